Source: an optimization exercise on an open RTL-to-GDS flow (aim: small area and a short achievable clock period). Production flows keep margins and buffers that such runs may drop.
At most, simulation tests tie the RTL to the original design; equivalence was not proved.
Runs are listed by start time; runs that overlapped did not see each other's results, and the first one shown may already differ from the original design.
Not every run is shown, and edits may drop behaviour that the tests do not exercise.
Function not checked in runs 2 to 9: the RTL went through the layout flow alone.

--- flow/constraint.sdc ---
create_clock -name core_clock -period 30.0 [get_ports {clk}]
set_input_delay 6.0000 -clock core_clock [delete_from_list [all_inputs] [get_ports {clk}]]
set_output_delay 6.0000 -clock core_clock [all_outputs]
set_load 0.01 [all_outputs]
--- flow/run.sh ---
#!/bin/bash
# synth_recipe.tcl (not shown) runs the flow's synth.tcl, then flattens the netlist and writes it again
# the make line also repeats each setting of config.mk as NAME=value (left out here)
make -C /OpenROAD-flow-scripts/flow DESIGN_CONFIG=/design/flow/config.mk WORK_HOME=/design/flow/orfs CLKGATE_MAP_FILE= SYNTH_SCRIPT=/design/flow/synth_recipe.tcl finish
--- flow/config.mk ---
export PLATFORM = sky130hd
export DESIGN_NAME = ckv_unit
export DESIGN_NICKNAME = ckv_unit
export VERILOG_FILES = /design/flow/design.v
export SDC_FILE = /design/flow/constraint.sdc
export NUM_CORES = 4
export LEC_CHECK = 0
export CAP_MARGIN = 20
export CORE_MARGIN = 2
export CORE_UTILIZATION = 40
export SLEW_MARGIN = 20
--- flow/design.v ---
module ckv_unit (
    input  wire        clk,
    input  wire        rst,
    input  wire        in_valid,
    input  wire        in_sof,
    input  wire        in_eof,
    input  wire [3:0]  in_nbytes,
    input  wire [63:0] in_data,
    input  wire [1:0]  in_alg,
    input  wire [1:0]  in_mode,
    input  wire [15:0] in_tenant,
    input  wire [15:0] in_pseq,
    input  wire [63:0] in_ctx,
    input  wire [23:0] in_dest,
    input  wire [63:0] in_expect,
    output reg         res_valid,
    output reg  [63:0] res_crc,
    output reg  [63:0] res_state,
    output reg         res_match
);
    localparam [1:0] ALG_CRC32C = 2'd0;
    localparam [1:0] ALG_CRC32  = 2'd1;
    localparam [1:0] ALG_CRC16  = 2'd2;
    localparam [1:0] ALG_CRC64  = 2'd3;
    localparam [1:0] MODE_PLAIN  = 2'd0;
    localparam [1:0] MODE_PCW    = 2'd1;
    localparam [1:0] MODE_RESUME = 2'd2;
    function [31:0] crc32c_byte(input [31:0] c, input [7:0] b);
        integer k;
        reg [31:0] r;
        begin
            r = c ^ {24'd0, b};
            for (k = 0; k < 8; k = k + 1)
                r = r[0] ? ((r >> 1) ^ 32'h82F63B78) : (r >> 1);
            crc32c_byte = r;
        end
    endfunction
    function [31:0] crc32_byte(input [31:0] c, input [7:0] b);
        integer k;
        reg [31:0] r;
        begin
            r = c ^ {24'd0, b};
            for (k = 0; k < 8; k = k + 1)
                r = r[0] ? ((r >> 1) ^ 32'hEDB88320) : (r >> 1);
            crc32_byte = r;
        end
    endfunction
    function [15:0] crc16_byte(input [15:0] c, input [7:0] b);
        integer k;
        reg [15:0] r;
        begin
            r = c ^ {b, 8'd0};
            for (k = 0; k < 8; k = k + 1)
                r = r[15] ? ((r << 1) ^ 16'h8BB7) : (r << 1);
            crc16_byte = r;
        end
    endfunction
    function [63:0] crc64_byte(input [63:0] c, input [7:0] b);
        integer k;
        reg [63:0] r;
        begin
            r = c ^ {56'd0, b};
            for (k = 0; k < 8; k = k + 1)
                r = r[0] ? ((r >> 1) ^ 64'h9A6C9329AC4BC9B5) : (r >> 1);
            crc64_byte = r;
        end
    endfunction
    function [31:0] crc32c_beat(input [31:0] c, input [63:0] d, input [3:0] n);
        integer i;
        reg [31:0] r;
        begin
            r = c;
            for (i = 0; i < 8; i = i + 1)
                if (i < n) r = crc32c_byte(r, d[8*i +: 8]);
            crc32c_beat = r;
        end
    endfunction
    function [31:0] crc32_beat(input [31:0] c, input [63:0] d, input [3:0] n);
        integer i;
        reg [31:0] r;
        begin
            r = c;
            for (i = 0; i < 8; i = i + 1)
                if (i < n) r = crc32_byte(r, d[8*i +: 8]);
            crc32_beat = r;
        end
    endfunction
    function [15:0] crc16_beat(input [15:0] c, input [63:0] d, input [3:0] n);
        integer i;
        reg [15:0] r;
        begin
            r = c;
            for (i = 0; i < 8; i = i + 1)
                if (i < n) r = crc16_byte(r, d[8*i +: 8]);
            crc16_beat = r;
        end
    endfunction
    function [63:0] crc64_beat(input [63:0] c, input [63:0] d, input [3:0] n);
        integer i;
        reg [63:0] r;
        begin
            r = c;
            for (i = 0; i < 8; i = i + 1)
                if (i < n) r = crc64_byte(r, d[8*i +: 8]);
            crc64_beat = r;
        end
    endfunction
    reg [63:0] crc_q;    
    reg [1:0]  alg_q;    
    reg        pcw_q;    
    reg [1:0]  alg;
    reg        pcw;
    reg [63:0] start;
    reg [63:0] next;
    reg [63:0] width_mask;
    reg [63:0] xorout;
    reg [31:0] folded;
    reg [63:0] final_crc;
    always @(*) begin
        if (in_sof) begin
            pcw = (in_mode == MODE_PCW);
            alg = pcw ? ALG_CRC32C : in_alg;
        end else begin
            pcw = pcw_q;
            alg = alg_q;
        end
        case (alg)
            ALG_CRC16: width_mask = 64'h0000_0000_0000_FFFF;
            ALG_CRC64: width_mask = 64'hFFFF_FFFF_FFFF_FFFF;
            default:   width_mask = 64'h0000_0000_FFFF_FFFF;
        endcase
        case (alg)
            ALG_CRC16: xorout = 64'd0;
            default:   xorout = width_mask;
        endcase
        if (in_sof) begin
            if (in_mode == MODE_PCW)
                start = {32'd0, 32'hFFFF_FFFF ^ {in_tenant, in_pseq}};
            else if (in_mode == MODE_RESUME)
                start = in_ctx & width_mask;
            else
                start = xorout;   
        end else begin
            start = crc_q;
        end
        case (alg)
            ALG_CRC32C: next = {32'd0, crc32c_beat(start[31:0], in_data, in_nbytes)};
            ALG_CRC32:  next = {32'd0, crc32_beat(start[31:0], in_data, in_nbytes)};
            ALG_CRC16:  next = {48'd0, crc16_beat(start[15:0], in_data, in_nbytes)};
            default:    next = crc64_beat(start, in_data, in_nbytes);
        endcase
        folded = crc32c_beat(next[31:0], {40'd0, in_dest}, 4'd4);
        if (pcw)
            final_crc = {32'd0, folded ^ 32'hFFFF_FFFF};
        else
            final_crc = next ^ xorout;
    end
    always @(posedge clk) begin
        if (in_valid) begin
            crc_q <= next;
            if (in_sof) begin
                alg_q <= alg;
                pcw_q <= pcw;
            end
        end
    end
    always @(posedge clk) begin
        if (rst) begin
            res_valid <= 1'b0;
        end else begin
            res_valid <= in_valid && in_eof;
        end
    end
    always @(posedge clk) begin
        if (in_valid && in_eof) begin
            res_crc   <= final_crc;
            res_state <= next;
            res_match <= (final_crc == (in_expect & width_mask));
        end
    end
endmodule
==> summary.md, run 1 <==
| Metric | Value |
|---|---|
| Status | no timing/DRC/antenna violations |
| Met2 usage | 56.1% |
| Setup crit start | in_mode[0] |
| DRC violations left | 0 |
| CP max FO | 20 |
| Routed WL | 302000 um |
| Min-delay src | pcw_q |
| Clk Latency, worst-skew pair | 0.47 ns |
| Clock buffer depth | 2 |
| PostCTS Resize Cnt | 0 |
| CP arrival | 29.18 ns |
| Worst-Margin Slew | 1.26 ns |
| DR iter-0 viols | 7692 |
| CP Capture Type | register |
| Setup TNS Final | 0 ns |
| Global-route wire length before repair | 420000 um |
| GR Util met3 | 4.22% |
| CTS Root Cell | clkbuf_16 |
| Die ar. | 0.164 mm^2 |
| Required @ worst endpoint | 30.29 ns |
| Mapped Avg Cell Area | 8.48 um^2 |
| Area Overhead vs Synth | 10.8% |
| Gr ovfl total | 0 |
| Cells after synthesis | 7583 |
| Netlist Area Pre-Place | 0.0643 mm^2 |
| Max transition margin | 15.9% |
| Fmax achieved | 34.6 MHz |
| Placer's final routability congestion estimate | 1.03 |
| Finished Layout Cells | 9826 |
| FP Rows | 147 |
| Number of buffers added for setup after CTS | 0 |
| Post-DR vias/cell | 6.00 |
| Clk_skew | 0.0145 ns |
| Final Hold Viols | 0 |
| Commonest non-fill, non-tap cell in the layout | xnor2_1 |
| Minimum clock period | 28.88 ns |
| Synth cell types | 133 |
| Tcrit/Tclk final | 96.3% |
| Number of global-route vias before repair | 55721 |
| Crit-path max cell delay | 0.93 ns |
| Slowest CP cell | clkdlybuf4s50_1 |
| GR Layer Usage met1 | 46.8% |
| Reg-to-reg startpoint | alg_q[0] |
| Ys flop type | edfxtp_1 |
| Synthesis-stage register bit count | 197 |
| Die W | 405 um |
| H-tree Lvls | 4 |
| Dpl cells | 9789 |
| GRT Total Usage | 35.4% |
| Core Footprint | 0.160 mm^2 |
| Yosys warning count | 1 |
| Syn nets | 7844 |
| Vias | 58921 |
| GR peak layer | met2 |
| Max-cap violations | 0 |
| Clock sinks | 197 |
| CTS Buf Count | 17 |
| Most frequent cell on the critical path | xnor3_1 |
| Number of synthesized flops with an enable pin | 196 |
| Buffers on Ports | 390 |
| Initial Utilization | 40.2% |
| Commonest cells after routing, fill and taps aside | 1943 x xnor2_1, 748 x nor2_1, 676 x xor2_1 |
| Hold_buf cts | 0 |
| Setup crit start kind | input port |
| Sequential-to-total area share from yosys stat | 9.18% |
| Final nets | 7984 |
| Reg clk slew, reported paths | 0.08 ns |
| Largest net degree at the start of global routing | 152 |
| Finish-stage setup viols | 0 |
| Initial antenna violation count | 21 |
| Post-DP HPWL | 249000 um |
| Worst hold-check path type | reg -> reg |
| Final Max Slew Viols | 0 |
| IO Pins | 391 |
| RSZ-0062 raised after global routing | false |
| Die height | 405 um |
| First-pass DRT Iterations | 8 |
| Post-route ant nets | 0 |
| Setup Crit Path Kind | in -> reg |
| CTS tree | built |
| DR WL/cell | 30.7 um |
| Layout cell share with drive strength beyond 1 | 7.74% |
| Fraction of registers with async set/reset | 0% |
[final timing paths]
kind / to / cells past startpoint / slack [ns]
max: res_match / 55 / 1.12
min: res_crc[21] / 3 / 1.14
max reg2reg: res_match / 54 / 7.34
min reg2reg: res_crc[21] / 3 / 1.14
[sequential cells by signal, indices dropped and copies added, names as in the netlist]
register	flops
crc_q	64
pcw_q	1
res_match	1
res_crc	64
res_state	64
res_valid	1
alg_q	2
[metrics by stage]
step | cell area, um^2 | util [%] | setup WS (ns) | hold WS, ns
3_5_place_dp | 70600 | 44.1 | 0.903 | 1.09
4_1_cts | 71200 | 44.5 | 1.34 | 1.12
6_report | 71200 | 44.5 | 1.12 | 1.14
3_3_place_gp | 70600 | 44.1 | 0.919 | 1.06
5_1_grt | 71200 | 44.5 | 0.0585 | 1.17
2_1_floorplan | 64300 | - | 6.06 | 0.695
[routing by layer]
metal | wire length [um] | up-vias
met1 | 123000 | 28829
met4 | 20200 | 6
met3 | 23500 | 675
met2 | 136000 | 3179
met5 | 42 | -
li1 | - | 26232
[synth_stat cells, types with 34 or more instances]
| master | n | area [um^2] |
|---|---|---|
| clkbuf_1 | 290 | 1090 |
| buf_2 | 52 | 260 |
| nand3_1 | 90 | 450 |
| o211ai_1 | 64 | 480 |
| nand2_1 | 556 | 2090 |
| o2bb2ai_1 | 37 | 324 |
| mux2i_1 | 193 | 1930 |
| mux2_2 | 38 | 428 |
| o21ai_0 | 415 | 2080 |
| xnor2_2 | 72 | 1170 |
| and2_1 | 55 | 344 |
| xnor3_1 | 373 | 8400 |
| nor3_1 | 82 | 410 |
| xor2_1 | 676 | 5920 |
| xnor2_1 | 1944 | 17000 |
| or3_1 | 34 | 213 |
| inv_1 | 70 | 263 |
| xor3_1 | 49 | 1160 |
| nor2_1 | 753 | 2830 |
| edfxtp_1 | 196 | 5890 |
| a21oi_1 | 567 | 2840 |
| and3_1 | 45 | 282 |
| a211oi_1 | 58 | 435 |
| buf_1 | 103 | 387 |
[critical path, delay by kind of cell]
family	cells	cell delay [ns]
buffers and inverters	3	1.45
AO/OA/AOI/OAI	13	4.50
AND/OR/NAND/NOR	7	2.32
XOR/XNOR	30	14.06
multiplexers	2	0.77
[cells by family after synthesis]
| kind of cell | after synthesis | synth area share, % |
|---|---|---|
| AND/OR/NAND/NOR | 1823 | 12.7 |
| buffers and inverters | 548 | 3.44 |
| XOR/XNOR | 3183 | 54.7 |
| multiplexers | 256 | 4.35 |
| AO/OA/AOI/OAI | 1576 | 15.6 |
| flip-flops | 197 | 9.18 |
[cell type report]
type / count / area [um^2]
Clock inverter: 15 / 159
Timing Repair Buffer: 589 / 5420
Inverter: 80 / 300
Tap cell: 2086 / 2610
Multi-Input combinational cell: 6838 / 56400
Antenna cell: 4 / 10.0
Clock buffer: 17 / 425
Sequential cell: 197 / 5910
Fill cell: 15998 / 88800
Power of run 1 is left out: the tool's default activity adds up to more than one toggle a clock period on the data nets, which glitch-free logic cannot reach.
==> run 2: changes to the inputs <==
==> flow/design.v (replaced) <==
module ckv_unit (
    input  wire        clk,
    input  wire        rst,
    input  wire        in_valid,
    input  wire        in_sof,
    input  wire        in_eof,
    input  wire [3:0]  in_nbytes,
    input  wire [63:0] in_data,
    input  wire [1:0]  in_alg,
    input  wire [1:0]  in_mode,
    input  wire [15:0] in_tenant,
    input  wire [15:0] in_pseq,
    input  wire [63:0] in_ctx,
    input  wire [23:0] in_dest,
    input  wire [63:0] in_expect,
    output reg         res_valid,
    output reg  [63:0] res_crc,
    output reg  [63:0] res_state,
    output reg         res_match
);
    wire       pcw_i = (in_mode == 2'd1);
    wire [1:0] alg_i = pcw_i ? 2'd0 : in_alg;
    reg [63:0] bmask;
    integer b;
    always @(*) begin
        for (b = 0; b < 8; b = b + 1)
            bmask[8*b +: 8] = (b < in_nbytes) ? 8'hFF : 8'h00;
    end
    reg [63:0] start;
    always @(*) begin
        if (pcw_i)
            start = {32'd0, ~in_tenant, ~in_pseq};
        else if (in_mode == 2'd2)
            case (alg_i)
                2'd2:    start = {48'd0, in_ctx[7:0], in_ctx[15:8]};
                2'd3:    start = in_ctx;
                default: start = {32'd0, in_ctx[31:0]};
            endcase
        else
            case (alg_i)
                2'd2:    start = 64'd0;
                2'd3:    start = {64{1'b1}};
                default: start = {32'd0, 32'hFFFF_FFFF};
            endcase
    end
    wire [63:0] x_in = (in_data & bmask) ^ (in_sof ? start : 64'd0);
    wire [3:0]  k_in = 4'd8 - in_nbytes;
    reg        v_r, sof_r, eof_r;
    reg [2:0]  k_r;
    reg [63:0] x_r;
    reg [23:0] dest_r;
    reg [63:0] exp_r;
    reg [1:0]  alg_q;
    reg        pcw_q;
    always @(posedge clk) begin
        v_r    <= in_valid & ~rst;
        sof_r  <= in_sof;
        eof_r  <= in_eof;
        k_r    <= k_in[2:0];
        x_r    <= x_in;
        dest_r <= in_dest;
        exp_r  <= in_expect;
        if (in_valid && in_sof) begin
            alg_q <= alg_i;
            pcw_q <= pcw_i;
        end
    end
    wire [63:0] s = sof_r ? 64'd0 :
                    (alg_q == 2'd2) ? {48'd0, res_state[7:0], res_state[15:8]} : res_state;
    wire [63:0]  x = x_r ^ s;
    wire [127:0] z = {64'd0, x} << {k_r, 3'b000};
    wire [63:0]  w = z[63:0];
    wire [63:0]  h = z[127:64];
    wire [31:0] c0;
    wire [31:0] c1;
    wire [15:0] c2;
    wire [63:0] c3;
    ckv_net u_net (.w(w), .c0(c0), .c1(c1), .c2(c2), .c3(c3));
    reg [63:0] next;
    always @(*) begin
        case (alg_q)
            2'd0:    next = {32'd0, c0 ^ h[31:0]};
            2'd1:    next = {32'd0, c1 ^ h[31:0]};
            2'd2:    next = {48'd0, c2 ^ {h[7:0], h[15:8]}};
            default: next = c3 ^ h;
        endcase
    end
    wire [31:0] fv = next[31:0] ^ {8'd0, dest_r};
    wire [31:0] f;
    ckv_fold u_fold (.fv(fv), .f(f));
    reg [63:0] mask;
    reg [63:0] final_crc;
    always @(*) begin
        case (alg_q)
            2'd2:    mask = 64'h0000_0000_0000_FFFF;
            2'd3:    mask = 64'hFFFF_FFFF_FFFF_FFFF;
            default: mask = 64'h0000_0000_FFFF_FFFF;
        endcase
        if (pcw_q)
            final_crc = {32'd0, ~f};
        else if (alg_q == 2'd2)
            final_crc = next;
        else
            final_crc = next ^ mask;
    end
    always @(posedge clk) begin
        if (v_r)
            res_state <= next;
        res_valid <= v_r & eof_r & ~rst;
        res_crc   <= final_crc;
        res_match <= (final_crc == (exp_r & mask));
    end
endmodule
module ckv_net (
    input  wire [63:0] w,
    output wire [31:0] c0,
    output wire [31:0] c1,
    output wire [15:0] c2,
    output wire [63:0] c3
);
    wire t_t0, t_t1, t_t2, t_t3, t_t4, t_t5, t_t6, t_t7, t_t8, t_t9, t_t10, t_t11, t_t12, t_t13, t_t14, t_t15, t_t16, t_t17, t_t18, t_t19, t_t20, t_t21, t_t22, t_t23, t_t24, t_t25, t_t26, t_t27, t_t28, t_t29, t_t30, t_t31, t_t32, t_t33, t_t34, t_t35, t_t36, t_t37, t_t38, t_t39, t_t40, t_t41, t_t42, t_t43, t_t44, t_t45, t_t46, t_t47, t_t48, t_t49, t_t50, t_t51, t_t52, t_t53, t_t54, t_t55, t_t56, t_t57, t_t58, t_t59, t_t60, t_t61, t_t62, t_t63, t_t64, t_t65, t_t66, t_t67, t_t68, t_t69, t_t70, t_t71, t_t72, t_t73, t_t74, t_t75, t_t76, t_t77, t_t78, t_t79, t_t80, t_t81, t_t82, t_t83, t_t84, t_t85, t_t86, t_t87, t_t88, t_t89, t_t90, t_t91, t_t92, t_t93, t_t94, t_t95, t_t96, t_t97, t_t98, t_t99, t_t100, t_t101, t_t102, t_t103, t_t104, t_t105, t_t106, t_t107, t_t108, t_t109, t_t110, t_t111, t_t112, t_t113, t_t114, t_t115, t_t116, t_t117, t_t118, t_t119, t_t120, t_t121, t_t122, t_t123, t_t124, t_t125, t_t126, t_t127, t_t128, t_t129, t_t130, t_t131, t_t132, t_t133, t_t134, t_t135, t_t136, t_t137, t_t138, t_t139, t_t140, t_t141, t_t142, t_t143, t_t144, t_t145, t_t146, t_t147, t_t148, t_t149, t_t150, t_t151, t_t152, t_t153, t_t154, t_t155, t_t156, t_t157, t_t158, t_t159, t_t160, t_t161, t_t162, t_t163, t_t164, t_t165, t_t166, t_t167, t_t168, t_t169, t_t170, t_t171, t_t172, t_t173, t_t174, t_t175, t_t176, t_t177, t_t178, t_t179, t_t180, t_t181, t_t182, t_t183, t_t184, t_t185, t_t186, t_t187, t_t188, t_t189, t_t190, t_t191, t_t192, t_t193, t_t194, t_t195, t_t196, t_t197, t_t198, t_t199, t_t200, t_t201, t_t202, t_t203, t_t204, t_t205, t_t206, t_t207, t_t208, t_t209, t_t210, t_t211, t_t212, t_t213, t_t214, t_t215, t_t216, t_t217, t_t218, t_t219, t_t220, t_t221, t_t222, t_t223, t_t224, t_t225, t_t226, t_t227, t_t228, t_t229, t_t230, t_t231, t_t232, t_t233, t_t234, t_t235, t_t236, t_t237, t_t238, t_t239, t_t240, t_t241, t_t242, t_t243, t_t244, t_t245, t_t246, t_t247, t_t248, t_t249, t_t250, t_t251, t_t252, t_t253, t_t254, t_t255, t_t256, t_t257, t_t258, t_t259, t_t260, t_t261, t_t262, t_t263, t_t264, t_t265, t_t266, t_t267, t_t268, t_t269, t_t270, t_t271, t_t272, t_t273, t_t274, t_t275, t_t276, t_t277, t_t278, t_t279, t_t280, t_t281, t_t282, t_t283, t_t284, t_t285, t_t286, t_t287, t_t288, t_t289, t_t290, t_t291, t_t292, t_t293, t_t294, t_t295, t_t296, t_t297, t_t298, t_t299, t_t300, t_t301, t_t302, t_t303, t_t304, t_t305, t_t306, t_t307, t_t308, t_t309, t_t310, t_t311, t_t312, t_t313, t_t314, t_t315, t_t316, t_t317, t_t318, t_t319, t_t320, t_t321, t_t322, t_t323, t_t324, t_t325, t_t326, t_t327, t_t328, t_t329, t_t330, t_t331, t_t332, t_t333, t_t334, t_t335, t_t336, t_t337, t_t338, t_t339, t_t340, t_t341, t_t342, t_t343, t_t344, t_t345, t_t346, t_t347, t_t348, t_t349, t_t350, t_t351, t_t352, t_t353, t_t354, t_t355, t_t356, t_t357, t_t358, t_t359, t_t360, t_t361, t_t362, t_t363, t_t364, t_t365, t_t366, t_t367, t_t368, t_t369, t_t370, t_t371, t_t372, t_t373, t_t374, t_t375, t_t376, t_t377, t_t378, t_t379, t_t380, t_t381, t_t382, t_t383, t_t384, t_t385, t_t386, t_t387, t_t388, t_t389, t_t390, t_t391, t_t392, t_t393, t_t394, t_t395, t_t396, t_t397, t_t398, t_t399, t_t400, t_t401, t_t402, t_t403, t_t404, t_t405, t_t406, t_t407, t_t408, t_t409, t_t410, t_t411, t_t412, t_t413, t_t414, t_t415, t_t416, t_t417, t_t418, t_t419, t_t420, t_t421, t_t422, t_t423, t_t424, t_t425, t_t426, t_t427, t_t428, t_t429, t_t430, t_t431, t_t432, t_t433, t_t434, t_t435, t_t436, t_t437, t_t438, t_t439, t_t440, t_t441, t_t442, t_t443, t_t444, t_t445, t_t446, t_t447, t_t448, t_t449, t_t450, t_t451, t_t452, t_t453, t_t454, t_t455, t_t456, t_t457, t_t458, t_t459, t_t460, t_t461, t_t462, t_t463, t_t464, t_t465, t_t466, t_t467, t_t468, t_t469, t_t470, t_t471, t_t472, t_t473, t_t474, t_t475, t_t476, t_t477, t_t478, t_t479, t_t480, t_t481, t_t482, t_t483, t_t484, t_t485, t_t486, t_t487, t_t488, t_t489, t_t490, t_t491, t_t492;
    assign t_t0 = w[8] ^ w[43];
    assign t_t1 = w[11] ^ w[55];
    assign t_t2 = w[13] ^ w[62];
    assign t_t3 = w[15] ^ w[38];
    assign t_t4 = w[12] ^ w[35];
    assign t_t5 = w[16] ^ w[39];
    assign t_t6 = w[19] ^ w[48];
    assign t_t7 = w[22] ^ w[59];
    assign t_t8 = w[18] ^ w[34];
    assign t_t9 = w[21] ^ w[41];
    assign t_t10 = w[29] ^ w[52];
    assign t_t11 = w[50] ^ w[57];
    assign t_t12 = w[60] ^ w[61];
    assign t_t13 = w[5] ^ w[40];
    assign t_t14 = w[14] ^ w[37];
    assign t_t15 = w[27] ^ w[54];
    assign t_t16 = w[30] ^ w[51];
    assign t_t17 = w[4] ^ w[36];
    assign t_t18 = w[6] ^ w[45];
    assign t_t19 = w[10] ^ w[28];
    assign t_t20 = w[20] ^ w[49];
    assign t_t21 = w[53] ^ w[56];
    assign t_t22 = w[1] ^ w[23];
    assign t_t23 = w[0] ^ w[33];
    assign t_t24 = w[3] ^ w[44];
    assign t_t25 = w[32] ^ w[63];
    assign t_t26 = w[9] ^ w[58];
    assign t_t27 = w[17] ^ w[46];
    assign t_t28 = w[7] ^ w[42];
    assign t_t29 = w[26] ^ w[47];
    assign t_t30 = w[24] ^ w[25];
    assign t_t31 = w[2] ^ w[31];
    assign t_t32 = t_t0 ^ t_t14;
    assign t_t33 = t_t1 ^ t_t6;
    assign t_t34 = t_t3 ^ t_t8;
    assign t_t35 = t_t4 ^ t_t16;
    assign t_t36 = w[2] ^ t_t7;
    assign t_t37 = w[3] ^ t_t2;
    assign t_t38 = t_t9 ^ t_t12;
    assign t_t39 = t_t11 ^ t_t19;
    assign t_t40 = t_t13 ^ t_t20;
    assign t_t41 = w[63] ^ t_t10;
    assign t_t42 = t_t5 ^ t_t23;
    assign t_t43 = w[23] ^ w[31];
    assign t_t44 = w[8] ^ t_t15;
    assign t_t45 = w[26] ^ t_t21;
    assign t_t46 = w[14] ^ w[25];
    assign t_t47 = w[11] ^ t_t24;
    assign t_t48 = w[51] ^ t_t17;
    assign t_t49 = w[52] ^ t_t28;
    assign t_t50 = t_t22 ^ t_t31;
    assign t_t51 = w[1] ^ w[56];
    assign t_t52 = w[10] ^ w[18];
    assign t_t53 = w[17] ^ w[42];
    assign t_t54 = w[30] ^ w[49];
    assign t_t55 = w[9] ^ t_t25;
    assign t_t56 = w[16] ^ t_t26;
    assign t_t57 = w[44] ^ t_t18;
    assign t_t58 = w[60] ^ t_t9;
    assign t_t59 = w[4] ^ w[34];
    assign t_t60 = w[21] ^ w[48];
    assign t_t61 = w[24] ^ w[40];
    assign t_t62 = w[32] ^ w[36];
    assign t_t63 = w[33] ^ w[59];
    assign t_t64 = w[50] ^ w[58];
    assign t_t65 = w[57] ^ t_t29;
    assign t_t66 = w[62] ^ t_t11;
    assign t_t67 = t_t2 ^ t_t24;
    assign t_t68 = w[2] ^ w[22];
    assign t_t69 = w[37] ^ w[47];
    assign t_t70 = w[35] ^ t_t27;
    assign t_t71 = w[39] ^ t_t17;
    assign t_t72 = w[0] ^ w[54];
    assign t_t73 = w[5] ^ w[24];
    assign t_t74 = w[6] ^ w[38];
    assign t_t75 = w[7] ^ w[46];
    assign t_t76 = w[12] ^ w[61];
    assign t_t77 = w[19] ^ t_t5;
    assign t_t78 = w[27] ^ t_t30;
    assign t_t79 = t_t0 ^ t_t7;
    assign t_t80 = t_t3 ^ t_t15;
    assign t_t81 = w[13] ^ w[43];
    assign t_t82 = w[28] ^ w[41];
    assign t_t83 = w[15] ^ t_t8;
    assign t_t84 = w[19] ^ t_t23;
    assign t_t85 = w[20] ^ t_t13;
    assign t_t86 = w[45] ^ t_t4;
    assign t_t87 = w[53] ^ t_t10;
    assign t_t88 = w[55] ^ t_t25;
    assign t_t89 = t_t14 ^ t_t22;
    assign t_t90 = w[3] ^ w[29];
    assign t_t91 = w[9] ^ w[52];
    assign t_t92 = w[12] ^ t_t12;
    assign t_t93 = w[47] ^ t_t21;
    assign t_t94 = w[48] ^ t_t1;
    assign t_t95 = t_t0 ^ t_t18;
    assign t_t96 = t_t6 ^ t_t20;
    assign t_t97 = t_t15 ^ t_t32;
    assign t_t98 = w[0] ^ w[20];
    assign t_t99 = w[11] ^ w[45];
    assign t_t100 = w[13] ^ w[35];
    assign t_t101 = w[25] ^ w[31];
    assign t_t102 = w[38] ^ w[56];
    assign t_t103 = w[1] ^ t_t7;
    assign t_t104 = w[16] ^ t_t13;
    assign t_t105 = w[39] ^ t_t19;
    assign t_t106 = w[50] ^ t_t27;
    assign t_t107 = w[60] ^ t_t26;
    assign t_t108 = w[62] ^ t_t19;
    assign t_t109 = t_t16 ^ t_t30;
    assign t_t110 = w[6] ^ t_t35;
    assign t_t111 = t_t22 ^ t_t34;
    assign t_t112 = w[4] ^ w[23];
    assign t_t113 = w[6] ^ w[12];
    assign t_t114 = w[15] ^ w[26];
    assign t_t115 = w[18] ^ w[63];
    assign t_t116 = w[21] ^ w[28];
    assign t_t117 = w[22] ^ w[33];
    assign t_t118 = w[27] ^ w[61];
    assign t_t119 = w[31] ^ w[44];
    assign t_t120 = w[32] ^ w[41];
    assign t_t121 = w[37] ^ w[49];
    assign t_t122 = w[42] ^ w[46];
    assign t_t123 = w[43] ^ w[58];
    assign t_t124 = w[48] ^ w[57];
    assign t_t125 = w[51] ^ w[54];
    assign t_t126 = w[36] ^ t_t29;
    assign t_t127 = w[59] ^ t_t21;
    assign t_t128 = t_t18 ^ t_t25;
    assign t_t129 = t_t26 ^ t_t33;
    assign t_t130 = w[1] ^ w[4];
    assign t_t131 = w[7] ^ w[40];
    assign t_t132 = w[10] ^ w[14];
    assign t_t133 = w[28] ^ w[30];
    assign t_t134 = w[33] ^ w[55];
    assign t_t135 = w[34] ^ w[55];
    assign t_t136 = w[38] ^ w[53];
    assign t_t137 = w[5] ^ t_t2;
    assign t_t138 = w[5] ^ t_t30;
    assign t_t139 = w[7] ^ t_t27;
    assign t_t140 = w[9] ^ t_t10;
    assign t_t141 = w[16] ^ t_t23;
    assign t_t142 = w[17] ^ t_t28;
    assign t_t143 = w[23] ^ t_t5;
    assign t_t144 = w[24] ^ t_t4;
    assign t_t145 = w[39] ^ t_t53;
    assign t_t146 = w[53] ^ t_t3;
    assign t_t147 = w[54] ^ t_t16;
    assign t_t148 = t_t1 ^ t_t12;
    assign t_t149 = t_t3 ^ t_t11;
    assign t_t150 = t_t17 ^ t_t51;
    assign t_t151 = t_t21 ^ t_t29;
    assign t_t152 = w[8] ^ t_t38;
    assign t_t153 = w[18] ^ t_t38;
    assign t_t154 = w[22] ^ t_t41;
    assign t_t155 = w[29] ^ t_t47;
    assign t_t156 = w[35] ^ t_t42;
    assign t_t157 = w[59] ^ t_t32;
    assign t_t158 = t_t2 ^ t_t36;
    assign t_t159 = t_t10 ^ t_t50;
    assign t_t160 = t_t55 ^ t_t80;
    assign t_t161 = w[0] ^ w[44];
    assign t_t162 = w[10] ^ w[61];
    assign t_t163 = w[13] ^ w[58];
    assign t_t164 = w[15] ^ w[30];
    assign t_t165 = w[17] ^ w[34];
    assign t_t166 = w[45] ^ w[62];
    assign t_t167 = w[46] ^ w[56];
    assign t_t168 = w[3] ^ t_t7;
    assign t_t169 = w[3] ^ t_t82;
    assign t_t170 = w[11] ^ t_t4;
    assign t_t171 = w[13] ^ t_t90;
    assign t_t172 = w[21] ^ t_t52;
    assign t_t173 = w[26] ^ t_t5;
    assign t_t174 = w[31] ^ t_t6;
    assign t_t175 = w[32] ^ t_t15;
    assign t_t176 = w[36] ^ t_t27;
    assign t_t177 = w[46] ^ t_t28;
    assign t_t178 = w[49] ^ t_t13;
    assign t_t179 = w[51] ^ t_t28;
    assign t_t180 = w[57] ^ t_t8;
    assign t_t181 = t_t14 ^ t_t98;
    assign t_t182 = t_t18 ^ t_t62;
    assign t_t183 = t_t20 ^ t_t22;
    assign t_t184 = w[15] ^ t_t45;
    assign t_t185 = w[19] ^ t_t34;
    assign t_t186 = w[25] ^ t_t56;
    assign t_t187 = w[29] ^ t_t39;
    assign t_t188 = w[37] ^ t_t40;
    assign t_t189 = w[37] ^ t_t65;
    assign t_t190 = w[50] ^ t_t87;
    assign t_t191 = w[56] ^ t_t33;
    assign t_t192 = t_t1 ^ t_t37;
    assign t_t193 = t_t1 ^ t_t44;
    assign t_t194 = t_t18 ^ t_t58;
    assign t_t195 = t_t26 ^ t_t66;
    assign t_t196 = t_t29 ^ t_t39;
    assign t_t197 = t_t40 ^ t_t106;
    assign t_t198 = t_t41 ^ t_t60;
    assign t_t199 = t_t43 ^ t_t48;
    assign t_t200 = t_t44 ^ t_t59;
    assign t_t201 = t_t45 ^ t_t78;
    assign t_t202 = t_t46 ^ t_t94;
    assign t_t203 = t_t49 ^ t_t57;
    assign t_t204 = t_t61 ^ t_t71;
    assign t_t205 = w[60] ^ t_t110;
    assign t_t206 = w[0] ^ w[7];
    assign t_t207 = w[2] ^ w[15];
    assign t_t208 = w[8] ^ w[32];
    assign t_t209 = w[12] ^ w[53];
    assign t_t210 = w[18] ^ w[42];
    assign t_t211 = w[25] ^ w[45];
    assign t_t212 = w[27] ^ w[40];
    assign t_t213 = w[28] ^ w[50];
    assign t_t214 = w[29] ^ w[41];
    assign t_t215 = w[34] ^ w[44];
    assign t_t216 = w[46] ^ w[63];
    assign t_t217 = w[47] ^ w[49];
    assign t_t218 = w[51] ^ w[60];
    assign t_t219 = w[55] ^ w[61];
    assign t_t220 = w[2] ^ t_t62;
    assign t_t221 = w[9] ^ t_t24;
    assign t_t222 = w[12] ^ t_t46;
    assign t_t223 = w[13] ^ t_t43;
    assign t_t224 = w[14] ^ t_t30;
    assign t_t225 = w[19] ^ t_t25;
    assign t_t226 = w[22] ^ t_t8;
    assign t_t227 = w[23] ^ t_t20;
    assign t_t228 = w[23] ^ t_t59;
    assign t_t229 = w[27] ^ t_t69;
    assign t_t230 = w[31] ^ t_t5;
    assign t_t231 = w[37] ^ t_t6;
    assign t_t232 = w[38] ^ t_t166;
    assign t_t233 = w[40] ^ t_t27;
    assign t_t234 = w[40] ^ t_t74;
    assign t_t235 = w[42] ^ t_t72;
    assign t_t236 = w[43] ^ t_t54;
    assign t_t237 = w[44] ^ t_t30;
    assign t_t238 = w[44] ^ t_t53;
    assign t_t239 = w[47] ^ t_t17;
    assign t_t240 = w[47] ^ t_t52;
    assign t_t241 = w[55] ^ t_t9;
    assign t_t242 = w[57] ^ t_t31;
    assign t_t243 = w[58] ^ t_t2;
    assign t_t244 = w[59] ^ t_t112;
    assign t_t245 = t_t1 ^ t_t73;
    assign t_t246 = t_t8 ^ t_t14;
    assign t_t247 = t_t9 ^ t_t19;
    assign t_t248 = t_t9 ^ t_t102;
    assign t_t249 = t_t12 ^ t_t29;
    assign t_t250 = t_t16 ^ t_t115;
    assign t_t251 = t_t17 ^ t_t75;
    assign t_t252 = t_t28 ^ t_t51;
    assign t_t253 = t_t31 ^ t_t64;
    assign t_t254 = w[5] ^ t_t42;
    assign t_t255 = w[10] ^ t_t56;
    assign t_t256 = w[20] ^ t_t35;
    assign t_t257 = w[26] ^ t_t87;
    assign t_t258 = w[31] ^ t_t47;
    assign t_t259 = w[33] ^ t_t80;
    assign t_t260 = w[33] ^ t_t103;
    assign t_t261 = w[52] ^ t_t57;
    assign t_t262 = w[54] ^ t_t89;
    assign t_t263 = w[62] ^ t_t138;
    assign t_t264 = w[63] ^ t_t144;
    assign t_t265 = t_t6 ^ t_t34;
    assign t_t266 = t_t10 ^ t_t77;
    assign t_t267 = t_t24 ^ t_t42;
    assign t_t268 = t_t24 ^ t_t84;
    assign t_t269 = t_t35 ^ t_t88;
    assign t_t270 = t_t37 ^ t_t118;
    assign t_t271 = t_t40 ^ t_t58;
    assign t_t272 = t_t44 ^ t_t65;
    assign t_t273 = t_t63 ^ t_t86;
    assign t_t274 = t_t86 ^ t_t123;
    assign t_t275 = t_t89 ^ t_t133;
    assign t_t276 = t_t91 ^ t_t146;
    assign t_t277 = t_t95 ^ t_t147;
    assign t_t278 = w[10] ^ t_t157;
    assign t_t279 = w[0] ^ w[56];
    assign t_t280 = w[0] ^ w[62];
    assign t_t281 = w[1] ^ w[28];
    assign t_t282 = w[4] ^ w[39];
    assign t_t283 = w[7] ^ w[30];
    assign t_t284 = w[14] ^ w[21];
    assign t_t285 = w[14] ^ w[41];
    assign t_t286 = w[16] ^ w[34];
    assign t_t287 = w[17] ^ w[57];
    assign t_t288 = w[20] ^ w[35];
    assign t_t289 = w[24] ^ w[32];
    assign t_t290 = w[25] ^ w[51];
    assign t_t291 = w[34] ^ w[41];
    assign t_t292 = w[38] ^ w[39];
    assign t_t293 = w[2] ^ t_t61;
    assign t_t294 = w[4] ^ t_t7;
    assign t_t295 = w[5] ^ t_t46;
    assign t_t296 = w[6] ^ t_t12;
    assign t_t297 = w[9] ^ t_t76;
    assign t_t298 = w[10] ^ t_t0;
    assign t_t299 = w[10] ^ t_t125;
    assign t_t300 = w[11] ^ t_t8;
    assign t_t301 = w[11] ^ t_t11;
    assign t_t302 = w[14] ^ t_t63;
    assign t_t303 = w[16] ^ t_t68;
    assign t_t304 = w[17] ^ t_t4;
    assign t_t305 = w[18] ^ t_t54;
    assign t_t306 = w[19] ^ t_t11;
    assign t_t307 = w[20] ^ t_t11;
    assign t_t308 = w[21] ^ t_t6;
    assign t_t309 = w[22] ^ t_t18;
    assign t_t310 = w[26] ^ t_t9;
    assign t_t311 = w[27] ^ t_t120;
    assign t_t312 = w[29] ^ t_t60;
    assign t_t313 = w[29] ^ t_t75;
    assign t_t314 = w[30] ^ t_t5;
    assign t_t315 = w[32] ^ t_t134;
    assign t_t316 = w[33] ^ t_t16;
    assign t_t317 = w[33] ^ t_t76;
    assign t_t318 = w[36] ^ t_t7;
    assign t_t319 = w[38] ^ t_t59;
    assign t_t320 = w[39] ^ t_t116;
    assign t_t321 = w[41] ^ t_t136;
    assign t_t322 = w[42] ^ t_t68;
    assign t_t323 = w[43] ^ t_t161;
    assign t_t324 = w[46] ^ t_t117;
    assign t_t325 = w[48] ^ t_t81;
    assign t_t326 = w[52] ^ t_t20;
    assign t_t327 = w[52] ^ t_t52;
    assign t_t328 = w[52] ^ t_t132;
    assign t_t329 = w[54] ^ t_t54;
    assign t_t330 = w[55] ^ t_t5;
    assign t_t331 = w[55] ^ t_t43;
    assign t_t332 = w[57] ^ t_t23;
    assign t_t333 = w[57] ^ t_t130;
    assign t_t334 = w[58] ^ t_t10;
    assign t_t335 = w[58] ^ t_t22;
    assign t_t336 = w[59] ^ t_t72;
    assign t_t337 = w[60] ^ t_t1;
    assign t_t338 = w[61] ^ t_t0;
    assign t_t339 = w[61] ^ t_t120;
    assign t_t340 = w[63] ^ t_t12;
    assign t_t341 = w[63] ^ t_t82;
    assign t_t342 = t_t0 ^ t_t101;
    assign t_t343 = t_t2 ^ t_t29;
    assign t_t344 = t_t3 ^ t_t76;
    assign t_t345 = t_t4 ^ t_t12;
    assign t_t346 = t_t4 ^ t_t30;
    assign t_t347 = t_t9 ^ t_t101;
    assign t_t348 = t_t10 ^ t_t63;
    assign t_t349 = t_t12 ^ t_t25;
    assign t_t350 = t_t14 ^ t_t124;
    assign t_t351 = t_t16 ^ t_t27;
    assign t_t352 = t_t17 ^ t_t99;
    assign t_t353 = t_t19 ^ t_t73;
    assign t_t354 = t_t20 ^ t_t163;
    assign t_t355 = t_t24 ^ t_t60;
    assign t_t356 = t_t26 ^ t_t74;
    assign t_t357 = t_t30 ^ t_t124;
    assign t_t358 = t_t59 ^ t_t164;
    assign t_t359 = t_t61 ^ t_t208;
    assign t_t360 = t_t62 ^ t_t74;
    assign t_t361 = t_t64 ^ t_t69;
    assign t_t362 = t_t64 ^ t_t119;
    assign t_t363 = t_t69 ^ t_t122;
    assign t_t364 = t_t73 ^ t_t116;
    assign t_t365 = t_t75 ^ t_t120;
    assign t_t366 = t_t76 ^ t_t165;
    assign t_t367 = t_t102 ^ t_t135;
    assign t_t368 = t_t113 ^ t_t114;
    assign t_t369 = t_t115 ^ t_t164;
    assign t_t370 = t_t119 ^ t_t162;
    assign t_t371 = t_t167 ^ t_t211;
    assign t_t372 = t_t212 ^ t_t218;
    assign t_t373 = w[11] ^ t_t104;
    assign t_t374 = w[13] ^ t_t231;
    assign t_t375 = w[14] ^ t_t34;
    assign t_t376 = w[21] ^ t_t67;
    assign t_t377 = w[24] ^ t_t34;
    assign t_t378 = w[24] ^ t_t37;
    assign t_t379 = w[25] ^ t_t233;
    assign t_t380 = w[28] ^ t_t70;
    assign t_t381 = w[29] ^ t_t50;
    assign t_t382 = w[30] ^ t_t33;
    assign t_t383 = w[35] ^ t_t33;
    assign t_t384 = w[36] ^ t_t225;
    assign t_t385 = w[37] ^ t_t170;
    assign t_t386 = w[38] ^ t_t93;
    assign t_t387 = w[40] ^ t_t36;
    assign t_t388 = w[40] ^ t_t109;
    assign t_t389 = w[42] ^ t_t93;
    assign t_t390 = w[43] ^ t_t104;
    assign t_t391 = w[45] ^ t_t181;
    assign t_t392 = w[45] ^ t_t243;
    assign t_t393 = w[49] ^ t_t37;
    assign t_t394 = w[50] ^ t_t107;
    assign t_t395 = w[53] ^ t_t35;
    assign t_t396 = w[58] ^ t_t50;
    assign t_t397 = t_t2 ^ t_t88;
    assign t_t398 = t_t3 ^ t_t32;
    assign t_t399 = t_t3 ^ t_t35;
    assign t_t400 = t_t5 ^ t_t36;
    assign t_t401 = t_t6 ^ t_t36;
    assign t_t402 = t_t6 ^ t_t56;
    assign t_t403 = t_t8 ^ t_t183;
    assign t_t404 = t_t13 ^ t_t32;
    assign t_t405 = t_t13 ^ t_t67;
    assign t_t406 = t_t15 ^ t_t79;
    assign t_t407 = t_t16 ^ t_t50;
    assign t_t408 = t_t18 ^ t_t149;
    assign t_t409 = t_t19 ^ t_t180;
    assign t_t410 = t_t20 ^ t_t93;
    assign t_t411 = t_t21 ^ t_t67;
    assign t_t412 = t_t21 ^ t_t140;
    assign t_t413 = t_t23 ^ t_t247;
    assign t_t414 = t_t25 ^ t_t70;
    assign t_t415 = t_t27 ^ t_t39;
    assign t_t416 = t_t27 ^ t_t48;
    assign t_t417 = t_t28 ^ t_t45;
    assign t_t418 = t_t30 ^ t_t55;
    assign t_t419 = t_t33 ^ t_t39;
    assign t_t420 = t_t33 ^ t_t81;
    assign t_t421 = t_t35 ^ t_t72;
    assign t_t422 = t_t36 ^ t_t40;
    assign t_t423 = t_t37 ^ t_t63;
    assign t_t424 = t_t38 ^ t_t57;
    assign t_t425 = t_t38 ^ t_t113;
    assign t_t426 = t_t40 ^ t_t109;
    assign t_t427 = t_t41 ^ t_t169;
    assign t_t428 = t_t42 ^ t_t45;
    assign t_t429 = t_t46 ^ t_t85;
    assign t_t430 = t_t47 ^ t_t290;
    assign t_t431 = t_t48 ^ t_t100;
    assign t_t432 = t_t48 ^ t_t326;
    assign t_t433 = t_t49 ^ t_t79;
    assign t_t434 = t_t49 ^ t_t105;
    assign t_t435 = t_t51 ^ t_t235;
    assign t_t436 = t_t54 ^ t_t141;
    assign t_t437 = t_t56 ^ t_t210;
    assign t_t438 = t_t57 ^ t_t78;
    assign t_t439 = t_t58 ^ t_t298;
    assign t_t440 = t_t65 ^ t_t293;
    assign t_t441 = t_t66 ^ t_t92;
    assign t_t442 = t_t66 ^ t_t123;
    assign t_t443 = t_t67 ^ t_t253;
    assign t_t444 = t_t70 ^ t_t99;
    assign t_t445 = t_t71 ^ t_t78;
    assign t_t446 = t_t75 ^ t_t92;
    assign t_t447 = t_t77 ^ t_t150;
    assign t_t448 = t_t79 ^ t_t91;
    assign t_t449 = t_t81 ^ t_t84;
    assign t_t450 = t_t83 ^ t_t128;
    assign t_t451 = t_t85 ^ t_t139;
    assign t_t452 = t_t94 ^ t_t230;
    assign t_t453 = t_t95 ^ t_t127;
    assign t_t454 = t_t96 ^ t_t143;
    assign t_t455 = t_t103 ^ t_t105;
    assign t_t456 = t_t108 ^ t_t150;
    assign t_t457 = t_t126 ^ t_t141;
    assign t_t458 = t_t126 ^ t_t172;
    assign t_t459 = t_t142 ^ t_t356;
    assign t_t460 = t_t145 ^ t_t178;
    assign t_t461 = t_t148 ^ t_t252;
    assign t_t462 = t_t170 ^ t_t216;
    assign t_t463 = t_t171 ^ t_t226;
    assign t_t464 = t_t239 ^ t_t367;
    assign t_t465 = t_t241 ^ t_t297;
    assign t_t466 = w[53] ^ t_t111;
    assign t_t467 = w[58] ^ t_t155;
    assign t_t468 = t_t0 ^ t_t158;
    assign t_t469 = t_t44 ^ t_t266;
    assign t_t470 = t_t47 ^ t_t194;
    assign t_t471 = t_t53 ^ t_t190;
    assign t_t472 = t_t64 ^ t_t260;
    assign t_t473 = t_t68 ^ t_t256;
    assign t_t474 = t_t71 ^ t_t411;
    assign t_t475 = t_t81 ^ t_t265;
    assign t_t476 = t_t86 ^ t_t160;
    assign t_t477 = t_t89 ^ t_t449;
    assign t_t478 = t_t93 ^ t_t275;
    assign t_t479 = t_t96 ^ t_t152;
    assign t_t480 = t_t96 ^ t_t274;
    assign t_t481 = t_t97 ^ t_t129;
    assign t_t482 = t_t97 ^ t_t292;
    assign t_t483 = t_t100 ^ t_t185;
    assign t_t484 = t_t113 ^ t_t155;
    assign t_t485 = t_t128 ^ t_t193;
    assign t_t486 = t_t137 ^ t_t154;
    assign t_t487 = t_t153 ^ t_t156;
    assign t_t488 = t_t186 ^ t_t248;
    assign t_t489 = t_t197 ^ t_t276;
    assign t_t490 = t_t199 ^ t_t300;
    assign t_t491 = t_t203 ^ t_t269;
    assign t_t492 = t_t278 ^ t_t377;
    assign c0[0] = (t_t409 ^ t_t420) ^ (((t_t102 ^ t_t176) ^ (t_t229 ^ t_t334)) ^ ((t_t36 ^ t_t58) ^ t_t254));
    assign c0[1] = ((t_t345 ^ t_t96) ^ (((w[0] ^ t_t7) ^ t_t145) ^ (t_t180 ^ t_t234))) ^ (t_t467 ^ t_t478);
    assign c0[2] = ((t_t336 ^ ((t_t2 ^ t_t283) ^ t_t149)) ^ t_t480) ^ (t_t381 ^ (t_t153 ^ t_t204));
    assign c0[3] = (t_t88 ^ (t_t103 ^ t_t77)) ^ (((t_t14 ^ (w[36] ^ t_t122)) ^ t_t152) ^ (t_t426 ^ t_t443));
    assign c0[4] = ((t_t187 ^ t_t199) ^ (t_t270 ^ t_t429)) ^ (t_t450 ^ ((t_t122 ^ t_t173) ^ t_t129));
    assign c0[5] = ((t_t204 ^ t_t375) ^ t_t205) ^ (t_t397 ^ ((w[26] ^ t_t124) ^ (t_t68 ^ (t_t20 ^ t_t206))));
    assign c0[6] = ((t_t70 ^ t_t79) ^ (t_t90 ^ (t_t131 ^ t_t217))) ^ (t_t202 ^ ((t_t34 ^ t_t340) ^ (t_t39 ^ t_t50)));
    assign c0[7] = (t_t415 ^ t_t448) ^ ((((t_t121 ^ t_t73) ^ (w[26] ^ t_t118)) ^ (t_t228 ^ t_t315)) ^ (t_t376 ^ t_t399));
    assign c0[8] = (t_t438 ^ ((w[14] ^ t_t19) ^ t_t156)) ^ (t_t490 ^ ((t_t386 ^ t_t394) ^ t_t486));
    assign c0[9] = (t_t259 ^ t_t269) ^ (((t_t151 ^ t_t224) ^ (t_t303 ^ t_t335)) ^ ((t_t81 ^ (t_t131 ^ t_t18)) ^ t_t153));
    assign c0[10] = t_t467 ^ (((t_t172 ^ t_t249) ^ (t_t72 ^ (t_t28 ^ t_t43))) ^ (t_t263 ^ t_t398));
    assign c0[11] = (t_t79 ^ ((t_t130 ^ t_t280) ^ t_t173)) ^ (t_t438 ^ ((t_t344 ^ t_t55) ^ t_t382));
    assign c0[12] = (t_t189 ^ t_t403) ^ ((((w[12] ^ t_t131) ^ t_t232) ^ (t_t318 ^ t_t323)) ^ ((t_t347 ^ t_t41) ^ t_t129));
    assign c0[13] = ((t_t86 ^ t_t87) ^ t_t403) ^ (t_t457 ^ (((t_t0 ^ t_t11) ^ (t_t133 ^ t_t25)) ^ (t_t238 ^ t_t245)));
    assign c0[14] = ((t_t321 ^ t_t337) ^ (t_t39 ^ t_t57)) ^ (t_t421 ^ (((w[47] ^ t_t91) ^ t_t103) ^ (t_t138 ^ t_t230)));
    assign c0[15] = (t_t94 ^ ((w[39] ^ t_t163) ^ t_t182)) ^ (((t_t299 ^ t_t92) ^ t_t159) ^ (t_t379 ^ t_t417));
    assign c0[16] = (t_t192 ^ t_t440) ^ (t_t97 ^ (((t_t63 ^ t_t76) ^ (w[52] ^ t_t21)) ^ (t_t305 ^ t_t365)));
    assign c0[17] = (t_t67 ^ (t_t134 ^ t_t107)) ^ (((t_t149 ^ t_t174) ^ (t_t222 ^ t_t341)) ^ (t_t200 ^ t_t389));
    assign c0[18] = (t_t84 ^ ((t_t14 ^ t_t29) ^ t_t322)) ^ ((t_t153 ^ t_t160) ^ (t_t432 ^ t_t444));
    assign c0[19] = ((t_t127 ^ t_t301) ^ (t_t335 ^ t_t37)) ^ (t_t92 ^ ((t_t207 ^ t_t214) ^ (t_t53 ^ t_t98)));
    assign c0[20] = (((t_t123 ^ t_t284) ^ (w[59] ^ (w[16] ^ w[2]))) ^ (t_t235 ^ t_t250)) ^ ((t_t333 ^ t_t92) ^ t_t378);
    assign c0[21] = ((t_t350 ^ t_t42) ^ t_t155) ^ (t_t456 ^ ((t_t216 ^ (w[47] ^ t_t118)) ^ (t_t34 ^ t_t347)));
    assign c0[22] = ((t_t327 ^ t_t58) ^ t_t273) ^ (t_t397 ^ ((t_t150 ^ t_t236) ^ (t_t212 ^ (t_t114 ^ t_t122))));
    assign c0[23] = t_t198 ^ ((((w[14] ^ w[59]) ^ t_t136) ^ (t_t219 ^ t_t52)) ^ (t_t145 ^ t_t362));
    assign c0[24] = (t_t87 ^ ((t_t135 ^ t_t69) ^ (w[49] ^ t_t124))) ^ (((t_t104 ^ t_t220) ^ (t_t351 ^ t_t80)) ^ (t_t392 ^ t_t413));
    assign c0[25] = ((t_t389 ^ t_t427) ^ t_t472) ^ (t_t452 ^ ((t_t329 ^ t_t70) ^ (t_t74 ^ t_t246)));
    assign c0[26] = (t_t49 ^ (t_t175 ^ t_t223)) ^ (((t_t247 ^ t_t324) ^ (t_t64 ^ ((w[15] ^ w[4]) ^ t_t121))) ^ (t_t373 ^ t_t395));
    assign c0[27] = t_t471 ^ (((t_t141 ^ t_t223) ^ (t_t245 ^ t_t360)) ^ (t_t79 ^ (((w[12] ^ w[14]) ^ (w[34] ^ w[47])) ^ (t_t125 ^ t_t82))));
    assign c0[28] = (((w[39] ^ t_t142) ^ t_t262) ^ t_t205) ^ (t_t412 ^ ((t_t237 ^ t_t315) ^ (t_t325 ^ t_t83)));
    assign c0[29] = t_t483 ^ ((((t_t131 ^ t_t134) ^ (w[45] ^ (w[16] ^ w[36]))) ^ (t_t237 ^ t_t242)) ^ ((t_t328 ^ t_t329) ^ (t_t338 ^ t_t45)));
    assign c0[30] = (t_t195 ^ t_t391) ^ ((((t_t101 ^ t_t24) ^ (t_t291 ^ t_t62)) ^ (t_t70 ^ t_t77)) ^ (t_t184 ^ t_t193));
    assign c0[31] = (t_t273 ^ t_t437) ^ (((t_t233 ^ t_t48) ^ (t_t51 ^ ((w[20] ^ w[21]) ^ t_t19))) ^ ((t_t80 ^ t_t88) ^ t_t189));
    assign c1[0] = (t_t328 ^ ((w[3] ^ (w[1] ^ w[33])) ^ t_t175)) ^ (t_t129 ^ ((t_t234 ^ t_t314) ^ (t_t288 ^ (t_t165 ^ t_t17))));
    assign c1[1] = ((t_t71 ^ t_t83) ^ t_t188) ^ (t_t413 ^ ((t_t127 ^ t_t304) ^ (t_t31 ^ (w[7] ^ t_t1))));
    assign c1[2] = (t_t58 ^ (t_t306 ^ t_t360)) ^ (((w[8] ^ t_t104) ^ t_t385) ^ (t_t435 ^ t_t463));
    assign c1[3] = t_t477 ^ (((((w[41] ^ w[57]) ^ t_t219) ^ t_t71) ^ t_t459) ^ t_t473);
    assign c1[4] = ((t_t376 ^ t_t396) ^ (t_t85 ^ (((w[36] ^ w[39]) ^ t_t279) ^ t_t49))) ^ t_t492;
    assign c1[5] = ((t_t77 ^ (t_t32 ^ t_t333)) ^ t_t470) ^ (t_t418 ^ ((w[35] ^ t_t146) ^ t_t387));
    assign c1[6] = (t_t345 ^ (((w[34] ^ w[46]) ^ t_t114) ^ (t_t22 ^ t_t68))) ^ (t_t382 ^ ((t_t295 ^ t_t311) ^ t_t203));
    assign c1[7] = ((t_t31 ^ ((w[15] ^ w[28]) ^ t_t21)) ^ t_t270) ^ (t_t457 ^ ((t_t144 ^ t_t177) ^ (t_t227 ^ t_t95)));
    assign c1[8] = ((t_t312 ^ t_t67) ^ t_t418) ^ (t_t97 ^ ((t_t139 ^ t_t239) ^ (t_t286 ^ (t_t11 ^ t_t281))));
    assign c1[9] = t_t469 ^ ((((t_t281 ^ t_t68) ^ t_t126) ^ t_t188) ^ (t_t430 ^ t_t450));
    assign c1[10] = (((t_t64 ^ t_t99) ^ (w[34] ^ t_t209)) ^ (t_t105 ^ t_t220)) ^ ((t_t310 ^ t_t313) ^ t_t262);
    assign c1[11] = (((w[33] ^ t_t61) ^ t_t171) ^ (t_t36 ^ t_t363)) ^ (t_t193 ^ t_t399);
    assign c1[12] = ((t_t169 ^ t_t222) ^ (t_t314 ^ t_t325)) ^ ((t_t91 ^ (w[60] ^ t_t43)) ^ t_t464);
    assign c1[13] = ((t_t289 ^ ((w[29] ^ w[4]) ^ t_t100)) ^ (t_t350 ^ t_t370)) ^ (t_t184 ^ t_t460);
    assign c1[14] = (t_t305 ^ ((w[41] ^ t_t46) ^ t_t182)) ^ (t_t442 ^ (t_t259 ^ t_t373));
    assign c1[15] = ((t_t179 ^ t_t341) ^ (t_t362 ^ t_t368)) ^ (t_t77 ^ ((t_t27 ^ t_t63) ^ (w[37] ^ t_t135)));
    assign c1[16] = (t_t71 ^ (t_t107 ^ t_t171)) ^ (t_t277 ^ ((t_t240 ^ t_t252) ^ (t_t302 ^ t_t33)));
    assign c1[17] = t_t278 ^ ((((t_t161 ^ t_t91) ^ t_t242) ^ (t_t358 ^ t_t40)) ^ (t_t191 ^ t_t446));
    assign c1[18] = (t_t408 ^ t_t410) ^ (((((w[1] ^ w[32]) ^ t_t4) ^ t_t137) ^ t_t152) ^ (t_t255 ^ t_t258));
    assign c1[19] = ((t_t301 ^ t_t42) ^ t_t158) ^ (t_t416 ^ (((t_t26 ^ t_t28) ^ (t_t60 ^ t_t76)) ^ ((w[54] ^ t_t132) ^ t_t128)));
    assign c1[20] = t_t205 ^ ((((w[18] ^ t_t69) ^ t_t137) ^ (t_t251 ^ t_t79)) ^ (t_t160 ^ t_t454));
    assign c1[21] = (t_t364 ^ ((t_t100 ^ t_t206) ^ (t_t22 ^ t_t54))) ^ (t_t258 ^ ((t_t349 ^ t_t361) ^ t_t200));
    assign c1[22] = t_t469 ^ (((t_t253 ^ t_t366) ^ (t_t99 ^ t_t108)) ^ (t_t85 ^ (t_t109 ^ t_t168)));
    assign c1[23] = (t_t257 ^ t_t379) ^ (((((w[18] ^ w[28]) ^ (w[4] ^ w[59])) ^ (t_t43 ^ t_t98)) ^ (t_t55 ^ t_t58)) ^ (t_t110 ^ t_t192));
    assign c1[24] = (t_t85 ^ (t_t151 ^ t_t38)) ^ ((t_t264 ^ t_t452) ^ (t_t459 ^ t_t463));
    assign c1[25] = t_t488 ^ ((t_t192 ^ t_t433) ^ (t_t317 ^ (t_t180 ^ t_t183)));
    assign c1[26] = ((t_t45 ^ (t_t107 ^ t_t145)) ^ t_t468) ^ (t_t264 ^ ((t_t161 ^ (w[21] ^ t_t132)) ^ (t_t228 ^ t_t306)));
    assign c1[27] = t_t475 ^ ((((t_t112 ^ t_t12) ^ (t_t287 ^ t_t7)) ^ (t_t109 ^ t_t88)) ^ (t_t254 ^ t_t261));
    assign c1[28] = (t_t94 ^ ((t_t12 ^ t_t43) ^ (t_t52 ^ t_t54))) ^ ((t_t251 ^ t_t45) ^ ((t_t138 ^ t_t175) ^ (t_t221 ^ t_t232)));
    assign c1[29] = t_t485 ^ ((t_t196 ^ t_t263) ^ (t_t317 ^ (((w[19] ^ w[31]) ^ t_t121) ^ (t_t167 ^ t_t282))));
    assign c1[30] = (t_t196 ^ t_t421) ^ (t_t447 ^ ((t_t139 ^ t_t295) ^ (t_t37 ^ t_t41)));
    assign c1[31] = t_t483 ^ (((t_t299 ^ t_t55) ^ (t_t90 ^ ((w[53] ^ w[8]) ^ t_t31))) ^ (t_t189 ^ t_t254));
    assign c2[0] = ((t_t66 ^ (t_t177 ^ t_t337)) ^ t_t478) ^ (t_t384 ^ ((t_t288 ^ ((w[5] ^ w[8]) ^ t_t215)) ^ (t_t348 ^ t_t56)));
    assign c2[1] = (t_t50 ^ ((t_t125 ^ t_t284) ^ t_t106)) ^ (((t_t108 ^ t_t344) ^ t_t191) ^ (t_t203 ^ t_t390));
    assign c2[2] = (((w[56] ^ t_t169) ^ t_t394) ^ t_t477) ^ (t_t460 ^ ((t_t182 ^ t_t35) ^ (t_t36 ^ t_t83)));
    assign c2[3] = t_t492 ^ ((t_t159 ^ t_t268) ^ (t_t431 ^ ((t_t296 ^ t_t307) ^ (w[41] ^ t_t177))));
    assign c2[4] = ((t_t149 ^ t_t244) ^ (t_t320 ^ t_t371)) ^ (t_t88 ^ (((w[2] ^ w[43]) ^ (w[51] ^ w[61])) ^ (t_t23 ^ t_t90)));
    assign c2[5] = ((t_t48 ^ t_t55) ^ t_t383) ^ (t_t417 ^ (((t_t213 ^ t_t61) ^ t_t143) ^ (t_t168 ^ t_t181)));
    assign c2[6] = (t_t188 ^ t_t259) ^ (t_t439 ^ ((t_t22 ^ ((w[12] ^ w[17]) ^ t_t10)) ^ (t_t357 ^ t_t48)));
    assign c2[7] = ((t_t65 ^ (t_t183 ^ t_t313)) ^ t_t487) ^ (t_t384 ^ ((t_t74 ^ (w[56] ^ t_t46)) ^ t_t158));
    assign c2[8] = (t_t184 ^ t_t380) ^ (t_t400 ^ ((t_t118 ^ t_t140) ^ (t_t245 ^ t_t355)));
    assign c2[9] = (((t_t51 ^ t_t246) ^ t_t197) ^ (t_t255 ^ t_t268)) ^ ((t_t49 ^ (t_t294 ^ t_t346)) ^ t_t485);
    assign c2[10] = ((t_t194 ^ t_t196) ^ (t_t420 ^ t_t451)) ^ ((t_t48 ^ ((t_t4 ^ t_t63) ^ (w[9] ^ (w[25] ^ w[2])))) ^ t_t466);
    assign c2[11] = (t_t428 ^ t_t465) ^ (((t_t22 ^ (w[6] ^ t_t15)) ^ (t_t250 ^ t_t39)) ^ (t_t387 ^ t_t393));
    assign c2[12] = (t_t396 ^ t_t419) ^ (((t_t142 ^ t_t37) ^ (t_t61 ^ (t_t218 ^ t_t285))) ^ (t_t154 ^ t_t200));
    assign c2[13] = (t_t427 ^ t_t437) ^ (((t_t207 ^ t_t244) ^ (t_t338 ^ t_t40)) ^ (t_t202 ^ t_t395));
    assign c2[14] = ((t_t368 ^ (t_t174 ^ t_t336)) ^ t_t471) ^ (t_t439 ^ ((t_t54 ^ (w[9] ^ t_t17)) ^ t_t405));
    assign c2[15] = (t_t406 ^ t_t409) ^ ((((w[35] ^ t_t10) ^ t_t243) ^ (t_t217 ^ (t_t167 ^ t_t18))) ^ ((t_t339 ^ t_t84) ^ t_t199));
    assign c3[0] = ((t_t410 ^ t_t423) ^ t_t481) ^ (t_t434 ^ (((t_t115 ^ t_t43) ^ t_t176) ^ t_t194));
    assign c3[1] = (t_t67 ^ ((t_t117 ^ t_t43) ^ t_t311)) ^ (t_t408 ^ ((t_t334 ^ t_t366) ^ t_t204));
    assign c3[2] = ((t_t244 ^ t_t246) ^ t_t156) ^ (t_t392 ^ (((t_t25 ^ t_t82) ^ (w[53] ^ t_t13)) ^ (t_t109 ^ t_t177)));
    assign c3[3] = (t_t192 ^ t_t201) ^ (((t_t105 ^ t_t312) ^ (t_t26 ^ ((w[35] ^ w[45]) ^ t_t206))) ^ (t_t111 ^ t_t188));
    assign c3[4] = (t_t447 ^ t_t462) ^ (((t_t234 ^ t_t310) ^ (t_t36 ^ t_t44)) ^ ((t_t54 ^ t_t224) ^ t_t187));
    assign c3[5] = (t_t277 ^ t_t401) ^ ((((w[46] ^ t_t23) ^ t_t172) ^ (t_t178 ^ t_t222)) ^ ((t_t41 ^ t_t66) ^ t_t184));
    assign c3[6] = (t_t83 ^ (t_t173 ^ t_t238)) ^ ((t_t60 ^ (t_t166 ^ t_t51)) ^ ((t_t316 ^ t_t318) ^ (t_t32 ^ t_t39)));
    assign c3[7] = (t_t56 ^ ((w[23] ^ t_t121) ^ t_t242)) ^ (((t_t323 ^ t_t372) ^ t_t154) ^ (t_t185 ^ t_t444));
    assign c3[8] = (t_t55 ^ ((w[50] ^ t_t119) ^ t_t144)) ^ (((t_t74 ^ (t_t2 ^ t_t60)) ^ t_t436) ^ (t_t461 ^ t_t97));
    assign c3[9] = ((t_t401 ^ t_t425) ^ t_t466) ^ (t_t430 ^ (((w[52] ^ w[58]) ^ t_t175) ^ (t_t307 ^ t_t363)));
    assign c3[10] = ((t_t49 ^ ((t_t125 ^ t_t134) ^ t_t249)) ^ t_t480) ^ (t_t400 ^ ((t_t136 ^ (t_t112 ^ t_t116)) ^ t_t378));
    assign c3[11] = ((t_t224 ^ (t_t135 ^ (w[23] ^ t_t12))) ^ t_t474) ^ (t_t406 ^ (t_t197 ^ t_t198));
    assign c3[12] = (t_t85 ^ ((t_t11 ^ t_t114) ^ (t_t162 ^ t_t163))) ^ (((t_t174 ^ t_t316) ^ (t_t47 ^ t_t70)) ^ (t_t433 ^ t_t445));
    assign c3[13] = (((w[32] ^ (w[27] ^ w[28])) ^ (t_t29 ^ (t_t209 ^ t_t280))) ^ (t_t157 ^ t_t186)) ^ ((t_t261 ^ t_t271) ^ t_t490);
    assign c3[14] = ((t_t260 ^ t_t374) ^ (t_t353 ^ ((t_t28 ^ t_t4) ^ t_t106))) ^ (t_t424 ^ (t_t160 ^ t_t257));
    assign c3[15] = t_t488 ^ ((t_t168 ^ t_t231) ^ (t_t41 ^ ((t_t165 ^ t_t31) ^ (w[61] ^ t_t16))));
    assign c3[16] = t_t481 ^ ((t_t251 ^ t_t65) ^ ((t_t128 ^ t_t248) ^ (t_t133 ^ (t_t100 ^ t_t117))));
    assign c3[17] = t_t486 ^ ((((t_t287 ^ t_t72) ^ (w[43] ^ t_t209)) ^ t_t185) ^ t_t470);
    assign c3[18] = (t_t448 ^ t_t456) ^ (((t_t304 ^ t_t38) ^ (w[48] ^ t_t229)) ^ (t_t258 ^ t_t436));
    assign c3[19] = (t_t92 ^ (t_t136 ^ (w[48] ^ t_t121))) ^ (((t_t137 ^ t_t226) ^ (t_t238 ^ t_t352)) ^ ((t_t50 ^ t_t55) ^ t_t187));
    assign c3[20] = (t_t256 ^ t_t386) ^ ((((t_t62 ^ t_t73) ^ t_t140) ^ t_t152) ^ (t_t142 ^ (((w[27] ^ w[48]) ^ (w[55] ^ w[59])) ^ (t_t213 ^ t_t31))));
    assign c3[21] = (t_t37 ^ ((w[22] ^ t_t121) ^ t_t105)) ^ (((t_t147 ^ t_t296) ^ (t_t332 ^ t_t342)) ^ ((t_t62 ^ (t_t210 ^ t_t60)) ^ t_t412));
    assign c3[22] = (t_t257 ^ t_t262) ^ (((t_t131 ^ (t_t1 ^ t_t117)) ^ (t_t225 ^ t_t236)) ^ ((t_t319 ^ t_t370) ^ t_t195));
    assign c3[23] = ((t_t364 ^ t_t49) ^ (((t_t14 ^ t_t217) ^ t_t106) ^ (t_t220 ^ t_t221))) ^ (t_t205 ^ t_t475);
    assign c3[24] = (t_t398 ^ t_t431) ^ (((((w[61] ^ w[7]) ^ t_t101) ^ t_t240) ^ (t_t309 ^ t_t96)) ^ (t_t190 ^ t_t267));
    assign c3[25] = t_t489 ^ (((t_t215 ^ ((w[62] ^ w[7]) ^ t_t208)) ^ (t_t308 ^ t_t352)) ^ (t_t89 ^ (t_t147 ^ t_t173)));
    assign c3[26] = t_t489 ^ ((((t_t52 ^ t_t69) ^ (w[51] ^ t_t31)) ^ (t_t241 ^ t_t309)) ^ ((t_t42 ^ t_t44) ^ t_t264));
    assign c3[27] = t_t472 ^ ((t_t232 ^ t_t32) ^ (t_t372 ^ ((t_t101 ^ t_t20) ^ (t_t25 ^ t_t286))));
    assign c3[28] = (t_t443 ^ t_t97) ^ (((t_t179 ^ t_t182) ^ t_t383) ^ (t_t34 ^ ((t_t162 ^ t_t20) ^ t_t151)));
    assign c3[29] = ((t_t191 ^ t_t267) ^ t_t476) ^ (t_t432 ^ (((t_t116 ^ t_t75) ^ t_t66) ^ t_t157));
    assign c3[30] = ((t_t66 ^ ((t_t15 ^ t_t285) ^ t_t174)) ^ t_t484) ^ (t_t390 ^ ((t_t179 ^ t_t294) ^ t_t111));
    assign c3[31] = t_t491 ^ (((t_t73 ^ t_t82) ^ t_t354) ^ (t_t77 ^ (((w[17] ^ w[60]) ^ t_t0) ^ (t_t112 ^ t_t207))));
    assign c3[32] = (((t_t15 ^ t_t214) ^ t_t108) ^ (t_t143 ^ t_t178)) ^ ((t_t237 ^ t_t33) ^ (t_t340 ^ t_t361));
    assign c3[33] = ((t_t190 ^ t_t388) ^ (t_t446 ^ t_t458)) ^ ((t_t84 ^ ((w[3] ^ t_t26) ^ t_t223)) ^ t_t482);
    assign c3[34] = ((t_t276 ^ t_t388) ^ (t_t343 ^ (t_t119 ^ t_t181))) ^ (t_t455 ^ ((t_t33 ^ t_t339) ^ t_t200));
    assign c3[35] = ((t_t202 ^ t_t271) ^ t_t476) ^ (t_t428 ^ ((w[42] ^ t_t108) ^ t_t159));
    assign c3[36] = (t_t402 ^ t_t441) ^ (((t_t359 ^ t_t83) ^ (t_t7 ^ (t_t283 ^ t_t29))) ^ (t_t159 ^ t_t391));
    assign c3[37] = ((t_t407 ^ t_t414) ^ t_t479) ^ (t_t423 ^ ((t_t146 ^ t_t78) ^ t_t255));
    assign c3[38] = (t_t95 ^ ((t_t219 ^ t_t64) ^ t_t228)) ^ (t_t374 ^ ((t_t303 ^ t_t365) ^ t_t201));
    assign c3[39] = (t_t302 ^ (t_t102 ^ t_t179)) ^ (((t_t221 ^ t_t227) ^ t_t263) ^ (t_t272 ^ t_t380));
    assign c3[40] = (t_t196 ^ t_t198) ^ (t_t445 ^ ((t_t83 ^ t_t95) ^ (w[55] ^ t_t107)));
    assign c3[41] = ((t_t154 ^ t_t277) ^ t_t487) ^ (t_t429 ^ ((t_t331 ^ t_t67) ^ (t_t53 ^ t_t126)));
    assign c3[42] = (((w[54] ^ t_t23) ^ t_t249) ^ (t_t354 ^ t_t358)) ^ ((t_t359 ^ t_t47) ^ t_t455);
    assign c3[43] = (t_t202 ^ t_t273) ^ (t_t381 ^ ((t_t104 ^ t_t38) ^ (t_t59 ^ ((w[27] ^ w[50]) ^ (w[62] ^ w[9])))));
    assign c3[44] = ((t_t349 ^ t_t353) ^ t_t110) ^ (t_t393 ^ ((t_t176 ^ t_t322) ^ (t_t291 ^ (t_t114 ^ t_t279))));
    assign c3[45] = t_t479 ^ (((t_t127 ^ t_t330) ^ t_t187) ^ (t_t70 ^ ((t_t130 ^ t_t211) ^ (t_t26 ^ t_t72))));
    assign c3[46] = (t_t435 ^ t_t458) ^ ((t_t195 ^ t_t422) ^ (t_t351 ^ (w[29] ^ t_t148)));
    assign c3[47] = (t_t425 ^ t_t442) ^ (((t_t229 ^ t_t327) ^ (w[63] ^ t_t168)) ^ (t_t191 ^ t_t407));
    assign c3[48] = t_t482 ^ ((((t_t289 ^ t_t68) ^ t_t240) ^ (t_t332 ^ t_t57)) ^ (t_t416 ^ t_t465));
    assign c3[49] = (t_t129 ^ t_t405) ^ (t_t434 ^ (((t_t117 ^ t_t69) ^ t_t371) ^ t_t111));
    assign c3[50] = (t_t453 ^ t_t454) ^ (t_t462 ^ (((t_t132 ^ t_t214) ^ t_t319) ^ t_t440));
    assign c3[51] = (t_t84 ^ (t_t331 ^ t_t346)) ^ (((t_t369 ^ t_t39) ^ (w[62] ^ t_t127)) ^ (t_t261 ^ t_t404));
    assign c3[52] = (t_t78 ^ (t_t108 ^ t_t32)) ^ (((t_t330 ^ t_t348) ^ (t_t355 ^ t_t65)) ^ ((t_t53 ^ (w[51] ^ (w[32] ^ w[49]))) ^ t_t111));
    assign c3[53] = (t_t201 ^ t_t265) ^ ((((t_t213 ^ t_t68) ^ t_t107) ^ (t_t236 ^ t_t41)) ^ ((t_t99 ^ ((w[17] ^ w[40]) ^ (w[44] ^ w[4]))) ^ t_t156));
    assign c3[54] = ((t_t198 ^ t_t404) ^ (t_t343 ^ (t_t23 ^ (t_t11 ^ t_t215)))) ^ (t_t461 ^ (t_t110 ^ t_t186));
    assign c3[55] = ((t_t320 ^ ((w[54] ^ t_t122) ^ t_t148)) ^ t_t473) ^ (t_t268 ^ (t_t111 ^ t_t189));
    assign c3[56] = (t_t308 ^ ((t_t61 ^ t_t98) ^ (w[22] ^ t_t5))) ^ ((t_t159 ^ t_t270) ^ (t_t274 ^ t_t464));
    assign c3[57] = t_t474 ^ (((t_t9 ^ t_t357) ^ t_t275) ^ (t_t414 ^ t_t422));
    assign c3[58] = t_t468 ^ ((((t_t282 ^ t_t3) ^ t_t140) ^ t_t201) ^ (t_t419 ^ t_t451));
    assign c3[59] = t_t484 ^ ((((t_t19 ^ t_t21) ^ (t_t26 ^ t_t46)) ^ (t_t143 ^ t_t250)) ^ (t_t271 ^ t_t272));
    assign c3[60] = ((t_t90 ^ t_t151) ^ t_t204) ^ (t_t441 ^ ((t_t227 ^ t_t32) ^ (t_t324 ^ t_t369)));
    assign c3[61] = ((t_t415 ^ t_t426) ^ (t_t49 ^ (t_t17 ^ t_t148))) ^ (t_t453 ^ (t_t267 ^ t_t375));
    assign c3[62] = (((t_t342 ^ t_t83) ^ t_t195) ^ (t_t266 ^ t_t385)) ^ (t_t424 ^ ((t_t130 ^ (t_t125 ^ t_t13)) ^ (t_t139 ^ t_t151)));
    assign c3[63] = ((t_t158 ^ t_t272) ^ t_t491) ^ (t_t402 ^ (((w[61] ^ t_t52) ^ t_t176) ^ (t_t321 ^ t_t85)));
endmodule
module ckv_fold (
    input  wire [31:0] fv,
    output wire [31:0] f
);
    wire t_t0, t_t1, t_t2, t_t3, t_t4, t_t5, t_t6, t_t7, t_t8, t_t9, t_t10, t_t11, t_t12, t_t13, t_t14, t_t15, t_t16, t_t17, t_t18, t_t19, t_t20, t_t21, t_t22, t_t23, t_t24, t_t25, t_t26, t_t27, t_t28, t_t29, t_t30, t_t31, t_t32, t_t33, t_t34, t_t35, t_t36, t_t37, t_t38, t_t39, t_t40, t_t41, t_t42, t_t43, t_t44, t_t45, t_t46, t_t47, t_t48, t_t49, t_t50, t_t51, t_t52, t_t53, t_t54, t_t55, t_t56, t_t57, t_t58, t_t59, t_t60, t_t61, t_t62, t_t63, t_t64, t_t65, t_t66, t_t67, t_t68, t_t69, t_t70, t_t71, t_t72, t_t73, t_t74;
    assign t_t0 = fv[0] ^ fv[23];
    assign t_t1 = fv[6] ^ fv[15];
    assign t_t2 = fv[1] ^ fv[20];
    assign t_t3 = fv[2] ^ fv[25];
    assign t_t4 = fv[4] ^ fv[13];
    assign t_t5 = fv[10] ^ fv[26];
    assign t_t6 = fv[21] ^ fv[22];
    assign t_t7 = fv[3] ^ fv[17];
    assign t_t8 = fv[5] ^ fv[14];
    assign t_t9 = fv[7] ^ fv[16];
    assign t_t10 = fv[9] ^ fv[27];
    assign t_t11 = fv[28] ^ fv[29];
    assign t_t12 = fv[30] ^ fv[31];
    assign t_t13 = fv[19] ^ t_t0;
    assign t_t14 = fv[12] ^ fv[18];
    assign t_t15 = fv[8] ^ t_t4;
    assign t_t16 = fv[11] ^ t_t2;
    assign t_t17 = fv[24] ^ t_t1;
    assign t_t18 = t_t3 ^ t_t7;
    assign t_t19 = t_t5 ^ t_t11;
    assign t_t20 = fv[9] ^ t_t6;
    assign t_t21 = fv[5] ^ fv[12];
    assign t_t22 = fv[6] ^ fv[29];
    assign t_t23 = fv[7] ^ t_t14;
    assign t_t24 = fv[18] ^ t_t10;
    assign t_t25 = fv[24] ^ t_t6;
    assign t_t26 = fv[26] ^ t_t3;
    assign t_t27 = fv[28] ^ t_t12;
    assign t_t28 = fv[30] ^ t_t8;
    assign t_t29 = fv[1] ^ t_t17;
    assign t_t30 = fv[10] ^ t_t16;
    assign t_t31 = t_t9 ^ t_t13;
    assign t_t32 = fv[11] ^ fv[22];
    assign t_t33 = fv[16] ^ fv[23];
    assign t_t34 = fv[27] ^ fv[31];
    assign t_t35 = fv[4] ^ t_t8;
    assign t_t36 = fv[17] ^ t_t10;
    assign t_t37 = fv[19] ^ t_t2;
    assign t_t38 = fv[23] ^ t_t9;
    assign t_t39 = t_t5 ^ t_t8;
    assign t_t40 = fv[3] ^ t_t23;
    assign t_t41 = fv[8] ^ t_t18;
    assign t_t42 = fv[14] ^ t_t15;
    assign t_t43 = fv[11] ^ fv[13];
    assign t_t44 = fv[19] ^ fv[25];
    assign t_t45 = fv[25] ^ fv[30];
    assign t_t46 = fv[0] ^ t_t7;
    assign t_t47 = fv[2] ^ t_t6;
    assign t_t48 = fv[11] ^ t_t1;
    assign t_t49 = fv[12] ^ t_t9;
    assign t_t50 = fv[15] ^ t_t0;
    assign t_t51 = fv[21] ^ t_t4;
    assign t_t52 = fv[24] ^ t_t0;
    assign t_t53 = fv[26] ^ t_t11;
    assign t_t54 = fv[27] ^ t_t12;
    assign t_t55 = fv[28] ^ t_t10;
    assign t_t56 = fv[29] ^ t_t3;
    assign t_t57 = t_t5 ^ t_t14;
    assign t_t58 = fv[3] ^ t_t13;
    assign t_t59 = fv[8] ^ t_t20;
    assign t_t60 = fv[8] ^ t_t36;
    assign t_t61 = fv[21] ^ t_t19;
    assign t_t62 = t_t1 ^ t_t13;
    assign t_t63 = t_t7 ^ t_t24;
    assign t_t64 = t_t12 ^ t_t35;
    assign t_t65 = t_t14 ^ t_t18;
    assign t_t66 = t_t15 ^ t_t26;
    assign t_t67 = t_t16 ^ t_t22;
    assign t_t68 = t_t17 ^ t_t38;
    assign t_t69 = t_t19 ^ t_t32;
    assign t_t70 = t_t20 ^ t_t28;
    assign t_t71 = t_t33 ^ t_t48;
    assign t_t72 = t_t37 ^ t_t46;
    assign t_t73 = t_t25 ^ t_t31;
    assign t_t74 = t_t29 ^ t_t58;
    assign f[0] = t_t68 ^ ((t_t16 ^ t_t26) ^ (t_t35 ^ t_t55));
    assign f[1] = (t_t17 ^ (t_t9 ^ (fv[27] ^ t_t21))) ^ (t_t41 ^ t_t61);
    assign f[2] = t_t63 ^ (((fv[6] ^ t_t32) ^ (t_t45 ^ t_t9)) ^ (t_t15 ^ t_t53));
    assign f[3] = (t_t23 ^ (t_t13 ^ t_t19)) ^ (t_t60 ^ t_t64);
    assign f[4] = (t_t31 ^ t_t42) ^ (t_t56 ^ (t_t5 ^ (fv[18] ^ t_t12)));
    assign f[5] = t_t41 ^ (((fv[4] ^ fv[6]) ^ t_t27) ^ t_t31);
    assign f[6] = t_t71 ^ ((t_t34 ^ ((fv[14] ^ fv[18]) ^ t_t11)) ^ t_t41);
    assign f[7] = (t_t28 ^ (fv[27] ^ t_t13)) ^ (t_t65 ^ t_t67);
    assign f[8] = ((t_t27 ^ t_t37) ^ t_t40) ^ (t_t51 ^ ((fv[26] ^ fv[2]) ^ t_t17));
    assign f[9] = (((fv[31] ^ t_t43) ^ t_t53) ^ t_t59) ^ t_t74;
    assign f[10] = (t_t21 ^ (fv[30] ^ t_t1)) ^ t_t69;
    assign f[11] = (t_t43 ^ (t_t0 ^ t_t22)) ^ (t_t49 ^ t_t54);
    assign f[12] = (t_t36 ^ (t_t21 ^ (fv[20] ^ t_t12))) ^ (t_t66 ^ t_t71);
    assign f[13] = (t_t30 ^ t_t65) ^ (t_t51 ^ (fv[31] ^ t_t50));
    assign f[14] = t_t40 ^ (((t_t1 ^ t_t44) ^ t_t55) ^ (t_t6 ^ (fv[23] ^ (fv[13] ^ fv[20]))));
    assign f[15] = ((fv[20] ^ t_t19) ^ t_t42) ^ t_t73;
    assign f[16] = ((t_t25 ^ t_t28) ^ t_t60) ^ (t_t50 ^ ((fv[25] ^ fv[29]) ^ t_t16));
    assign f[17] = t_t29 ^ (((t_t3 ^ t_t33) ^ t_t20) ^ (t_t27 ^ t_t57));
    assign f[18] = t_t72 ^ ((t_t4 ^ t_t8) ^ (((fv[10] ^ fv[22]) ^ (fv[31] ^ fv[9])) ^ (t_t1 ^ t_t11)));
    assign f[19] = ((fv[24] ^ t_t45) ^ t_t24) ^ t_t61;
    assign f[20] = (t_t44 ^ t_t54) ^ t_t69;
    assign f[21] = (t_t29 ^ t_t64) ^ (t_t56 ^ (fv[9] ^ t_t49));
    assign f[22] = (t_t30 ^ t_t42) ^ (t_t52 ^ ((t_t10 ^ t_t7) ^ t_t27));
    assign f[23] = (t_t34 ^ ((fv[20] ^ fv[21]) ^ t_t22)) ^ (t_t38 ^ t_t57);
    assign f[24] = (((fv[16] ^ fv[17]) ^ t_t2) ^ t_t62) ^ (t_t66 ^ t_t70);
    assign f[25] = (t_t47 ^ ((fv[31] ^ t_t2) ^ t_t39)) ^ (t_t63 ^ t_t68);
    assign f[26] = t_t72 ^ ((fv[18] ^ t_t39) ^ t_t59);
    assign f[27] = (t_t30 ^ t_t62) ^ (t_t47 ^ (fv[4] ^ t_t24));
    assign f[28] = ((t_t21 ^ (fv[3] ^ (fv[28] ^ fv[2]))) ^ t_t30) ^ t_t73;
    assign f[29] = t_t67 ^ (((fv[12] ^ fv[23]) ^ t_t15) ^ (t_t18 ^ t_t25));
    assign f[30] = (t_t40 ^ t_t70) ^ (t_t52 ^ (t_t4 ^ t_t26));
    assign f[31] = (t_t39 ^ (((fv[22] ^ fv[25]) ^ t_t34) ^ t_t15)) ^ t_t74;
endmodule
--- a/flow/config.mk
+++ b/flow/config.mk
@@ -9,3 +9,4 @@
 export CORE_MARGIN = 2
 export CORE_UTILIZATION = 40
 export SLEW_MARGIN = 20
+export SYNTH_HIERARCHICAL = 1
==> run 2 against run 1 <==
  * Utilization grew 4.0 points
  * Global-route usage grew 13 points
  * Register-to-register slack gained 9.3 ns
  * Critical endpoint is now res_match
  * Highest routed layer unchanged
==> summary.md, run 2 <==
| Metric | Value |
|---|---|
| Status | no timing/DRC/antenna violations |
| GRT Total Usage | 48.3% |
| PostCTS Resize Cnt | 0 |
| Layout cell share with drive strength beyond 1 | 10.3% |
| CP Capture Type | register |
| Max-cap violations | 0 |
| Fraction of registers with async set/reset | 0% |
| Vias | 35683 |
| Setup TNS Final | 0 ns |
| RSZ-0062 raised after global routing | false |
| Most frequent cell after synthesis | xnor2_1 |
| CTS Root Cell | clkbuf_16 |
| Routed WL | 243000 um |
| Global-route wire length before repair | 312000 um |
| Clk Latency, worst-skew pair | 0.59 ns |
| WP buf/inv | 3 |
| Tcrit/Tclk final | 44.5% |
| Final nets | 4578 |
| Netlist Area Pre-Place | 0.0378 mm^2 |
| DR iter-0 viols | 6688 |
| Post-DR vias/cell | 6.37 |
| Finish-stage setup viols | 0 |
| Yosys warning count | 7 |
| CTS Buf Count | 34 |
| Hold_buf cts | 0 |
| Largest net degree at the start of global routing | 68 |
| DRC violations left | 0 |
| First-pass DRT Iterations | 6 |
| Crit-path max cell delay | 0.83 ns |
| CP max FO | 52 |
| Setup Crit Path Kind | reg -> reg |
| Fmax achieved | 74.8 MHz |
| Buffers on Ports | 390 |
| Clock sinks | 291 |
| Sequential-to-total area share from yosys stat | 17.2% |
| Reg clk slew, reported paths | 0.07 ns |
| FP Rows | 112 |
| Ys flop type | dfxtp_1 |
| Core Footprint | 0.0935 mm^2 |
| Final Max Slew Viols | 0 |
| Minimum clock period | 13.36 ns |
| IO Pins | 391 |
| Cell taking the most area after synthesis | xnor2_1 |
| Slowest CP cell | xnor3_1 |
| Delay-heaviest family, CP | XOR/XNOR gates |
| Setup crit start kind | register |
| DP Worst Slack | 17.57 ns |
| Largest cells by area after synthesis | xnor2_1 27%, xnor3_1 15%, dfxtp_1 12%, xor2_1 11%, edfxtp_1 5.3% |
| Gr ovfl total | 0 |
| Cells after synthesis | 3924 |
| Initial antenna violation count | 9 |
| Synth cell types | 96 |
| Clk_skew | 0.0339 ns |
| Final Hold Viols | 0 |
| Number of buffers added for setup after CTS | 0 |
| Post-route ant nets | 0 |
| Synth top area share | 26.7% |
| Die height | 311 um |
| Number of synthesized flops with an enable pin | 67 |
| Post-DP HPWL | 194000 um |
| Die ar. | 0.0970 mm^2 |
| Required @ worst endpoint | 30.52 ns |
| Placer's final routability congestion estimate | 1.18 |
| Clock buffer depth | 3 |
| DR WL/cell | 43.4 um |
| Worst hold-check path type | reg -> reg |
| CP arrival | 13.88 ns |
| Commonest non-fill, non-tap cell in the layout | xnor2_1 |
| CTS tree | built |
| Area Overhead vs Synth | 20.0% |
| Post-route setup slack | 16.64 ns |
| Worst-Margin Slew | 1.34 ns |
| H-tree Lvls | 2 |
| Most frequent cell on the critical path | xnor2_1 |
| Mapped Avg Cell Area | 9.63 um^2 |
| Commonest cells after routing, fill and taps aside | 1136 x xnor2_1, 476 x xor2_1, 390 x clkdlybuf4s50_1 |
| Post-synth top cells | 1151 x xnor2_1, 479 x xor2_1, 247 x xnor3_1, 231 x nand2_1, 224 x dfxtp_1 |
| Number of global-route vias before repair | 32724 |
| Die W | 311 um |
| Initial Utilization | 40.4% |
| Syn nets | 4187 |
| Synthesis-stage register bit count | 291 |
| Max transition margin | 10.1% |
==> run 2: changes by cell type after synthesis, moves of 175 or more <==
cell	before	now
dfxtp_1	1	224
o21ai_0	415	107
xor2_1	676	479
nor2_1	753	206
a21oi_1	567	113
xnor2_1	1944	1151
nand2_1	556	231
clkbuf_1	290	115
==> run 2: metrics by stage <==
step	cell area, um^2	hold slack [ns]	util (%)	std cells
floorplan	37800	0.395	-	3924
global placement	44100	0.460	47.2	5531
detailed placement	44200	0.464	47.3	5532
CTS	45300	0.501	48.5	5593
global route	45300	0.514	48.5	5594
finish	45400	0.499	48.5	5598
==> run 2: worst register-to-register path: cells and delay by family, from the launching register on <==
kind | cells | cell delay (ns)
XOR/XNOR | 12 | 5.61
AND/OR/NAND/NOR | 10 | 2.37
multiplexers | 2 | 0.78
flip-flops | 1 | 0.32
AO/OA/AOI/OAI | 9 | 2.85
buffers and inverters | 3 | 1.35
==> run 2: modules after synthesis (local to each module, per instance) <==
module	flops+latches	cells inside	area, um^2
ckv_unit	291	2103	17700
ckv_net	0	1606	17600
ckv_fold	0	215	2430
==> run 2: path summary, 6_finish.rpt <==
kind	cells after the start	slack, ns	endpoint	startpoint
setup / recovery	36	16.64	res_match	alg_q[0]
hold / removal	2	0.50	res_valid	eof_r
setup reg to reg	36	16.64	res_match	alg_q[0]
hold reg to reg	2	0.50	res_valid	eof_r
==> run 2: cells by family after synthesis <==
logic type,count (synthesis),synth area share [%]
compound gates,555,9.86
xor+xnor,1969,57.5
fa+ha+maj,2,0.0662
buf+inv,290,3.55
flops,291,17.2
mux,95,2.72
simple gates,722,9.09
==> run 2: cell type report <==
| class | count | area, um^2 |
|---|---|---|
| antenna | 4 | 10.0 |
| clock buffer | 44 | 940 |
| clock inverter | 17 | 198 |
| fill | 8827 | 48100 |
| inverter | 30 | 113 |
| multi-input combinational | 3343 | 30400 |
| sequential | 291 | 6510 |
| tap | 1254 | 1570 |
| timing repair buffer | 615 | 5600 |
==> run 2: layer usage <==
| metal | up-vias | global-route usage [%] | share of wire [%] |
|---|---|---|---|
| li1 | 14024 | - | - |
| met1 | 17402 | 62.3 | 38 |
| met2 | 3461 | 65.9 | 39 |
| met3 | 782 | 21.7 | 16 |
| met4 | 14 | 27.7 | 7.4 |
| met5 | - | 1.04 | 0.16 |
Power of run 2 is left out for the same reason.
==> run 3: changes to the inputs <==
--- a/flow/design.v
+++ b/flow/design.v
@@ -18,97 +18,108 @@
     output reg  [63:0] res_state,
     output reg         res_match
 );
+    reg  [1:0] alg_q;    
+    reg        pcw_q;    
     wire       pcw_i = (in_mode == 2'd1);
+    wire       res_i = (in_mode == 2'd2);
     wire [1:0] alg_i = pcw_i ? 2'd0 : in_alg;
+    wire [1:0] alg_b = in_sof ? alg_i : alg_q;      
     reg [63:0] bmask;
     integer b;
     always @(*) begin
         for (b = 0; b < 8; b = b + 1)
             bmask[8*b +: 8] = (b < in_nbytes) ? 8'hFF : 8'h00;
     end
-    reg [63:0] start;
-    always @(*) begin
-        if (pcw_i)
-            start = {32'd0, ~in_tenant, ~in_pseq};
-        else if (in_mode == 2'd2)
-            case (alg_i)
-                2'd2:    start = {48'd0, in_ctx[7:0], in_ctx[15:8]};
-                2'd3:    start = in_ctx;
-                default: start = {32'd0, in_ctx[31:0]};
-            endcase
-        else
-            case (alg_i)
-                2'd2:    start = 64'd0;
-                2'd3:    start = {64{1'b1}};
-                default: start = {32'd0, 32'hFFFF_FFFF};
-            endcase
-    end
-    wire [63:0] x_in = (in_data & bmask) ^ (in_sof ? start : 64'd0);
+    wire        ctx_lo  = in_sof & res_i & (alg_i != 2'd2);
+    wire        ctx_sw  = in_sof & res_i & (alg_i == 2'd2);
+    wire        ctx_hi  = in_sof & res_i & (alg_i == 2'd3);
+    wire        ctx_mid = ctx_lo;
+    wire        tp_on   = in_sof & pcw_i;
+    wire [63:0] start_v = {in_ctx[63:32] & {32{ctx_hi}},
+                           (in_ctx[31:16] & {16{ctx_mid}}) ^ (in_tenant & {16{tp_on}}),
+                           (in_ctx[15:0] & {16{ctx_lo}}) ^ ({in_ctx[7:0], in_ctx[15:8]} & {16{ctx_sw}})
+                               ^ (in_pseq & {16{tp_on}})};
+    wire [63:0] x_in = (in_data & bmask) ^ start_v;
     wire [3:0]  k_in = 4'd8 - in_nbytes;
     reg        v_r, sof_r, eof_r;
-    reg [2:0]  k_r;
+    reg        kone_r;    
+    reg [2:0]  k_a, k_b, k_c;    
     reg [63:0] x_r;
     reg [23:0] dest_r;
     reg [63:0] exp_r;
-    reg [1:0]  alg_q;
-    reg        pcw_q;
+    reg [3:0]  sel_r;     
+    reg        pcw_r;     
+    reg        sw_r;      
+    reg        st_r;      
     always @(posedge clk) begin
         v_r    <= in_valid & ~rst;
         sof_r  <= in_sof;
         eof_r  <= in_eof;
-        k_r    <= k_in[2:0];
+        kone_r <= in_sof & (pcw_i | (~res_i & (alg_i != 2'd2)));
+        k_a    <= k_in[2:0];
+        k_b    <= k_in[2:0];
+        k_c    <= k_in[2:0];
         x_r    <= x_in;
         dest_r <= in_dest;
         exp_r  <= in_expect;
+        sel_r  <= 4'b0001 << alg_b;
+        pcw_r  <= in_sof ? pcw_i : pcw_q;
+        sw_r   <= ~in_sof & (alg_q == 2'd2);
+        st_r   <= ~in_sof & (alg_q != 2'd2);
         if (in_valid && in_sof) begin
             alg_q <= alg_i;
             pcw_q <= pcw_i;
         end
     end
-    wire [63:0] s = sof_r ? 64'd0 :
-                    (alg_q == 2'd2) ? {48'd0, res_state[7:0], res_state[15:8]} : res_state;
-    wire [63:0]  x = x_r ^ s;
-    wire [127:0] z = {64'd0, x} << {k_r, 3'b000};
-    wire [63:0]  w = z[63:0];
-    wire [63:0]  h = z[127:64];
+    reg  [63:0] crc_q;   
+    wire [63:0] kconst = {{32{kone_r & sel_r[3]}}, {32{kone_r}}};
+    wire [63:0] s = (crc_q & {64{st_r}})
+                  ^ ({48'd0, crc_q[7:0], crc_q[15:8]} & {64{sw_r}})
+                  ^ kconst;
+    wire [63:0] x = x_r ^ s;
+    wire [71:0]  z1 = k_a[0] ? {x, 8'd0} : {8'd0, x};
+    wire [87:0]  z2 = k_b[1] ? {z1, 16'd0} : {16'd0, z1};
+    wire [119:0] z3 = k_c[2] ? {z2, 32'd0} : {32'd0, z2};
+    wire [63:0]  w = z3[63:0];
+    wire [63:0]  h = {8'd0, z3[119:64]};
     wire [31:0] c0;
     wire [31:0] c1;
     wire [15:0] c2;
     wire [63:0] c3;
     ckv_net u_net (.w(w), .c0(c0), .c1(c1), .c2(c2), .c3(c3));
-    reg [63:0] next;
-    always @(*) begin
-        case (alg_q)
-            2'd0:    next = {32'd0, c0 ^ h[31:0]};
-            2'd1:    next = {32'd0, c1 ^ h[31:0]};
-            2'd2:    next = {48'd0, c2 ^ {h[7:0], h[15:8]}};
-            default: next = c3 ^ h;
-        endcase
+    wire [63:0] m = ({32'd0, c0} & {64{sel_r[0]}})
+                  | ({32'd0, c1} & {64{sel_r[1]}})
+                  | ({48'd0, c2} & {64{sel_r[2]}})
+                  | (c3 & {64{sel_r[3]}});
+    wire [63:0] hx = sel_r[2] ? {48'd0, h[7:0], h[15:8]} : h;
+    wire [63:0] next = m ^ hx;
+    reg        e2;        
+    reg [23:0] dest2;
+    reg [63:0] exp2;
+    reg        pcw2;
+    reg        w16_2, w64_2;
+    always @(posedge clk) begin
+        if (v_r)
+            crc_q <= next;
+        e2    <= v_r & eof_r & ~rst;
+        dest2 <= dest_r;
+        exp2  <= exp_r;
+        pcw2  <= pcw_r;
+        w16_2 <= sel_r[2];
+        w64_2 <= sel_r[3];
     end
-    wire [31:0] fv = next[31:0] ^ {8'd0, dest_r};
+    wire [31:0] fv = crc_q[31:0] ^ {8'd0, dest2};
     wire [31:0] f;
     ckv_fold u_fold (.fv(fv), .f(f));
-    reg [63:0] mask;
-    reg [63:0] final_crc;
-    always @(*) begin
-        case (alg_q)
-            2'd2:    mask = 64'h0000_0000_0000_FFFF;
-            2'd3:    mask = 64'hFFFF_FFFF_FFFF_FFFF;
-            default: mask = 64'h0000_0000_FFFF_FFFF;
-        endcase
-        if (pcw_q)
-            final_crc = {32'd0, ~f};
-        else if (alg_q == 2'd2)
-            final_crc = next;
-        else
-            final_crc = next ^ mask;
-    end
+    wire [63:0] mask = w16_2 ? 64'h0000_0000_0000_FFFF :
+                       w64_2 ? 64'hFFFF_FFFF_FFFF_FFFF : 64'h0000_0000_FFFF_FFFF;
+    wire [63:0] final_crc = pcw2  ? {32'd0, ~f} :
+                            w16_2 ? crc_q : (crc_q ^ mask);
     always @(posedge clk) begin
-        if (v_r)
-            res_state <= next;
-        res_valid <= v_r & eof_r & ~rst;
+        res_valid <= e2 & ~rst;
+        res_state <= crc_q;
         res_crc   <= final_crc;
-        res_match <= (final_crc == (exp_r & mask));
+        res_match <= (final_crc == (exp2 & mask));
     end
 endmodule
 module ckv_net (
==> flow/flow/run.sh (new file) <==
#!/bin/bash
# Standard ORFS layout, with repair_timing asked for extra setup margin so the
# critical paths get sized and buffered (the constraints are unchanged).
set -euo pipefail
bash standard.sh SETUP_SLACK_MARGIN=22 finish > standard_make.log 2>&1
==> flow/standard.sh (new file) <==
#!/bin/bash
# synth_recipe.tcl (not shown) runs the flow's synth.tcl, then flattens the netlist and writes it again
# the make line also repeats each setting of config.mk as NAME=value (left out here)
make -C /OpenROAD-flow-scripts/flow DESIGN_CONFIG=/design/flow/config.mk WORK_HOME=/design/flow/orfs CLKGATE_MAP_FILE= SYNTH_SCRIPT=/design/flow/synth_recipe.tcl "${@:-finish}"
removed: flow/run.sh
==> run 3 against run 2 <==
  * Area after synthesis increased by 9.4%
  * Global-route usage is 4.3 points lower
  * Register-to-register slack improved by 5.9 ns
  * Via count fell by 6.7%
  * Routed wire length fell by 2.0%
  * Critical path depth down 30
  * Worst hold slack worse by 0.18 ns
  * Utilization barely moved
  * Flip-flop and latch count increased by 163
==> summary.md, run 3 <==
| Metric | Value |
|---|---|
| Final Max Slew Viols | 0 |
| Final Cell Area | 0.0496 mm^2 |
| CTS Buf Count | 47 |
| Required @ worst endpoint | 30.53 ns |
| Reg2Reg Depth | 16 |
| Hold Path Depth | 0 |
| Yosys warning count | 7 |
| Syn nets | 4257 |
| DR WL/cell | 41.1 um |
| FP Rows | 117 |
| Commonest non-fill, non-tap cell in the layout | xnor2_1 |
| Most frequent cell on the critical path | or2_2 |
| Reg-to-Reg End | crc_q[5] |
| H-tree Lvls | 2 |
| Ys flop type | dfxtp_1 |
| Die height | 326 um |
| Largest net degree at the start of global routing | 81 |
| Synth cell types | 72 |
| Routed met3 length | 22100 um |
| Cell taking the most area after synthesis | xnor2_1 |
| Worst-Margin Slew | 1.28 ns |
| CP arrival | 8.41 ns |
| Reg-to-reg startpoint | st_r |
| Placer's final routability congestion estimate | 1.10 |
| Tcrit/Tclk final | 26.3% |
| Setup crit start | in_nbytes[3] |
| Clk Latency, worst-skew pair | 0.63 ns |
| Setup Crit Path Kind | in -> reg |
| CP cell instances | clkdlybuf4s50_1 -> or2_2 -> or2_2 -> nand2_1 -> xor2_1 -> xnor2_1 |
| Fmax achieved | 127 MHz |
| Post-synth top cells | 1221 x xnor2_1, 489 x xor2_1, 387 x dfxtp_1, 323 x nand2_1, 287 x xnor3_1 |
| Initial Utilization | 40.5% |
| Worst hold endpoint | exp2[38] |
| Mapped Avg Cell Area | 10.4 um^2 |
| CTS tree | built |
| Post-DP HPWL | 184000 um |
| Number of global-route vias before repair | 32127 |
| Die W | 326 um |
| DRC violations left | 0 |
| Buffers on Ports | 390 |
| Gr ovfl total | 0 |
| Netlist Area Pre-Place | 0.0414 mm^2 |
| Max-cap violations | 0 |
| GRT Total Usage | 44.1% |
| Most frequent cell after synthesis | xnor2_1 |
| WL met2 | 104000 um |
| Placed Area | 0.0478 mm^2 |
| Post-DR vias/cell | 5.74 |
| CP max FO | 14 |
| Clock buffer depth | 3 |
| Setup crit start kind | input port |
| Delay-heaviest family, CP | simple AND/OR/NAND/NOR gates |
| Finish-stage setup viols | 0 |
| Cells after synthesis | 3994 |
| CP Capture Type | register |
| Commonest cells after routing, fill and taps aside | 1195 x xnor2_1, 486 x xor2_1, 390 x clkdlybuf4s50_1 |
| DP Worst Slack | 21.43 ns |
| Worst path depth | 6 |
| Final nets | 4649 |
| Largest cells by area after synthesis | xnor2_1 26%, dfxtp_1 19%, xnor3_1 16%, xor2_1 10%, edfxtp_1 4.9% |
| Number of synthesized flops with an enable pin | 67 |
| Clock sinks | 454 |
| Clk_skew | 0.0323 ns |
| Final Hold Viols | 0 |
| Slowest CP cell | clkdlybuf4s50_1 |
| Initial antenna violation count | 6 |
| Routed WL | 238000 um |
| WP buf/inv | 1 |
| IO Pins | 391 |
| Crit-path max cell delay | 0.91 ns |
| Post-route ant nets | 0 |
| CTS Root Cell | clkbuf_16 |
| DR iter-0 viols | 4198 |
| Setup TNS Final | 0 ns |
| Worst hold-check path type | reg -> reg |
| Synth top area share | 25.9% |
| Fill cell count | 9600 |
| Layout cell share with drive strength beyond 1 | 11.1% |
| Max transition margin | 14.0% |
| Min-delay src | exp_r[38] |
| Status | no timing/DRC/antenna violations |
| Top sig layer | met5 |
| Setup slack, reg-to-reg | 22.50 ns |
| Post-Route M1 WL | 86800 um |
| Post-route setup slack | 22.12 ns |
| Fraction of registers with async set/reset | 0% |
| First-pass DRT Iterations | 8 |
| Minimum clock period | 7.88 ns |
| RSZ-0062 raised after global routing | false |
| Vias | 33300 |
| Synthesis-stage register bit count | 454 |
| Sequential-to-total area share from yosys stat | 23.6% |
| Reg clk slew, reported paths | 0.07 ns |
| Core Footprint | 0.102 mm^2 |
| Area Overhead vs Synth | 20.0% |
| Die ar. | 0.106 mm^2 |
| Global-route wire length before repair | 311000 um |
[run 3: logic make-up after synthesis]
logic type               synth area share, %
AO/OA/AOI/OAI                           6.54
XOR/XNOR                                56.7
adder cells (fa/ha/maj)               0.0605
buffers and inverters                   3.18
flip-flops                              23.6
multiplexers                            2.01
AND/OR/NAND/NOR                         7.86
[run 3: worst max path at each step]
stage          endpoint
2_1_floorplan   x_r[10]
3_3_place_gp     x_r[8]
3_5_place_dp    x_r[11]
4_1_cts         x_r[11]
5_1_grt         x_r[62]
6_report         x_r[1]
[run 3: modules after synthesis, one instance, submodules excluded]
| module | cells | flip-flops and latches | cell area (um^2) | copies in the design |
|---|---|---|---|---|
| ckv_net | 1606 | 0 | 17600 | 1 |
| ckv_unit | 2173 | 454 | 21300 | 1 |
| ckv_fold | 215 | 0 | 2430 | 1 |
[run 3: layer usage]
layer	vias to the layer above	global-route usage, %
li1	14008	-
met1	16329	51.9
met2	2229	67.6
met3	730	10.6
met4	4	37.5
met5	-	0
[run 3: cell type report]
type / instances / area, um^2 / share of cell area [%]
multi-input cells: 3266 / 30900 / 62.3
flip-flops and latches: 454 / 9780 / 19.7
repair buffers: 599 / 5480 / 11.0
well taps: 1368 / 1710 / 3.45
clock buffers: 65 / 1380 / 2.78
clock inverters: 23 / 288 / 0.580
inverters: 18 / 67.6 / 0.136
diodes: 5 / 12.5 / 0.0252
[run 3: repair_timing]
action / 4_1_cts / 5_1_grt
resized for setup: 0 / 0
hold buffers: 0 / 0
setup buffers: 0 / 0
endpoints found under the setup margin: 0 / 1
[run 3: metrics by stage]
step	instances	hold slack [ns]	util (%)
CTS	5790	0.313	48.4
global route	5793	0.327	48.5
floorplan	3994	0.310	-
global placement	5701	0.310	46.8
finish	5798	0.323	48.5
detailed placement	5702	0.312	46.8
Power of run 3 is left out for the same reason.
==> run 4: changes to the inputs <==
==> flow/run.sh (new file) <==
#!/bin/bash
# synth_recipe.tcl (not shown) runs the flow's synth.tcl, then flattens the netlist and writes it again
# the make line also repeats each setting of config.mk as NAME=value (left out here)
make -C /OpenROAD-flow-scripts/flow DESIGN_CONFIG=/design/flow/config.mk WORK_HOME=/design/flow/orfs CLKGATE_MAP_FILE= SYNTH_SCRIPT=/design/flow/synth_recipe.tcl finish
removed: flow/flow/run.sh
removed: flow/standard.sh
==> run 4 against run 3 <==
  * Non-clock buffer count did not move
  * First-iteration DRC count did not move
  * Cell count barely moved
  * Area after synthesis did not move
  * Global-route usage did not move
  * Maximum frequency barely moved
  * Utilization barely moved
  * Clock-buffer cell count did not move
  * Cell area barely moved
  * Still clean on timing, DRC and antenna
  * Critical path depth did not move
==> summary.md, run 4 <==
| Metric | Value |
|---|---|
| Initial Utilization | 40.5% |
| Minimum clock period | 7.88 ns |
| Slowest CP cell | clkdlybuf4s50_1 |
| Largest cells by area after synthesis | xnor2_1 26%, dfxtp_1 19%, xnor3_1 16%, xor2_1 10%, edfxtp_1 4.9% |
| Synthesis-stage register bit count | 454 |
| Dpl cells | 5702 |
| Post-route ant nets | 0 |
| CTS Root Cell | clkbuf_16 |
| Placer's final routability congestion estimate | 1.10 |
| Commonest cells after routing, fill and taps aside | 1195 x xnor2_1, 486 x xor2_1, 390 x clkdlybuf4s50_1 |
| Number of global-route vias before repair | 32127 |
| Number of synthesized flops with an enable pin | 67 |
| Status | no timing/DRC/antenna violations |
| Routed WL | 238000 um |
| Layout cell share with drive strength beyond 1 | 11.1% |
| FP Rows | 117 |
| CP Capture Type | register |
| Final Cell Area | 0.0496 mm^2 |
| CTS tree | built |
| CP arrival | 8.42 ns |
| Initial antenna violation count | 6 |
| FF+latch area | 0.00978 mm^2 |
| CTS Buf Count | 47 |
| Post-DR vias/cell | 5.74 |
| Final nets | 4649 |
| Fill cell count | 9600 |
| Cells after synthesis | 3994 |
| DR WL/cell | 41.1 um |
| DR iter-0 viols | 4198 |
| Vias | 33310 |
| Post-route setup slack | 22.12 ns |
| Clk Latency, worst-skew pair | 0.63 ns |
| Area Overhead vs Synth | 20.0% |
| Most frequent cell after synthesis | xnor2_1 |
| Tcrit/Tclk final | 26.3% |
| WP buf/inv | 1 |
| Post-synth top cells | 1221 x xnor2_1, 489 x xor2_1, 387 x dfxtp_1, 323 x nand2_1, 287 x xnor3_1 |
| Most frequent cell on the critical path | or2_2 |
| Die height | 326 um |
| Final Max Slew Viols | 0 |
| CP cell instances | clkdlybuf4s50_1 -> or2_2 -> or2_2 -> nand2_1 -> xor2_1 -> xnor2_1 |
| Min-delay src | exp_r[38] |
| IO Pins | 391 |
| Max transition margin | 14.3% |
| DP Worst Slack | 21.43 ns |
| Reg clk slew, reported paths | 0.07 ns |
| Clk_skew | 0.0306 ns |
| Buffers on Ports | 390 |
| Worst-Margin Slew | 1.28 ns |
| Yosys warning count | 7 |
| Cell taking the most area after synthesis | xnor2_1 |
| Die W | 326 um |
| Clock sinks | 454 |
| Setup crit start kind | input port |
| CP max FO | 14 |
| Global-route wire length before repair | 311000 um |
| Finished Layout Cells | 5799 |
| Post-DP HPWL | 184000 um |
| H-tree Lvls | 2 |
| GRT Total Usage | 44.1% |
| Fmax achieved | 127 MHz |
| PostCTS Resize Cnt | 0 |
| Commonest non-fill, non-tap cell in the layout | xnor2_1 |
| Required @ worst endpoint | 30.53 ns |
| Multi-input gate area | 0.0309 mm^2 |
| Worst hold-check path type | reg -> reg |
| First-pass DRT Iterations | 6 |
| Final Hold Viols | 0 |
| Reg-to-reg startpoint | st_r |
| Setup crit start | in_nbytes[3] |
| Max-cap violations | 0 |
| Sequential-to-total area share from yosys stat | 23.6% |
| Mapped Avg Cell Area | 10.4 um^2 |
| Ys flop type | dfxtp_1 |
| Syn nets | 4257 |
| Synth top area share | 25.9% |
| Placed Area | 0.0478 mm^2 |
| Clock buffer depth | 3 |
| DRC violations left | 0 |
| Hold_buf cts | 0 |
| Gr ovfl total | 0 |
| Netlist Area Pre-Place | 0.0414 mm^2 |
| Fraction of registers with async set/reset | 0% |
| Synth cell types | 72 |
| Setup Crit Path Kind | in -> reg |
| Number of buffers added for setup after CTS | 0 |
| Finish-stage setup viols | 0 |
| Die ar. | 0.106 mm^2 |
| Setup TNS Final | 0 ns |
| RSZ-0062 raised after global routing | false |
| Largest net degree at the start of global routing | 81 |
| Core Footprint | 0.102 mm^2 |
| Delay-heaviest family, CP | simple AND/OR/NAND/NOR gates |
| Crit-path max cell delay | 0.92 ns |
run 4: through the flow:
step | util, % | hold WS, ns
3_5_place_dp | 46.8 | 0.312
4_1_cts | 48.4 | 0.313
6_report | 48.5 | 0.323
3_3_place_gp | 46.8 | 0.310
2_1_floorplan | - | 0.310
5_1_grt | 48.5 | 0.327
run 4: final cells by class:
class	count	share of cell area [%]
flip-flops and latches	454	19.7
well taps	1368	3.45
multi-input cells	3266	62.3
inverters	18	0.136
clock buffers	65	2.78
clock inverters	23	0.580
diodes	6	0.0303
repair buffers	599	11.0
run 4: logic make-up (layout without fill, tap and decap cells):
logic type | after synthesis | count (layout) | synth area share (%)
xor+xnor | 2096 | 2096 | 56.7
compound gates | 389 | 389 | 6.54
flops | 454 | 454 | 23.6
other cells | 0 | 6 | 0
simple gates | 700 | 700 | 7.86
mux | 79 | 79 | 2.01
fa+ha+maj | 2 | 2 | 0.0605
buf+inv | 274 | 705 | 3.18
run 4: metal layers:
| metal | vias up | share of wire [%] | GRT usage (%) |
|---|---|---|---|
| met1 | 16353 | 37 | 51.9 |
| met4 | 4 | 11 | 37.5 |
| met3 | 734 | 9.2 | 10.6 |
| met5 | - | 0.015 | 0 |
| met2 | 2210 | 44 | 67.6 |
| li1 | 14009 | - | - |
run 4: final timing paths:
path                            depth (start not counted)  slack (ns)        to
worst min-delay path                                    0        0.32  exp2[38]
worst max-delay path                                    6       22.12    x_r[1]
worst max register to register                         16       22.50  crc_q[5]
worst min register to register                          0        0.32  exp2[38]
run 4: modules after synthesis, one instance, submodules excluded:
module	copies in the design	cells inside	cell area [um^2]
ckv_unit	1	2173	21300
ckv_net	1	1606	17600
ckv_fold	1	215	2430
Power of run 4 is left out for the same reason.
==> run 5: changes to the inputs <==
==> flow/flow/run.sh (new file) <==
#!/bin/bash
# Standard ORFS layout, with repair_timing asked for extra setup margin so the
# critical paths get sized and buffered (the constraints are unchanged).
set -euo pipefail
bash standard.sh SETUP_SLACK_MARGIN=25 finish > standard_make.log 2>&1
==> flow/standard.sh (new file) <==
#!/bin/bash
# synth_recipe.tcl (not shown) runs the flow's synth.tcl, then flattens the netlist and writes it again
# the make line also repeats each setting of config.mk as NAME=value (left out here)
make -C /OpenROAD-flow-scripts/flow DESIGN_CONFIG=/design/flow/config.mk WORK_HOME=/design/flow/orfs CLKGATE_MAP_FILE= SYNTH_SCRIPT=/design/flow/synth_recipe.tcl "${@:-finish}"
removed: flow/run.sh
==> run 5 against run 4 <==
  * The layout now fails its checks (capacitance limit, slew limit)
  * Non-clock buffer count up 649
  * Highest routed layer unchanged
  * Global-route usage up 4.3 points
  * Cell area up 29%
==> summary.md, run 5 <==
| Metric | Value |
|---|---|
| Post-route ant nets | 0 |
| Worst hold-check path type | reg -> reg |
| Reg clk slew, reported paths | 0.08 ns |
| Setup Crit Path Kind | reg -> out |
| Routed WL | 265000 um |
| CTS tree | built |
| CTS Root Cell | clkbuf_16 |
| RSZ-0062 raised after global routing | true |
| Syn nets | 4257 |
| CTS Buf Count | 46 |
| Synthesis-stage register bit count | 454 |
| Fail Reasons | capacitance limit, slew limit |
| Cell taking the most area after synthesis | xnor2_1 |
| Hold slack | 0.323 ns |
| Fmax achieved | 141 MHz |
| Die W | 326 um |
| Yosys warning count | 7 |
| Placer's final routability congestion estimate | 1.10 |
| Clk_skew | 0.0347 ns |
| DRC violations left | 0 |
| Tcrit/Tclk final | 23.6% |
| Netlist Area Pre-Place | 0.0414 mm^2 |
| Crit-path max cell delay | 0.36 ns |
| Worst-Margin Slew | 1.79 ns |
| Mapped Avg Cell Area | 10.4 um^2 |
| Post-DP HPWL | 182000 um |
| GRT Total Usage | 48.3% |
| CP cell instances | buf_6 |
| Commonest cells after routing, fill and taps aside | 974 x xnor2_1, 555 x buf_4, 379 x xor2_1 |
| Minimum clock period | 7.07 ns |
| Number of global-route vias before repair | 35075 |
| Synth cell types | 72 |
| Largest net degree at the start of global routing | 86 |
| Finish-stage setup viols | 0 |
| Max-cap violations | 1 |
| Layout cell share with drive strength beyond 1 | 42.9% |
| Slowest CP cell | dfxtp_2 |
| Vias | 37560 |
| DR iter-0 viols | 5192 |
| CP arrival | 1.07 ns |
| Area Overhead vs Synth | 55.1% |
| Gr ovfl total | 0 |
| Final Hold Viols | 0 |
| Final Max Slew Viols | 2 |
| Post-synth top cells | 1221 x xnor2_1, 489 x xor2_1, 387 x dfxtp_1, 323 x nand2_1, 287 x xnor3_1 |
| Post-DR vias/cell | 5.83 |
| Clock sinks | 454 |
| FP Rows | 117 |
| Synth top area share | 25.9% |
| DR WL/cell | 41.1 um |
| Setup crit start kind | register |
| Max transition margin | -20.2% |
| H-tree Lvls | 2 |
| Sequential-to-total area share from yosys stat | 23.6% |
| Buffers on Ports | 390 |
| Core Footprint | 0.102 mm^2 |
| Commonest non-fill, non-tap cell in the layout | xnor2_1 |
| Delay-heaviest family, CP | flip-flops |
| WP buf/inv | 1 |
| IO Pins | 391 |
| Initial antenna violation count | 14 |
| Cells after synthesis | 3994 |
| Status | finished with violations |
| Global-route wire length before repair | 340000 um |
| Required @ worst endpoint | 24.00 ns |
| Largest cells by area after synthesis | xnor2_1 26%, dfxtp_1 19%, xnor3_1 16%, xor2_1 10%, edfxtp_1 4.9% |
| Fill cell count | 8313 |
| Setup TNS Final | 0 ns |
| CP Capture Type | output port |
| Clock buffer depth | 3 |
| Most frequent cell after synthesis | xnor2_1 |
| CP max FO | 1 |
| Die height | 326 um |
| Ys flop type | dfxtp_1 |
| Number of synthesized flops with an enable pin | 67 |
| First-pass DRT Iterations | 8 |
| Final core utilization | 62.8% |
| Die ar. | 0.106 mm^2 |
| Clk Latency, worst-skew pair | 0.61 ns |
| Fraction of registers with async set/reset | 0% |
| Final nets | 5299 |
| Initial Utilization | 40.5% |
## run 5: cell type report
type | count | area [um^2] | share of cell area, %
inverter | 18 | 139 | 0.217
multi-input combinational | 3268 | 37000 | 57.8
clock inverter | 18 | 135 | 0.211
clock buffer | 62 | 1390 | 2.16
tap | 1368 | 1710 | 2.67
antenna | 10 | 25.0 | 0.0390
timing repair buffer | 1248 | 13700 | 21.4
sequential | 454 | 9950 | 15.5
## run 5: timing repair
action                                   CTS  global route
hold buffers                               0             0
endpoints found under the setup margin   367           356
pin swaps                                281           248
gates cloned                              15             5
resized for setup                       2110           434
setup buffers                            380           259
## run 5: worst paths after layout
| check | slack, ns | end | startpoint | depth (start not counted) |
|---|---|---|---|---|
| hold reg to reg | 0.32 | dest2[5] | dest_r[5] | 0 |
| hold / removal | 0.32 | dest2[5] | dest_r[5] | 0 |
| setup / recovery | 22.93 | res_crc[25] | res_crc[25] | 1 |
| setup reg to reg | 24.46 | crc_q[24] | st_r | 21 |
## run 5: cells by family (layout without fill, tap and decap cells)
| family | Yosys count | in the layout | synth area share (%) |
|---|---|---|---|
| adder cells (fa/ha/maj) | 2 | 2 | 0.0605 |
| multiplexers | 79 | 79 | 2.01 |
| other | 0 | 10 | 0 |
| XOR/XNOR | 2096 | 2096 | 56.7 |
| AND/OR/NAND/NOR | 700 | 701 | 7.86 |
| AO/OA/AOI/OAI | 389 | 390 | 6.54 |
| buffers and inverters | 274 | 1346 | 3.18 |
| flip-flops | 454 | 454 | 23.6 |
## run 5: stage by stage
| step | area, um^2 | worst slack (ns) | std cells |
|---|---|---|---|
| 2_1_floorplan | 41700 | 22.81 | 3994 |
| 3_3_place_gp | 48100 | 21.46 | 5694 |
| 3_5_place_dp | 48100 | 21.42 | 5696 |
| 4_1_cts | 59200 | 22.90 | 6171 |
| 5_1_grt | 64100 | 22.92 | 6437 |
| 6_report | 64100 | 22.93 | 6446 |
## run 5: per-module statistics from Yosys, one instance, submodules excluded
module / flip-flops and latches / cell area [um^2] / cells / copies in the design
ckv_net: 0 / 17600 / 1606 / 1
ckv_unit: 454 / 21300 / 2173 / 1
ckv_fold: 0 / 2430 / 215 / 1
## run 5: metal layers
| layer | global-route usage, % | wire, um | up-vias |
|---|---|---|---|
| li1 | - | - | 15262 |
| met1 | 53.7 | 89500 | 18282 |
| met2 | 71.2 | 111000 | 2889 |
| met3 | 19.0 | 33600 | 1113 |
| met4 | 43.9 | 31300 | 14 |
| met5 | 0.0887 | 103 | - |
Power of run 5 is left out for the same reason.
==> run 6: changes to the inputs <==
==> flow/flow/run.sh (replaced) <==
#!/bin/bash
# Standard ORFS layout, with repair_timing asked for extra setup margin so the
# critical paths get sized and buffered (the constraints are unchanged).
set -euo pipefail
bash standard.sh SETUP_SLACK_MARGIN=23.5 finish > standard_make.log 2>&1
==> run 6 against run 5 <==
  * Sequential share of layout area is 3.9 points higher
  * Cell count down 9.9%
  * Synthesized cell count did not move
  * Flip-flop and latch count did not move
  * Routed wire length fell by 11%
  * Via count decreased by 10%
  * Now clean on timing, DRC and antenna
  * Largest cell class unchanged
  * Highest routed layer unchanged
  * Clock-buffer cell count is the same
  * Worst setup slack improved by 0.014 ns
  * Die area unchanged
==> summary.md, run 6 <==
| Metric | Value |
|---|---|
| Hold_buf cts | 0 |
| Sequential-to-total area share from yosys stat | 23.6% |
| Setup Crit Path Kind | reg -> out |
| Post-DR vias/cell | 5.80 |
| Core Footprint | 0.102 mm^2 |
| Status | no timing/DRC/antenna violations |
| Crit-path max cell delay | 0.33 ns |
| Final nets | 4664 |
| Initial Utilization | 40.5% |
| Max transition margin | 13.0% |
| Final Hold Viols | 0 |
| Worst-Margin Slew | 1.30 ns |
| Post-route setup slack | 22.94 ns |
| Ys flop type | dfxtp_1 |
| Fraction of registers with async set/reset | 0% |
| WP buf/inv | 1 |
| XOR/XNOR share of the synthesized area | 56.7% |
| Number of global-route vias before repair | 32328 |
| Synth top area share | 25.9% |
| Most frequent cell after synthesis | xnor2_1 |
| Gr ovfl total | 0 |
| Layout cell share with drive strength beyond 1 | 20.0% |
| Clock buffer depth | 3 |
| DR iter-0 viols | 4331 |
| Adder-Cell Fraction of Synth Area | 0.0605% |
| Post-route ant nets | 0 |
| Die ar. | 0.106 mm^2 |
| Synthesis-stage register bit count | 454 |
| GRT Total Usage | 43.5% |
| CTS tree | built |
| CTS Root Cell | clkbuf_16 |
| Worst hold-check path type | reg -> reg |
| Clk_skew | 0.0244 ns |
| Routed WL | 236000 um |
| Commonest cells after routing, fill and taps aside | 1166 x xnor2_1, 467 x xor2_1, 296 x dfxtp_1 |
| Setup TNS Final | 0 ns |
| Fmax achieved | 142 MHz |
| Number of synthesized flops with an enable pin | 67 |
| Minimum clock period | 7.06 ns |
| CP cell instances | buf_6 |
| Area Overhead vs Synth | 23.1% |
| Cells after synthesis | 3994 |
| Simple-gate share of the synthesized area | 7.86% |
| Required @ worst endpoint | 24.00 ns |
| Initial antenna violation count | 7 |
| Clk Latency, worst-skew pair | 0.61 ns |
| FP Rows | 117 |
| Post-synthesis mux area share | 2.01% |
| Slowest CP cell | dfxtp_2 |
| H-tree Lvls | 2 |
| RSZ-0062 raised after global routing | true |
| Setup crit start kind | register |
| Die height | 326 um |
| Max-cap violations | 0 |
| Cell taking the most area after synthesis | xnor2_1 |
| Buffers on Ports | 390 |
| DP Worst Slack | 21.54 ns |
| Placer's final routability congestion estimate | 1.11 |
| Global-route wire length before repair | 309000 um |
| Syn nets | 4257 |
| Delay-heaviest family, CP | flip-flops |
| CTS Buf Count | 47 |
| Final Max Slew Viols | 0 |
| Post-DP HPWL | 179000 um |
| Clock sinks | 454 |
| CP arrival | 1.06 ns |
| Netlist Area Pre-Place | 0.0414 mm^2 |
| Synth cell types | 72 |
| Tcrit/Tclk final | 23.5% |
| Reg clk slew, reported paths | 0.06 ns |
| Largest cells by area after synthesis | xnor2_1 26%, dfxtp_1 19%, xnor3_1 16%, xor2_1 10%, edfxtp_1 4.9% |
| CP max FO | 1 |
| Fraction of the mapped netlist area in compound gates | 6.54% |
| Largest net degree at the start of global routing | 92 |
| DR WL/cell | 40.7 um |
| Die W | 326 um |
| CP Capture Type | output port |
| Mapped Avg Cell Area | 10.4 um^2 |
| Post-synth top cells | 1221 x xnor2_1, 489 x xor2_1, 387 x dfxtp_1, 323 x nand2_1, 287 x xnor3_1 |
| Finish-stage setup viols | 0 |
| Commonest non-fill, non-tap cell in the layout | xnor2_1 |
| First-pass DRT Iterations | 6 |
| IO Pins | 391 |
| Largest family of logic cells by synthesized area | XOR/XNOR gates |
| Yosys warning count | 7 |
| Vias | 33706 |
| DRC violations left | 0 |
==> run 6: cell counts after synthesis <==
No cell type changed its count.
==> run 6: per-module statistics from Yosys (local to each module, per instance) <==
| module | copies in the design | flip-flops and latches | area, um^2 | cells |
|---|---|---|---|---|
| ckv_fold | 1 | 0 | 2430 | 215 |
| ckv_net | 1 | 0 | 17600 | 1606 |
| ckv_unit | 1 | 454 | 21300 | 2173 |
==> run 6: timing repair <==
action	4_1_cts	5_1_grt
resized for setup	876	103
gates cloned	5	1
setup buffers	20	8
pin swaps	103	21
endpoints found under the setup margin	239	225
==> run 6: metrics by stage <==
stage,util [%],std cells,instance area (um^2),hold slack [ns]
finish,49.8,5807,50900,0.324
global route,49.8,5804,50900,0.330
CTS,49.2,5793,50200,0.326
detailed placement,46.8,5684,47800,0.312
global placement,46.7,5681,47700,0.310
floorplan,-,3994,41500,0.310
==> run 6: kinds of logic (layout without fill, tap and decap cells) <==
kind of cell               Yosys count  count (layout)
buffers and inverters              274             714
muxes                               79              79
other                                0               3
DFF                                454             454
and+or+nand+nor                    700             701
adders and majority gates            2               2
xor gates and xnor gates          2096            2096
AOI/OAI and AO/OA                  389             390
==> run 6: layer usage <==
| layer | track usage [%] | wire [um] | part of all wire [%] | vias up |
|---|---|---|---|---|
| met4 | 35.5 | 24500 | 10 | 4 |
| met3 | 11.8 | 22900 | 9.7 | 823 |
| li1 | - | - | - | 14024 |
| met1 | 50.7 | 85100 | 36 | 16527 |
| met5 | 0 | 84 | 0.036 | - |
| met2 | 67.3 | 104000 | 44 | 2328 |
==> run 6: area by class of cell <==
cell class / instances / area [um^2]
fill: 9516 / 51300
multi-input combinational: 3268 / 32000
sequential: 454 / 9880
timing repair buffer: 612 / 5660
tap: 1368 / 1710
clock buffer: 62 / 1330
clock inverter: 22 / 248
inverter: 18 / 87.6
antenna: 3 / 7.51
==> run 6: worst paths after layout <==
check	start	endpoint	slack (ns)	cells past startpoint
max reg2reg	sel_r[3]	crc_q[31]	23.27	18
max	res_match	res_match	22.94	1
min	dest_r[14]	dest2[14]	0.32	0
min reg2reg	dest_r[14]	dest2[14]	0.32	0
Power of run 6 is left out for the same reason.
==> run 7: changes to the inputs <==
==> flow/flow/run.sh (replaced) <==
#!/bin/bash
# Standard ORFS layout (standard.sh), with:
#  - repair_timing asked for extra setup margin, so critical paths get sized
#    (the clock and I/O constraints are unchanged);
#  - port buffers built from the smallest buffer (repair upsizes where needed).
set -euo pipefail
bash standard.sh SETUP_SLACK_MARGIN=23.5 "BUFFER_PORTS_ARGS=-buffer_cell sky130_fd_sc_hd__buf_1" finish > standard_make.log 2>&1
==> run 7 against run 6 <==
  * Still clean on timing, DRC and antenna
  * Area after synthesis unchanged
  * Global-route usage down 1.6 points
  * First-iteration DRC count increased by 15%
  * Via count rose by 0.32%
  * Critical path depth unchanged
  * Flip-flop and latch count stayed put
  * Register-to-register slack about the same
  * Critical path type unchanged
==> summary.md, run 7 <==
| Metric | Value |
|---|---|
| Initial antenna violation count | 9 |
| Crit-path max cell delay | 0.33 ns |
| Worst-Margin Slew | 1.26 ns |
| DR WL/cell | 39.3 um |
| RSZ-0062 raised after global routing | true |
| Buffers on Ports | 390 |
| Max transition margin | 15.3% |
| Status | no timing/DRC/antenna violations |
| Number of global-route vias before repair | 32121 |
| WP buf/inv | 1 |
| Post-route setup slack | 22.93 ns |
| First-pass DRT Iterations | 7 |
| Final nets | 4666 |
| Clock buffer depth | 3 |
| Ys flop type | dfxtp_1 |
| Post-route ant nets | 0 |
| Routed WL | 229000 um |
| Most frequent cell after synthesis | xnor2_1 |
| CP max FO | 1 |
| Netlist Area Pre-Place | 0.0414 mm^2 |
| Required @ worst endpoint | 24.00 ns |
| DRC violations left | 0 |
| DR iter-0 viols | 4984 |
| Tcrit/Tclk final | 23.6% |
| Placed Area | 0.0453 mm^2 |
| Post-DP HPWL | 173000 um |
| Initial Utilization | 40.5% |
| Final Cell Area | 0.0491 mm^2 |
| Min-delay src | pcw_r |
| Synthesis-stage register bit count | 454 |
| Reg clk slew, reported paths | 0.06 ns |
| Fmax achieved | 141 MHz |
| CTS Root Cell | clkbuf_16 |
| CP arrival | 1.07 ns |
| Clock sinks | 454 |
| CP Capture Type | output port |
| DP Worst Slack | 21.87 ns |
| Largest cells by area after synthesis | xnor2_1 26%, dfxtp_1 19%, xnor3_1 16%, xor2_1 10%, edfxtp_1 4.9% |
| Synth cell types | 72 |
| CTS Buf Count | 47 |
| Layout cell share with drive strength beyond 1 | 19.2% |
| Global-route wire length before repair | 298000 um |
| Sequential-to-total area share from yosys stat | 23.6% |
| Largest net degree at the start of global routing | 85 |
| Die height | 326 um |
| Setup crit start kind | register |
| Placer's final routability congestion estimate | 1.10 |
| Commonest cells after routing, fill and taps aside | 1185 x xnor2_1, 473 x xor2_1, 296 x dfxtp_1 |
| Core Footprint | 0.102 mm^2 |
| Commonest non-fill, non-tap cell in the layout | xnor2_1 |
| Number of synthesized flops with an enable pin | 67 |
| IO Pins | 391 |
| Die W | 326 um |
| Clk_skew | 0.0447 ns |
| Reg-to-reg startpoint | kone_r |
| Gr ovfl total | 0 |
| Fraction of registers with async set/reset | 0% |
| Cell taking the most area after synthesis | xnor2_1 |
| Vias | 33814 |
| Hold slack | 0.322 ns |
| Slowest CP cell | dfxtp_1 |
| Post-synth top cells | 1221 x xnor2_1, 489 x xor2_1, 387 x dfxtp_1, 323 x nand2_1, 287 x xnor3_1 |
| Area Overhead vs Synth | 18.8% |
| Setup Crit Path Kind | reg -> out |
| FP Rows | 117 |
| Setup TNS Final | 0 ns |
| Cells after synthesis | 3994 |
| Post-DR vias/cell | 5.82 |
| CTS tree | built |
| Mapped Avg Cell Area | 10.4 um^2 |
| Final Hold Viols | 0 |
| Die ar. | 0.106 mm^2 |
| Final Max Slew Viols | 0 |
| Finish-stage setup viols | 0 |
| Syn nets | 4257 |
| Worst hold-check path type | reg -> reg |
| Setup crit start | res_crc[59] |
| Synth top area share | 25.9% |
| Max-cap violations | 0 |
| Clk Latency, worst-skew pair | 0.63 ns |
| H-tree Lvls | 2 |
| Delay-heaviest family, CP | flip-flops |
| GRT Total Usage | 41.9% |
| Yosys warning count | 7 |
| CP cell instances | buf_2 |
| Minimum clock period | 7.07 ns |
| Hold_buf cts | 0 |
[run 7: cell types whose count changed in the layout (fill, tap and decap cells not counted), moves of 5 or more]
cell	change
a221oi_1	+5
a221oi_2	-5
buf_1	+253
buf_4	+7
clkbuf_1	-5
clkdlybuf4s50_1	-251
nand2_2	+6
nand2_4	-7
xnor2_1	+19
xnor2_2	-20
xor2_1	+6
xor2_2	-5
[run 7: layout make-up]
cell class              instances  area (um^2)
fillers                      9513        53000
multi-input cells            3268        31700
flip-flops and latches        454         9880
repair buffers                614         4050
well taps                    1368         1710
clock buffers                  59         1350
clock inverters                28          345
inverters                      18         82.6
diodes                          4         10.0
[run 7: Yosys stat by module (local to each module, per instance)]
| module | cell area [um^2] | times used |
|---|---|---|
| ckv_fold | 2430 | 1 |
| ckv_net | 17600 | 1 |
| ckv_unit | 21300 | 1 |
[run 7: routing by layer]
layer,part of all wire (%),global-route usage [%],vias up
li1,-,-,14044
met3,11,11.6,768
met4,10,34.9,4
met2,43,63.0,2442
met1,36,49.8,16556
met5,0.014,0,-
[run 7: logic make-up after synthesis]
logic type	after synthesis	synth area share (%)
multiplexers	79	2.01
AND/OR/NAND/NOR	700	7.86
XOR/XNOR	2096	56.7
adder cells (fa/ha/maj)	2	0.0605
AO/OA/AOI/OAI	389	6.54
buffers and inverters	274	3.18
flip-flops	454	23.6
[run 7: metrics by stage]
stage / utilization, % / std cells
6_report: 48.1 / 5813
2_1_floorplan: - / 3994
4_1_cts: 47.4 / 5795
3_5_place_dp: 44.3 / 5680
5_1_grt: 48.1 / 5810
3_3_place_gp: 44.3 / 5679
[run 7: worst paths after layout]
| kind | end | slack, ns | depth (start not counted) |
|---|---|---|---|
| hold reg to reg | pcw2 | 0.32 | 0 |
| setup / recovery | res_crc[59] | 22.93 | 1 |
| setup reg to reg | crc_q[6] | 23.28 | 15 |
| hold / removal | pcw2 | 0.32 | 0 |
[run 7: repair_timing]
item,in CTS,in global routing
cloned,5,0
setup buffers,23,14
pin swaps,92,24
resized for setup,396,112
hold endpoints to repair,0,0
endpoints found under the setup margin,225,223
Power of run 7 is left out for the same reason.
==> run 8: changes to the inputs <==
--- a/flow/config.mk
+++ b/flow/config.mk
@@ -8,5 +8,7 @@
 export CAP_MARGIN = 20
 export CORE_MARGIN = 2
 export CORE_UTILIZATION = 40
+export CTS_BUF_LIST = sky130_fd_sc_hd__clkbuf_8
+export CTS_CLUSTER_SIZE = 30
 export SLEW_MARGIN = 20
 export SYNTH_HIERARCHICAL = 1
==> run 8 against run 7 <==
  * Via count increased by 0.12%
  * First-iteration DRC count increased by 0.58%
  * Register-to-register slack about the same
  * Utilization increased by 0.055 points
  * Worst setup slack got worse by 0.12 ns
  * Clock-buffer cell count increased by 29
  * Cell count increased by 0.93%
  * Die area unchanged
  * Critical path depth unchanged
  * Routed wire length about the same
==> summary.md, run 8 <==
| Metric | Value |
|---|---|
| Setup TNS Final | 0 ns |
| FP Rows | 117 |
| Sequential-to-total area share from yosys stat | 23.6% |
| Min-delay src | dest_r[12] |
| Clk_skew | 0.0380 ns |
| Hold_buf cts | 0 |
| Final nets | 4697 |
| Number of synthesized flops with an enable pin | 67 |
| Die height | 326 um |
| Fmax achieved | 139 MHz |
| Syn nets | 4257 |
| Fraction of registers with async set/reset | 0% |
| CTS Buf Count | 75 |
| FF+latch area | 0.00988 mm^2 |
| Die ar. | 0.106 mm^2 |
| Die W | 326 um |
| IO Pins | 391 |
| Final Max Slew Viols | 0 |
| Number of global-route vias before repair | 32448 |
| Max-cap violations | 0 |
| Crit-path max cell delay | 0.36 ns |
| Post-route ant nets | 0 |
| Clk Latency, worst-skew pair | 0.71 ns |
| Delay-heaviest family, CP | flip-flops |
| Gr ovfl total | 0 |
| Tcrit/Tclk final | 24.0% |
| Hold Path Depth | 0 |
| CTS Root Cell | clkbuf_8 |
| Setup crit start kind | register |
| CTS tree | built |
| H-tree Lvls | 3 |
| Post-DP HPWL | 173000 um |
| Cells after synthesis | 3994 |
| Reg-to-reg startpoint | k_c[0] |
| Setup Crit Path Kind | reg -> out |
| GRT Total Usage | 42.1% |
| Required @ worst endpoint | 24.00 ns |
| Status | no timing/DRC/antenna violations |
| Post-DR vias/cell | 5.77 |
| DR iter-0 viols | 5013 |
| Commonest non-fill, non-tap cell in the layout | xnor2_1 |
| Finish-stage setup viols | 0 |
| Setup slack, reg-to-reg | 23.27 ns |
| Worst-Margin Slew | 1.28 ns |
| Global-route wire length before repair | 300000 um |
| RSZ-0062 raised after global routing | true |
| Reg clk slew, reported paths | 0.07 ns |
| Vias | 33854 |
| Post-synth top cells | 1221 x xnor2_1, 489 x xor2_1, 387 x dfxtp_1, 323 x nand2_1, 287 x xnor3_1 |
| Synth cell types | 72 |
| Initial Utilization | 40.5% |
| Mapped Avg Cell Area | 10.4 um^2 |
| Core Footprint | 0.102 mm^2 |
| Commonest cells after routing, fill and taps aside | 1189 x xnor2_1, 471 x xor2_1, 298 x dfxtp_1 |
| Area Overhead vs Synth | 19.0% |
| First-pass DRT Iterations | 7 |
| CP arrival | 1.19 ns |
| DRC violations left | 0 |
| Reg-to-Reg End | crc_q[28] |
| Placer's final routability congestion estimate | 1.10 |
| Cell taking the most area after synthesis | xnor2_1 |
| Netlist Area Pre-Place | 0.0414 mm^2 |
| Largest net degree at the start of global routing | 85 |
| Yosys warning count | 7 |
| Routed WL | 229000 um |
| CP Capture Type | output port |
| Largest cells by area after synthesis | xnor2_1 26%, dfxtp_1 19%, xnor3_1 16%, xor2_1 10%, edfxtp_1 4.9% |
| WP buf/inv | 1 |
| Layout cell share with drive strength beyond 1 | 19.8% |
| Synth top area share | 25.9% |
| Reg2Reg Depth | 14 |
| Most frequent cell after synthesis | xnor2_1 |
| Initial antenna violation count | 8 |
| Ys flop type | dfxtp_1 |
| DR WL/cell | 39.0 um |
| Clock sinks | 454 |
| Buffers on Ports | 390 |
| Worst hold-check path type | reg -> reg |
| CP max FO | 1 |
| CP cell instances | buf_6 |
| Minimum clock period | 7.19 ns |
| Multi-input gate area | 0.0317 mm^2 |
| Clock buffer depth | 3 |
| Max transition margin | 14.3% |
| Worst hold endpoint | dest2[12] |
| Final Hold Viols | 0 |
| Fill cell count | 9544 |
| Synthesis-stage register bit count | 454 |
| Slowest CP cell | dfxtp_4 |
==> run 8: routing by layer <==
layer	global-route usage, %	routed length [um]
met3	12.2	24000
met5	0	13
met1	49.7	83500
met4	34.2	22900
met2	63.6	98300
==> run 8: stage by stage <==
step / area (um^2) / setup slack (ns) / utilization, % / hold WS [ns] / instances
2_1_floorplan: 41500 / 22.81 / - / 0.310 / 3994
3_3_place_gp: 45300 / 21.93 / 44.3 / 0.311 / 5679
3_5_place_dp: 45300 / 21.87 / 44.3 / 0.312 / 5680
4_1_cts: 48500 / 22.78 / 47.5 / 0.293 / 5852
5_1_grt: 49200 / 22.79 / 48.1 / 0.319 / 5866
6_report: 49200 / 22.81 / 48.1 / 0.311 / 5867
==> run 8: logic make-up after synthesis <==
| logic type | count (synthesis) | share of synthesized area, % |
|---|---|---|
| compound gates | 389 | 6.54 |
| xor+xnor | 2096 | 56.7 |
| fa+ha+maj | 2 | 0.0605 |
| buf+inv | 274 | 3.18 |
| flops | 454 | 23.6 |
| mux | 79 | 2.01 |
| simple gates | 700 | 7.86 |
==> run 8: Yosys stat by module, one instance, submodules excluded <==
module	cell area (um^2)	cells inside
ckv_net	17600	1606
ckv_unit	21300	2173
ckv_fold	2430	215
==> run 8: how the worst max path moves through the flow <==
stage | from | cells after the start | endpoint | slack (ns)
4_1_cts | res_match | 1 | res_match | 22.78
3_5_place_dp | in_sof | 6 | x_r[57] | 21.87
5_1_grt | res_match | 1 | res_match | 22.79
2_1_floorplan | in_nbytes[3] | 7 | x_r[0] | 22.81
6_report | res_match | 1 | res_match | 22.81
3_3_place_gp | in_sof | 6 | x_r[61] | 21.93
==> run 8: cell type report <==
| cell class | count | area share, % |
|---|---|---|
| clock inverters | 50 | 0.849 |
| diodes | 4 | 0.0203 |
| multi-input cells | 3268 | 64.5 |
| repair buffers | 617 | 8.41 |
| inverters | 18 | 0.168 |
| well taps | 1368 | 3.48 |
| clock buffers | 88 | 2.46 |
| flip-flops and latches | 454 | 20.1 |
==> run 8: timing repair <==
item                                    CTS  global route
gates resized for setup                 396           114
endpoints found under the setup margin  224           220
gates cloned                              7             0
pin swaps                                81            33
setup buffers                            27            10
Power of run 8 is left out for the same reason.
==> run 9: changes to the inputs <==
--- a/flow/config.mk
+++ b/flow/config.mk
@@ -7,8 +7,7 @@
 export LEC_CHECK = 0
 export CAP_MARGIN = 20
 export CORE_MARGIN = 2
-export CORE_UTILIZATION = 40
-export CTS_BUF_LIST = sky130_fd_sc_hd__clkbuf_8
-export CTS_CLUSTER_SIZE = 30
+export CORE_UTILIZATION = 60
+export PLACE_DENSITY = 0.75
 export SLEW_MARGIN = 20
 export SYNTH_HIERARCHICAL = 1
==> run 9 against run 8 <==
  * Critical path type is now in -> reg
  * Clock skew increased by 0.0015 ns
  * Clock-buffer cell count fell by 25
  * Critical endpoint is now x_r[41]
  * Still clean on timing, DRC and antenna
  * Maximum frequency fell by 2.3%
==> summary.md, run 9 <==
| Metric | Value |
|---|---|
| Status | no timing/DRC/antenna violations |
| Cells after synthesis | 3994 |
| Minimum clock period | 7.36 ns |
| Ys flop type | dfxtp_1 |
| CP arrival | 7.85 ns |
| Hold_buf cts | 0 |
| Largest net degree at the start of global routing | 108 |
| Required @ worst endpoint | 30.49 ns |
| Commonest cells after routing, fill and taps aside | 1188 x xnor2_1, 461 x xor2_1, 295 x dfxtp_1 |
| Worst hold-check path type | reg -> reg |
| Clk Latency, worst-skew pair | 0.62 ns |
| Fill cell count | 4590 |
| DR WL/cell | 43.0 um |
| Initial antenna violation count | 21 |
| Sequential-to-total area share from yosys stat | 23.6% |
| CTS Root Cell | clkbuf_16 |
| Setup TNS Final | 0 ns |
| Die ar. | 0.0710 mm^2 |
| Post-route ant nets | 0 |
| Routed WL | 229000 um |
| CP max FO | 14 |
| Clock buffer depth | 3 |
| Final Max Slew Viols | 0 |
| Tcrit/Tclk final | 24.5% |
| Finish-stage setup viols | 0 |
| Worst-Margin Slew | 1.28 ns |
| Initial Utilization | 60.4% |
| Setup Crit Path Kind | in -> reg |
| Most frequent cell after synthesis | xnor2_1 |
| Commonest non-fill, non-tap cell in the layout | xnor2_1 |
| IO Pins | 391 |
| Clock sinks | 454 |
| Final Hold Viols | 0 |
| Syn nets | 4257 |
| Max transition margin | 14.6% |
| Core Footprint | 0.0685 mm^2 |
| Netlist Area Pre-Place | 0.0414 mm^2 |
| Number of synthesized flops with an enable pin | 67 |
| Number of global-route vias before repair | 35651 |
| Vias | 38528 |
| Min-delay src | dest_r[6] |
| Synth cell types | 72 |
| Placer's final routability congestion estimate | 1.21 |
| FP Rows | 96 |
| Final nets | 4656 |
| CTS Buf Count | 47 |
| Layout cell share with drive strength beyond 1 | 19.3% |
| Fmax achieved | 136 MHz |
| Yosys warning count | 7 |
| CP Capture Type | register |
| Cell taking the most area after synthesis | xnor2_1 |
| Final core utilization | 71.2% |
| RSZ-0062 raised after global routing | true |
| Buffers on Ports | 390 |
| Largest cells by area after synthesis | xnor2_1 26%, dfxtp_1 19%, xnor3_1 16%, xor2_1 10%, edfxtp_1 4.9% |
| Synthesis-stage register bit count | 454 |
| Fraction of registers with async set/reset | 0% |
| DRC violations left | 0 |
| H-tree Lvls | 2 |
| Synth top area share | 25.9% |
| Reg-to-reg startpoint | st_r |
| Global-route wire length before repair | 292000 um |
| Die height | 267 um |
| Die W | 267 um |
| Max-cap violations | 0 |
| Gr ovfl total | 0 |
| CTS tree | built |
| Clk_skew | 0.0395 ns |
| Post-DR vias/cell | 7.23 |
| Reg clk slew, reported paths | 0.07 ns |
| Post-DP HPWL | 152000 um |
| Setup crit start | in_nbytes[3] |
| GRT Total Usage | 60.5% |
| Area Overhead vs Synth | 17.9% |
| Setup crit start kind | input port |
| Mapped Avg Cell Area | 10.4 um^2 |
| Post-synth top cells | 1221 x xnor2_1, 489 x xor2_1, 387 x dfxtp_1, 323 x nand2_1, 287 x xnor3_1 |
| First-pass DRT Iterations | 17 |
| DR iter-0 viols | 8755 |
run 9: layout make-up:
| type | count | area, um^2 | area share (%) |
|---|---|---|---|
| Timing Repair Buffer | 603 | 4090 | 8.38 |
| Antenna cell | 12 | 30.0 | 0.0616 |
| Tap cell | 882 | 1100 | 2.26 |
| Multi-Input combinational cell | 3269 | 31900 | 65.4 |
| Inverter | 18 | 87.6 | 0.180 |
| Clock inverter | 25 | 310 | 0.636 |
| Sequential cell | 454 | 9880 | 20.3 |
| Clock buffer | 63 | 1390 | 2.86 |
run 9: kinds of logic after synthesis:
kind of cell             Yosys count  synth area share (%)
AND/OR/NAND/NOR                  700                  7.86
XOR/XNOR                        2096                  56.7
adder cells (fa/ha/maj)            2                0.0605
AO/OA/AOI/OAI                    389                  6.54
flip-flops                       454                  23.6
multiplexers                      79                  2.01
buffers and inverters            274                  3.18
run 9: critical path, stage by stage:
cell	delay, ns
buf_4	0.30
a21o_2	0.53
nand2_1	0.57
xor2_2	0.41
run 9: metrics by stage:
stage	hold WS (ns)	setup slack, ns	instances	cell area (um^2)
5_1_grt	0.304	22.72	5316	48700
6_report	0.307	22.64	5326	48800
3_3_place_gp	0.310	21.98	5180	44500
4_1_cts	0.311	22.94	5294	47600
2_1_floorplan	0.310	22.81	3994	41500
3_5_place_dp	0.312	21.80	5181	44500
run 9: repair_timing:
item	CTS	global route
pin swaps	73	45
setup buffers	19	17
cloned	6	1
endpoints found under the setup margin	211	226
gates resized for setup	344	190
run 9: worst paths after layout:
check / end / slack, ns / depth (start not counted)
min: dest2[6] / 0.31 / 0
max: x_r[41] / 22.64 / 4
min reg2reg: dest2[6] / 0.31 / 0
max reg2reg: crc_q[28] / 22.94 / 14
run 9: layer usage:
metal,track usage (%),vias up,routed length (um),part of all wire [%]
met5,3.33,-,326,0.14
met4,55.1,22,29800,13
met3,32.8,1916,41500,18
met2,84.2,4768,87600,38
met1,65.2,17815,69600,30
li1,-,14007,-,-
run 9: modules after synthesis, one instance, submodules excluded:
module / cell area (um^2) / flops+latches / cells
ckv_net: 17600 / 0 / 1606
ckv_unit: 21300 / 454 / 2173
ckv_fold: 2430 / 0 / 215
Power of run 9 is left out for the same reason.
==> run 10: changes to the inputs <==
--- a/flow/design.v
+++ b/flow/design.v
@@ -77,9 +77,8 @@
                   ^ ({48'd0, crc_q[7:0], crc_q[15:8]} & {64{sw_r}})
                   ^ kconst;
     wire [63:0] x = x_r ^ s;
-    wire [71:0]  z1 = k_a[0] ? {x, 8'd0} : {8'd0, x};
-    wire [87:0]  z2 = k_b[1] ? {z1, 16'd0} : {16'd0, z1};
-    wire [119:0] z3 = k_c[2] ? {z2, 32'd0} : {32'd0, z2};
+    wire [119:0] z3;
+    ckv_funnel u_fun (.x(x), .ka(k_a[0]), .kb(k_b[1]), .kc(k_c[2]), .z3(z3));
     wire [63:0]  w = z3[63:0];
     wire [63:0]  h = {8'd0, z3[119:64]};
     wire [31:0] c0;
@@ -122,6 +121,15 @@
         res_match <= (final_crc == (exp2 & mask));
     end
 endmodule
+module ckv_funnel (
+    input  wire [63:0]  x,
+    input  wire         ka, kb, kc,
+    output wire [119:0] z3
+);
+    wire [71:0]  z1 = ka ? {x, 8'd0} : {8'd0, x};
+    wire [87:0]  z2 = kb ? {z1, 16'd0} : {16'd0, z1};
+    assign z3 = kc ? {z2, 32'd0} : {32'd0, z2};
+endmodule
 module ckv_net (
     input  wire [63:0] w,
     output wire [31:0] c0,
==> flow/config.mk (replaced) <==
export PLATFORM = sky130hd
export DESIGN_NAME = ckv_unit
export DESIGN_NICKNAME = ckv_unit
export VERILOG_FILES = /design/flow/design.v
export SDC_FILE = /design/flow/constraint.sdc
export NUM_CORES = 4
export LEC_CHECK = 0
export CAP_MARGIN = 5
export CORE_MARGIN = 2
export CORE_UTILIZATION = 40
export CTS_CLUSTER_DIAMETER = 80
export CTS_CLUSTER_SIZE = 30
export SLEW_MARGIN = 5
export SYNTH_HIERARCHICAL = 1
==> run 10 against run 9 <==
  * Still clean on timing, DRC and antenna
  * Sequential share of layout area is 0.87 points higher
  * Register-to-register slack better by 0.43 ns
  * Die area is 45% higher
  * Worst setup slack better by 0.29 ns
  * Area after synthesis is 2.8% lower
  * Via count is 17% lower
  * Global-route usage is 17 points lower
  * Clock-buffer cell count is 37 lower
  * Worst hold slack better by 0.011 ns
==> summary.md, run 10 <==
| Metric | Value |
|---|---|
| Status | no timing/DRC/antenna violations |
| Ys flop type | dfxtp_1 |
| Area Overhead vs Synth | 16.3% |
| IO Pins | 391 |
| Post-synth top cells | 1310 x xnor2_1, 476 x xor2_1, 387 x dfxtp_1, 299 x nand2_1, 247 x xnor3_1 |
| CTS tree | built |
| Mapped Avg Cell Area | 10.6 um^2 |
| Global-route wire length before repair | 293000 um |
| Routed WL | 227000 um |
| Largest net degree at the start of global routing | 72 |
| Finish-stage setup viols | 0 |
| Syn nets | 4072 |
| Commonest cells after routing, fill and taps aside | 1285 x xnor2_1, 460 x xor2_1, 297 x dfxtp_1 |
| Adder-Cell Fraction of Synth Area | 0.0622% |
| Fmax achieved | 141 MHz |
| First-pass DRT Iterations | 9 |
| Clk Latency, worst-skew pair | 0.61 ns |
| DRC violations left | 0 |
| Core Footprint | 0.0999 mm^2 |
| DR iter-0 viols | 4440 |
| Final Hold Viols | 0 |
| Initial Utilization | 40.3% |
| Simple-gate share of the synthesized area | 6.86% |
| Netlist Area Pre-Place | 0.0402 mm^2 |
| Crit-path max cell delay | 0.37 ns |
| CP cell instances | buf_6 |
| Reg clk slew, reported paths | 0.11 ns |
| Vias | 31895 |
| Placer's final routability congestion estimate | 1.07 |
| Final nets | 4495 |
| Clock buffer depth | 3 |
| Minimum clock period | 7.07 ns |
| Slowest CP cell | dfxtp_2 |
| Layout cell share with drive strength beyond 1 | 18.6% |
| Yosys warning count | 7 |
| Cell taking the most area after synthesis | xnor2_1 |
| Final Max Slew Viols | 0 |
| Post-synthesis mux area share | 4.08% |
| Synth top area share | 28.5% |
| Commonest non-fill, non-tap cell in the layout | xnor2_1 |
| Sequential-to-total area share from yosys stat | 24.3% |
| Worst-Margin Slew | 1.39 ns |
| Fraction of the mapped netlist area in compound gates | 4.08% |
| Synth cell types | 74 |
| Max-cap violations | 0 |
| Worst hold-check path type | reg -> reg |
| GRT Total Usage | 43.1% |
| Tcrit/Tclk final | 23.6% |
| Clock sinks | 454 |
| Clk_skew | 0.0423 ns |
| Synthesis-stage register bit count | 454 |
| Number of synthesized flops with an enable pin | 67 |
| Die height | 321 um |
| CP arrival | 1.07 ns |
| Max transition margin | 7.12% |
| CP Capture Type | output port |
| Setup TNS Final | 0 ns |
| Largest cells by area after synthesis | xnor2_1 29%, dfxtp_1 19%, xnor3_1 14%, xor2_1 10%, edfxtp_1 5.0% |
| Most frequent cell after synthesis | xnor2_1 |
| Number of global-route vias before repair | 30642 |
| Delay-heaviest family, CP | flip-flops |
| H-tree Lvls | 1 |
| Largest family of logic cells by synthesized area | XOR/XNOR gates |
| Required @ worst endpoint | 24.00 ns |
| FP Rows | 116 |
| CP max FO | 1 |
| Post-route ant nets | 0 |
| Gr ovfl total | 0 |
| Cells after synthesis | 3809 |
| Initial antenna violation count | 15 |
| Post-DP HPWL | 178000 um |
| RSZ-0062 raised after global routing | true |
| CTS Buf Count | 23 |
| Die ar. | 0.103 mm^2 |
| Setup crit start kind | register |
| Buffers on Ports | 390 |
| Fraction of registers with async set/reset | 0% |
| Setup Crit Path Kind | reg -> out |
| Die W | 321 um |
| XOR/XNOR share of the synthesized area | 57.5% |
| DR WL/cell | 40.9 um |
| Hold_buf cts | 0 |
| CTS Root Cell | clkbuf_16 |
| Post-DR vias/cell | 5.74 |
| WP buf/inv | 1 |
[run 10: changes by cell type in the layout (fill, tap and decap cells not counted), sizes merged, moves of 27 or more]
cell / change
o211ai: -27
nor2b: +51
mux2i: +52
o21ai: -49
xnor2: +82
nor2: -59
xnor3: -40
clkbuf: -39
[run 10: final timing paths]
kind | end | cells past startpoint | slack [ns] | startpoint
worst max-delay path | res_state[13] | 1 | 22.93 | res_state[13]
worst min-delay path | dest2[17] | 0 | 0.32 | dest_r[17]
worst max register to register | crc_q[56] | 15 | 23.37 | kone_r
worst min register to register | dest2[17] | 0 | 0.32 | dest_r[17]
[run 10: per-layer routing]
layer	GRT usage (%)	wire, um	vias up
met2	65.2	96600	2160
met1	51.5	84000	15765
met5	0	29	-
met3	10.6	22000	745
li1	-	-	13221
met4	36.4	24600	4
[run 10: through the flow]
stage / setup slack [ns] / std cells / hold slack [ns] / area (um^2) / util, %
after global routing: 22.89 / 5553 / 0.323 / 46700 / 46.8
after CTS: 22.90 / 5538 / 0.316 / 46300 / 46.3
after detailed placement: 21.81 / 5475 / 0.312 / 44200 / 44.2
after global placement: 21.90 / 5475 / 0.310 / 44200 / 44.2
final: 22.93 / 5556 / 0.318 / 46800 / 46.8
after floorplan: 22.81 / 3809 / 0.310 / 40400 / -
[run 10: logic make-up after synthesis]
kind of cell / Yosys count
buffers and inverters: 248
muxes: 154
DFF: 454
and+or+nand+nor: 595
adders and majority gates: 2
AOI/OAI and AO/OA: 231
xor gates and xnor gates: 2125
[run 10: Yosys stat by module (local to each module, per instance)]
module,area (um^2),flops+latches
ckv_net,17600,0
ckv_funnel,2460,0
ckv_unit,17700,454
ckv_fold,2430,0
[run 10: timing repair]
| action | 4_1_cts | 5_1_grt |
|---|---|---|
| pin swaps | 51 | 45 |
| resized for setup | 367 | 78 |
| setup buffers | 23 | 3 |
| setup endpoints to repair | 210 | 210 |
| gates cloned | 3 | 1 |
[run 10: cell type report]
type / instances / area [um^2]
diodes: 14 / 35.0
clock buffers: 26 / 587
clock inverters: 11 / 205
fillers: 9507 / 53100
inverters: 22 / 97.6
multi-input cells: 3109 / 30300
flip-flops and latches: 454 / 9880
well taps: 1298 / 1620
repair buffers: 622 / 4070
Power of run 10 is left out for the same reason.
==> run 11: changes to the inputs <==
--- a/flow/design.v
+++ b/flow/design.v
@@ -49,7 +49,6 @@
     reg [63:0] exp_r;
     reg [3:0]  sel_r;     
     reg        pcw_r;     
-    reg        sw_r;      
     reg        st_r;      
     always @(posedge clk) begin
         v_r    <= in_valid & ~rst;
@@ -64,8 +63,7 @@
         exp_r  <= in_expect;
         sel_r  <= 4'b0001 << alg_b;
         pcw_r  <= in_sof ? pcw_i : pcw_q;
-        sw_r   <= ~in_sof & (alg_q == 2'd2);
-        st_r   <= ~in_sof & (alg_q != 2'd2);
+        st_r   <= ~in_sof;
         if (in_valid && in_sof) begin
             alg_q <= alg_i;
             pcw_q <= pcw_i;
@@ -73,9 +71,7 @@
     end
     reg  [63:0] crc_q;   
     wire [63:0] kconst = {{32{kone_r & sel_r[3]}}, {32{kone_r}}};
-    wire [63:0] s = (crc_q & {64{st_r}})
-                  ^ ({48'd0, crc_q[7:0], crc_q[15:8]} & {64{sw_r}})
-                  ^ kconst;
+    wire [63:0] s = (crc_q & {64{st_r}}) | kconst;
     wire [63:0] x = x_r ^ s;
     wire [119:0] z3;
     ckv_funnel u_fun (.x(x), .ka(k_a[0]), .kb(k_b[1]), .kc(k_c[2]), .z3(z3));
@@ -88,10 +84,9 @@
     ckv_net u_net (.w(w), .c0(c0), .c1(c1), .c2(c2), .c3(c3));
     wire [63:0] m = ({32'd0, c0} & {64{sel_r[0]}})
                   | ({32'd0, c1} & {64{sel_r[1]}})
-                  | ({48'd0, c2} & {64{sel_r[2]}})
+                  | ({48'd0, c2[7:0], c2[15:8]} & {64{sel_r[2]}})
                   | (c3 & {64{sel_r[3]}});
-    wire [63:0] hx = sel_r[2] ? {48'd0, h[7:0], h[15:8]} : h;
-    wire [63:0] next = m ^ hx;
+    wire [63:0] next = m ^ h;
     reg        e2;        
     reg [23:0] dest2;
     reg [63:0] exp2;
@@ -107,16 +102,17 @@
         w16_2 <= sel_r[2];
         w64_2 <= sel_r[3];
     end
-    wire [31:0] fv = crc_q[31:0] ^ {8'd0, dest2};
+    wire [63:0] crc_u = w16_2 ? {48'd0, crc_q[7:0], crc_q[15:8]} : crc_q;
+    wire [31:0] fv = crc_u[31:0] ^ {8'd0, dest2};
     wire [31:0] f;
     ckv_fold u_fold (.fv(fv), .f(f));
     wire [63:0] mask = w16_2 ? 64'h0000_0000_0000_FFFF :
                        w64_2 ? 64'hFFFF_FFFF_FFFF_FFFF : 64'h0000_0000_FFFF_FFFF;
     wire [63:0] final_crc = pcw2  ? {32'd0, ~f} :
-                            w16_2 ? crc_q : (crc_q ^ mask);
+                            w16_2 ? crc_u : (crc_u ^ mask);
     always @(posedge clk) begin
         res_valid <= e2 & ~rst;
-        res_state <= crc_q;
+        res_state <= crc_u;
         res_crc   <= final_crc;
         res_match <= (final_crc == (exp2 & mask));
     end
==> flow/config.mk (replaced) <==
export PLATFORM = sky130hd
export DESIGN_NAME = ckv_unit
export DESIGN_NICKNAME = ckv_unit
export VERILOG_FILES = /design/flow/design.v
export SDC_FILE = /design/flow/constraint.sdc
export NUM_CORES = 4
export LEC_CHECK = 0
export CAP_MARGIN = 20
export CORE_MARGIN = 2
export CORE_UTILIZATION = 40
export SLEW_MARGIN = 20
export SYNTH_HIERARCHICAL = 1
==> run 11 against run 10 <==
  * Critical path depth unchanged
  * Clock skew down 0.015 ns
  * Register-to-register slack better by 0.04 ns
  * Synthesized cell count down 2.9%
  * Cell area up 0.57%
  * First-iteration DRC count up 0.92%
  * Sequential share of layout area down 0.18 points
  * Routed wire length down 2.4%
  * Area after synthesis down 2.1%
  * Global-route usage down 0.23 points
  * Via count down 0.48%
  * Critical path type unchanged
  * Critical endpoint is now res_crc[19]
==> summary.md, run 11 <==
| Metric | Value |
|---|---|
| Finish-stage setup viols | 0 |
| Cells after synthesis | 3698 |
| IO Pins | 391 |
| CTS tree | built |
| GRT Total Usage | 42.9% |
| Routed WL | 222000 um |
| Layout cell share with drive strength beyond 1 | 20.8% |
| Placed Area | 0.0434 mm^2 |
| Reg-to-Reg End | crc_q[7] |
| Worst path depth | 1 |
| Initial antenna violation count | 8 |
| CP arrival | 1.07 ns |
| Most frequent cell after synthesis | xnor2_1 |
| Delay-heaviest family, CP | flip-flops |
| Sequential-to-total area share from yosys stat | 24.7% |
| FP Rows | 115 |
| CP max FO | 1 |
| Post-DP HPWL | 172000 um |
| Reg2Reg Depth | 17 |
| Setup Crit Path Kind | reg -> out |
| Global-route wire length before repair | 289000 um |
| Final Cell Area | 0.0470 mm^2 |
| Syn nets | 3961 |
| Netlist Area Pre-Place | 0.0394 mm^2 |
| Buffers on Ports | 390 |
| Largest cells by area after synthesis | xnor2_1 27%, dfxtp_1 20%, xnor3_1 14%, xor2_1 9.7%, edfxtp_1 5.1% |
| Worst hold-check path type | reg -> reg |
| Die height | 318 um |
| Post-synth top cells | 1236 x xnor2_1, 437 x xor2_1, 386 x dfxtp_1, 247 x xnor3_1, 232 x nand2_1 |
| Setup crit start | res_crc[19] |
| Die ar. | 0.101 mm^2 |
| Die W | 318 um |
| Final Max Slew Viols | 0 |
| Minimum clock period | 7.07 ns |
| Number of synthesized flops with an enable pin | 67 |
| Final nets | 4396 |
| CP cell instances | buf_6 |
| Synthesis-stage register bit count | 453 |
| CP Capture Type | output port |
| Worst-Margin Slew | 1.19 ns |
| WP buf/inv | 1 |
| First-pass DRT Iterations | 6 |
| Fmax achieved | 141 MHz |
| End point of the critical path | res_crc[19] |
| Vias | 31741 |
| Synth top area share | 27.5% |
| DR WL/cell | 40.6 um |
| Final Hold Viols | 0 |
| Clock sinks | 453 |
| Ys flop type | dfxtp_1 |
| Yosys warning count | 7 |
| Status | no timing/DRC/antenna violations |
| H-tree Lvls | 2 |
| Reg-to-reg startpoint | kone_r |
| CTS Root Cell | clkbuf_16 |
| Synth cell types | 81 |
| Setup crit start kind | register |
| Crit-path max cell delay | 0.36 ns |
| Slowest CP cell | dfxtp_2 |
| Clock buffer depth | 3 |
| Reg clk slew, reported paths | 0.07 ns |
| Max transition margin | 20.0% |
| Clk_skew | 0.0268 ns |
| Core Footprint | 0.0980 mm^2 |
| DR iter-0 viols | 4481 |
| Tcrit/Tclk final | 23.6% |
| Max-cap violations | 0 |
| CTS Buf Count | 46 |
| Number of global-route vias before repair | 30524 |
| Clk Latency, worst-skew pair | 0.61 ns |
| Commonest non-fill, non-tap cell in the layout | xnor2_1 |
| Post-DR vias/cell | 5.81 |
| Area Overhead vs Synth | 19.4% |
| Commonest cells after routing, fill and taps aside | 1197 x xnor2_1, 429 x xor2_1, 301 x dfxtp_1 |
| DRC violations left | 0 |
| RSZ-0062 raised after global routing | true |
| Mapped Avg Cell Area | 10.6 um^2 |
| Cell taking the most area after synthesis | xnor2_1 |
| Placer's final routability congestion estimate | 1.10 |
| Gr ovfl total | 0 |
| Setup TNS Final | 0 ns |
| Largest net degree at the start of global routing | 79 |
| Initial Utilization | 40.2% |
| Post-route ant nets | 0 |
| Required @ worst endpoint | 24.00 ns |
| Fraction of registers with async set/reset | 0% |
| Setup slack, reg-to-reg | 23.41 ns |
[run 11: metal layers]
layer	wire length [um]	global-route usage, %
met1	82100	51.5
met2	94300	64.4
met3	23900	12.4
met4	21300	33.5
met5	110	0
[run 11: how the worst min path moves through the flow]
stage / start / endpoint / slack (ns) / depth (start not counted)
after floorplan: dest_r[0] / dest2[0] / 0.31 / 0
after global placement: dest_r[17] / dest2[17] / 0.31 / 0
final: exp_r[27] / exp2[27] / 0.32 / 0
after CTS: exp_r[27] / exp2[27] / 0.31 / 0
after detailed placement: exp_r[7] / exp2[7] / 0.31 / 0
after global routing: exp_r[46] / exp2[46] / 0.33 / 0
[run 11: cell type report]
class                           count  area (um^2)
Multi-Input combinational cell   2999        29700
Timing Repair Buffer              614         4140
Fill cell                        9107        51000
Inverter                           19          103
Antenna cell                        5         12.5
Tap cell                         1287         1610
Clock buffer                       67         1370
Clock inverter                     19          224
Sequential cell                   453         9860
[run 11: stage by stage]
stage                     hold slack, ns  util, %  std cells  setup WS [ns]
after floorplan                    0.310        -       3698          22.81
after global placement             0.311     44.2       5328          21.69
after detailed placement           0.312     44.3       5331          21.97
after CTS                          0.314     47.2       5442          22.91
after global routing               0.328     48.0       5458          22.91
final                              0.319     48.0       5463          22.93
[run 11: repair_timing]
| item | 4_1_cts | 5_1_grt |
|---|---|---|
| gates cloned | 9 | 0 |
| pin swaps | 16 | 26 |
| setup buffers | 16 | 12 |
| resized for setup | 301 | 112 |
| setup endpoints to repair | 207 | 209 |
| hold buffers | 0 | 0 |
[run 11: per-module statistics from Yosys, one instance, submodules excluded]
| module | cell area, um^2 | times used |
|---|---|---|
| ckv_fold | 2430 | 1 |
| ckv_funnel | 2460 | 1 |
| ckv_net | 17600 | 1 |
| ckv_unit | 16800 | 1 |
[run 11: kinds of logic after synthesis]
kind of cell / count (synthesis) / share of synthesized area [%]
AND/OR/NAND/NOR: 507 / 6.11
AO/OA/AOI/OAI: 325 / 5.56
adder cells (fa/ha/maj): 2 / 0.0635
buffers and inverters: 247 / 3.21
multiplexers: 152 / 4.14
flip-flops: 453 / 24.7
XOR/XNOR: 2012 / 56.2
Power of run 11 is left out for the same reason.
==> run 12: changes to the inputs <==
--- a/flow/config.mk
+++ b/flow/config.mk
@@ -5,8 +5,8 @@
 export SDC_FILE = /design/flow/constraint.sdc
 export NUM_CORES = 4
 export LEC_CHECK = 0
-export CAP_MARGIN = 20
+export CAP_MARGIN = 30
 export CORE_MARGIN = 2
 export CORE_UTILIZATION = 40
-export SLEW_MARGIN = 20
+export SLEW_MARGIN = 30
 export SYNTH_HIERARCHICAL = 1
==> run 12 against run 11 <==
  * Still clean on timing, DRC and antenna
  * First-iteration DRC count increased by 2.6%
  * Flip-flop and latch count unchanged
  * Worst hold slack got worse by 0.0059 ns
  * Non-clock buffer count rose by 2
  * Via count shrank 0.58%
  * Critical path depth did not move
  * Synthesized cell count is the same
  * Cell area hardly changed
  * Area after synthesis unchanged
  * Utilization is essentially flat
==> summary.md, run 12 <==
| Metric | Value |
|---|---|
| Area Overhead vs Synth | 19.4% |
| DRC violations left | 0 |
| CTS tree | built |
| FP Rows | 115 |
| H-tree Lvls | 2 |
| Post-Route M1 WL | 83300 um |
| CP cell instances | buf_6 |
| Die W | 318 um |
| Max-cap violations | 0 |
| CTS Root Cell | clkbuf_16 |
| Final nets | 4398 |
| Max transition margin | 13.7% |
| DR WL/cell | 40.6 um |
| Netlist Area Pre-Place | 0.0394 mm^2 |
| Setup crit start kind | register |
| Commonest cells after routing, fill and taps aside | 1194 x xnor2_1, 429 x xor2_1, 299 x dfxtp_1 |
| Commonest non-fill, non-tap cell in the layout | xnor2_1 |
| IO Pins | 391 |
| Initial antenna violation count | 9 |
| Vias | 31557 |
| Final Max Slew Viols | 0 |
| Required @ worst endpoint | 24.00 ns |
| Die ar. | 0.101 mm^2 |
| Fill cell count | 9129 |
| Delay-heaviest family, CP | flip-flops |
| Clock sinks | 453 |
| Core Footprint | 0.0980 mm^2 |
| Synth cell types | 81 |
| Routed met3 length | 23700 um |
| CP Capture Type | output port |
| RSZ-0062 raised after global routing | true |
| Routed WL | 222000 um |
| Setup Crit Path Kind | reg -> out |
| Synthesis-stage register bit count | 453 |
| Global-route wire length before repair | 288000 um |
| Worst-Margin Slew | 1.29 ns |
| Worst hold-check path type | reg -> reg |
| Mapped Avg Cell Area | 10.6 um^2 |
| Die height | 318 um |
| Tcrit/Tclk final | 23.5% |
| Gr ovfl total | 0 |
| CP arrival | 1.05 ns |
| Fraction of registers with async set/reset | 0% |
| WP buf/inv | 1 |
| Post-DP HPWL | 172000 um |
| Fmax achieved | 142 MHz |
| Layout cell share with drive strength beyond 1 | 20.8% |
| Initial Utilization | 40.2% |
| Yosys warning count | 7 |
| Ys flop type | dfxtp_1 |
| Clk Latency, worst-skew pair | 0.60 ns |
| Slowest CP cell | dfxtp_2 |
| Number of global-route vias before repair | 30249 |
| Post-DR vias/cell | 5.78 |
| First-pass DRT Iterations | 6 |
| WL met2 | 95000 um |
| DR iter-0 viols | 4599 |
| Buffers on Ports | 390 |
| Top sig layer | met5 |
| Post-synth top cells | 1236 x xnor2_1, 437 x xor2_1, 386 x dfxtp_1, 247 x xnor3_1, 232 x nand2_1 |
| Reg clk slew, reported paths | 0.07 ns |
| Clock buffer depth | 3 |
| Multi-input gate area | 0.0298 mm^2 |
| Synth top area share | 27.5% |
| Setup TNS Final | 0 ns |
| Crit-path max cell delay | 0.36 ns |
| Clk_skew | 0.0305 ns |
| Syn nets | 3961 |
| Post-route ant nets | 0 |
| CP max FO | 1 |
| Number of synthesized flops with an enable pin | 67 |
| Largest net degree at the start of global routing | 79 |
| Finish-stage setup viols | 0 |
| Largest cells by area after synthesis | xnor2_1 27%, dfxtp_1 20%, xnor3_1 14%, xor2_1 9.7%, edfxtp_1 5.1% |
| Most frequent cell after synthesis | xnor2_1 |
| Placer's final routability congestion estimate | 1.10 |
| Final Hold Viols | 0 |
| GRT Total Usage | 42.7% |
| CTS Buf Count | 46 |
| Minimum clock period | 7.05 ns |
| Sequential-to-total area share from yosys stat | 24.7% |
| Status | no timing/DRC/antenna violations |
| FF+latch area | 0.00986 mm^2 |
| Hold_buf cts | 0 |
| Cell taking the most area after synthesis | xnor2_1 |
| Cells after synthesis | 3698 |
[run 12: cell counts after synthesis]
Identical to the previous run, type by type.
[run 12: layer usage]
| metal | vias to the layer above | track usage [%] |
|---|---|---|
| met5 | - | 0 |
| met2 | 2261 | 64.6 |
| met3 | 648 | 11.6 |
| li1 | 13046 | - |
| met4 | 4 | 31.2 |
| met1 | 15598 | 52.2 |
[run 12: final cells by class]
cell class	count	area share [%]
antenna	2	0.0106
multi-input combinational	2999	63.3
clock inverter	18	0.522
tap	1287	3.42
timing repair buffer	616	8.76
clock buffer	66	2.83
sequential	453	21.0
inverter	19	0.218
[run 12: per-stage QoR]
stage | worst slack (ns) | hold WS, ns | util, % | cells | instance area, um^2
2_1_floorplan | 22.81 | 0.310 | - | 3698 | 39800
6_report | 22.95 | 0.313 | 48.0 | 5460 | 47000
4_1_cts | 22.93 | 0.310 | 47.3 | 5442 | 46300
3_3_place_gp | 21.69 | 0.311 | 44.2 | 5328 | 43400
5_1_grt | 22.93 | 0.319 | 48.0 | 5458 | 47000
3_5_place_dp | 21.97 | 0.312 | 44.5 | 5336 | 43600
[run 12: cell families after synthesis]
group           Yosys count  synth area share [%]
compound gates          325                  5.56
mux                     152                  4.14
fa+ha+maj                 2                0.0635
simple gates            507                  6.11
xor+xnor               2012                  56.2
buf+inv                 247                  3.21
flops                   453                  24.7
[run 12: per-module statistics from Yosys (local to each module, per instance)]
module      cell area [um^2]  times used  flops+latches
ckv_net                17600           1              0
ckv_unit               16800           1            453
ckv_funnel              2460           1              0
ckv_fold                2430           1              0
[run 12: timing repair]
| item | CTS | global route |
|---|---|---|
| setup buffers | 16 | 13 |
| pin swaps | 31 | 18 |
| setup endpoints to repair | 203 | 201 |
| gates cloned | 6 | 2 |
| resized for setup | 293 | 115 |
[run 12: path summary, 6_finish.rpt]
kind / from / endpoint / slack, ns / depth (start not counted)
worst max-delay path: res_state[9] / res_state[9] / 22.95 / 1
worst min-delay path: dest_r[3] / dest2[3] / 0.31 / 0
worst max register to register: st_r / crc_q[31] / 23.28 / 15
worst min register to register: dest_r[3] / dest2[3] / 0.31 / 0
[run 12: worst register-to-register path, delay by kind of cell, from the launching register on]
kind / cells / cell delay [ns]
XOR/XNOR: 7 / 2.57
multiplexers: 1 / 0.27
buffers and inverters: 3 / 1.29
flip-flops: 1 / 0.31
AO/OA/AOI/OAI: 3 / 1.21
AND/OR/NAND/NOR: 1 / 0.78
Power of run 12 is left out for the same reason.

separate check: timing with driven ports:
In the flow no input, the clock included, has a driving cell. The finished layouts below were timed again as built, in two steps. Step 1 (the two cells are an assumption about what drives the block):
set clk [get_ports {clk}]
set_driving_cell -lib_cell sky130_fd_sc_hd__clkbuf_16 $clk
set_driving_cell -lib_cell sky130_fd_sc_hd__buf_2 [delete_from_list [all_inputs] $clk]
Step 2 also shifts input and output timing later by t, the mid clock arrival at the registers, as if the neighbouring blocks saw the same clock. Three values: ideal ports, drivers, drivers and shift; two values: the first two.
| run | shift t [ns] | setup WS [ns] | worst setup path after step 2 |
|---|---|---|---|
| run 1 | 0.522 | 1.116 / 1.143 / 0.620 | input to register |
| run 2 | 0.651 | 16.636 / 16.636 / 16.636 | register to register |
| run 3 | 0.681 | 22.122 / 22.165 / 21.483 | input to register |
| run 4 | 0.684 | 22.115 / 22.158 / 21.474 | input to register |
| run 5 | 0.667 | 22.927 / 22.856 / 22.371 | input to register |
| run 6 | 0.662 | 22.941 / 22.874 / 22.510 | input to register |
| run 7 | 0.677 | 22.929 / 22.861 / 22.528 | input to register |
| run 8 | 0.754 | 22.810 / 22.745 / 22.381 | input to register |
| run 9 | 0.658 | 22.638 / 22.653 / 22.001 | input to register |
| run 10 | 0.655 | 22.928 / 22.858 / 22.509 | input to register |
| run 11 | 0.661 | 22.929 / 22.862 / 22.448 | input to register |
| run 12 | 0.645 | 22.947 / 22.886 / 22.410 | input to register |
For run 4, which loses most, drivers alone change the setup slack by +0.043 ns; drivers and shift together by -0.641 ns.
